Context: an optimization exercise on an open-source flow, tuned for small area, a short achievable clock period and few clock cycles. The choices shown serve that exercise and are no tape-out recipe.
At most, simulation tests tie the RTL to the original design; equivalence was not proved.
Order is by start time. A run may have started before the one above it ended, and the first run may already hold edits.
Some runs may be left out. An edit can pass the tests and still lose a function that they never use.
For run 1, only the layout was checked, not whether the RTL still works.

==> config.mk <==
export PLATFORM = sky130hd
export DESIGN_NAME = bld_head
export DESIGN_NICKNAME = bld_head
export VERILOG_FILES = /design/flow/design.v
export SDC_FILE = /design/flow/constraint.sdc
export NUM_CORES = 4
export LEC_CHECK = 0
export CAP_MARGIN = 20
export CORE_MARGIN = 2
export CORE_UTILIZATION = 30
export PLACE_DENSITY = 0.4
export SLEW_MARGIN = 20
==> constraint.sdc <==
create_clock -name core_clock -period 50.0 [get_ports {clk}]
set_input_delay 10.0000 -clock core_clock [delete_from_list [all_inputs] [get_ports {clk}]]
set_output_delay 10.0000 -clock core_clock [all_outputs]
set_load 0.01 [all_outputs]
==> design.v <==
module bld_mul16 (
    input  wire [15:0] a,
    input  wire [15:0] b,
    output wire [15:0] y
);
    wire [31:0] p = a * b;
    wire [32:0] q = {1'b0, p} + 33'd32768;
    wire [33:0] s = {1'b0, q} + {17'd0, q[32:16]};
    assign y = s[31:16];
endmodule
module bld_slot_op (
    input  wire [15:0] d,
    input  wire [15:0] l,
    input  wire [15:0] a,
    input  wire [15:0] alpha,
    input  wire        op_att,
    input  wire [1:0]  op_fn,
    input  wire        pre,
    output reg  [15:0] d_next
);
    wire [15:0] a_w;
    wire [15:0] l_w;
    wire [15:0] d_keep;
    bld_mul16 u_aw (.a(a), .b(alpha), .y(a_w));
    bld_mul16 u_lw (.a(l), .b(pre ? alpha : a_w), .y(l_w));
    bld_mul16 u_dk (.a(d), .b(16'hFFFF - a_w), .y(d_keep));
    wire [16:0] over_sum = {1'b0, l_w} + {1'b0, d_keep};
    wire [16:0] add_sum  = {1'b0, d} + {1'b0, l_w};
    wire [15:0] over_v   = over_sum[16] ? 16'hFFFF : over_sum[15:0];
    wire [15:0] add_v    = add_sum[16] ? 16'hFFFF : add_sum[15:0];
    wire [15:0] max_v    = (l_w > d) ? l_w : d;
    wire [15:0] la;
    wire [15:0] m;
    wire [15:0] t;
    wire [15:0] f;
    wire [15:0] mul_v;
    bld_mul16 u_la (.a(l), .b(a), .y(la));
    assign m = pre ? l : la;
    bld_mul16 u_t  (.a(16'hFFFF - m), .b(alpha), .y(t));
    assign f = 16'hFFFF - t;
    bld_mul16 u_df (.a(d), .b(f), .y(mul_v));
    wire [15:0] min_v = (f < d) ? f : d;
    always @(*) begin
        if (op_att)
            d_next = op_fn[0] ? min_v : mul_v;
        else if (op_fn == 2'd0)
            d_next = over_v;
        else if (op_fn == 2'd1)
            d_next = add_v;
        else
            d_next = max_v;
    end
endmodule
module bld_zones (
    input  wire        clk,
    input  wire        rst,
    input  wire        we,
    input  wire [3:0]  zone,
    input  wire [1:0]  word,
    input  wire [31:0] data,
    input  wire [12:0] x,
    input  wire [12:0] y,
    output reg  [15:0] ceiling,
    output reg  [15:0] floor
);
    reg [12:0] x0 [0:15];
    reg [12:0] x1 [0:15];
    reg [12:0] y0 [0:15];
    reg [12:0] y1 [0:15];
    reg [15:0] zc [0:15];
    reg [15:0] zf [0:15];
    reg        en [0:15];
    integer i;
    always @(posedge clk) begin
        if (rst) begin
            for (i = 0; i < 16; i = i + 1) begin
                x0[i] <= 13'd0;
                x1[i] <= 13'd0;
                y0[i] <= 13'd0;
                y1[i] <= 13'd0;
                zc[i] <= 16'd0;
                zf[i] <= 16'd0;
                en[i] <= 1'b0;
            end
        end else if (we) begin
            case (word)
                2'd0: begin x0[zone] <= data[12:0]; x1[zone] <= data[28:16]; end
                2'd1: begin y0[zone] <= data[12:0]; y1[zone] <= data[28:16]; end
                2'd2: begin zc[zone] <= data[15:0]; zf[zone] <= data[31:16]; end
                2'd3: en[zone] <= data[0];
            endcase
        end
    end
    integer k;
    always @(*) begin
        ceiling = 16'hFFFF;
        floor   = 16'h0000;
        for (k = 0; k < 16; k = k + 1) begin
            if (en[k] && x >= x0[k] && x <= x1[k] && y >= y0[k] && y <= y1[k]) begin
                if (zc[k] < ceiling) ceiling = zc[k];
                if (zf[k] > floor)   floor   = zf[k];
            end
        end
    end
endmodule
module bld_head (
    input  wire         clk,
    input  wire         rst,
    input  wire         cfg_we,
    input  wire [6:0]   cfg_addr,
    input  wire [31:0]  cfg_data,
    input  wire         in_valid,
    output wire         in_ready,
    input  wire         in_last,
    input  wire [12:0]  in_x,
    input  wire [12:0]  in_y,
    input  wire [7:0]   in_present,
    input  wire [127:0] in_l,
    input  wire [127:0] in_a,
    output reg          out_valid,
    output reg  [15:0]  out_v,
    output reg          out_lowered,
    output reg          out_raised,
    output reg          sum_valid,
    output reg  [31:0]  sum_drive,
    output reg  [20:0]  sum_clamped,
    output reg  [20:0]  sum_lifted
);
    localparam S_IDLE = 2'd0;
    localparam S_RUN  = 2'd1;
    localparam S_OUT  = 2'd2;
    reg [15:0] slot_alpha [0:7];
    reg [7:0]  slot_op    [0:7];
    reg        slot_pre   [0:7];
    reg        slot_en    [0:7];
    reg        mode_light;
    reg [15:0] headroom;
    integer i;
    always @(posedge clk) begin
        if (rst) begin
            for (i = 0; i < 8; i = i + 1) begin
                slot_alpha[i] <= 16'd0;
                slot_op[i]    <= 8'd0;
                slot_pre[i]   <= 1'b0;
                slot_en[i]    <= 1'b0;
            end
            mode_light <= 1'b0;
            headroom   <= 16'hFFFF;
        end else if (cfg_we) begin
            if (cfg_addr[6:3] == 4'd0) begin
                slot_alpha[cfg_addr[2:0]] <= cfg_data[15:0];
                slot_op[cfg_addr[2:0]]    <= cfg_data[23:16];
                slot_pre[cfg_addr[2:0]]   <= cfg_data[24];
                slot_en[cfg_addr[2:0]]    <= cfg_data[25];
            end else if (cfg_addr == 7'h08) begin
                mode_light <= cfg_data[0];
            end else if (cfg_addr == 7'h09) begin
                headroom <= cfg_data[15:0];
            end
        end
    end
    wire [15:0] zone_ceiling;
    wire [15:0] zone_floor;
    reg  [12:0] px_x;
    reg  [12:0] px_y;
    bld_zones u_zones (
        .clk    (clk),
        .rst    (rst),
        .we     (cfg_we && cfg_addr[6]),
        .zone   (cfg_addr[5:2]),
        .word   (cfg_addr[1:0]),
        .data   (cfg_data),
        .x      (px_x),
        .y      (px_y),
        .ceiling(zone_ceiling),
        .floor  (zone_floor)
    );
    reg [1:0]   state;
    reg [2:0]   step;
    reg         pass;        
    reg [15:0]  d;
    reg         px_last;
    reg [7:0]   px_present;
    reg [127:0] px_l;
    reg [127:0] px_a;
    reg [35:0]  acc_drive;
    reg [20:0]  acc_clamped;
    reg [20:0]  acc_lifted;
    assign in_ready = (state == S_IDLE);
    wire [15:0] cur_l     = px_l[step*16 +: 16];
    wire [15:0] cur_a     = px_a[step*16 +: 16];
    wire [15:0] cur_alpha = slot_alpha[step];
    wire [7:0]  cur_op    = slot_op[step];
    wire        cur_att   = (cur_op == 8'h10) || (cur_op == 8'h11);
    wire        cur_known = (cur_op == 8'h00) || (cur_op == 8'h01) ||
                            (cur_op == 8'h02) || cur_att;
    wire        cur_stage = mode_light ? (cur_att == pass) : 1'b1;
    wire        cur_apply = px_present[step] && slot_en[step] && cur_known && cur_stage;
    wire [15:0] d_next;
    bld_slot_op u_op (
        .d     (d),
        .l     (cur_l),
        .a     (cur_a),
        .alpha (cur_alpha),
        .op_att(cur_att),
        .op_fn (cur_op[1:0]),
        .pre   (slot_pre[step]),
        .d_next(d_next)
    );
    wire [15:0] v_in;
    bld_mul16 u_hr (.a(d), .b(headroom), .y(v_in));
    wire [15:0] v_lo  = (v_in < zone_floor) ? zone_floor : v_in;
    wire [15:0] v_out = (v_lo > zone_ceiling) ? zone_ceiling : v_lo;
    wire        lowered = v_out < v_in;
    wire        raised  = v_out > v_in;
    wire [35:0] drive_next   = acc_drive + {20'd0, v_out};
    wire [20:0] clamped_next = acc_clamped + {20'd0, lowered};
    wire [20:0] lifted_next  = acc_lifted + {20'd0, raised};
    always @(posedge clk) begin
        if (rst) begin
            state       <= S_IDLE;
            out_valid   <= 1'b0;
            sum_valid   <= 1'b0;
            acc_drive   <= 36'd0;
            acc_clamped <= 21'd0;
            acc_lifted  <= 21'd0;
        end else begin
            out_valid <= 1'b0;
            sum_valid <= 1'b0;
            case (state)
                S_IDLE: begin
                    if (in_valid) begin
                        px_x       <= in_x;
                        px_y       <= in_y;
                        px_last    <= in_last;
                        px_present <= in_present;
                        px_l       <= in_l;
                        px_a       <= in_a;
                        d          <= 16'd0;
                        step       <= 3'd0;
                        pass       <= 1'b0;
                        state      <= S_RUN;
                    end
                end
                S_RUN: begin
                    if (cur_apply)
                        d <= d_next;
                    step <= step + 3'd1;
                    if (step == 3'd7) begin
                        if (mode_light && !pass)
                            pass <= 1'b1;
                        else
                            state <= S_OUT;
                    end
                end
                S_OUT: begin
                    out_valid   <= 1'b1;
                    out_v       <= v_out;
                    out_lowered <= lowered;
                    out_raised  <= raised;
                    if (px_last) begin
                        sum_valid   <= 1'b1;
                        sum_drive   <= {4'd0, drive_next[35:8]};
                        sum_clamped <= clamped_next;
                        sum_lifted  <= lifted_next;
                        acc_drive   <= 36'd0;
                        acc_clamped <= 21'd0;
                        acc_lifted  <= 21'd0;
                    end else begin
                        acc_drive   <= drive_next;
                        acc_clamped <= clamped_next;
                        acc_lifted  <= lifted_next;
                    end
                    state <= S_IDLE;
                end
                default: state <= S_IDLE;
            endcase
        end
    end
endmodule
==> run.sh <==
#!/bin/bash
# synth_recipe.tcl (not shown) runs the flow's synth.tcl, then flattens the netlist and writes it again
# the make line also repeats each setting of config.mk as NAME=value (left out here)
make -C /OpenROAD-flow-scripts/flow DESIGN_CONFIG=/design/flow/config.mk WORK_HOME=/design/flow/orfs CLKGATE_MAP_FILE= SYNTH_SCRIPT=/design/flow/synth_recipe.tcl finish
==> impl_metrics.ini, run 1 <==
[outcome]
status = no timing/DRC/antenna violations

[setup_path]
crit_path_start_kind = flip-flop
crit_start = px_y[4]$_DFFE_PP_
r2r-end = acc_drive[35]$_SDFFE_PP0P_
worst-r2r-cell-count = 259
crit_fanout = 33
r2r_slack_ns = 3.43
cp_slowest_stage_delay_ns = 0.58
worstPathArrival_ns = 47.42
crit_type = reg2reg
critPathCaptureType = flip-flop
timing.rr.start = px_y[4]$_DFFE_PP_
required_ns = 50.85
slowest_stage = a21boi_1

[floorplanning]
die-height_microns = 788
die-area_sq_um = 621000
core-area_sq_um = 612000
die_w_microns = 788
rows = 287
initial_core_util = 0.301
io_pins = 429

[clock_tree]
cts_tree = done
clk_pin_slew_ns = 0.06
clockBufferDepth = 4
cts.sinks = 2069
htree_num_levels = 5
clock_latency_ns = 0.99
cts_buffers = 266
root_buffer = clkbuf_16

[flow_run]
cap_violations = 0

[final_layout]
syn_to_final_growth_pct = 13.3
multi_input_area_sq_um = 111000
seq_area_sq_um = 61100
layout.nets = 22600
fin_area_sq_um = 209000
fill_cells = 62000
drive_gt1_frac = 0.0748

[place]
port_buffers = 424
place.gp.congestion = 0.835
place_hpwl_microns = 455000
dp_slack_ns = -0.344
placed_area_sq_um = 199000

[route]
wl_met2_microns = 299000
drt-met1-wl_microns = 308000
final_antenna_net_count = 0
vias = 129000
drt_first_pass_iters = 6
dr_wl_met3_microns = 25300
wl_microns = 641000
wl_per_cell_microns = 23.9
drt_iter0_drc = 9052
highest_layer = met5
vias_per_cell = 4.80
drc = 0

[yosys]
ys_seq_elements = 2069
yosysMostFrequentCell = inv_1
ys_seq_area_frac = 0.332
synth_edf_count = 1967
synth_top_area_cell = edfxtp_1
syn_inst = 18200
syn_area_sq_um = 184000
async_flop_share = 0
synth_top_area_frac = 0.320
ys_warn_count = 3
synth_area_leaders = edfxtp_1 (32%), ha_1 (16%), fa_1 (15%)
yosys-top-cells-count = inv_1 (2857), ha_1 (2368), edfxtp_1 (1967)
synth.distinct_cells = 118
syn_avg_cell_area_sq_um = 10.1
ys.flop_type = edfxtp_1

[hold_path]
min_to = acc_lifted[0]$_SDFFE_PP0P_
hold_path_depth = 2
worst_hold_path_type = reg2reg
hold_start = acc_lifted[0]$_SDFFE_PP0P_

[global_route]
grt_pass1_vias = 131000
grt_max_degree = 163
grt_overflow_total = 0
antenna_found_initial = 101
grt_pass1_wl_microns = 932000
grt_use_total = 0.203

[sta]
slew_violations = 0
fmax_mhz = 21.5
fin_crit_sh = 0.931
clock_skew_ns = 0.110
finalSetupViolCount = 0
layout_setup_ws_ns = 3.43
slew_headroom = 0.209
whs_ns = 0.460
fin_crit_ns = 46.57
worst_pin_slew_ns = 1.19
hold_viol = 0
-- state kept, by name (all words and copies together) (netlist names), 13 cells and up, named ones only --
register / cells
u_zones.en: 16
acc_clamped: 21
acc_lifted: 21
u_zones.zc: 256
out_v: 16
u_zones.zf: 256
slot_alpha: 128
px_y: 13
d: 16
u_zones.x0: 208
px_x: 13
headroom: 16
acc_drive: 36
sum_lifted: 21
sum_drive: 28
slot_op: 64
u_zones.x1: 208
sum_clamped: 21
u_zones.y1: 208
px_l: 128
px_a: 128
u_zones.y0: 208
-- stage by stage --
step / TNS [ns] / instances / utilization
after global routing: -0.276 / 26800 / 0.341
after CTS: 0 / 26800 / 0.340
after detailed placement: -1.07 / 26300 / 0.326
after floorplan: 0 / 18200 / -
after global placement: 0 / 26300 / 0.326
final: 0 / 26900 / 0.341
-- cells by family (layout without fill, tap and decap cells) --
| group | after synthesis | after routing | share of synthesized area |
|---|---|---|---|
| AOI/OAI and AO/OA | 2412 | 2416 | 0.0808 |
| xor gates and xnor gates | 402 | 402 | 0.0191 |
| adders and majority gates | 3738 | 3738 | 0.309 |
| buffers and inverters | 3634 | 4193 | 0.0743 |
| DFF | 2069 | 2069 | 0.332 |
| muxes | 371 | 371 | 0.0290 |
| other | 1 | 55 | 0.0000203 |
| and+or+nand+nor | 5546 | 5548 | 0.156 |
-- cell usage in the layout, fill, tap and decap left out, types with 272 or more instances in the layout --
| master | synthesis | final |
|---|---|---|
| clkdlybuf4s50_1 | 0 | 394 |
| nand2_1 | 1425 | 1420 |
| and2_1 | 1880 | 1877 |
| buf_4 | 7 | 439 |
| fa_1 | 1368 | 1368 |
| a21oi_1 | 845 | 818 |
| clkbuf_16 | 0 | 272 |
| inv_1 | 2857 | 2854 |
| edfxtp_1 | 1967 | 1967 |
| ha_1 | 2368 | 2368 |
| o21ai_0 | 580 | 565 |
| nor2_1 | 948 | 920 |
| nor2b_1 | 303 | 302 |
-- how the worst max path moves through the flow --
stage                                 end  slack [ns]  depth (start not counted)
3_5_place_dp   acc_drive[35]$_SDFFE_PP0P_       -0.34                        260
4_1_cts        acc_drive[35]$_SDFFE_PP0P_        0.03                        262
3_3_place_gp   acc_drive[35]$_SDFFE_PP0P_        0.31                        263
6_report       acc_drive[35]$_SDFFE_PP0P_        3.43                        259
2_1_floorplan  acc_drive[35]$_SDFFE_PP0P_        1.68                        293
5_1_grt        acc_drive[35]$_SDFFE_PP0P_       -0.11                        278
-- per-layer routing --
metal | global-route usage | vias up
met2 | 0.335 | 2422
met1 | 0.296 | 65000
met5 | 0 | -
li1 | - | 61100
met4 | 0.0296 | 2
met3 | 0.0163 | 475
-- layout make-up --
class / count / area share
Antenna cell: 51 / 0.000611
Timing Repair Buffer: 858 / 0.0363
Sequential cell: 2069 / 0.293
Clock buffer: 336 / 0.0340
Tap cell: 8092 / 0.0485
Multi-Input combinational cell: 12500 / 0.530
Clock inverter: 141 / 0.00629
Inverter: 2858 / 0.0514
-- critical path: cells and delay by family (launching register included) --
kind | cells | cell delay, ns
AO/OA/AOI/OAI | 124 | 22.89
XOR/XNOR | 1 | 0.08
adder cells (fa/ha/maj) | 19 | 5.67
buffers and inverters | 26 | 4.08
flip-flops | 1 | 0.43
multiplexers | 1 | 0.23
AND/OR/NAND/NOR | 88 | 12.95
-- what timing repair did --
action                                  in CTS  in global routing
resized for setup                            5                115
setup buffers                                0                 34
pin swaps                                    0                 19
endpoints found under the setup margin      15                151
hold buffers                                 0                  0
cloned                                       1                  7
Power of run 1 is left out: the tool's default activity adds up to more than one toggle a clock period on the data nets, which glitch-free logic cannot reach.
==> inputs of run 2 (changes only) <==
==> design.v (replaced) <==
module bld_mul16 (
    input  wire [15:0] a,
    input  wire [15:0] b,
    output wire [15:0] y
);
    wire [31:0] p = a * b;
    wire [32:0] q = {1'b0, p} + 33'd32768;
    wire [33:0] s = {1'b0, q} + {17'd0, q[32:16]};
    assign y = s[31:16];
endmodule
module bld_slot_op (
    input  wire [15:0] d,
    input  wire [15:0] v,
    input  wire [15:0] k,
    input  wire        att,
    input  wire [1:0]  fn,
    output reg  [15:0] d_next
);
    wire [15:0] prod;
    bld_mul16 u_dk (.a(d), .b(k), .y(prod));
    wire [16:0] over_sum = {1'b0, v} + {1'b0, prod};
    wire [16:0] add_sum  = {1'b0, d} + {1'b0, v};
    wire [15:0] over_v   = over_sum[16] ? 16'hFFFF : over_sum[15:0];
    wire [15:0] add_v    = add_sum[16] ? 16'hFFFF : add_sum[15:0];
    wire        v_gt_d   = v > d;
    always @(*) begin
        if (att)
            d_next = fn[0] ? (v_gt_d ? d : v) : prod;
        else if (fn == 2'd0)
            d_next = over_v;
        else if (fn == 2'd1)
            d_next = add_v;
        else
            d_next = v_gt_d ? v : d;
    end
endmodule
module bld_zones (
    input  wire        clk,
    input  wire        rst,
    input  wire        we,
    input  wire [3:0]  zone,
    input  wire [1:0]  word,
    input  wire [31:0] wdata,
    input  wire [12:0] x,
    input  wire [12:0] y,
    output reg  [15:0] ceiling,
    output reg  [15:0] floor
);
    reg [12:0] x0 [0:15];
    reg [12:0] x1 [0:15];
    reg [12:0] y0 [0:15];
    reg [12:0] y1 [0:15];
    reg [15:0] zc [0:15];
    reg [15:0] zf [0:15];
    reg        en [0:15];
    integer i;
    always @(posedge clk) begin
        for (i = 0; i < 16; i = i + 1) begin
            if (rst || (we && zone == i && word == 2'd0)) begin
                x0[i] <= wdata[12:0];
                x1[i] <= wdata[28:16];
            end
            if (rst || (we && zone == i && word == 2'd1)) begin
                y0[i] <= wdata[12:0];
                y1[i] <= wdata[28:16];
            end
            if (rst || (we && zone == i && word == 2'd2)) begin
                zc[i] <= wdata[15:0];
                zf[i] <= wdata[31:16];
            end
            if (rst || (we && zone == i && word == 2'd3))
                en[i] <= wdata[0];
        end
    end
    integer k;
    always @(*) begin
        ceiling = 16'hFFFF;
        floor   = 16'h0000;
        for (k = 0; k < 16; k = k + 1) begin
            if (en[k] && x >= x0[k] && x <= x1[k] && y >= y0[k] && y <= y1[k]) begin
                if (zc[k] < ceiling) ceiling = zc[k];
                if (zf[k] > floor)   floor   = zf[k];
            end
        end
    end
endmodule
module bld_head (
    input  wire         clk,
    input  wire         rst,
    input  wire         cfg_we,
    input  wire [6:0]   cfg_addr,
    input  wire [31:0]  cfg_data,
    input  wire         in_valid,
    output wire         in_ready,
    input  wire         in_last,
    input  wire [12:0]  in_x,
    input  wire [12:0]  in_y,
    input  wire [7:0]   in_present,
    input  wire [127:0] in_l,
    input  wire [127:0] in_a,
    output reg          out_valid,
    output reg  [15:0]  out_v,
    output reg          out_lowered,
    output reg          out_raised,
    output reg          sum_valid,
    output wire [31:0]  sum_drive,
    output wire [20:0]  sum_clamped,
    output wire [20:0]  sum_lifted
);
    wire [31:0] wdata = cfg_data & {32{~rst}};
    wire        wr    = cfg_we | rst;
    reg [15:0] slot_alpha [0:7];
    reg [7:0]  slot_en;       
    reg [7:0]  slot_att;      
    reg [1:0]  slot_fn [0:7];
    reg [7:0]  slot_pre;
    reg        mode_light;
    reg [15:0] headroom;
    wire [7:0] wop   = wdata[23:16];
    wire       known = (wop == 8'h00) || (wop == 8'h01) || (wop == 8'h02) ||
                       (wop == 8'h10) || (wop == 8'h11);
    integer i;
    always @(posedge clk) begin
        for (i = 0; i < 8; i = i + 1) begin
            if (wr && (rst || (cfg_addr[6:3] == 4'd0 && cfg_addr[2:0] == i))) begin
                slot_alpha[i] <= wdata[15:0];
                slot_en[i]    <= wdata[25] & known;
                slot_att[i]   <= wop[4];
                slot_fn[i]    <= wop[1:0];
                slot_pre[i]   <= wdata[24];
            end
        end
        if (wr && (rst || cfg_addr == 7'h08))
            mode_light <= wdata[0];
        if (rst)
            headroom <= 16'hFFFF;
        else if (cfg_we && cfg_addr == 7'h09)
            headroom <= cfg_data[15:0];
    end
    reg         b_full;
    reg         b_first;
    reg  [15:0] b_todo;      
    reg  [127:0] b_l;
    reg  [127:0] b_a;
    reg  [12:0] b_x, b_y;
    reg         b_last;
    reg         r_ready;
    assign in_ready = r_ready;
    wire accept = in_valid & r_ready;
    wire [7:0]  applied = in_present & slot_en;
    wire [15:0] in_todo = mode_light ? {applied & slot_att, applied & ~slot_att}
                                     : {8'd0, applied};
    wire [15:0] sel16   = b_todo & (~b_todo + 16'd1);
    wire [7:0]  sel     = sel16[7:0] | sel16[15:8];
    wire [15:0] rest    = b_todo & ~sel16;
    wire        is_last = (rest == 16'd0);
    wire        is_nop  = (b_todo == 16'd0);
    wire        issue   = b_full;
    wire        rest_le1 = ((rest & (rest - 16'd1)) == 16'd0);
    reg [15:0] sel_l, sel_a, sel_alpha;
    reg [1:0]  sel_fn;
    reg        sel_att, sel_pre;
    integer j;
    always @(*) begin
        sel_l = 16'd0; sel_a = 16'd0; sel_alpha = 16'd0;
        sel_fn = 2'd0; sel_att = 1'b0; sel_pre = 1'b0;
        for (j = 0; j < 8; j = j + 1) begin
            if (sel[j]) begin
                sel_l     = sel_l     | b_l[16*j +: 16];
                sel_a     = sel_a     | b_a[16*j +: 16];
                sel_alpha = sel_alpha | slot_alpha[j];
                sel_fn    = sel_fn    | slot_fn[j];
                sel_att   = sel_att   | slot_att[j];
                sel_pre   = sel_pre   | slot_pre[j];
            end
        end
    end
    always @(posedge clk) begin
        if (rst) begin
            b_full  <= 1'b0;
            r_ready <= 1'b1;
        end else if (accept) begin
            b_full  <= 1'b1;
            r_ready <= 1'b0;
        end else if (issue) begin
            b_full  <= !is_last;
            r_ready <= is_last || rest_le1;
        end
        if (accept) begin
            b_first <= 1'b1;
            b_todo  <= in_todo;
            b_l     <= in_l;
            b_a     <= in_a;
            b_x     <= in_x;
            b_y     <= in_y;
            b_last  <= in_last;
        end else if (issue) begin
            b_first <= 1'b0;
            b_todo  <= rest;
        end
    end
    reg         s1_v, s1_first, s1_lop, s1_nop, s1_att, s1_pre, s1_plast;
    reg  [1:0]  s1_fn;
    reg  [15:0] s1_l, s1_a, s1_alpha;
    reg  [12:0] s1_x, s1_y;
    always @(posedge clk) begin
        s1_v <= !rst && issue;
        if (issue) begin
            s1_first <= b_first;
            s1_lop   <= is_last;
            s1_nop   <= is_nop;
            s1_att   <= sel_att;
            s1_pre   <= sel_pre;
            s1_fn    <= sel_fn;
            s1_l     <= sel_l;
            s1_a     <= sel_a;
            s1_alpha <= sel_alpha;
            s1_x     <= b_x;
            s1_y     <= b_y;
            s1_plast <= b_last;
        end
    end
    wire [15:0] c1;
    bld_mul16 u_c1 (.a(s1_att ? s1_l : s1_a), .b(s1_att ? s1_a : s1_alpha), .y(c1));
    reg         s2_v, s2_first, s2_lop, s2_nop, s2_att, s2_pre, s2_plast;
    reg  [1:0]  s2_fn;
    reg  [15:0] s2_l, s2_c1, s2_alpha;
    reg  [12:0] s2_x, s2_y;
    always @(posedge clk) begin
        s2_v <= !rst && s1_v;
        if (s1_v) begin
            s2_first <= s1_first;
            s2_lop   <= s1_lop;
            s2_nop   <= s1_nop;
            s2_att   <= s1_att;
            s2_pre   <= s1_pre;
            s2_fn    <= s1_fn;
            s2_l     <= s1_l;
            s2_c1    <= c1;
            s2_alpha <= s1_alpha;
            s2_x     <= s1_x;
            s2_y     <= s1_y;
            s2_plast <= s1_plast;
        end
    end
    wire [15:0] m2 = s2_pre ? s2_l : s2_c1;
    wire [15:0] c2;
    bld_mul16 u_c2 (.a(s2_att ? ~m2 : s2_l),
                    .b((s2_att || s2_pre) ? s2_alpha : s2_c1), .y(c2));
    reg         s3_v, s3_first, s3_lop, s3_nop, s3_att, s3_plast;
    reg  [1:0]  s3_fn;
    reg  [15:0] s3_v16, s3_k;
    reg  [12:0] s3_x, s3_y;
    reg  [15:0] d;
    always @(posedge clk) begin
        s3_v <= !rst && s2_v;
        if (s2_v) begin
            s3_first <= s2_first;
            s3_lop   <= s2_lop;
            s3_nop   <= s2_nop;
            s3_att   <= s2_att;
            s3_fn    <= s2_fn;
            s3_v16   <= s2_att ? ~c2 : c2;
            s3_k     <= s2_att ? ~c2 : ~s2_c1;
            s3_x     <= s2_x;
            s3_y     <= s2_y;
            s3_plast <= s2_plast;
        end
    end
    wire [15:0] d_in = s3_first ? 16'd0 : d;
    wire [15:0] d_op;
    bld_slot_op u_op (.d(d_in), .v(s3_v16), .k(s3_k), .att(s3_att), .fn(s3_fn),
                      .d_next(d_op));
    reg         s4_v, s4_plast;
    reg  [12:0] s4_x, s4_y;
    always @(posedge clk) begin
        if (s3_v)
            d <= s3_nop ? d_in : d_op;
        s4_v <= !rst && s3_v && s3_lop;
        if (s3_v && s3_lop) begin
            s4_x     <= s3_x;
            s4_y     <= s3_y;
            s4_plast <= s3_plast;
        end
    end
    wire [15:0] v_in;
    bld_mul16 u_hr (.a(d), .b(headroom), .y(v_in));
    wire [15:0] zone_ceiling;
    wire [15:0] zone_floor;
    bld_zones u_zones (
        .clk    (clk),
        .rst    (rst),
        .we     (cfg_we && cfg_addr[6]),
        .zone   (cfg_addr[5:2]),
        .word   (cfg_addr[1:0]),
        .wdata  (wdata),
        .x      (s4_x),
        .y      (s4_y),
        .ceiling(zone_ceiling),
        .floor  (zone_floor)
    );
    reg         s5_v, s5_plast;
    reg  [15:0] s5_vin, s5_ceil, s5_floor;
    always @(posedge clk) begin
        s5_v <= !rst && s4_v;
        if (s4_v) begin
            s5_vin   <= v_in;
            s5_ceil  <= zone_ceiling;
            s5_floor <= zone_floor;
            s5_plast <= s4_plast;
        end
    end
    wire [15:0] v_lo    = (s5_vin < s5_floor) ? s5_floor : s5_vin;
    wire [15:0] v_out   = (v_lo > s5_ceil) ? s5_ceil : v_lo;
    wire        lowered = v_out < s5_vin;
    wire        raised  = v_out > s5_vin;
    reg  [35:0] acc_drive;
    reg  [20:0] acc_clamped;
    reg  [20:0] acc_lifted;
    reg         sweep_new;    
    assign sum_drive   = {4'd0, acc_drive[35:8]};
    assign sum_clamped = acc_clamped;
    assign sum_lifted  = acc_lifted;
    always @(posedge clk) begin
        if (rst) begin
            out_valid <= 1'b0;
            sum_valid <= 1'b0;
            sweep_new <= 1'b1;
        end else begin
            out_valid <= s5_v;
            sum_valid <= s5_v && s5_plast;
            if (s5_v)
                sweep_new <= s5_plast;
        end
        if (s5_v) begin
            out_v       <= v_out;
            out_lowered <= lowered;
            out_raised  <= raised;
            if (sweep_new) begin
                acc_drive   <= {20'd0, v_out};
                acc_clamped <= {20'd0, lowered};
                acc_lifted  <= {20'd0, raised};
            end else begin
                acc_drive   <= acc_drive + {20'd0, v_out};
                acc_clamped <= acc_clamped + {20'd0, lowered};
                acc_lifted  <= acc_lifted + {20'd0, raised};
            end
        end
    end
endmodule
==> run 2 against run 1 <==
Against the previous run:
- sequential share of layout area up 9.0 points
- core utilization increased by 0.52 points
- clock-buffer cell count increased by 16
- via count fell by 22%
- critical path type unchanged
- highest routed layer unchanged
==> impl_metrics.ini, run 2 <==
[place]
port_buffers = 424
place.gp.congestion = 0.827
place_hpwl_microns = 354000

[setup_path]
path_delay_family = compound AO/OA/AOI/OAI gates
worst-r2r-cell-count = 235
critPathCaptureType = flip-flop
worstPathArrival_ns = 45.98
required_ns = 50.67
cp_common_cell = a21oi_1
r2r-end = s5_floor[2]$_DFFE_PP_
crit_type = reg2reg
cp_num_buf_inv = 21
timing.rr.start = s4_x[10]$_DFFE_PP_
crit_fanout = 33
cp.depth = 235
crit_path_start_kind = flip-flop
slowest_stage = nand2b_1
r2r_slack_ns = 4.69
cp_slowest_stage_delay_ns = 0.72

[yosys]
syn_inst = 13700
syn_avg_cell_area_sq_um = 11.2
yosysMostFrequentCell = inv_1
synth_top_area_frac = 0.437
synth_top_area_cell = edfxtp_1
synth.distinct_cells = 99
synth_area_leaders = edfxtp_1 (44%), ha_1 (16%), fa_1 (10%)
ys_seq_area_frac = 0.441
ys_seq_elements = 2272
ys.flop_type = edfxtp_1
ys_warn_count = 12
synth_edf_count = 2245
async_flop_share = 0
yosys-top-cells-count = inv_1 (2258), edfxtp_1 (2245), ha_1 (1938)
syn_area_sq_um = 154000

[floorplanning]
core-area_sq_um = 512000
die_w_microns = 721
io_pins = 429
die-height_microns = 721
rows = 263
initial_core_util = 0.301
die-area_sq_um = 519000

[global_route]
grt_pass1_vias = 104000
grt_use_total = 0.186
grt_max_degree = 116
grt_overflow_total = 0
antenna_found_initial = 77
grt_pass1_wl_microns = 719000

[sta]
hold_viol = 0
rsz0062_at_grt = no
fin_crit_sh = 0.906
fin_crit_ns = 45.31
slew_violations = 0
clock_skew_ns = 0.107
finalSetupViolCount = 0
slew_headroom = 0.114
setup_tns_ns = 0
fmax_mhz = 22.1
worst_pin_slew_ns = 1.32

[route]
final_antenna_net_count = 0
drt_iter0_drc = 6221
vias_per_cell = 4.73
wl_per_cell_microns = 22.9
drc = 0
vias = 101000
wl_microns = 489000
drt_first_pass_iters = 8

[final_layout]
layout_commonest_cell = inv_1
finish.utilization = 0.347
layout.nets = 17400
syn_to_final_growth_pct = 15.3
fill_cells = 51000
final_cell_mix = inv_1 (2255), edfxtp_1 (2245), ha_1 (1938)
reg.largest.list = u_zones.zc x256, u_zones.zf x256
drive_gt1_frac = 0.0722

[clock_tree]
clock_latency_ns = 0.98
root_buffer = clkbuf_16
clk_pin_slew_ns = 0.06
cts_tree = done
clockBufferDepth = 4
postCtsSetupRepairBufs = 0
holdBufCountCts = 0
cts.repair.resized = 0
cts_buffers = 293
htree_num_levels = 5
cts.sinks = 2272

[hold_path]
min_to = s2_nop$_DFFE_PP_
hold_start = s1_nop$_DFFE_PP_
worst_hold_path_type = reg2reg
hold_path_depth = 0

[flow_run]
cap_violations = 0

[outcome]
status = no timing/DRC/antenna violations
## run 2: per-stage QoR
stage	hold WS (ns)	worst slack [ns]	instances	instance area, sq um
final	0.389	4.69	21400	178000
after global routing	0.421	0.254	21400	178000
after CTS	0.391	4.02	21400	178000
after detailed placement	0.405	4.22	20800	168000
after global placement	0.401	4.96	20800	168000
after floorplan	0.400	9.99	13700	154000
## run 2: final cells by class
class | instances | area, sq um | area share
sequential | 2272 | 68000 | 0.383
tap | 6757 | 8450 | 0.0476
timing repair buffer | 720 | 6530 | 0.0368
inverter | 2259 | 8490 | 0.0478
multi-input combinational | 8830 | 76700 | 0.431
antenna | 26 | 65.1 | 0.000366
clock inverter | 177 | 1840 | 0.0103
clock buffer | 352 | 7650 | 0.0430
## run 2: kinds of logic (layout without fill, tap and decap cells)
kind of cell    Yosys count  in the layout  synth area share
xor+xnor                292            292            0.0166
mux                     346            346            0.0240
flops                  2272           2272             0.441
compound gates         2275           2275            0.0933
simple gates           3182           3182            0.0999
other cells               1             30         0.0000243
fa+ha+maj              2731           2731             0.260
buf+inv                2644           3508            0.0656
## run 2: worst max path at each step
stage | from | endpoint
2_1_floorplan | s4_x[10]$_DFFE_PP_ | s5_floor[6]$_DFFE_PP_
3_3_place_gp | s4_x[10]$_DFFE_PP_ | s5_floor[2]$_DFFE_PP_
3_5_place_dp | s4_x[10]$_DFFE_PP_ | s5_floor[2]$_DFFE_PP_
4_1_cts | s4_x[10]$_DFFE_PP_ | s5_floor[2]$_DFFE_PP_
5_1_grt | s4_x[10]$_DFFE_PP_ | s5_floor[2]$_DFFE_PP_
6_report | s4_x[10]$_DFFE_PP_ | s5_floor[2]$_DFFE_PP_
## run 2: metal layers
| layer | up-vias | track usage | wire length (microns) |
|---|---|---|---|
| met4 | 48 | 0.0358 | 9170 |
| met3 | 498 | 0.0230 | 18400 |
| met5 | - | 0 | 325 |
| met2 | 1699 | 0.304 | 223000 |
| li1 | 48900 | - | - |
| met1 | 50000 | 0.266 | 238000 |
Testbench counts for the RTL of run 2, summed over its fixed seeds: cycles 43,529.
Power of run 2 is not shown: the default activity estimate is doubtful for this run.
==> inputs of run 3 (changes only) <==
--- a/design.v
+++ b/design.v
@@ -3,10 +3,1363 @@
     input  wire [15:0] b,
     output wire [15:0] y
 );
-    wire [31:0] p = a * b;
-    wire [32:0] q = {1'b0, p} + 33'd32768;
-    wire [33:0] s = {1'b0, q} + {17'd0, q[32:16]};
-    assign y = s[31:16];
+    wire pp0_0;
+    wire pp0_1;
+    wire pp0_2;
+    wire pp0_3;
+    wire pp0_4;
+    wire pp0_5;
+    wire pp0_6;
+    wire pp0_7;
+    wire pp0_8;
+    wire pp0_9;
+    wire pp0_10;
+    wire pp0_11;
+    wire pp0_12;
+    wire pp0_13;
+    wire pp0_14;
+    wire pp0_15;
+    wire pp1_0;
+    wire pp1_1;
+    wire pp1_2;
+    wire pp1_3;
+    wire pp1_4;
+    wire pp1_5;
+    wire pp1_6;
+    wire pp1_7;
+    wire pp1_8;
+    wire pp1_9;
+    wire pp1_10;
+    wire pp1_11;
+    wire pp1_12;
+    wire pp1_13;
+    wire pp1_14;
+    wire pp1_15;
+    wire pp2_0;
+    wire pp2_1;
+    wire pp2_2;
+    wire pp2_3;
+    wire pp2_4;
+    wire pp2_5;
+    wire pp2_6;
+    wire pp2_7;
+    wire pp2_8;
+    wire pp2_9;
+    wire pp2_10;
+    wire pp2_11;
+    wire pp2_12;
+    wire pp2_13;
+    wire pp2_14;
+    wire pp2_15;
+    wire pp3_0;
+    wire pp3_1;
+    wire pp3_2;
+    wire pp3_3;
+    wire pp3_4;
+    wire pp3_5;
+    wire pp3_6;
+    wire pp3_7;
+    wire pp3_8;
+    wire pp3_9;
+    wire pp3_10;
+    wire pp3_11;
+    wire pp3_12;
+    wire pp3_13;
+    wire pp3_14;
+    wire pp3_15;
+    wire pp4_0;
+    wire pp4_1;
+    wire pp4_2;
+    wire pp4_3;
+    wire pp4_4;
+    wire pp4_5;
+    wire pp4_6;
+    wire pp4_7;
+    wire pp4_8;
+    wire pp4_9;
+    wire pp4_10;
+    wire pp4_11;
+    wire pp4_12;
+    wire pp4_13;
+    wire pp4_14;
+    wire pp4_15;
+    wire pp5_0;
+    wire pp5_1;
+    wire pp5_2;
+    wire pp5_3;
+    wire pp5_4;
+    wire pp5_5;
+    wire pp5_6;
+    wire pp5_7;
+    wire pp5_8;
+    wire pp5_9;
+    wire pp5_10;
+    wire pp5_11;
+    wire pp5_12;
+    wire pp5_13;
+    wire pp5_14;
+    wire pp5_15;
+    wire pp6_0;
+    wire pp6_1;
+    wire pp6_2;
+    wire pp6_3;
+    wire pp6_4;
+    wire pp6_5;
+    wire pp6_6;
+    wire pp6_7;
+    wire pp6_8;
+    wire pp6_9;
+    wire pp6_10;
+    wire pp6_11;
+    wire pp6_12;
+    wire pp6_13;
+    wire pp6_14;
+    wire pp6_15;
+    wire pp7_0;
+    wire pp7_1;
+    wire pp7_2;
+    wire pp7_3;
+    wire pp7_4;
+    wire pp7_5;
+    wire pp7_6;
+    wire pp7_7;
+    wire pp7_8;
+    wire pp7_9;
+    wire pp7_10;
+    wire pp7_11;
+    wire pp7_12;
+    wire pp7_13;
+    wire pp7_14;
+    wire pp7_15;
+    wire pp8_0;
+    wire pp8_1;
+    wire pp8_2;
+    wire pp8_3;
+    wire pp8_4;
+    wire pp8_5;
+    wire pp8_6;
+    wire pp8_7;
+    wire pp8_8;
+    wire pp8_9;
+    wire pp8_10;
+    wire pp8_11;
+    wire pp8_12;
+    wire pp8_13;
+    wire pp8_14;
+    wire pp8_15;
+    wire pp9_0;
+    wire pp9_1;
+    wire pp9_2;
+    wire pp9_3;
+    wire pp9_4;
+    wire pp9_5;
+    wire pp9_6;
+    wire pp9_7;
+    wire pp9_8;
+    wire pp9_9;
+    wire pp9_10;
+    wire pp9_11;
+    wire pp9_12;
+    wire pp9_13;
+    wire pp9_14;
+    wire pp9_15;
+    wire pp10_0;
+    wire pp10_1;
+    wire pp10_2;
+    wire pp10_3;
+    wire pp10_4;
+    wire pp10_5;
+    wire pp10_6;
+    wire pp10_7;
+    wire pp10_8;
+    wire pp10_9;
+    wire pp10_10;
+    wire pp10_11;
+    wire pp10_12;
+    wire pp10_13;
+    wire pp10_14;
+    wire pp10_15;
+    wire pp11_0;
+    wire pp11_1;
+    wire pp11_2;
+    wire pp11_3;
+    wire pp11_4;
+    wire pp11_5;
+    wire pp11_6;
+    wire pp11_7;
+    wire pp11_8;
+    wire pp11_9;
+    wire pp11_10;
+    wire pp11_11;
+    wire pp11_12;
+    wire pp11_13;
+    wire pp11_14;
+    wire pp11_15;
+    wire pp12_0;
+    wire pp12_1;
+    wire pp12_2;
+    wire pp12_3;
+    wire pp12_4;
+    wire pp12_5;
+    wire pp12_6;
+    wire pp12_7;
+    wire pp12_8;
+    wire pp12_9;
+    wire pp12_10;
+    wire pp12_11;
+    wire pp12_12;
+    wire pp12_13;
+    wire pp12_14;
+    wire pp12_15;
+    wire pp13_0;
+    wire pp13_1;
+    wire pp13_2;
+    wire pp13_3;
+    wire pp13_4;
+    wire pp13_5;
+    wire pp13_6;
+    wire pp13_7;
+    wire pp13_8;
+    wire pp13_9;
+    wire pp13_10;
+    wire pp13_11;
+    wire pp13_12;
+    wire pp13_13;
+    wire pp13_14;
+    wire pp13_15;
+    wire pp14_0;
+    wire pp14_1;
+    wire pp14_2;
+    wire pp14_3;
+    wire pp14_4;
+    wire pp14_5;
+    wire pp14_6;
+    wire pp14_7;
+    wire pp14_8;
+    wire pp14_9;
+    wire pp14_10;
+    wire pp14_11;
+    wire pp14_12;
+    wire pp14_13;
+    wire pp14_14;
+    wire pp14_15;
+    wire pp15_0;
+    wire pp15_1;
+    wire pp15_2;
+    wire pp15_3;
+    wire pp15_4;
+    wire pp15_5;
+    wire pp15_6;
+    wire pp15_7;
+    wire pp15_8;
+    wire pp15_9;
+    wire pp15_10;
+    wire pp15_11;
+    wire pp15_12;
+    wire pp15_13;
+    wire pp15_14;
+    wire pp15_15;
+    wire s1;
+    wire c2;
+    wire s3;
+    wire c4;
+    wire s5;
+    wire c6;
+    wire s7;
+    wire c8;
+    wire s9;
+    wire c10;
+    wire s11;
+    wire c12;
+    wire s13;
+    wire c14;
+    wire s15;
+    wire c16;
+    wire s17;
+    wire c18;
+    wire s19;
+    wire c20;
+    wire s21;
+    wire c22;
+    wire s23;
+    wire c24;
+    wire s25;
+    wire c26;
+    wire s27;
+    wire c28;
+    wire s29;
+    wire c30;
+    wire s31;
+    wire c32;
+    wire s33;
+    wire c34;
+    wire s35;
+    wire c36;
+    wire s37;
+    wire c38;
+    wire s39;
+    wire c40;
+    wire s41;
+    wire c42;
+    wire s43;
+    wire c44;
+    wire s45;
+    wire c46;
+    wire s47;
+    wire c48;
+    wire s49;
+    wire c50;
+    wire s51;
+    wire c52;
+    wire s53;
+    wire c54;
+    wire s55;
+    wire c56;
+    wire s57;
+    wire c58;
+    wire s59;
+    wire c60;
+    wire s61;
+    wire c62;
+    wire s63;
+    wire c64;
+    wire s65;
+    wire c66;
+    wire s67;
+    wire c68;
+    wire s69;
+    wire c70;
+    wire s71;
+    wire c72;
+    wire s73;
+    wire c74;
+    wire s75;
+    wire c76;
+    wire s77;
+    wire c78;
+    wire s79;
+    wire c80;
+    wire s81;
+    wire c82;
+    wire s83;
+    wire c84;
+    wire s85;
+    wire c86;
+    wire s87;
+    wire c88;
+    wire s89;
+    wire c90;
+    wire s91;
+    wire c92;
+    wire s93;
+    wire c94;
+    wire s95;
+    wire c96;
+    wire s97;
+    wire c98;
+    wire s99;
+    wire c100;
+    wire s101;
+    wire c102;
+    wire s103;
+    wire c104;
+    wire s105;
+    wire c106;
+    wire s107;
+    wire c108;
+    wire s109;
+    wire c110;
+    wire s111;
+    wire c112;
+    wire s113;
+    wire c114;
+    wire s115;
+    wire c116;
+    wire s117;
+    wire c118;
+    wire s119;
+    wire c120;
+    wire s121;
+    wire c122;
+    wire s123;
+    wire c124;
+    wire s125;
+    wire c126;
+    wire s127;
+    wire c128;
+    wire s129;
+    wire c130;
+    wire s131;
+    wire c132;
+    wire s133;
+    wire c134;
+    wire s135;
+    wire c136;
+    wire s137;
+    wire c138;
+    wire s139;
+    wire c140;
+    wire s141;
+    wire c142;
+    wire s143;
+    wire c144;
+    wire s145;
+    wire c146;
+    wire s147;
+    wire c148;
+    wire s149;
+    wire c150;
+    wire s151;
+    wire c152;
+    wire s153;
+    wire c154;
+    wire s155;
+    wire c156;
+    wire s157;
+    wire c158;
+    wire s159;
+    wire c160;
+    wire s161;
+    wire c162;
+    wire s163;
+    wire c164;
+    wire s165;
+    wire c166;
+    wire s167;
+    wire c168;
+    wire s169;
+    wire c170;
+    wire s171;
+    wire c172;
+    wire s173;
+    wire c174;
+    wire s175;
+    wire c176;
+    wire s177;
+    wire c178;
+    wire s179;
+    wire c180;
+    wire s181;
+    wire c182;
+    wire s183;
+    wire c184;
+    wire s185;
+    wire c186;
+    wire s187;
+    wire c188;
+    wire s189;
+    wire c190;
+    wire s191;
+    wire c192;
+    wire s193;
+    wire c194;
+    wire s195;
+    wire c196;
+    wire s197;
+    wire c198;
+    wire s199;
+    wire c200;
+    wire s201;
+    wire c202;
+    wire s203;
+    wire c204;
+    wire s205;
+    wire c206;
+    wire s207;
+    wire c208;
+    wire s209;
+    wire c210;
+    wire s211;
+    wire c212;
+    wire s213;
+    wire c214;
+    wire s215;
+    wire c216;
+    wire s217;
+    wire c218;
+    wire s219;
+    wire c220;
+    wire s221;
+    wire c222;
+    wire s223;
+    wire c224;
+    wire s225;
+    wire c226;
+    wire s227;
+    wire c228;
+    wire s229;
+    wire c230;
+    wire s231;
+    wire c232;
+    wire s233;
+    wire c234;
+    wire s235;
+    wire c236;
+    wire s237;
+    wire c238;
+    wire s239;
+    wire c240;
+    wire s241;
+    wire c242;
+    wire s243;
+    wire c244;
+    wire s245;
+    wire c246;
+    wire s247;
+    wire c248;
+    wire s249;
+    wire c250;
+    wire s251;
+    wire c252;
+    wire s253;
+    wire c254;
+    wire s255;
+    wire c256;
+    wire s257;
+    wire c258;
+    wire s259;
+    wire c260;
+    wire s261;
+    wire c262;
+    wire s263;
+    wire c264;
+    wire s265;
+    wire c266;
+    wire s267;
+    wire c268;
+    wire s269;
+    wire c270;
+    wire s271;
+    wire c272;
+    wire s273;
+    wire c274;
+    wire s275;
+    wire c276;
+    wire s277;
+    wire c278;
+    wire s279;
+    wire c280;
+    wire s281;
+    wire c282;
+    wire s283;
+    wire c284;
+    wire s285;
+    wire c286;
+    wire s287;
+    wire c288;
+    wire s289;
+    wire c290;
+    wire s291;
+    wire c292;
+    wire s293;
+    wire c294;
+    wire s295;
+    wire c296;
+    wire s297;
+    wire c298;
+    wire s299;
+    wire c300;
+    wire s301;
+    wire c302;
+    wire s303;
+    wire c304;
+    wire s305;
+    wire c306;
+    wire s307;
+    wire c308;
+    wire s309;
+    wire c310;
+    wire s311;
+    wire c312;
+    wire s313;
+    wire c314;
+    wire s315;
+    wire c316;
+    wire s317;
+    wire c318;
+    wire s319;
+    wire c320;
+    wire s321;
+    wire c322;
+    wire s323;
+    wire c324;
+    wire s325;
+    wire c326;
+    wire s327;
+    wire c328;
+    wire s329;
+    wire c330;
+    wire s331;
+    wire c332;
+    wire s333;
+    wire c334;
+    wire s335;
+    wire c336;
+    wire s337;
+    wire c338;
+    wire s339;
+    wire c340;
+    wire s341;
+    wire c342;
+    wire s343;
+    wire c344;
+    wire s345;
+    wire c346;
+    wire s347;
+    wire c348;
+    wire s349;
+    wire c350;
+    wire s351;
+    wire c352;
+    wire s353;
+    wire c354;
+    wire s355;
+    wire c356;
+    wire s357;
+    wire c358;
+    wire s359;
+    wire c360;
+    wire s361;
+    wire c362;
+    wire s363;
+    wire c364;
+    wire s365;
+    wire c366;
+    wire s367;
+    wire c368;
+    wire s369;
+    wire c370;
+    wire s371;
+    wire c372;
+    wire s373;
+    wire c374;
+    wire s375;
+    wire c376;
+    wire s377;
+    wire c378;
+    wire s379;
+    wire c380;
+    wire s381;
+    wire c382;
+    wire s383;
+    wire c384;
+    wire s385;
+    wire c386;
+    wire s387;
+    wire c388;
+    wire s389;
+    wire c390;
+    wire s391;
+    wire c392;
+    wire s393;
+    wire c394;
+    wire s395;
+    wire c396;
+    wire s397;
+    wire c398;
+    wire s399;
+    wire c400;
+    wire s401;
+    wire c402;
+    wire s403;
+    wire c404;
+    wire s405;
+    wire c406;
+    wire s407;
+    wire c408;
+    wire s409;
+    wire c410;
+    wire s411;
+    wire c412;
+    wire s413;
+    wire c414;
+    wire s415;
+    wire c416;
+    wire s417;
+    wire c418;
+    wire s419;
+    wire c420;
+    assign pp0_0 = a[0] & b[0];
+    assign pp0_1 = a[0] & b[1];
+    assign pp0_2 = a[0] & b[2];
+    assign pp0_3 = a[0] & b[3];
+    assign pp0_4 = a[0] & b[4];
+    assign pp0_5 = a[0] & b[5];
+    assign pp0_6 = a[0] & b[6];
+    assign pp0_7 = a[0] & b[7];
+    assign pp0_8 = a[0] & b[8];
+    assign pp0_9 = a[0] & b[9];
+    assign pp0_10 = a[0] & b[10];
+    assign pp0_11 = a[0] & b[11];
+    assign pp0_12 = a[0] & b[12];
+    assign pp0_13 = a[0] & b[13];
+    assign pp0_14 = a[0] & b[14];
+    assign pp0_15 = a[0] & b[15];
+    assign pp1_0 = a[1] & b[0];
+    assign pp1_1 = a[1] & b[1];
+    assign pp1_2 = a[1] & b[2];
+    assign pp1_3 = a[1] & b[3];
+    assign pp1_4 = a[1] & b[4];
+    assign pp1_5 = a[1] & b[5];
+    assign pp1_6 = a[1] & b[6];
+    assign pp1_7 = a[1] & b[7];
+    assign pp1_8 = a[1] & b[8];
+    assign pp1_9 = a[1] & b[9];
+    assign pp1_10 = a[1] & b[10];
+    assign pp1_11 = a[1] & b[11];
+    assign pp1_12 = a[1] & b[12];
+    assign pp1_13 = a[1] & b[13];
+    assign pp1_14 = a[1] & b[14];
+    assign pp1_15 = a[1] & b[15];
+    assign pp2_0 = a[2] & b[0];
+    assign pp2_1 = a[2] & b[1];
+    assign pp2_2 = a[2] & b[2];
+    assign pp2_3 = a[2] & b[3];
+    assign pp2_4 = a[2] & b[4];
+    assign pp2_5 = a[2] & b[5];
+    assign pp2_6 = a[2] & b[6];
+    assign pp2_7 = a[2] & b[7];
+    assign pp2_8 = a[2] & b[8];
+    assign pp2_9 = a[2] & b[9];
+    assign pp2_10 = a[2] & b[10];
+    assign pp2_11 = a[2] & b[11];
+    assign pp2_12 = a[2] & b[12];
+    assign pp2_13 = a[2] & b[13];
+    assign pp2_14 = a[2] & b[14];
+    assign pp2_15 = a[2] & b[15];
+    assign pp3_0 = a[3] & b[0];
+    assign pp3_1 = a[3] & b[1];
+    assign pp3_2 = a[3] & b[2];
+    assign pp3_3 = a[3] & b[3];
+    assign pp3_4 = a[3] & b[4];
+    assign pp3_5 = a[3] & b[5];
+    assign pp3_6 = a[3] & b[6];
+    assign pp3_7 = a[3] & b[7];
+    assign pp3_8 = a[3] & b[8];
+    assign pp3_9 = a[3] & b[9];
+    assign pp3_10 = a[3] & b[10];
+    assign pp3_11 = a[3] & b[11];
+    assign pp3_12 = a[3] & b[12];
+    assign pp3_13 = a[3] & b[13];
+    assign pp3_14 = a[3] & b[14];
+    assign pp3_15 = a[3] & b[15];
+    assign pp4_0 = a[4] & b[0];
+    assign pp4_1 = a[4] & b[1];
+    assign pp4_2 = a[4] & b[2];
+    assign pp4_3 = a[4] & b[3];
+    assign pp4_4 = a[4] & b[4];
+    assign pp4_5 = a[4] & b[5];
+    assign pp4_6 = a[4] & b[6];
+    assign pp4_7 = a[4] & b[7];
+    assign pp4_8 = a[4] & b[8];
+    assign pp4_9 = a[4] & b[9];
+    assign pp4_10 = a[4] & b[10];
+    assign pp4_11 = a[4] & b[11];
+    assign pp4_12 = a[4] & b[12];
+    assign pp4_13 = a[4] & b[13];
+    assign pp4_14 = a[4] & b[14];
+    assign pp4_15 = a[4] & b[15];
+    assign pp5_0 = a[5] & b[0];
+    assign pp5_1 = a[5] & b[1];
+    assign pp5_2 = a[5] & b[2];
+    assign pp5_3 = a[5] & b[3];
+    assign pp5_4 = a[5] & b[4];
+    assign pp5_5 = a[5] & b[5];
+    assign pp5_6 = a[5] & b[6];
+    assign pp5_7 = a[5] & b[7];
+    assign pp5_8 = a[5] & b[8];
+    assign pp5_9 = a[5] & b[9];
+    assign pp5_10 = a[5] & b[10];
+    assign pp5_11 = a[5] & b[11];
+    assign pp5_12 = a[5] & b[12];
+    assign pp5_13 = a[5] & b[13];
+    assign pp5_14 = a[5] & b[14];
+    assign pp5_15 = a[5] & b[15];
+    assign pp6_0 = a[6] & b[0];
+    assign pp6_1 = a[6] & b[1];
+    assign pp6_2 = a[6] & b[2];
+    assign pp6_3 = a[6] & b[3];
+    assign pp6_4 = a[6] & b[4];
+    assign pp6_5 = a[6] & b[5];
+    assign pp6_6 = a[6] & b[6];
+    assign pp6_7 = a[6] & b[7];
+    assign pp6_8 = a[6] & b[8];
+    assign pp6_9 = a[6] & b[9];
+    assign pp6_10 = a[6] & b[10];
+    assign pp6_11 = a[6] & b[11];
+    assign pp6_12 = a[6] & b[12];
+    assign pp6_13 = a[6] & b[13];
+    assign pp6_14 = a[6] & b[14];
+    assign pp6_15 = a[6] & b[15];
+    assign pp7_0 = a[7] & b[0];
+    assign pp7_1 = a[7] & b[1];
+    assign pp7_2 = a[7] & b[2];
+    assign pp7_3 = a[7] & b[3];
+    assign pp7_4 = a[7] & b[4];
+    assign pp7_5 = a[7] & b[5];
+    assign pp7_6 = a[7] & b[6];
+    assign pp7_7 = a[7] & b[7];
+    assign pp7_8 = a[7] & b[8];
+    assign pp7_9 = a[7] & b[9];
+    assign pp7_10 = a[7] & b[10];
+    assign pp7_11 = a[7] & b[11];
+    assign pp7_12 = a[7] & b[12];
+    assign pp7_13 = a[7] & b[13];
+    assign pp7_14 = a[7] & b[14];
+    assign pp7_15 = a[7] & b[15];
+    assign pp8_0 = a[8] & b[0];
+    assign pp8_1 = a[8] & b[1];
+    assign pp8_2 = a[8] & b[2];
+    assign pp8_3 = a[8] & b[3];
+    assign pp8_4 = a[8] & b[4];
+    assign pp8_5 = a[8] & b[5];
+    assign pp8_6 = a[8] & b[6];
+    assign pp8_7 = a[8] & b[7];
+    assign pp8_8 = a[8] & b[8];
+    assign pp8_9 = a[8] & b[9];
+    assign pp8_10 = a[8] & b[10];
+    assign pp8_11 = a[8] & b[11];
+    assign pp8_12 = a[8] & b[12];
+    assign pp8_13 = a[8] & b[13];
+    assign pp8_14 = a[8] & b[14];
+    assign pp8_15 = a[8] & b[15];
+    assign pp9_0 = a[9] & b[0];
+    assign pp9_1 = a[9] & b[1];
+    assign pp9_2 = a[9] & b[2];
+    assign pp9_3 = a[9] & b[3];
+    assign pp9_4 = a[9] & b[4];
+    assign pp9_5 = a[9] & b[5];
+    assign pp9_6 = a[9] & b[6];
+    assign pp9_7 = a[9] & b[7];
+    assign pp9_8 = a[9] & b[8];
+    assign pp9_9 = a[9] & b[9];
+    assign pp9_10 = a[9] & b[10];
+    assign pp9_11 = a[9] & b[11];
+    assign pp9_12 = a[9] & b[12];
+    assign pp9_13 = a[9] & b[13];
+    assign pp9_14 = a[9] & b[14];
+    assign pp9_15 = a[9] & b[15];
+    assign pp10_0 = a[10] & b[0];
+    assign pp10_1 = a[10] & b[1];
+    assign pp10_2 = a[10] & b[2];
+    assign pp10_3 = a[10] & b[3];
+    assign pp10_4 = a[10] & b[4];
+    assign pp10_5 = a[10] & b[5];
+    assign pp10_6 = a[10] & b[6];
+    assign pp10_7 = a[10] & b[7];
+    assign pp10_8 = a[10] & b[8];
+    assign pp10_9 = a[10] & b[9];
+    assign pp10_10 = a[10] & b[10];
+    assign pp10_11 = a[10] & b[11];
+    assign pp10_12 = a[10] & b[12];
+    assign pp10_13 = a[10] & b[13];
+    assign pp10_14 = a[10] & b[14];
+    assign pp10_15 = a[10] & b[15];
+    assign pp11_0 = a[11] & b[0];
+    assign pp11_1 = a[11] & b[1];
+    assign pp11_2 = a[11] & b[2];
+    assign pp11_3 = a[11] & b[3];
+    assign pp11_4 = a[11] & b[4];
+    assign pp11_5 = a[11] & b[5];
+    assign pp11_6 = a[11] & b[6];
+    assign pp11_7 = a[11] & b[7];
+    assign pp11_8 = a[11] & b[8];
+    assign pp11_9 = a[11] & b[9];
+    assign pp11_10 = a[11] & b[10];
+    assign pp11_11 = a[11] & b[11];
+    assign pp11_12 = a[11] & b[12];
+    assign pp11_13 = a[11] & b[13];
+    assign pp11_14 = a[11] & b[14];
+    assign pp11_15 = a[11] & b[15];
+    assign pp12_0 = a[12] & b[0];
+    assign pp12_1 = a[12] & b[1];
+    assign pp12_2 = a[12] & b[2];
+    assign pp12_3 = a[12] & b[3];
+    assign pp12_4 = a[12] & b[4];
+    assign pp12_5 = a[12] & b[5];
+    assign pp12_6 = a[12] & b[6];
+    assign pp12_7 = a[12] & b[7];
+    assign pp12_8 = a[12] & b[8];
+    assign pp12_9 = a[12] & b[9];
+    assign pp12_10 = a[12] & b[10];
+    assign pp12_11 = a[12] & b[11];
+    assign pp12_12 = a[12] & b[12];
+    assign pp12_13 = a[12] & b[13];
+    assign pp12_14 = a[12] & b[14];
+    assign pp12_15 = a[12] & b[15];
+    assign pp13_0 = a[13] & b[0];
+    assign pp13_1 = a[13] & b[1];
+    assign pp13_2 = a[13] & b[2];
+    assign pp13_3 = a[13] & b[3];
+    assign pp13_4 = a[13] & b[4];
+    assign pp13_5 = a[13] & b[5];
+    assign pp13_6 = a[13] & b[6];
+    assign pp13_7 = a[13] & b[7];
+    assign pp13_8 = a[13] & b[8];
+    assign pp13_9 = a[13] & b[9];
+    assign pp13_10 = a[13] & b[10];
+    assign pp13_11 = a[13] & b[11];
+    assign pp13_12 = a[13] & b[12];
+    assign pp13_13 = a[13] & b[13];
+    assign pp13_14 = a[13] & b[14];
+    assign pp13_15 = a[13] & b[15];
+    assign pp14_0 = a[14] & b[0];
+    assign pp14_1 = a[14] & b[1];
+    assign pp14_2 = a[14] & b[2];
+    assign pp14_3 = a[14] & b[3];
+    assign pp14_4 = a[14] & b[4];
+    assign pp14_5 = a[14] & b[5];
+    assign pp14_6 = a[14] & b[6];
+    assign pp14_7 = a[14] & b[7];
+    assign pp14_8 = a[14] & b[8];
+    assign pp14_9 = a[14] & b[9];
+    assign pp14_10 = a[14] & b[10];
+    assign pp14_11 = a[14] & b[11];
+    assign pp14_12 = a[14] & b[12];
+    assign pp14_13 = a[14] & b[13];
+    assign pp14_14 = a[14] & b[14];
+    assign pp14_15 = a[14] & b[15];
+    assign pp15_0 = a[15] & b[0];
+    assign pp15_1 = a[15] & b[1];
+    assign pp15_2 = a[15] & b[2];
+    assign pp15_3 = a[15] & b[3];
+    assign pp15_4 = a[15] & b[4];
+    assign pp15_5 = a[15] & b[5];
+    assign pp15_6 = a[15] & b[6];
+    assign pp15_7 = a[15] & b[7];
+    assign pp15_8 = a[15] & b[8];
+    assign pp15_9 = a[15] & b[9];
+    assign pp15_10 = a[15] & b[10];
+    assign pp15_11 = a[15] & b[11];
+    assign pp15_12 = a[15] & b[12];
+    assign pp15_13 = a[15] & b[13];
+    assign pp15_14 = a[15] & b[14];
+    assign pp15_15 = a[15] & b[15];
+    assign s1 = pp0_13 ^ pp1_12;
+    assign c2 = pp0_13 & pp1_12;
+    assign s3 = pp0_14 ^ pp1_13 ^ pp2_12;
+    assign c4 = (pp0_14 & pp1_13) | (pp0_14 & pp2_12) | (pp1_13 & pp2_12);
+    assign s5 = pp3_11 ^ pp4_10;
+    assign c6 = pp3_11 & pp4_10;
+    assign s7 = pp0_15 ^ pp1_14 ^ pp2_13;
+    assign c8 = (pp0_15 & pp1_14) | (pp0_15 & pp2_13) | (pp1_14 & pp2_13);
+    assign s9 = pp3_12 ^ pp4_11 ^ pp5_10;
+    assign c10 = (pp3_12 & pp4_11) | (pp3_12 & pp5_10) | (pp4_11 & pp5_10);
+    assign s11 = pp6_9 ^ pp7_8 ^ pp8_7;
+    assign c12 = (pp6_9 & pp7_8) | (pp6_9 & pp8_7) | (pp7_8 & pp8_7);
+    assign s13 = pp1_15 ^ pp2_14 ^ pp3_13;
+    assign c14 = (pp1_15 & pp2_14) | (pp1_15 & pp3_13) | (pp2_14 & pp3_13);
+    assign s15 = pp4_12 ^ pp5_11 ^ pp6_10;
+    assign c16 = (pp4_12 & pp5_11) | (pp4_12 & pp6_10) | (pp5_11 & pp6_10);
+    assign s17 = pp7_9 ^ pp8_8;
+    assign c18 = pp7_9 & pp8_8;
+    assign s19 = pp2_15 ^ pp3_14 ^ pp4_13;
+    assign c20 = (pp2_15 & pp3_14) | (pp2_15 & pp4_13) | (pp3_14 & pp4_13);
+    assign s21 = pp5_12 ^ pp6_11 ^ pp7_10;
+    assign c22 = (pp5_12 & pp6_11) | (pp5_12 & pp7_10) | (pp6_11 & pp7_10);
+    assign s23 = pp3_15 ^ pp4_14 ^ pp5_13;
+    assign c24 = (pp3_15 & pp4_14) | (pp3_15 & pp5_13) | (pp4_14 & pp5_13);
+    assign s25 = pp0_9 ^ pp1_8;
+    assign c26 = pp0_9 & pp1_8;
+    assign s27 = pp0_10 ^ pp1_9 ^ pp2_8;
+    assign c28 = (pp0_10 & pp1_9) | (pp0_10 & pp2_8) | (pp1_9 & pp2_8);
+    assign s29 = pp3_7 ^ pp4_6;
+    assign c30 = pp3_7 & pp4_6;
+    assign s31 = pp0_11 ^ pp1_10 ^ pp2_9;
+    assign c32 = (pp0_11 & pp1_10) | (pp0_11 & pp2_9) | (pp1_10 & pp2_9);
+    assign s33 = pp3_8 ^ pp4_7 ^ pp5_6;
+    assign c34 = (pp3_8 & pp4_7) | (pp3_8 & pp5_6) | (pp4_7 & pp5_6);
+    assign s35 = pp6_5 ^ pp7_4;
+    assign c36 = pp6_5 & pp7_4;
+    assign s37 = pp0_12 ^ pp1_11 ^ pp2_10;
+    assign c38 = (pp0_12 & pp1_11) | (pp0_12 & pp2_10) | (pp1_11 & pp2_10);
+    assign s39 = pp3_9 ^ pp4_8 ^ pp5_7;
+    assign c40 = (pp3_9 & pp4_8) | (pp3_9 & pp5_7) | (pp4_8 & pp5_7);
+    assign s41 = pp6_6 ^ pp7_5 ^ pp8_4;
+    assign c42 = (pp6_6 & pp7_5) | (pp6_6 & pp8_4) | (pp7_5 & pp8_4);
+    assign s43 = pp9_3 ^ pp10_2;
+    assign c44 = pp9_3 & pp10_2;
+    assign s45 = pp2_11 ^ pp3_10 ^ pp4_9;
+    assign c46 = (pp2_11 & pp3_10) | (pp2_11 & pp4_9) | (pp3_10 & pp4_9);
+    assign s47 = pp5_8 ^ pp6_7 ^ pp7_6;
+    assign c48 = (pp5_8 & pp6_7) | (pp5_8 & pp7_6) | (pp6_7 & pp7_6);
+    assign s49 = pp8_5 ^ pp9_4 ^ pp10_3;
+    assign c50 = (pp8_5 & pp9_4) | (pp8_5 & pp10_3) | (pp9_4 & pp10_3);
+    assign s51 = pp11_2 ^ pp12_1 ^ pp13_0;
+    assign c52 = (pp11_2 & pp12_1) | (pp11_2 & pp13_0) | (pp12_1 & pp13_0);
+    assign s53 = pp5_9 ^ pp6_8 ^ pp7_7;
+    assign c54 = (pp5_9 & pp6_8) | (pp5_9 & pp7_7) | (pp6_8 & pp7_7);
+    assign s55 = pp8_6 ^ pp9_5 ^ pp10_4;
+    assign c56 = (pp8_6 & pp9_5) | (pp8_6 & pp10_4) | (pp9_5 & pp10_4);
+    assign s57 = pp11_3 ^ pp12_2 ^ pp13_1;
+    assign c58 = (pp11_3 & pp12_2) | (pp11_3 & pp13_1) | (pp12_2 & pp13_1);
+    assign s59 = pp14_0 ^ c2 ^ s3;
+    assign c60 = (pp14_0 & c2) | (pp14_0 & s3) | (c2 & s3);
+    assign s61 = pp9_6 ^ pp10_5 ^ pp11_4;
+    assign c62 = (pp9_6 & pp10_5) | (pp9_6 & pp11_4) | (pp10_5 & pp11_4);
+    assign s63 = pp12_3 ^ pp13_2 ^ pp14_1;
+    assign c64 = (pp12_3 & pp13_2) | (pp12_3 & pp14_1) | (pp13_2 & pp14_1);
+    assign s65 = pp15_0 ^ 1'b1 ^ c4;
+    assign c66 = (pp15_0 & 1'b1) | (pp15_0 & c4) | (1'b1 & c4);
+    assign s67 = c6 ^ s7 ^ s9;
+    assign c68 = (c6 & s7) | (c6 & s9) | (s7 & s9);
+    assign s69 = pp9_7 ^ pp10_6 ^ pp11_5;
+    assign c70 = (pp9_7 & pp10_6) | (pp9_7 & pp11_5) | (pp10_6 & pp11_5);
+    assign s71 = pp12_4 ^ pp13_3 ^ pp14_2;
+    assign c72 = (pp12_4 & pp13_3) | (pp12_4 & pp14_2) | (pp13_3 & pp14_2);
+    assign s73 = pp15_1 ^ c8 ^ c10;
+    assign c74 = (pp15_1 & c8) | (pp15_1 & c10) | (c8 & c10);
+    assign s75 = c12 ^ s13 ^ s15;
+    assign c76 = (c12 & s13) | (c12 & s15) | (s13 & s15);
+    assign s77 = pp8_9 ^ pp9_8 ^ pp10_7;
+    assign c78 = (pp8_9 & pp9_8) | (pp8_9 & pp10_7) | (pp9_8 & pp10_7);
+    assign s79 = pp11_6 ^ pp12_5 ^ pp13_4;
+    assign c80 = (pp11_6 & pp12_5) | (pp11_6 & pp13_4) | (pp12_5 & pp13_4);
+    assign s81 = pp14_3 ^ pp15_2 ^ c14;
+    assign c82 = (pp14_3 & pp15_2) | (pp14_3 & c14) | (pp15_2 & c14);
+    assign s83 = c16 ^ c18 ^ s19;
+    assign c84 = (c16 & c18) | (c16 & s19) | (c18 & s19);
+    assign s85 = pp6_12 ^ pp7_11 ^ pp8_10;
+    assign c86 = (pp6_12 & pp7_11) | (pp6_12 & pp8_10) | (pp7_11 & pp8_10);
+    assign s87 = pp9_9 ^ pp10_8 ^ pp11_7;
+    assign c88 = (pp9_9 & pp10_8) | (pp9_9 & pp11_7) | (pp10_8 & pp11_7);
+    assign s89 = pp12_6 ^ pp13_5 ^ pp14_4;
+    assign c90 = (pp12_6 & pp13_5) | (pp12_6 & pp14_4) | (pp13_5 & pp14_4);
+    assign s91 = pp15_3 ^ c20 ^ c22;
+    assign c92 = (pp15_3 & c20) | (pp15_3 & c22) | (c20 & c22);
+    assign s93 = pp4_15 ^ pp5_14 ^ pp6_13;
+    assign c94 = (pp4_15 & pp5_14) | (pp4_15 & pp6_13) | (pp5_14 & pp6_13);
+    assign s95 = pp7_12 ^ pp8_11 ^ pp9_10;
+    assign c96 = (pp7_12 & pp8_11) | (pp7_12 & pp9_10) | (pp8_11 & pp9_10);
+    assign s97 = pp10_9 ^ pp11_8 ^ pp12_7;
+    assign c98 = (pp10_9 & pp11_8) | (pp10_9 & pp12_7) | (pp11_8 & pp12_7);
+    assign s99 = pp13_6 ^ pp14_5 ^ pp15_4;
+    assign c100 = (pp13_6 & pp14_5) | (pp13_6 & pp15_4) | (pp14_5 & pp15_4);
+    assign s101 = pp5_15 ^ pp6_14 ^ pp7_13;
+    assign c102 = (pp5_15 & pp6_14) | (pp5_15 & pp7_13) | (pp6_14 & pp7_13);
+    assign s103 = pp8_12 ^ pp9_11 ^ pp10_10;
+    assign c104 = (pp8_12 & pp9_11) | (pp8_12 & pp10_10) | (pp9_11 & pp10_10);
+    assign s105 = pp11_9 ^ pp12_8 ^ pp13_7;
+    assign c106 = (pp11_9 & pp12_8) | (pp11_9 & pp13_7) | (pp12_8 & pp13_7);
+    assign s107 = pp6_15 ^ pp7_14 ^ pp8_13;
+    assign c108 = (pp6_15 & pp7_14) | (pp6_15 & pp8_13) | (pp7_14 & pp8_13);
+    assign s109 = pp9_12 ^ pp10_11 ^ pp11_10;
+    assign c110 = (pp9_12 & pp10_11) | (pp9_12 & pp11_10) | (pp10_11 & pp11_10);
+    assign s111 = pp7_15 ^ pp8_14 ^ pp9_13;
+    assign c112 = (pp7_15 & pp8_14) | (pp7_15 & pp9_13) | (pp8_14 & pp9_13);
+    assign s113 = pp0_6 ^ pp1_5;
+    assign c114 = pp0_6 & pp1_5;
+    assign s115 = pp0_7 ^ pp1_6 ^ pp2_5;
+    assign c116 = (pp0_7 & pp1_6) | (pp0_7 & pp2_5) | (pp1_6 & pp2_5);
+    assign s117 = pp3_4 ^ pp4_3;
+    assign c118 = pp3_4 & pp4_3;
+    assign s119 = pp0_8 ^ pp1_7 ^ pp2_6;
+    assign c120 = (pp0_8 & pp1_7) | (pp0_8 & pp2_6) | (pp1_7 & pp2_6);
+    assign s121 = pp3_5 ^ pp4_4 ^ pp5_3;
+    assign c122 = (pp3_5 & pp4_4) | (pp3_5 & pp5_3) | (pp4_4 & pp5_3);
+    assign s123 = pp6_2 ^ pp7_1;
+    assign c124 = pp6_2 & pp7_1;
+    assign s125 = pp2_7 ^ pp3_6 ^ pp4_5;
+    assign c126 = (pp2_7 & pp3_6) | (pp2_7 & pp4_5) | (pp3_6 & pp4_5);
+    assign s127 = pp5_4 ^ pp6_3 ^ pp7_2;
+    assign c128 = (pp5_4 & pp6_3) | (pp5_4 & pp7_2) | (pp6_3 & pp7_2);
+    assign s129 = pp8_1 ^ pp9_0 ^ s25;
+    assign c130 = (pp8_1 & pp9_0) | (pp8_1 & s25) | (pp9_0 & s25);
+    assign s131 = pp5_5 ^ pp6_4 ^ pp7_3;
+    assign c132 = (pp5_5 & pp6_4) | (pp5_5 & pp7_3) | (pp6_4 & pp7_3);
+    assign s133 = pp8_2 ^ pp9_1 ^ pp10_0;
+    assign c134 = (pp8_2 & pp9_1) | (pp8_2 & pp10_0) | (pp9_1 & pp10_0);
+    assign s135 = c26 ^ s27 ^ s29;
+    assign c136 = (c26 & s27) | (c26 & s29) | (s27 & s29);
+    assign s137 = pp8_3 ^ pp9_2 ^ pp10_1;
+    assign c138 = (pp8_3 & pp9_2) | (pp8_3 & pp10_1) | (pp9_2 & pp10_1);
+    assign s139 = pp11_0 ^ c28 ^ c30;
+    assign c140 = (pp11_0 & c28) | (pp11_0 & c30) | (c28 & c30);
+    assign s141 = s31 ^ s33 ^ s35;
+    assign c142 = (s31 & s33) | (s31 & s35) | (s33 & s35);
+    assign s143 = pp11_1 ^ pp12_0 ^ c32;
+    assign c144 = (pp11_1 & pp12_0) | (pp11_1 & c32) | (pp12_0 & c32);
+    assign s145 = c34 ^ c36 ^ s37;
+    assign c146 = (c34 & c36) | (c34 & s37) | (c36 & s37);
+    assign s147 = s39 ^ s41 ^ s43;
+    assign c148 = (s39 & s41) | (s39 & s43) | (s41 & s43);
+    assign s149 = s1 ^ c38 ^ c40;
+    assign c150 = (s1 & c38) | (s1 & c40) | (c38 & c40);
+    assign s151 = c42 ^ c44 ^ s45;
+    assign c152 = (c42 & c44) | (c42 & s45) | (c44 & s45);
+    assign s153 = s47 ^ s49 ^ s51;
+    assign c154 = (s47 & s49) | (s47 & s51) | (s49 & s51);
+    assign s155 = s5 ^ c46 ^ c48;
+    assign c156 = (s5 & c46) | (s5 & c48) | (c46 & c48);
+    assign s157 = c50 ^ c52 ^ s53;
+    assign c158 = (c50 & c52) | (c50 & s53) | (c52 & s53);
+    assign s159 = s55 ^ s57 ^ s59;
+    assign c160 = (s55 & s57) | (s55 & s59) | (s57 & s59);
+    assign s161 = s11 ^ c54 ^ c56;
+    assign c162 = (s11 & c54) | (s11 & c56) | (c54 & c56);
+    assign s163 = c58 ^ c60 ^ s61;
+    assign c164 = (c58 & c60) | (c58 & s61) | (c60 & s61);
+    assign s165 = s63 ^ s65 ^ s67;
+    assign c166 = (s63 & s65) | (s63 & s67) | (s65 & s67);
+    assign s167 = s17 ^ c62 ^ c64;
+    assign c168 = (s17 & c62) | (s17 & c64) | (c62 & c64);
+    assign s169 = c66 ^ c68 ^ s69;
+    assign c170 = (c66 & c68) | (c66 & s69) | (c68 & s69);
+    assign s171 = s71 ^ s73 ^ s75;
+    assign c172 = (s71 & s73) | (s71 & s75) | (s73 & s75);
+    assign s173 = s21 ^ c70 ^ c72;
+    assign c174 = (s21 & c70) | (s21 & c72) | (c70 & c72);
+    assign s175 = c74 ^ c76 ^ s77;
+    assign c176 = (c74 & c76) | (c74 & s77) | (c76 & s77);
+    assign s177 = s79 ^ s81 ^ s83;
+    assign c178 = (s79 & s81) | (s79 & s83) | (s81 & s83);
+    assign s179 = s23 ^ c78 ^ c80;
+    assign c180 = (s23 & c78) | (s23 & c80) | (c78 & c80);
+    assign s181 = c82 ^ c84 ^ s85;
+    assign c182 = (c82 & c84) | (c82 & s85) | (c84 & s85);
+    assign s183 = s87 ^ s89 ^ s91;
+    assign c184 = (s87 & s89) | (s87 & s91) | (s89 & s91);
+    assign s185 = c24 ^ c86 ^ c88;
+    assign c186 = (c24 & c86) | (c24 & c88) | (c86 & c88);
+    assign s187 = c90 ^ c92 ^ s93;
+    assign c188 = (c90 & c92) | (c90 & s93) | (c92 & s93);
+    assign s189 = s95 ^ s97 ^ s99;
+    assign c190 = (s95 & s97) | (s95 & s99) | (s97 & s99);
+    assign s191 = pp14_6 ^ pp15_5 ^ c94;
+    assign c192 = (pp14_6 & pp15_5) | (pp14_6 & c94) | (pp15_5 & c94);
+    assign s193 = c96 ^ c98 ^ c100;
+    assign c194 = (c96 & c98) | (c96 & c100) | (c98 & c100);
+    assign s195 = s101 ^ s103 ^ s105;
+    assign c196 = (s101 & s103) | (s101 & s105) | (s103 & s105);
+    assign s197 = pp12_9 ^ pp13_8 ^ pp14_7;
+    assign c198 = (pp12_9 & pp13_8) | (pp12_9 & pp14_7) | (pp13_8 & pp14_7);
+    assign s199 = pp15_6 ^ c102 ^ c104;
+    assign c200 = (pp15_6 & c102) | (pp15_6 & c104) | (c102 & c104);
+    assign s201 = c106 ^ s107 ^ s109;
+    assign c202 = (c106 & s107) | (c106 & s109) | (s107 & s109);
+    assign s203 = pp10_12 ^ pp11_11 ^ pp12_10;
+    assign c204 = (pp10_12 & pp11_11) | (pp10_12 & pp12_10) | (pp11_11 & pp12_10);
+    assign s205 = pp13_9 ^ pp14_8 ^ pp15_7;
+    assign c206 = (pp13_9 & pp14_8) | (pp13_9 & pp15_7) | (pp14_8 & pp15_7);
+    assign s207 = c108 ^ c110 ^ s111;
+    assign c208 = (c108 & c110) | (c108 & s111) | (c110 & s111);
+    assign s209 = pp8_15 ^ pp9_14 ^ pp10_13;
+    assign c210 = (pp8_15 & pp9_14) | (pp8_15 & pp10_13) | (pp9_14 & pp10_13);
+    assign s211 = pp11_12 ^ pp12_11 ^ pp13_10;
+    assign c212 = (pp11_12 & pp12_11) | (pp11_12 & pp13_10) | (pp12_11 & pp13_10);
+    assign s213 = pp14_9 ^ pp15_8 ^ c112;
+    assign c214 = (pp14_9 & pp15_8) | (pp14_9 & c112) | (pp15_8 & c112);
+    assign s215 = pp9_15 ^ pp10_14 ^ pp11_13;
+    assign c216 = (pp9_15 & pp10_14) | (pp9_15 & pp11_13) | (pp10_14 & pp11_13);
+    assign s217 = pp12_12 ^ pp13_11 ^ pp14_10;
+    assign c218 = (pp12_12 & pp13_11) | (pp12_12 & pp14_10) | (pp13_11 & pp14_10);
+    assign s219 = pp10_15 ^ pp11_14 ^ pp12_13;
+    assign c220 = (pp10_15 & pp11_14) | (pp10_15 & pp12_13) | (pp11_14 & pp12_13);
+    assign s221 = pp0_4 ^ pp1_3;
+    assign c222 = pp0_4 & pp1_3;
+    assign s223 = pp0_5 ^ pp1_4 ^ pp2_3;
+    assign c224 = (pp0_5 & pp1_4) | (pp0_5 & pp2_3) | (pp1_4 & pp2_3);
+    assign s225 = pp3_2 ^ pp4_1;
+    assign c226 = pp3_2 & pp4_1;
+    assign s227 = pp2_4 ^ pp3_3 ^ pp4_2;
+    assign c228 = (pp2_4 & pp3_3) | (pp2_4 & pp4_2) | (pp3_3 & pp4_2);
+    assign s229 = pp5_1 ^ pp6_0 ^ s113;
+    assign c230 = (pp5_1 & pp6_0) | (pp5_1 & s113) | (pp6_0 & s113);
+    assign s231 = pp5_2 ^ pp6_1 ^ pp7_0;
+    assign c232 = (pp5_2 & pp6_1) | (pp5_2 & pp7_0) | (pp6_1 & pp7_0);
+    assign s233 = c114 ^ s115 ^ s117;
+    assign c234 = (c114 & s115) | (c114 & s117) | (s115 & s117);
+    assign s235 = pp8_0 ^ c116 ^ c118;
+    assign c236 = (pp8_0 & c116) | (pp8_0 & c118) | (c116 & c118);
+    assign s237 = s119 ^ s121 ^ s123;
+    assign c238 = (s119 & s121) | (s119 & s123) | (s121 & s123);
+    assign s239 = c120 ^ c122 ^ c124;
+    assign c240 = (c120 & c122) | (c120 & c124) | (c122 & c124);
+    assign s241 = s125 ^ s127 ^ s129;
+    assign c242 = (s125 & s127) | (s125 & s129) | (s127 & s129);
+    assign s243 = c126 ^ c128 ^ c130;
+    assign c244 = (c126 & c128) | (c126 & c130) | (c128 & c130);
+    assign s245 = s131 ^ s133 ^ s135;
+    assign c246 = (s131 & s133) | (s131 & s135) | (s133 & s135);
+    assign s247 = c132 ^ c134 ^ c136;
+    assign c248 = (c132 & c134) | (c132 & c136) | (c134 & c136);
+    assign s249 = s137 ^ s139 ^ s141;
+    assign c250 = (s137 & s139) | (s137 & s141) | (s139 & s141);
+    assign s251 = c138 ^ c140 ^ c142;
+    assign c252 = (c138 & c140) | (c138 & c142) | (c140 & c142);
+    assign s253 = s143 ^ s145 ^ s147;
+    assign c254 = (s143 & s145) | (s143 & s147) | (s145 & s147);
+    assign s255 = c144 ^ c146 ^ c148;
+    assign c256 = (c144 & c146) | (c144 & c148) | (c146 & c148);
+    assign s257 = s149 ^ s151 ^ s153;
+    assign c258 = (s149 & s151) | (s149 & s153) | (s151 & s153);
+    assign s259 = c150 ^ c152 ^ c154;
+    assign c260 = (c150 & c152) | (c150 & c154) | (c152 & c154);
+    assign s261 = s155 ^ s157 ^ s159;
+    assign c262 = (s155 & s157) | (s155 & s159) | (s157 & s159);
+    assign s263 = c156 ^ c158 ^ c160;
+    assign c264 = (c156 & c158) | (c156 & c160) | (c158 & c160);
+    assign s265 = s161 ^ s163 ^ s165;
+    assign c266 = (s161 & s163) | (s161 & s165) | (s163 & s165);
+    assign s267 = c162 ^ c164 ^ c166;
+    assign c268 = (c162 & c164) | (c162 & c166) | (c164 & c166);
+    assign s269 = s167 ^ s169 ^ s171;
+    assign c270 = (s167 & s169) | (s167 & s171) | (s169 & s171);
+    assign s271 = c168 ^ c170 ^ c172;
+    assign c272 = (c168 & c170) | (c168 & c172) | (c170 & c172);
+    assign s273 = s173 ^ s175 ^ s177;
+    assign c274 = (s173 & s175) | (s173 & s177) | (s175 & s177);
+    assign s275 = c174 ^ c176 ^ c178;
+    assign c276 = (c174 & c176) | (c174 & c178) | (c176 & c178);
+    assign s277 = s179 ^ s181 ^ s183;
+    assign c278 = (s179 & s181) | (s179 & s183) | (s181 & s183);
+    assign s279 = c180 ^ c182 ^ c184;
+    assign c280 = (c180 & c182) | (c180 & c184) | (c182 & c184);
+    assign s281 = s185 ^ s187 ^ s189;
+    assign c282 = (s185 & s187) | (s185 & s189) | (s187 & s189);
+    assign s283 = c186 ^ c188 ^ c190;
+    assign c284 = (c186 & c188) | (c186 & c190) | (c188 & c190);
+    assign s285 = s191 ^ s193 ^ s195;
+    assign c286 = (s191 & s193) | (s191 & s195) | (s193 & s195);
+    assign s287 = c192 ^ c194 ^ c196;
+    assign c288 = (c192 & c194) | (c192 & c196) | (c194 & c196);
+    assign s289 = s197 ^ s199 ^ s201;
+    assign c290 = (s197 & s199) | (s197 & s201) | (s199 & s201);
+    assign s291 = c198 ^ c200 ^ c202;
+    assign c292 = (c198 & c200) | (c198 & c202) | (c200 & c202);
+    assign s293 = s203 ^ s205 ^ s207;
+    assign c294 = (s203 & s205) | (s203 & s207) | (s205 & s207);
+    assign s295 = c204 ^ c206 ^ c208;
+    assign c296 = (c204 & c206) | (c204 & c208) | (c206 & c208);
+    assign s297 = s209 ^ s211 ^ s213;
+    assign c298 = (s209 & s211) | (s209 & s213) | (s211 & s213);
+    assign s299 = pp15_9 ^ c210 ^ c212;
+    assign c300 = (pp15_9 & c210) | (pp15_9 & c212) | (c210 & c212);
+    assign s301 = c214 ^ s215 ^ s217;
+    assign c302 = (c214 & s215) | (c214 & s217) | (s215 & s217);
+    assign s303 = pp13_12 ^ pp14_11 ^ pp15_10;
+    assign c304 = (pp13_12 & pp14_11) | (pp13_12 & pp15_10) | (pp14_11 & pp15_10);
+    assign s305 = c216 ^ c218 ^ s219;
+    assign c306 = (c216 & c218) | (c216 & s219) | (c218 & s219);
+    assign s307 = pp11_15 ^ pp12_14 ^ pp13_13;
+    assign c308 = (pp11_15 & pp12_14) | (pp11_15 & pp13_13) | (pp12_14 & pp13_13);
+    assign s309 = pp14_12 ^ pp15_11 ^ c220;
+    assign c310 = (pp14_12 & pp15_11) | (pp14_12 & c220) | (pp15_11 & c220);
+    assign s311 = pp12_15 ^ pp13_14 ^ pp14_13;
+    assign c312 = (pp12_15 & pp13_14) | (pp12_15 & pp14_13) | (pp13_14 & pp14_13);
+    assign s313 = pp0_3 ^ pp1_2;
+    assign c314 = pp0_3 & pp1_2;
+    assign s315 = pp2_2 ^ pp3_1 ^ pp4_0;
+    assign c316 = (pp2_2 & pp3_1) | (pp2_2 & pp4_0) | (pp3_1 & pp4_0);
+    assign s317 = pp5_0 ^ c222 ^ s223;
+    assign c318 = (pp5_0 & c222) | (pp5_0 & s223) | (c222 & s223);
+    assign s319 = c224 ^ c226 ^ s227;
+    assign c320 = (c224 & c226) | (c224 & s227) | (c226 & s227);
+    assign s321 = c228 ^ c230 ^ s231;
+    assign c322 = (c228 & c230) | (c228 & s231) | (c230 & s231);
+    assign s323 = c232 ^ c234 ^ s235;
+    assign c324 = (c232 & c234) | (c232 & s235) | (c234 & s235);
+    assign s325 = c236 ^ c238 ^ s239;
+    assign c326 = (c236 & c238) | (c236 & s239) | (c238 & s239);
+    assign s327 = c240 ^ c242 ^ s243;
+    assign c328 = (c240 & c242) | (c240 & s243) | (c242 & s243);
+    assign s329 = c244 ^ c246 ^ s247;
+    assign c330 = (c244 & c246) | (c244 & s247) | (c246 & s247);
+    assign s331 = c248 ^ c250 ^ s251;
+    assign c332 = (c248 & c250) | (c248 & s251) | (c250 & s251);
+    assign s333 = c252 ^ c254 ^ s255;
+    assign c334 = (c252 & c254) | (c252 & s255) | (c254 & s255);
+    assign s335 = c256 ^ c258 ^ s259;
+    assign c336 = (c256 & c258) | (c256 & s259) | (c258 & s259);
+    assign s337 = c260 ^ c262 ^ s263;
+    assign c338 = (c260 & c262) | (c260 & s263) | (c262 & s263);
+    assign s339 = c264 ^ c266 ^ s267;
+    assign c340 = (c264 & c266) | (c264 & s267) | (c266 & s267);
+    assign s341 = c268 ^ c270 ^ s271;
+    assign c342 = (c268 & c270) | (c268 & s271) | (c270 & s271);
+    assign s343 = c272 ^ c274 ^ s275;
+    assign c344 = (c272 & c274) | (c272 & s275) | (c274 & s275);
+    assign s345 = c276 ^ c278 ^ s279;
+    assign c346 = (c276 & c278) | (c276 & s279) | (c278 & s279);
+    assign s347 = c280 ^ c282 ^ s283;
+    assign c348 = (c280 & c282) | (c280 & s283) | (c282 & s283);
+    assign s349 = c284 ^ c286 ^ s287;
+    assign c350 = (c284 & c286) | (c284 & s287) | (c286 & s287);
+    assign s351 = c288 ^ c290 ^ s291;
+    assign c352 = (c288 & c290) | (c288 & s291) | (c290 & s291);
+    assign s353 = c292 ^ c294 ^ s295;
+    assign c354 = (c292 & c294) | (c292 & s295) | (c294 & s295);
+    assign s355 = c296 ^ c298 ^ s299;
+    assign c356 = (c296 & c298) | (c296 & s299) | (c298 & s299);
+    assign s357 = c300 ^ c302 ^ s303;
+    assign c358 = (c300 & c302) | (c300 & s303) | (c302 & s303);
+    assign s359 = c304 ^ c306 ^ s307;
+    assign c360 = (c304 & c306) | (c304 & s307) | (c306 & s307);
+    assign s361 = pp15_12 ^ c308 ^ c310;
+    assign c362 = (pp15_12 & c308) | (pp15_12 & c310) | (c308 & c310);
+    assign s363 = pp13_15 ^ pp14_14 ^ pp15_13;
+    assign c364 = (pp13_15 & pp14_14) | (pp13_15 & pp15_13) | (pp14_14 & pp15_13);
+    assign s365 = pp0_2 ^ pp1_1;
+    assign c366 = pp0_2 & pp1_1;
+    assign s367 = pp2_1 ^ pp3_0 ^ s313;
+    assign c368 = (pp2_1 & pp3_0) | (pp2_1 & s313) | (pp3_0 & s313);
+    assign s369 = s221 ^ c314 ^ s315;
+    assign c370 = (s221 & c314) | (s221 & s315) | (c314 & s315);
+    assign s371 = s225 ^ c316 ^ s317;
+    assign c372 = (s225 & c316) | (s225 & s317) | (c316 & s317);
+    assign s373 = s229 ^ c318 ^ s319;
+    assign c374 = (s229 & c318) | (s229 & s319) | (c318 & s319);
+    assign s375 = s233 ^ c320 ^ s321;
+    assign c376 = (s233 & c320) | (s233 & s321) | (c320 & s321);
+    assign s377 = s237 ^ c322 ^ s323;
+    assign c378 = (s237 & c322) | (s237 & s323) | (c322 & s323);
+    assign s379 = s241 ^ c324 ^ s325;
+    assign c380 = (s241 & c324) | (s241 & s325) | (c324 & s325);
+    assign s381 = s245 ^ c326 ^ s327;
+    assign c382 = (s245 & c326) | (s245 & s327) | (c326 & s327);
+    assign s383 = s249 ^ c328 ^ s329;
+    assign c384 = (s249 & c328) | (s249 & s329) | (c328 & s329);
+    assign s385 = s253 ^ c330 ^ s331;
+    assign c386 = (s253 & c330) | (s253 & s331) | (c330 & s331);
+    assign s387 = s257 ^ c332 ^ s333;
+    assign c388 = (s257 & c332) | (s257 & s333) | (c332 & s333);
+    assign s389 = s261 ^ c334 ^ s335;
+    assign c390 = (s261 & c334) | (s261 & s335) | (c334 & s335);
+    assign s391 = s265 ^ c336 ^ s337;
+    assign c392 = (s265 & c336) | (s265 & s337) | (c336 & s337);
+    assign s393 = s269 ^ c338 ^ s339;
+    assign c394 = (s269 & c338) | (s269 & s339) | (c338 & s339);
+    assign s395 = s273 ^ c340 ^ s341;
+    assign c396 = (s273 & c340) | (s273 & s341) | (c340 & s341);
+    assign s397 = s277 ^ c342 ^ s343;
+    assign c398 = (s277 & c342) | (s277 & s343) | (c342 & s343);
+    assign s399 = s281 ^ c344 ^ s345;
+    assign c400 = (s281 & c344) | (s281 & s345) | (c344 & s345);
+    assign s401 = s285 ^ c346 ^ s347;
+    assign c402 = (s285 & c346) | (s285 & s347) | (c346 & s347);
+    assign s403 = s289 ^ c348 ^ s349;
+    assign c404 = (s289 & c348) | (s289 & s349) | (c348 & s349);
+    assign s405 = s293 ^ c350 ^ s351;
+    assign c406 = (s293 & c350) | (s293 & s351) | (c350 & s351);
+    assign s407 = s297 ^ c352 ^ s353;
+    assign c408 = (s297 & c352) | (s297 & s353) | (c352 & s353);
+    assign s409 = s301 ^ c354 ^ s355;
+    assign c410 = (s301 & c354) | (s301 & s355) | (c354 & s355);
+    assign s411 = s305 ^ c356 ^ s357;
+    assign c412 = (s305 & c356) | (s305 & s357) | (c356 & s357);
+    assign s413 = s309 ^ c358 ^ s359;
+    assign c414 = (s309 & c358) | (s309 & s359) | (c358 & s359);
+    assign s415 = s311 ^ c360 ^ s361;
+    assign c416 = (s311 & c360) | (s311 & s361) | (c360 & s361);
+    assign s417 = c312 ^ c362 ^ s363;
+    assign c418 = (c312 & c362) | (c312 & s363) | (c362 & s363);
+    assign s419 = pp14_15 ^ pp15_14 ^ c364;
+    assign c420 = (pp14_15 & pp15_14) | (pp14_15 & c364) | (pp15_14 & c364);
+    wire [31:0] r0 = {1'b0, pp15_15, c418, c416, c414, c412, c410, c408, c406, c404, c402, c400, c398, c396, c394, c392, c390, c388, c386, c384, c382, c380, c378, c376, c374, c372, c370, c368, c366, pp2_0, pp0_1, pp0_0};
+    wire [31:0] r1 = {1'b0, c420, s419, s417, s415, s413, s411, s409, s407, s405, s403, s401, s399, s397, s395, s393, s391, s389, s387, s385, s383, s381, s379, s377, s375, s373, s371, s369, s367, s365, pp1_0, 1'b0};
+    wire [31:0] q = r0 + r1;
+    wire [16:0] t = {1'b0, q[15:0]} + {1'b0, q[31:16]};
+    assign y = q[31:16] + {15'd0, t[16]};
 endmodule
 module bld_slot_op (
     input  wire [15:0] d,
@@ -43,8 +1396,10 @@
     input  wire [31:0] wdata,
     input  wire [12:0] x,
     input  wire [12:0] y,
-    output reg  [15:0] ceiling,
-    output reg  [15:0] floor
+    output reg  [15:0] hit,
+    input  wire [15:0] sel,
+    output wire [15:0] ceiling,
+    output wire [15:0] floor
 );
     reg [12:0] x0 [0:15];
     reg [12:0] x1 [0:15];
@@ -74,15 +1429,29 @@
     end
     integer k;
     always @(*) begin
-        ceiling = 16'hFFFF;
-        floor   = 16'h0000;
-        for (k = 0; k < 16; k = k + 1) begin
-            if (en[k] && x >= x0[k] && x <= x1[k] && y >= y0[k] && y <= y1[k]) begin
-                if (zc[k] < ceiling) ceiling = zc[k];
-                if (zf[k] > floor)   floor   = zf[k];
-            end
+        for (k = 0; k < 16; k = k + 1)
+            hit[k] = en[k] && x >= x0[k] && x <= x1[k] && y >= y0[k] && y <= y1[k];
+    end
+    reg [15:0] cv [0:30];
+    reg [15:0] fv [0:30];
+    reg        vv [0:30];
+    integer n;
+    always @(*) begin
+        for (n = 0; n < 16; n = n + 1) begin
+            cv[n] = zc[n];
+            fv[n] = zf[n];
+            vv[n] = sel[n];
+        end
+        for (n = 0; n < 15; n = n + 1) begin
+            vv[16 + n] = vv[2 * n] | vv[2 * n + 1];
+            cv[16 + n] = (vv[2 * n] && (!vv[2 * n + 1] || cv[2 * n] < cv[2 * n + 1]))
+                         ? cv[2 * n] : cv[2 * n + 1];
+            fv[16 + n] = (vv[2 * n] && (!vv[2 * n + 1] || fv[2 * n] > fv[2 * n + 1]))
+                         ? fv[2 * n] : fv[2 * n + 1];
         end
     end
+    assign ceiling = vv[30] ? cv[30] : 16'hFFFF;
+    assign floor   = vv[30] ? fv[30] : 16'h0000;
 endmodule
 module bld_head (
     input  wire         clk,
@@ -145,6 +1514,9 @@
     reg  [12:0] b_x, b_y;
     reg         b_last;
     reg         r_ready;
+    wire [15:0] b_cover;     
+    wire [15:0] zone_ceiling;
+    wire [15:0] zone_floor;
     assign in_ready = r_ready;
     wire accept = in_valid & r_ready;
     wire [7:0]  applied = in_present & slot_en;
@@ -202,10 +1574,10 @@
     reg         s1_v, s1_first, s1_lop, s1_nop, s1_att, s1_pre, s1_plast;
     reg  [1:0]  s1_fn;
     reg  [15:0] s1_l, s1_a, s1_alpha;
-    reg  [12:0] s1_x, s1_y;
+    reg  [15:0] s1_cover;
     always @(posedge clk) begin
         s1_v <= !rst && issue;
-        if (issue) begin
+        begin
             s1_first <= b_first;
             s1_lop   <= is_last;
             s1_nop   <= is_nop;
@@ -215,8 +1587,7 @@
             s1_l     <= sel_l;
             s1_a     <= sel_a;
             s1_alpha <= sel_alpha;
-            s1_x     <= b_x;
-            s1_y     <= b_y;
+            s1_cover <= b_cover;
             s1_plast <= b_last;
         end
     end
@@ -225,10 +1596,10 @@
     reg         s2_v, s2_first, s2_lop, s2_nop, s2_att, s2_pre, s2_plast;
     reg  [1:0]  s2_fn;
     reg  [15:0] s2_l, s2_c1, s2_alpha;
-    reg  [12:0] s2_x, s2_y;
+    reg  [15:0] s2_cover;
     always @(posedge clk) begin
         s2_v <= !rst && s1_v;
-        if (s1_v) begin
+        begin
             s2_first <= s1_first;
             s2_lop   <= s1_lop;
             s2_nop   <= s1_nop;
@@ -238,8 +1609,7 @@
             s2_l     <= s1_l;
             s2_c1    <= c1;
             s2_alpha <= s1_alpha;
-            s2_x     <= s1_x;
-            s2_y     <= s1_y;
+            s2_cover <= s1_cover;
             s2_plast <= s1_plast;
         end
     end
@@ -250,11 +1620,11 @@
     reg         s3_v, s3_first, s3_lop, s3_nop, s3_att, s3_plast;
     reg  [1:0]  s3_fn;
     reg  [15:0] s3_v16, s3_k;
-    reg  [12:0] s3_x, s3_y;
+    reg  [15:0] s3_cover;
     reg  [15:0] d;
     always @(posedge clk) begin
         s3_v <= !rst && s2_v;
-        if (s2_v) begin
+        begin
             s3_first <= s2_first;
             s3_lop   <= s2_lop;
             s3_nop   <= s2_nop;
@@ -262,8 +1632,7 @@
             s3_fn    <= s2_fn;
             s3_v16   <= s2_att ? ~c2 : c2;
             s3_k     <= s2_att ? ~c2 : ~s2_c1;
-            s3_x     <= s2_x;
-            s3_y     <= s2_y;
+            s3_cover <= s2_cover;
             s3_plast <= s2_plast;
         end
     end
@@ -272,21 +1641,15 @@
     bld_slot_op u_op (.d(d_in), .v(s3_v16), .k(s3_k), .att(s3_att), .fn(s3_fn),
                       .d_next(d_op));
     reg         s4_v, s4_plast;
-    reg  [12:0] s4_x, s4_y;
+    reg  [15:0] s4_cover;
     always @(posedge clk) begin
-        if (s3_v)
-            d <= s3_nop ? d_in : d_op;
-        s4_v <= !rst && s3_v && s3_lop;
-        if (s3_v && s3_lop) begin
-            s4_x     <= s3_x;
-            s4_y     <= s3_y;
-            s4_plast <= s3_plast;
-        end
+        d        <= s3_nop ? d_in : d_op;
+        s4_v     <= !rst && s3_v && s3_lop;
+        s4_cover <= s3_cover;
+        s4_plast <= s3_plast;
     end
     wire [15:0] v_in;
     bld_mul16 u_hr (.a(d), .b(headroom), .y(v_in));
-    wire [15:0] zone_ceiling;
-    wire [15:0] zone_floor;
     bld_zones u_zones (
         .clk    (clk),
         .rst    (rst),
@@ -294,8 +1657,10 @@
         .zone   (cfg_addr[5:2]),
         .word   (cfg_addr[1:0]),
         .wdata  (wdata),
-        .x      (s4_x),
-        .y      (s4_y),
+        .x      (b_x),
+        .y      (b_y),
+        .hit    (b_cover),
+        .sel    (s4_cover),
         .ceiling(zone_ceiling),
         .floor  (zone_floor)
     );
@@ -303,7 +1668,7 @@
     reg  [15:0] s5_vin, s5_ceil, s5_floor;
     always @(posedge clk) begin
         s5_v <= !rst && s4_v;
-        if (s4_v) begin
+        begin
             s5_vin   <= v_in;
             s5_ceil  <= zone_ceiling;
             s5_floor <= zone_floor;
@@ -332,10 +1697,10 @@
             if (s5_v)
                 sweep_new <= s5_plast;
         end
+        out_v       <= v_out;
+        out_lowered <= lowered;
+        out_raised  <= raised;
         if (s5_v) begin
-            out_v       <= v_out;
-            out_lowered <= lowered;
-            out_raised  <= raised;
             if (sweep_new) begin
                 acc_drive   <= {20'd0, v_out};
                 acc_clamped <= {20'd0, lowered};
==> run 3 against run 2 <==
Against the previous run:
- clock-buffer cell count rose by 37
- still clean
- critical path depth down 229
- non-clock buffer count grew 35
- highest routed layer unchanged
- via count grew 1.8%
- routed wire length is 3.8% higher
- clock skew decreased by 0.028 ns
- cell count is 1.2% lower
- maximum frequency grew to 3.3 times the previous value
- register-to-register slack better by 33 ns
- final area decreased by 2.4%
==> impl_metrics.ini, run 3 <==
[clock_tree]
postCtsSetupRepairBufs = 0
cts_buffers = 284
root_buffer = clkbuf_16
cts.repair.resized = 0
clock_latency_ns = 0.95
cts_tree = done
holdBufCountCts = 0
htree_num_levels = 5
cts.sinks = 2232
clk_pin_slew_ns = 0.05
clockBufferDepth = 4

[yosys]
ys_seq_area_frac = 0.425
yosysMostFrequentCell = inv_1
synth_xor_area_frac = 0.0148
syn_area_sq_um = 150000
ys_warn_count = 15
syn_inst = 13600
ys_seq_elements = 2232
async_flop_share = 0
synth_fa_ha_area_frac = 0.244
synth_top_area_cell = edfxtp_1
synth_compound_area_frac = 0.108
synthMuxAreaShare = 0.0326
synthSimpleGateAreaFrac = 0.108
synth.distinct_cells = 114
syn_avg_cell_area_sq_um = 11.0
synth_comb_area_leader = adder cells
synth_top_area_frac = 0.382
yosys-top-cells-count = inv_1 (2229), edfxtp_1 (1906), ha_1 (1659)
synth_area_leaders = edfxtp_1 (38%), ha_1 (14%), fa_1 (11%)
ys.flop_type = edfxtp_1
synth_edf_count = 1906

[sta]
setup_tns_ns = 0
slew_headroom = 0.224
clock_skew_ns = 0.0796
whs_ns = 0.325
fin_crit_sh = 0.278
fmax_mhz = 72.0
finalSetupViolCount = 0
slew_violations = 0
worst_pin_slew_ns = 1.13
rsz0062_at_grt = no
hold_viol = 0
fin_crit_ns = 13.89

[setup_path]
r2r_slack_ns = 37.50
cp_num_buf_inv = 5
cp_slowest_stage_delay_ns = 0.80
path_delay_family = buffers and inverters
crit_path_start_kind = input pin
required_ns = 50.57
timing.rr.start = d[0]$_DFF_P_
critPathCaptureType = flip-flop
crit_start = in_valid
worstPathCellList = clkdlybuf4s50_1 > nand2_1 > inv_8 > buf_4 > buf_4 > buf_4
r2r-end = d[1]$_DFF_P_
crit_fanout = 120
crit_type = in2reg
worst-r2r-cell-count = 47
cp_common_cell = buf_4
slowest_stage = buf_4
worstPathArrival_ns = 14.45

[place]
place_hpwl_microns = 356000
place.gp.congestion = 0.822
port_buffers = 424
post-place-cells = 20600

[outcome]
status = no timing/DRC/antenna violations

[final_layout]
finish.utilization = 0.348
drive_gt1_frac = 0.0820
multi_input_area_sq_um = 76600
reg.largest.list = u_zones.zc x256, u_zones.zf x256
fill_cells = 50200
layout.nets = 17000
stdcell_count = 21100
layout_commonest_cell = inv_1
syn_to_final_growth_pct = 15.7
final_cell_mix = inv_1 (2226), edfxtp_1 (1906), ha_1 (1659)
seq_area_sq_um = 63800

[global_route]
grt_max_degree = 121
grt_pass1_wl_microns = 737000
grt_use_total = 0.197
antenna_found_initial = 66
grt_pass1_vias = 105000
grt_overflow_total = 0

[floorplanning]
die_w_microns = 711
io_pins = 429
rows = 259
core-area_sq_um = 498000
die-area_sq_um = 505000
die-height_microns = 711
initial_core_util = 0.301

[route]
drt_first_pass_iters = 8
final_antenna_net_count = 0
vias = 103000
wl_microns = 508000
vias_per_cell = 4.87
wl_per_cell_microns = 24.0
drc = 0
drt_iter0_drc = 6920

[flow_run]
cap_violations = 0

[hold_path]
worst_hold_path_type = reg2reg
hold_path_depth = 0
hold_start = s3_plast$_DFF_P_
min_to = s4_plast$_DFF_P_
run 3: cell count changes in the layout (fill, tap and decap cells not counted), sizes merged, moves of 95 or more:
| cell | change |
|---|---|
| a21oi | -276 |
| dfxtp | +299 |
| edfxtp | -339 |
| ha | -279 |
| mux2i | +153 |
| nand2 | -390 |
| nand2b | -98 |
| nand3 | +95 |
| nor2 | +180 |
| nor3 | +128 |
| o21a | +330 |
| o21ai | -159 |
| o21bai | -97 |
run 3: routing by layer:
| layer | global-route usage | vias up | routed length [microns] |
|---|---|---|---|
| met1 | 0.284 | 51600 | 245000 |
| met4 | 0.0339 | 6 | 8810 |
| met5 | 0 | - | 41 |
| li1 | - | 48800 | - |
| met2 | 0.321 | 2110 | 233000 |
| met3 | 0.0212 | 476 | 21300 |
run 3: worst max path at each step:
stage / end / slack (ns) / cells past startpoint
after floorplan: b_todo[8]$_DFFE_PP_ / 30.65 / 5
after global placement: b_x[3]$_DFFE_PP_ / 35.08 / 6
after detailed placement: b_x[2]$_DFFE_PP_ / 35.09 / 6
after CTS: b_x[2]$_DFFE_PP_ / 36.14 / 6
after global routing: b_x[2]$_DFFE_PP_ / 35.88 / 6
final: b_x[2]$_DFFE_PP_ / 36.11 / 6
run 3: cell type report:
| type | count | area share |
|---|---|---|
| clock buffers | 389 | 0.0469 |
| clock inverters | 133 | 0.00764 |
| well taps | 6655 | 0.0480 |
| diodes | 22 | 0.000318 |
| inverters | 2229 | 0.0483 |
| multi-input cells | 8731 | 0.442 |
| flip-flops and latches | 2232 | 0.368 |
| repair buffers | 755 | 0.0389 |
run 3: logic make-up (layout without fill, tap and decap cells):
logic type | count (synthesis) | in the layout
AO/OA/AOI/OAI | 2310 | 2310
adder cells (fa/ha/maj) | 2454 | 2454
other | 1 | 26
multiplexers | 453 | 453
buffers and inverters | 2628 | 3506
flip-flops | 2232 | 2232
XOR/XNOR | 252 | 252
AND/OR/NAND/NOR | 3258 | 3258
run 3: metrics by stage:
| stage | setup slack (ns) | cell area, sq um |
|---|---|---|
| final | 36.11 | 173000 |
| after global routing | 35.88 | 173000 |
| after CTS | 36.14 | 173000 |
| after detailed placement | 35.09 | 164000 |
| after global placement | 35.08 | 164000 |
| after floorplan | 30.65 | 150000 |
Testbench counts for the RTL of run 3, summed over its fixed seeds: cycles 43,529.
Power of run 3 is left out: the tool's default activity adds up to more than one toggle a clock period on the data nets, which glitch-free logic cannot reach.
==> inputs of run 4 (changes only) <==
--- a/design.v
+++ b/design.v
@@ -1,7 +1,9 @@
 module bld_mul16 (
     input  wire [15:0] a,
     input  wire [15:0] b,
-    output wire [15:0] y
+    output wire [15:0] y,
+    output wire [15:0] qh,
+    output wire        c
 );
     wire pp0_0;
     wire pp0_1;
@@ -1359,6 +1361,8 @@
     wire [31:0] r1 = {1'b0, c420, s419, s417, s415, s413, s411, s409, s407, s405, s403, s401, s399, s397, s395, s393, s391, s389, s387, s385, s383, s381, s379, s377, s375, s373, s371, s369, s367, s365, pp1_0, 1'b0};
     wire [31:0] q = r0 + r1;
     wire [16:0] t = {1'b0, q[15:0]} + {1'b0, q[31:16]};
+    assign qh = q[31:16];
+    assign c = t[16];
     assign y = q[31:16] + {15'd0, t[16]};
 endmodule
 module bld_slot_op (
@@ -1369,11 +1373,12 @@
     input  wire [1:0]  fn,
     output reg  [15:0] d_next
 );
-    wire [15:0] prod;
-    bld_mul16 u_dk (.a(d), .b(k), .y(prod));
-    wire [16:0] over_sum = {1'b0, v} + {1'b0, prod};
+    wire [15:0] prod, qh;
+    wire        c;
+    bld_mul16 u_dk (.a(d), .b(k), .y(prod), .qh(qh), .c(c));
+    wire [17:0] over_sum = {1'b0, v, 1'b1} + {1'b0, qh, c};
     wire [16:0] add_sum  = {1'b0, d} + {1'b0, v};
-    wire [15:0] over_v   = over_sum[16] ? 16'hFFFF : over_sum[15:0];
+    wire [15:0] over_v   = over_sum[17] ? 16'hFFFF : over_sum[16:1];
     wire [15:0] add_v    = add_sum[16] ? 16'hFFFF : add_sum[15:0];
     wire        v_gt_d   = v > d;
     always @(*) begin
@@ -1397,61 +1402,100 @@
     input  wire [12:0] x,
     input  wire [12:0] y,
     output reg  [15:0] hit,
-    input  wire [15:0] sel,
-    output wire [15:0] ceiling,
-    output wire [15:0] floor
+    input  wire [15:0] a_sel,
+    output reg  [15:0] a_cc,      
+    output reg  [15:0] a_cf,      
+    output reg  [7:0]  a_rc,      
+    output reg  [7:0]  a_rf,      
+    input  wire [15:0] b_cc,
+    input  wire [15:0] b_cf,
+    input  wire [7:0]  b_rc,
+    input  wire [7:0]  b_rf,
+    output reg  [15:0] ceiling,
+    output reg  [15:0] floor
 );
-    reg [12:0] x0 [0:15];
-    reg [12:0] x1 [0:15];
-    reg [12:0] y0 [0:15];
-    reg [12:0] y1 [0:15];
-    reg [15:0] zc [0:15];
-    reg [15:0] zf [0:15];
-    reg        en [0:15];
+    reg [12:0] x0n [0:15];
+    reg [12:0] x1  [0:15];
+    reg [12:0] y0n [0:15];
+    reg [12:0] y1  [0:15];
+    reg [15:0] zcn [0:15];
+    reg [15:0] zf  [0:15];
+    reg        en  [0:15];
     integer i;
     always @(posedge clk) begin
         for (i = 0; i < 16; i = i + 1) begin
             if (rst || (we && zone == i && word == 2'd0)) begin
-                x0[i] <= wdata[12:0];
-                x1[i] <= wdata[28:16];
+                x0n[i] <= ~wdata[12:0];
+                x1[i]  <= wdata[28:16];
             end
             if (rst || (we && zone == i && word == 2'd1)) begin
-                y0[i] <= wdata[12:0];
-                y1[i] <= wdata[28:16];
+                y0n[i] <= ~wdata[12:0];
+                y1[i]  <= wdata[28:16];
             end
             if (rst || (we && zone == i && word == 2'd2)) begin
-                zc[i] <= wdata[15:0];
-                zf[i] <= wdata[31:16];
+                zcn[i] <= ~wdata[15:0];
+                zf[i]  <= wdata[31:16];
             end
             if (rst || (we && zone == i && word == 2'd3))
                 en[i] <= wdata[0];
         end
     end
+    function automatic ge13(input [12:0] a, input [12:0] bn);
+        reg c;
+        integer t;
+        begin
+            c = 1'b1;
+            for (t = 0; t < 13; t = t + 1)
+                c = (a[t] & bn[t]) | (a[t] & c) | (bn[t] & c);
+            ge13 = c;
+        end
+    endfunction
+    wire [12:0] xn = ~x;
+    wire [12:0] yn = ~y;
     integer k;
     always @(*) begin
         for (k = 0; k < 16; k = k + 1)
-            hit[k] = en[k] && x >= x0[k] && x <= x1[k] && y >= y0[k] && y <= y1[k];
+            hit[k] = en[k] && ge13(x, x0n[k]) && ge13(x1[k], xn) &&
+                     ge13(y, y0n[k]) && ge13(y1[k], yn);
     end
-    reg [15:0] cv [0:30];
-    reg [15:0] fv [0:30];
-    reg        vv [0:30];
-    integer n;
+    reg [15:0] zc0, zf1, cc, cf;
+    integer b, z;
     always @(*) begin
-        for (n = 0; n < 16; n = n + 1) begin
-            cv[n] = zc[n];
-            fv[n] = zf[n];
-            vv[n] = sel[n];
+        cc = a_sel;
+        cf = a_sel;
+        a_rc = 8'd0;
+        a_rf = 8'd0;
+        for (b = 15; b >= 8; b = b - 1) begin
+            for (z = 0; z < 16; z = z + 1) begin
+                zc0[z] = cc[z] & zcn[z][b];
+                zf1[z] = cf[z] & zf[z][b];
+            end
+            a_rc[b - 8] = ~(|zc0);
+            a_rf[b - 8] = |zf1;
+            if (|zc0) cc = zc0;
+            if (|zf1) cf = zf1;
         end
-        for (n = 0; n < 15; n = n + 1) begin
-            vv[16 + n] = vv[2 * n] | vv[2 * n + 1];
-            cv[16 + n] = (vv[2 * n] && (!vv[2 * n + 1] || cv[2 * n] < cv[2 * n + 1]))
-                         ? cv[2 * n] : cv[2 * n + 1];
-            fv[16 + n] = (vv[2 * n] && (!vv[2 * n + 1] || fv[2 * n] > fv[2 * n + 1]))
-                         ? fv[2 * n] : fv[2 * n + 1];
+        a_cc = cc;
+        a_cf = cf;
+    end
+    reg [15:0] zc0b, zf1b, ccb, cfb;
+    integer bb, zz;
+    always @(*) begin
+        ccb = b_cc;
+        cfb = b_cf;
+        ceiling = {b_rc, 8'd0};
+        floor   = {b_rf, 8'd0};
+        for (bb = 7; bb >= 0; bb = bb - 1) begin
+            for (zz = 0; zz < 16; zz = zz + 1) begin
+                zc0b[zz] = ccb[zz] & zcn[zz][bb];
+                zf1b[zz] = cfb[zz] & zf[zz][bb];
+            end
+            ceiling[bb] = ~(|zc0b);
+            floor[bb]   = |zf1b;
+            if (|zc0b) ccb = zc0b;
+            if (|zf1b) cfb = zf1b;
         end
     end
-    assign ceiling = vv[30] ? cv[30] : 16'hFFFF;
-    assign floor   = vv[30] ? fv[30] : 16'h0000;
 endmodule
 module bld_head (
     input  wire         clk,
@@ -1507,7 +1551,6 @@
             headroom <= cfg_data[15:0];
     end
     reg         b_full;
-    reg         b_first;
     reg  [15:0] b_todo;      
     reg  [127:0] b_l;
     reg  [127:0] b_a;
@@ -1558,8 +1601,7 @@
             b_full  <= !is_last;
             r_ready <= is_last || rest_le1;
         end
-        if (accept) begin
-            b_first <= 1'b1;
+        if (r_ready) begin
             b_todo  <= in_todo;
             b_l     <= in_l;
             b_a     <= in_a;
@@ -1567,18 +1609,16 @@
             b_y     <= in_y;
             b_last  <= in_last;
         end else if (issue) begin
-            b_first <= 1'b0;
             b_todo  <= rest;
         end
     end
-    reg         s1_v, s1_first, s1_lop, s1_nop, s1_att, s1_pre, s1_plast;
+    reg         s1_v, s1_lop, s1_nop, s1_att, s1_pre, s1_plast;
     reg  [1:0]  s1_fn;
     reg  [15:0] s1_l, s1_a, s1_alpha;
     reg  [15:0] s1_cover;
     always @(posedge clk) begin
         s1_v <= !rst && issue;
         begin
-            s1_first <= b_first;
             s1_lop   <= is_last;
             s1_nop   <= is_nop;
             s1_att   <= sel_att;
@@ -1592,15 +1632,15 @@
         end
     end
     wire [15:0] c1;
-    bld_mul16 u_c1 (.a(s1_att ? s1_l : s1_a), .b(s1_att ? s1_a : s1_alpha), .y(c1));
-    reg         s2_v, s2_first, s2_lop, s2_nop, s2_att, s2_pre, s2_plast;
+    bld_mul16 u_c1 (.a(s1_att ? s1_l : s1_a), .b(s1_att ? s1_a : s1_alpha), .y(c1),
+                    .qh(), .c());
+    reg         s2_v, s2_lop, s2_nop, s2_att, s2_pre, s2_plast;
     reg  [1:0]  s2_fn;
     reg  [15:0] s2_l, s2_c1, s2_alpha;
     reg  [15:0] s2_cover;
     always @(posedge clk) begin
         s2_v <= !rst && s1_v;
         begin
-            s2_first <= s1_first;
             s2_lop   <= s1_lop;
             s2_nop   <= s1_nop;
             s2_att   <= s1_att;
@@ -1616,16 +1656,18 @@
     wire [15:0] m2 = s2_pre ? s2_l : s2_c1;
     wire [15:0] c2;
     bld_mul16 u_c2 (.a(s2_att ? ~m2 : s2_l),
-                    .b((s2_att || s2_pre) ? s2_alpha : s2_c1), .y(c2));
-    reg         s3_v, s3_first, s3_lop, s3_nop, s3_att, s3_plast;
+                    .b((s2_att || s2_pre) ? s2_alpha : s2_c1), .y(c2),
+                    .qh(), .c());
+    reg         s3_v, s3_lop, s3_nop, s3_att, s3_plast;
     reg  [1:0]  s3_fn;
     reg  [15:0] s3_v16, s3_k;
     reg  [15:0] s3_cover;
-    reg  [15:0] d;
+    reg  [15:0] d;           
+    reg  [15:0] s4_d;        
+    wire [15:0] d_res;
     always @(posedge clk) begin
         s3_v <= !rst && s2_v;
         begin
-            s3_first <= s2_first;
             s3_lop   <= s2_lop;
             s3_nop   <= s2_nop;
             s3_att   <= s2_att;
@@ -1636,20 +1678,30 @@
             s3_plast <= s2_plast;
         end
     end
-    wire [15:0] d_in = s3_first ? 16'd0 : d;
     wire [15:0] d_op;
-    bld_slot_op u_op (.d(d_in), .v(s3_v16), .k(s3_k), .att(s3_att), .fn(s3_fn),
+    bld_slot_op u_op (.d(d), .v(s3_v16), .k(s3_k), .att(s3_att), .fn(s3_fn),
                       .d_next(d_op));
+    assign d_res = s3_nop ? d : d_op;
     reg         s4_v, s4_plast;
-    reg  [15:0] s4_cover;
+    reg  [15:0] s4_cc, s4_cf;
+    reg  [7:0]  s4_rc, s4_rf;
+    wire [15:0] a_cc, a_cf;
+    wire [7:0]  a_rc, a_rf;
     always @(posedge clk) begin
-        d        <= s3_nop ? d_in : d_op;
+        if (rst)
+            d <= 16'd0;
+        else if (s3_v)
+            d <= s3_lop ? 16'd0 : d_res;
+        s4_d     <= d_res;
         s4_v     <= !rst && s3_v && s3_lop;
-        s4_cover <= s3_cover;
+        s4_cc    <= a_cc;
+        s4_cf    <= a_cf;
+        s4_rc    <= a_rc;
+        s4_rf    <= a_rf;
         s4_plast <= s3_plast;
     end
     wire [15:0] v_in;
-    bld_mul16 u_hr (.a(d), .b(headroom), .y(v_in));
+    bld_mul16 u_hr (.a(s4_d), .b(headroom), .y(v_in), .qh(), .c());
     bld_zones u_zones (
         .clk    (clk),
         .rst    (rst),
@@ -1660,7 +1712,15 @@
         .x      (b_x),
         .y      (b_y),
         .hit    (b_cover),
-        .sel    (s4_cover),
+        .a_sel  (s3_cover),
+        .a_cc   (a_cc),
+        .a_cf   (a_cf),
+        .a_rc   (a_rc),
+        .a_rf   (a_rf),
+        .b_cc   (s4_cc),
+        .b_cf   (s4_cf),
+        .b_rc   (s4_rc),
+        .b_rf   (s4_rf),
         .ceiling(zone_ceiling),
         .floor  (zone_floor)
     );
==> run 4 against run 3 <==
Against the previous run:
- sequential share of layout area increased by 6.7 points
- routed wire length decreased by 12%
- setup slack improved by 1.2 ns
- worst hold slack got worse by 0.016 ns
- maximum frequency increased by 9.6%
- core utilization increased by 0.29 points
- non-clock buffer count decreased by 71
- synthesized cell count decreased by 22%
- via count decreased by 17%
- final area decreased by 14%
- clock skew increased by 0.015 ns
- largest cell class is now registers
==> impl_metrics.ini, run 4 <==
[yosys]
synth_top_area_cell = edfxtp_1
ys_warn_count = 12
ys_seq_area_frac = 0.507
yosysMostFrequentCell = edfxtp_1
syn_area_sq_um = 127000
syn_inst = 10500
yosys-top-cells-count = edfxtp_1 (1906), inv_1 (1262), fa_1 (787)
ys_seq_elements = 2276
async_flop_share = 0
synth_top_area_frac = 0.449
synth_edf_count = 1906
synth.distinct_cells = 98
syn_avg_cell_area_sq_um = 12.1
synth_area_leaders = edfxtp_1 (45%), fa_1 (12%), dfxtp_1 (5.8%)
ys.flop_type = edfxtp_1

[floorplanning]
die_w_microns = 656
die-area_sq_um = 430000
rows = 239
core-area_sq_um = 423000
initial_core_util = 0.301
io_pins = 429
die-height_microns = 656

[route]
wl_microns = 447000
drt_first_pass_iters = 9
final_antenna_net_count = 0
drc = 0
vias = 85600
vias_per_cell = 5.05
drt_iter0_drc = 6865
wl_per_cell_microns = 26.4

[final_layout]
fill_cells = 41600
final_cell_mix = edfxtp_1 (1906), inv_1 (1262), fa_1 (787)
syn_to_final_growth_pct = 16.7
seq_area_sq_um = 64700
multi_input_area_sq_um = 56600
reg.largest.list = u_zones.zcn x256, u_zones.zf x256
layout_commonest_cell = edfxtp_1
layout.nets = 12600
finish.utilization = 0.351
drive_gt1_frac = 0.0896

[global_route]
grt_max_degree = 130
grt_use_total = 0.203
grt_pass1_vias = 88700
antenna_found_initial = 50
grt_pass1_wl_microns = 641000
grt_overflow_total = 0

[sta]
finalSetupViolCount = 0
worst_pin_slew_ns = 1.16
clock_skew_ns = 0.0941
hold_viol = 0
rsz0062_at_grt = no
fin_crit_ns = 12.67
fmax_mhz = 78.9
fin_crit_sh = 0.253
slew_violations = 0
setup_tns_ns = 0
slew_headroom = 0.229
layout_setup_ws_ns = 37.33

[clock_tree]
cts.sinks = 2276
htree_num_levels = 5
clock_latency_ns = 0.94
cts.repair.resized = 0
root_buffer = clkbuf_16
holdBufCountCts = 0
clockBufferDepth = 4
cts_buffers = 283
postCtsSetupRepairBufs = 0
cts_tree = done
clk_pin_slew_ns = 0.05

[setup_path]
critPathCaptureType = flip-flop
r2r_slack_ns = 37.33
crit_path_start_kind = flip-flop
crit_type = reg2reg
required_ns = 50.72
cp_slowest_stage_delay_ns = 0.53
slowest_stage = dfxtp_1
worstPathArrival_ns = 13.39
crit_fanout = 16
cp_common_cell = a21oi_1

[place]
place.gp.congestion = 0.881
place_hpwl_microns = 314000
port_buffers = 424
dp_slack_ns = 36.93

[hold_path]
worst_hold_path_type = reg2reg

[flow_run]
cap_violations = 0

[outcome]
status = no timing/DRC/antenna violations
-- run 4: cell count changes after synthesis, sizes merged, moves of 118 or more --
cell and change:
ha -1297, inv -965, maj3 +624, o21a -361
a21oi -206, mux2i -178, nand4 -165, nor2b -138
nand2 -128, a21o -118
-- run 4: worst max-delay path, delay by kind of cell (launching register included) --
kind | cells | cell delay, ns
fa+ha+maj | 8 | 3.29
buf+inv | 5 | 0.67
simple gates | 8 | 1.60
compound gates | 30 | 6.00
xor+xnor | 1 | 0.40
flops | 1 | 0.53
-- run 4: through the flow --
| step | instance area (sq um) | hold WS [ns] | cells |
|---|---|---|---|
| 2_1_floorplan | 127000 | 0.310 | 10500 |
| 3_3_place_gp | 139000 | 0.310 | 16400 |
| 3_5_place_dp | 139000 | 0.312 | 16400 |
| 4_1_cts | 149000 | 0.300 | 17000 |
| 5_1_grt | 149000 | 0.310 | 17000 |
| 6_report | 149000 | 0.308 | 17000 |
-- run 4: cells by family (layout without fill, tap and decap cells) --
group,count (synthesis),count (layout),share of synthesized area
multiplexers,186,186,0.0151
adder cells (fa/ha/maj),1781,1781,0.209
buffers and inverters,1737,2482,0.0528
XOR/XNOR,242,242,0.0166
other,1,14,0.0000294
AND/OR/NAND/NOR,2524,2524,0.0952
AO/OA/AOI/OAI,1799,1799,0.104
flip-flops,2276,2276,0.507
-- run 4: metal layers --
layer | vias to the layer above | part of all wire | track usage
met5 | - | 0.00013 | 0
met4 | 8 | 0.033 | 0.0620
met3 | 621 | 0.050 | 0.0238
met2 | 2526 | 0.47 | 0.334
met1 | 44000 | 0.45 | 0.280
li1 | 38400 | - | -
-- run 4: worst paths after layout --
check	endpoint	cells after the start	startpoint
hold / removal	s2_cover[12]$_DFF_P_	0	s1_cover[12]$_DFF_P_
setup / recovery	d[15]$_SDFFE_PP0P_	52	d[0]$_SDFFE_PP0P_
setup reg to reg	d[15]$_SDFFE_PP0P_	52	d[0]$_SDFFE_PP0P_
hold reg to reg	s2_cover[12]$_DFF_P_	0	s1_cover[12]$_DFF_P_
-- run 4: final cells by class --
cell class              count  share of cell area
well taps                5663              0.0477
repair buffers            684              0.0418
diodes                     10            0.000168
clock inverters           130             0.00879
clock buffers             380              0.0532
multi-input cells        6536               0.381
inverters                1288              0.0325
flip-flops and latches   2276               0.435
Testbench counts for the RTL of run 4, summed over its fixed seeds: cycles 43,529.
Power of run 4 is left out for the same reason.
==> inputs of run 5 (changes only) <==
--- a/design.v
+++ b/design.v
@@ -1365,6 +1365,192 @@
     assign c = t[16];
     assign y = q[31:16] + {15'd0, t[16]};
 endmodule
+module bld_engine #(
+    parameter NP = 3             
+) (
+    input  wire         clk,
+    input  wire         rst,
+    input  wire [127:0] alpha,       
+    input  wire [7:0]   att,
+    input  wire [15:0]  fn,          
+    input  wire [7:0]   pre,
+    input  wire         load,        
+    input  wire         take,        
+    input  wire [15:0]  in_todo,
+    input  wire [127:0] in_l,
+    input  wire [127:0] in_a,
+    input  wire [12:0]  in_x,
+    input  wire [12:0]  in_y,
+    input  wire         in_last,
+    output wire         ready_next,  
+    input  wire         retire,
+    output wire         done,
+    output wire [15:0]  r_d,
+    output wire [12:0]  r_x,
+    output wire [12:0]  r_y,
+    output wire         r_last
+);
+    reg          b_full;
+    reg  [15:0]  b_todo;
+    reg  [127:0] b_l;
+    reg  [127:0] b_a;
+    wire [15:0] sel16    = b_todo & (~b_todo + 16'd1);
+    wire [7:0]  sel      = sel16[7:0] | sel16[15:8];
+    wire [15:0] rest     = b_todo & ~sel16;
+    wire        is_last  = (rest == 16'd0);
+    wire        is_nop   = (b_todo == 16'd0);
+    wire        issue    = b_full;
+    wire        rest_le1 = ((rest & (rest - 16'd1)) == 16'd0);
+    reg [15:0] sel_l, sel_a, sel_alpha;
+    reg [1:0]  sel_fn;
+    reg        sel_att, sel_pre;
+    integer j;
+    always @(*) begin
+        sel_l = 16'd0; sel_a = 16'd0; sel_alpha = 16'd0;
+        sel_fn = 2'd0; sel_att = 1'b0; sel_pre = 1'b0;
+        for (j = 0; j < 8; j = j + 1) begin
+            if (sel[j]) begin
+                sel_l     = sel_l     | b_l[16*j +: 16];
+                sel_a     = sel_a     | b_a[16*j +: 16];
+                sel_alpha = sel_alpha | alpha[16*j +: 16];
+                sel_fn    = sel_fn    | fn[2*j +: 2];
+                sel_att   = sel_att   | att[j];
+                sel_pre   = sel_pre   | pre[j];
+            end
+        end
+    end
+    reg  [2:0] cnt;
+    wire [2:0] cnt_next = cnt + {2'd0, take} - {2'd0, retire};
+    wire       bfree_next = take ? 1'b0 : (issue ? (is_last || rest_le1) : 1'b1);
+    assign ready_next = bfree_next && (cnt_next != NP);
+    always @(posedge clk) begin
+        if (rst) begin
+            b_full <= 1'b0;
+            cnt    <= 3'd0;
+        end else begin
+            cnt <= cnt_next;
+            if (take)
+                b_full <= 1'b1;
+            else if (issue && is_last)
+                b_full <= 1'b0;
+        end
+        if (load) begin
+            b_todo <= in_todo;
+            b_l    <= in_l;
+            b_a    <= in_a;
+        end else if (issue) begin
+            b_todo <= rest;
+        end
+    end
+    reg [NP-1:0] wptr, dptr, rptr;
+    reg [12:0]   p_x [0:NP-1];
+    reg [12:0]   p_y [0:NP-1];
+    reg [NP-1:0] p_last;
+    reg [15:0]   p_d [0:NP-1];
+    reg [NP-1:0] p_done;
+    reg [15:0] rd_d;
+    reg [12:0] rd_x, rd_y;
+    integer r;
+    always @(*) begin
+        rd_d = 16'd0; rd_x = 13'd0; rd_y = 13'd0;
+        for (r = 0; r < NP; r = r + 1) begin
+            if (rptr[r]) begin
+                rd_d = rd_d | p_d[r];
+                rd_x = rd_x | p_x[r];
+                rd_y = rd_y | p_y[r];
+            end
+        end
+    end
+    assign done   = |(p_done & rptr);
+    assign r_d    = rd_d;
+    assign r_x    = rd_x;
+    assign r_y    = rd_y;
+    assign r_last = |(p_last & rptr);
+    reg         s1_v, s1_lop, s1_nop, s1_att, s1_pre;
+    reg  [1:0]  s1_fn;
+    reg  [15:0] s1_l, s1_a, s1_alpha;
+    always @(posedge clk) begin
+        s1_v     <= !rst && issue;
+        s1_lop   <= is_last;
+        s1_nop   <= is_nop;
+        s1_att   <= sel_att;
+        s1_pre   <= sel_pre;
+        s1_fn    <= sel_fn;
+        s1_l     <= sel_l;
+        s1_a     <= sel_a;
+        s1_alpha <= sel_alpha;
+    end
+    wire [15:0] c1;
+    bld_mul16 u_c1 (.a(s1_att ? s1_l : s1_a), .b(s1_att ? s1_a : s1_alpha), .y(c1),
+                    .qh(), .c());
+    reg         s2_v, s2_lop, s2_nop, s2_att, s2_pre;
+    reg  [1:0]  s2_fn;
+    reg  [15:0] s2_l, s2_c1, s2_alpha;
+    always @(posedge clk) begin
+        s2_v     <= !rst && s1_v;
+        s2_lop   <= s1_lop;
+        s2_nop   <= s1_nop;
+        s2_att   <= s1_att;
+        s2_pre   <= s1_pre;
+        s2_fn    <= s1_fn;
+        s2_l     <= s1_l;
+        s2_c1    <= c1;
+        s2_alpha <= s1_alpha;
+    end
+    wire [15:0] m2 = s2_pre ? s2_l : s2_c1;
+    wire [15:0] c2;
+    bld_mul16 u_c2 (.a(s2_att ? ~m2 : s2_l),
+                    .b((s2_att || s2_pre) ? s2_alpha : s2_c1), .y(c2),
+                    .qh(), .c());
+    reg         s3_v, s3_lop, s3_nop, s3_att;
+    reg  [1:0]  s3_fn;
+    reg  [15:0] s3_v16, s3_k;
+    reg  [15:0] d;           
+    always @(posedge clk) begin
+        s3_v   <= !rst && s2_v;
+        s3_lop <= s2_lop;
+        s3_nop <= s2_nop;
+        s3_att <= s2_att;
+        s3_fn  <= s2_fn;
+        s3_v16 <= s2_att ? ~c2 : c2;
+        s3_k   <= s2_att ? ~c2 : ~s2_c1;
+    end
+    wire [15:0] d_op;
+    bld_slot_op u_op (.d(d), .v(s3_v16), .k(s3_k), .att(s3_att), .fn(s3_fn),
+                      .d_next(d_op));
+    wire [15:0] d_res = s3_nop ? d : d_op;
+    wire        fin   = s3_v && s3_lop;
+    always @(posedge clk) begin
+        if (rst)
+            d <= 16'd0;
+        else if (s3_v)
+            d <= s3_lop ? 16'd0 : d_res;
+        if (rst) begin
+            wptr   <= {{(NP-1){1'b0}}, 1'b1};
+            dptr   <= {{(NP-1){1'b0}}, 1'b1};
+            rptr   <= {{(NP-1){1'b0}}, 1'b1};
+            p_done <= {NP{1'b0}};
+        end else begin
+            if (take)
+                wptr <= {wptr[NP-2:0], wptr[NP-1]};
+            if (fin)
+                dptr <= {dptr[NP-2:0], dptr[NP-1]};
+            if (retire)
+                rptr <= {rptr[NP-2:0], rptr[NP-1]};
+            p_done <= (p_done | (fin ? dptr : {NP{1'b0}}))
+                      & ~(retire ? rptr : {NP{1'b0}});
+        end
+        for (r = 0; r < NP; r = r + 1) begin
+            if (load && wptr[r]) begin
+                p_x[r]    <= in_x;
+                p_y[r]    <= in_y;
+                p_last[r] <= in_last;
+            end
+            if (fin && dptr[r])
+                p_d[r] <= d_res;
+        end
+    end
+endmodule
 module bld_slot_op (
     input  wire [15:0] d,
     input  wire [15:0] v,
@@ -1520,15 +1706,16 @@
     output wire [20:0]  sum_clamped,
     output wire [20:0]  sum_lifted
 );
+    localparam NE = 3;           
     wire [31:0] wdata = cfg_data & {32{~rst}};
     wire        wr    = cfg_we | rst;
-    reg [15:0] slot_alpha [0:7];
-    reg [7:0]  slot_en;       
-    reg [7:0]  slot_att;      
-    reg [1:0]  slot_fn [0:7];
-    reg [7:0]  slot_pre;
-    reg        mode_light;
-    reg [15:0] headroom;
+    reg [127:0] slot_alpha;
+    reg [7:0]   slot_en;      
+    reg [7:0]   slot_att;     
+    reg [15:0]  slot_fn;
+    reg [7:0]   slot_pre;
+    reg         mode_light;
+    reg [15:0]  headroom;
     wire [7:0] wop   = wdata[23:16];
     wire       known = (wop == 8'h00) || (wop == 8'h01) || (wop == 8'h02) ||
                        (wop == 8'h10) || (wop == 8'h11);
@@ -1536,11 +1723,11 @@
     always @(posedge clk) begin
         for (i = 0; i < 8; i = i + 1) begin
             if (wr && (rst || (cfg_addr[6:3] == 4'd0 && cfg_addr[2:0] == i))) begin
-                slot_alpha[i] <= wdata[15:0];
-                slot_en[i]    <= wdata[25] & known;
-                slot_att[i]   <= wop[4];
-                slot_fn[i]    <= wop[1:0];
-                slot_pre[i]   <= wdata[24];
+                slot_alpha[16*i +: 16] <= wdata[15:0];
+                slot_en[i]             <= wdata[25] & known;
+                slot_att[i]            <= wop[4];
+                slot_fn[2*i +: 2]      <= wop[1:0];
+                slot_pre[i]            <= wdata[24];
             end
         end
         if (wr && (rst || cfg_addr == 7'h08))
@@ -1550,158 +1737,97 @@
         else if (cfg_we && cfg_addr == 7'h09)
             headroom <= cfg_data[15:0];
     end
-    reg         b_full;
-    reg  [15:0] b_todo;      
-    reg  [127:0] b_l;
-    reg  [127:0] b_a;
-    reg  [12:0] b_x, b_y;
-    reg         b_last;
-    reg         r_ready;
-    wire [15:0] b_cover;     
-    wire [15:0] zone_ceiling;
-    wire [15:0] zone_floor;
+    reg  [NE-1:0] in_ptr;        
+    reg  [NE-1:0] out_ptr;       
+    reg           r_ready;
     assign in_ready = r_ready;
     wire accept = in_valid & r_ready;
     wire [7:0]  applied = in_present & slot_en;
     wire [15:0] in_todo = mode_light ? {applied & slot_att, applied & ~slot_att}
                                      : {8'd0, applied};
-    wire [15:0] sel16   = b_todo & (~b_todo + 16'd1);
-    wire [7:0]  sel     = sel16[7:0] | sel16[15:8];
-    wire [15:0] rest    = b_todo & ~sel16;
-    wire        is_last = (rest == 16'd0);
-    wire        is_nop  = (b_todo == 16'd0);
-    wire        issue   = b_full;
-    wire        rest_le1 = ((rest & (rest - 16'd1)) == 16'd0);
-    reg [15:0] sel_l, sel_a, sel_alpha;
-    reg [1:0]  sel_fn;
-    reg        sel_att, sel_pre;
-    integer j;
-    always @(*) begin
-        sel_l = 16'd0; sel_a = 16'd0; sel_alpha = 16'd0;
-        sel_fn = 2'd0; sel_att = 1'b0; sel_pre = 1'b0;
-        for (j = 0; j < 8; j = j + 1) begin
-            if (sel[j]) begin
-                sel_l     = sel_l     | b_l[16*j +: 16];
-                sel_a     = sel_a     | b_a[16*j +: 16];
-                sel_alpha = sel_alpha | slot_alpha[j];
-                sel_fn    = sel_fn    | slot_fn[j];
-                sel_att   = sel_att   | slot_att[j];
-                sel_pre   = sel_pre   | slot_pre[j];
-            end
-        end
-    end
+    wire [NE-1:0] e_ready_next, e_done, e_retire;
+    wire [15:0]   e_d    [0:NE-1];
+    wire [12:0]   e_x    [0:NE-1];
+    wire [12:0]   e_y    [0:NE-1];
+    wire [NE-1:0] e_last;
+    genvar g;
+    generate
+        for (g = 0; g < NE; g = g + 1) begin : eng
+            assign e_retire[g] = out_ptr[g] & e_done[g];
+            bld_engine u_eng (
+                .clk       (clk),
+                .rst       (rst),
+                .alpha     (slot_alpha),
+                .att       (slot_att),
+                .fn        (slot_fn),
+                .pre       (slot_pre),
+                .load      (r_ready & in_ptr[g]),
+                .take      (accept & in_ptr[g]),
+                .in_todo   (in_todo),
+                .in_l      (in_l),
+                .in_a      (in_a),
+                .in_x      (in_x),
+                .in_y      (in_y),
+                .in_last   (in_last),
+                .ready_next(e_ready_next[g]),
+                .retire    (e_retire[g]),
+                .done      (e_done[g]),
+                .r_d       (e_d[g]),
+                .r_x       (e_x[g]),
+                .r_y       (e_y[g]),
+                .r_last    (e_last[g])
+            );
+        end
+    endgenerate
+    wire [NE-1:0] in_ptr_next = accept ? {in_ptr[NE-2:0], in_ptr[NE-1]} : in_ptr;
+    wire          retire      = |e_retire;
     always @(posedge clk) begin
         if (rst) begin
-            b_full  <= 1'b0;
+            in_ptr  <= {{(NE-1){1'b0}}, 1'b1};
+            out_ptr <= {{(NE-1){1'b0}}, 1'b1};
             r_ready <= 1'b1;
-        end else if (accept) begin
-            b_full  <= 1'b1;
-            r_ready <= 1'b0;
-        end else if (issue) begin
-            b_full  <= !is_last;
-            r_ready <= is_last || rest_le1;
-        end
-        if (r_ready) begin
-            b_todo  <= in_todo;
-            b_l     <= in_l;
-            b_a     <= in_a;
-            b_x     <= in_x;
-            b_y     <= in_y;
-            b_last  <= in_last;
-        end else if (issue) begin
-            b_todo  <= rest;
-        end
-    end
-    reg         s1_v, s1_lop, s1_nop, s1_att, s1_pre, s1_plast;
-    reg  [1:0]  s1_fn;
-    reg  [15:0] s1_l, s1_a, s1_alpha;
-    reg  [15:0] s1_cover;
-    always @(posedge clk) begin
-        s1_v <= !rst && issue;
-        begin
-            s1_lop   <= is_last;
-            s1_nop   <= is_nop;
-            s1_att   <= sel_att;
-            s1_pre   <= sel_pre;
-            s1_fn    <= sel_fn;
-            s1_l     <= sel_l;
-            s1_a     <= sel_a;
-            s1_alpha <= sel_alpha;
-            s1_cover <= b_cover;
-            s1_plast <= b_last;
-        end
-    end
-    wire [15:0] c1;
-    bld_mul16 u_c1 (.a(s1_att ? s1_l : s1_a), .b(s1_att ? s1_a : s1_alpha), .y(c1),
-                    .qh(), .c());
-    reg         s2_v, s2_lop, s2_nop, s2_att, s2_pre, s2_plast;
-    reg  [1:0]  s2_fn;
-    reg  [15:0] s2_l, s2_c1, s2_alpha;
-    reg  [15:0] s2_cover;
-    always @(posedge clk) begin
-        s2_v <= !rst && s1_v;
-        begin
-            s2_lop   <= s1_lop;
-            s2_nop   <= s1_nop;
-            s2_att   <= s1_att;
-            s2_pre   <= s1_pre;
-            s2_fn    <= s1_fn;
-            s2_l     <= s1_l;
-            s2_c1    <= c1;
-            s2_alpha <= s1_alpha;
-            s2_cover <= s1_cover;
-            s2_plast <= s1_plast;
+        end else begin
+            in_ptr  <= in_ptr_next;
+            r_ready <= |(e_ready_next & in_ptr_next);
+            if (retire)
+                out_ptr <= {out_ptr[NE-2:0], out_ptr[NE-1]};
         end
     end
-    wire [15:0] m2 = s2_pre ? s2_l : s2_c1;
-    wire [15:0] c2;
-    bld_mul16 u_c2 (.a(s2_att ? ~m2 : s2_l),
-                    .b((s2_att || s2_pre) ? s2_alpha : s2_c1), .y(c2),
-                    .qh(), .c());
-    reg         s3_v, s3_lop, s3_nop, s3_att, s3_plast;
-    reg  [1:0]  s3_fn;
-    reg  [15:0] s3_v16, s3_k;
-    reg  [15:0] s3_cover;
-    reg  [15:0] d;           
-    reg  [15:0] s4_d;        
-    wire [15:0] d_res;
-    always @(posedge clk) begin
-        s3_v <= !rst && s2_v;
-        begin
-            s3_lop   <= s2_lop;
-            s3_nop   <= s2_nop;
-            s3_att   <= s2_att;
-            s3_fn    <= s2_fn;
-            s3_v16   <= s2_att ? ~c2 : c2;
-            s3_k     <= s2_att ? ~c2 : ~s2_c1;
-            s3_cover <= s2_cover;
-            s3_plast <= s2_plast;
+    reg [15:0] a_d;
+    reg [12:0] a_x, a_y;
+    reg        a_last;
+    integer q;
+    always @(*) begin
+        a_d = 16'd0; a_x = 13'd0; a_y = 13'd0; a_last = 1'b0;
+        for (q = 0; q < NE; q = q + 1) begin
+            if (out_ptr[q]) begin
+                a_d    = a_d | e_d[q];
+                a_x    = a_x | e_x[q];
+                a_y    = a_y | e_y[q];
+                a_last = a_last | e_last[q];
+            end
         end
     end
-    wire [15:0] d_op;
-    bld_slot_op u_op (.d(d), .v(s3_v16), .k(s3_k), .att(s3_att), .fn(s3_fn),
-                      .d_next(d_op));
-    assign d_res = s3_nop ? d : d_op;
-    reg         s4_v, s4_plast;
-    reg  [15:0] s4_cc, s4_cf;
-    reg  [7:0]  s4_rc, s4_rf;
+    wire [15:0] a_hit;
     wire [15:0] a_cc, a_cf;
     wire [7:0]  a_rc, a_rf;
+    reg         b_v, b_last;
+    reg  [15:0] b_d;
+    reg  [15:0] b_cc, b_cf;
+    reg  [7:0]  b_rc, b_rf;
     always @(posedge clk) begin
-        if (rst)
-            d <= 16'd0;
-        else if (s3_v)
-            d <= s3_lop ? 16'd0 : d_res;
-        s4_d     <= d_res;
-        s4_v     <= !rst && s3_v && s3_lop;
-        s4_cc    <= a_cc;
-        s4_cf    <= a_cf;
-        s4_rc    <= a_rc;
-        s4_rf    <= a_rf;
-        s4_plast <= s3_plast;
+        b_v    <= !rst && retire;
+        b_last <= a_last;
+        b_d    <= a_d;
+        b_cc   <= a_cc;
+        b_cf   <= a_cf;
+        b_rc   <= a_rc;
+        b_rf   <= a_rf;
     end
     wire [15:0] v_in;
-    bld_mul16 u_hr (.a(s4_d), .b(headroom), .y(v_in), .qh(), .c());
+    bld_mul16 u_hr (.a(b_d), .b(headroom), .y(v_in), .qh(), .c());
+    wire [15:0] zone_ceiling;
+    wire [15:0] zone_floor;
     bld_zones u_zones (
         .clk    (clk),
         .rst    (rst),
@@ -1709,36 +1835,34 @@
         .zone   (cfg_addr[5:2]),
         .word   (cfg_addr[1:0]),
         .wdata  (wdata),
-        .x      (b_x),
-        .y      (b_y),
-        .hit    (b_cover),
-        .a_sel  (s3_cover),
+        .x      (a_x),
+        .y      (a_y),
+        .hit    (a_hit),
+        .a_sel  (a_hit),
         .a_cc   (a_cc),
         .a_cf   (a_cf),
         .a_rc   (a_rc),
         .a_rf   (a_rf),
-        .b_cc   (s4_cc),
-        .b_cf   (s4_cf),
-        .b_rc   (s4_rc),
-        .b_rf   (s4_rf),
+        .b_cc   (b_cc),
+        .b_cf   (b_cf),
+        .b_rc   (b_rc),
+        .b_rf   (b_rf),
         .ceiling(zone_ceiling),
         .floor  (zone_floor)
     );
-    reg         s5_v, s5_plast;
-    reg  [15:0] s5_vin, s5_ceil, s5_floor;
+    reg         c_v, c_last;
+    reg  [15:0] c_vin, c_ceil, c_floor;
     always @(posedge clk) begin
-        s5_v <= !rst && s4_v;
-        begin
-            s5_vin   <= v_in;
-            s5_ceil  <= zone_ceiling;
-            s5_floor <= zone_floor;
-            s5_plast <= s4_plast;
-        end
-    end
-    wire [15:0] v_lo    = (s5_vin < s5_floor) ? s5_floor : s5_vin;
-    wire [15:0] v_out   = (v_lo > s5_ceil) ? s5_ceil : v_lo;
-    wire        lowered = v_out < s5_vin;
-    wire        raised  = v_out > s5_vin;
+        c_v     <= !rst && b_v;
+        c_last  <= b_last;
+        c_vin   <= v_in;
+        c_ceil  <= zone_ceiling;
+        c_floor <= zone_floor;
+    end
+    wire [15:0] v_lo    = (c_vin < c_floor) ? c_floor : c_vin;
+    wire [15:0] v_out   = (v_lo > c_ceil) ? c_ceil : v_lo;
+    wire        lowered = v_out < c_vin;
+    wire        raised  = v_out > c_vin;
     reg  [35:0] acc_drive;
     reg  [20:0] acc_clamped;
     reg  [20:0] acc_lifted;
@@ -1752,15 +1876,15 @@
             sum_valid <= 1'b0;
             sweep_new <= 1'b1;
         end else begin
-            out_valid <= s5_v;
-            sum_valid <= s5_v && s5_plast;
-            if (s5_v)
-                sweep_new <= s5_plast;
+            out_valid <= c_v;
+            sum_valid <= c_v && c_last;
+            if (c_v)
+                sweep_new <= c_last;
         end
         out_v       <= v_out;
         out_lowered <= lowered;
         out_raised  <= raised;
-        if (s5_v) begin
+        if (c_v) begin
             if (sweep_new) begin
                 acc_drive   <= {20'd0, v_out};
                 acc_clamped <= {20'd0, lowered};
==> run 5 against run 4 <==
Against the previous run:
- still clean
- critical path depth shrank 19
- core utilization fell by 0.74 points
- worst hold slack worse by 0.0038 ns
- synthesized area up 81%
- die area up 80%
- clock skew increased by 0.070 ns
- final area increased by 77%
- critical path type unchanged
- critical endpoint is now b_cf[15]$_DFF_P_
==> impl_metrics.ini, run 5 <==
[outcome]
status = no timing/DRC/antenna violations

[global_route]
antenna_found_initial = 174
grt_overflow_total = 0
grt_use_total = 0.231
grt_pass1_wl_microns = 1300000
grt_pass1_vias = 167000
grt_max_degree = 104

[place]
place_hpwl_microns = 676000
place.gp.congestion = 0.934
port_buffers = 424
post-place-cells = 31200

[flow_run]
cap_violations = 0

[clock_tree]
clk_pin_slew_ns = 0.06
cts_buffers = 411
cts.sinks = 3510
clockBufferDepth = 4
cts.repair.resized = 0
holdBufCountCts = 0
clock_latency_ns = 1.11
cts_tree = done
root_buffer = clkbuf_16
htree_num_levels = 5
postCtsSetupRepairBufs = 0

[yosys]
synth_top_area_frac = 0.367
ys_warn_count = 14
syn_area_sq_um = 230000
yosys-top-cells-count = inv_1 (2867), edfxtp_1 (2810), fa_1 (1970)
syn_avg_cell_area_sq_um = 10.9
syn_inst = 21000
yosysMostFrequentCell = inv_1
synth_area_leaders = edfxtp_1 (37%), fa_1 (17%), dfxtp_1 (6.1%)
synth_top_area_cell = edfxtp_1
ys_seq_elements = 3510
ys.flop_type = edfxtp_1
ys_seq_area_frac = 0.428
async_flop_share = 0
synth.distinct_cells = 120
synth_edf_count = 2810

[setup_path]
worstPathArrival_ns = 15.60
critPathCaptureType = flip-flop
crit_fanout = 62
r2r_slack_ns = 35.27
slowest_stage = a221oi_1
r2r-end = b_cf[15]$_DFF_P_
cp_num_buf_inv = 4
path_delay_family = simple AND/OR/NAND/NOR gates
worst-r2r-cell-count = 33
required_ns = 50.87
crit_path_start_kind = flip-flop
crit_type = reg2reg
timing.rr.start = out_ptr[1]$_SDFFE_PP0N_
cp_slowest_stage_delay_ns = 0.99

[route]
drt_first_pass_iters = 10
vias_per_cell = 5.23
wl_microns = 920000
drc = 0
vias = 168000
drt_iter0_drc = 16900
final_antenna_net_count = 0
wl_per_cell_microns = 28.6

[final_layout]
fill_cells = 76800
drive_gt1_frac = 0.0884
layout.nets = 24600
finish.utilization = 0.344
syn_to_final_growth_pct = 14.2
layout_commonest_cell = inv_1
reg.largest.list = eng.u_eng.b_a x384, eng.u_eng.b_l x384
stdcell_count = 32100
final_cell_mix = inv_1 (2864), edfxtp_1 (2810), fa_1 (1970)

[hold_path]
hold_path_depth = 0
hold_start = eng[2].u_eng.s1_lop$_DFF_P_
min_to = eng[2].u_eng.s2_lop$_DFF_P_
worst_hold_path_type = reg2reg

[floorplanning]
core-area_sq_um = 764000
io_pins = 429
initial_core_util = 0.301
die-height_microns = 880
rows = 321
die_w_microns = 880
die-area_sq_um = 774000

[sta]
setup_tns_ns = 0
rsz0062_at_grt = no
clock_skew_ns = 0.164
fin_crit_ns = 14.73
hold_viol = 0
fin_crit_sh = 0.295
slew_headroom = 0.143
slew_violations = 0
worst_pin_slew_ns = 1.28
fmax_mhz = 67.9
finalSetupViolCount = 0
-- run 5: cell type report --
type | instances | area [sq um] | share of cell area
flip-flops and latches | 3510 | 98400 | 0.375
multi-input cells | 13700 | 118000 | 0.449
diodes | 115 | 288 | 0.00110
clock inverters | 241 | 2680 | 0.0102
well taps | 10200 | 12700 | 0.0485
clock buffers | 532 | 11200 | 0.0426
inverters | 2880 | 10800 | 0.0413
repair buffers | 1007 | 8620 | 0.0328
-- run 5: worst max-delay path by stage --
stage / start / endpoint / slack [ns] / cells after the start
after global routing: out_ptr[1]$_SDFFE_PP0N_ / b_cf[15]$_DFF_P_ / 34.78 / 33
final: out_ptr[1]$_SDFFE_PP0N_ / b_cf[15]$_DFF_P_ / 35.27 / 33
after detailed placement: out_ptr[1]$_SDFFE_PP0N_ / b_cf[15]$_DFF_P_ / 35.76 / 33
after floorplan: cfg_addr[6] / u_zones.zcn[4][0]$_DFFE_PP_ / 37.16 / 4
after CTS: out_ptr[1]$_SDFFE_PP0N_ / b_cf[15]$_DFF_P_ / 35.62 / 33
after global placement: out_ptr[2]$_SDFFE_PP0N_ / b_cf[15]$_DFF_P_ / 35.80 / 32
-- run 5: stage by stage --
| step | setup slack (ns) | hold WS, ns | area, sq um |
|---|---|---|---|
| final | 35.27 | 0.304 | 263000 |
| after global routing | 34.78 | 0.312 | 263000 |
| after CTS | 35.62 | 0.295 | 262000 |
| after detailed placement | 35.76 | 0.312 | 248000 |
| after global placement | 35.80 | 0.312 | 248000 |
| after floorplan | 37.16 | 0.310 | 230000 |
-- run 5: cells by family (layout without fill, tap and decap cells) --
logic type / count (synthesis) / in the layout / synth area share
simple gates: 5788 / 5788 / 0.120
flops: 3510 / 3510 / 0.428
other cells: 1 / 119 / 0.0000163
fa+ha+maj: 2878 / 2878 / 0.220
compound gates: 4038 / 4038 / 0.129
buf+inv: 3866 / 4660 / 0.0644
mux: 415 / 415 / 0.0185
xor+xnor: 544 / 544 / 0.0207
-- run 5: worst reg2reg max path: cells and delay by family, from the launching register on --
| family | cells | cell delay, ns |
|---|---|---|
| AOI/OAI and AO/OA | 15 | 6.14 |
| buffers and inverters | 4 | 1.33 |
| adders and majority gates | 1 | 0.69 |
| and+or+nand+nor | 13 | 6.10 |
| DFF | 1 | 0.29 |
-- run 5: routing by layer --
layer  up-vias  global-route usage  part of all wire
li1      74200                   -                 -
met1     86700               0.333              0.46
met2      5843               0.360              0.44
met3      1158              0.0340             0.063
met4        74              0.0683             0.034
met5         -                   0           0.00054
Testbench counts for the RTL of run 5, summed over its fixed seeds: cycles 18,822.
Power of run 5 is left out for the same reason.
==> inputs of run 6 (changes only) <==
--- a/config.mk
+++ b/config.mk
@@ -7,6 +7,6 @@
 export LEC_CHECK = 0
 export CAP_MARGIN = 20
 export CORE_MARGIN = 2
-export CORE_UTILIZATION = 30
-export PLACE_DENSITY = 0.4
+export CORE_UTILIZATION = 55
+export PLACE_DENSITY = 0.65
 export SLEW_MARGIN = 20
==> run 6 against run 5 <==
Against the previous run:
- still clean on timing, DRC and antenna
- critical path depth grew 1
- final area down 2.9%
- synthesized area is the same
- critical endpoint unchanged
- highest routed layer unchanged
==> impl_metrics.ini, run 6 <==
[sta]
finalSetupViolCount = 0
fin_crit_sh = 0.284
setup_tns_ns = 0
fin_crit_ns = 14.21
worst_pin_slew_ns = 1.38
fmax_mhz = 70.4
hold_viol = 0
rsz0062_at_grt = no
slew_violations = 0
slew_headroom = 0.0732
clock_skew_ns = 0.106

[floorplanning]
core-area_sq_um = 417000
io_pins = 429
initial_core_util = 0.552
die-area_sq_um = 423000
die-height_microns = 651
die_w_microns = 651
rows = 237

[hold_path]
worst_hold_path_type = reg2reg

[clock_tree]
cts_buffers = 372
clock_latency_ns = 1.01
htree_num_levels = 5
clk_pin_slew_ns = 0.06
holdBufCountCts = 0
cts.sinks = 3510
cts.repair.resized = 0
clockBufferDepth = 4
cts_tree = done
root_buffer = clkbuf_16
postCtsSetupRepairBufs = 0

[yosys]
syn_inst = 21000
ys.flop_type = edfxtp_1
synth_edf_count = 2810
ys_warn_count = 14
synth_top_area_cell = edfxtp_1
synth_top_area_frac = 0.367
ys_seq_area_frac = 0.428
yosysMostFrequentCell = inv_1
ys_seq_elements = 3510
synth.distinct_cells = 120
syn_area_sq_um = 230000
async_flop_share = 0
yosys-top-cells-count = inv_1 (2867), edfxtp_1 (2810), fa_1 (1970)
synth_area_leaders = edfxtp_1 (37%), fa_1 (17%), dfxtp_1 (6.1%)
syn_avg_cell_area_sq_um = 10.9

[route]
wl_per_cell_microns = 28.8
drt_first_pass_iters = 10
final_antenna_net_count = 0
drc = 0
vias_per_cell = 6.25
wl_microns = 787000
vias = 171000
drt_iter0_drc = 21600

[global_route]
grt_overflow_total = 0
grt_pass1_wl_microns = 1140000
antenna_found_initial = 116
grt_pass1_vias = 168000
grt_max_degree = 153
grt_use_total = 0.367

[place]
place.gp.congestion = 1.04
placed_area_sq_um = 242000
port_buffers = 424
place_hpwl_microns = 572000
post-place-cells = 26500

[setup_path]
worst-r2r-cell-count = 34
crit_start = out_ptr[1]$_SDFFE_PP0N_
cp_num_buf_inv = 6
path_delay_family = compound AO/OA/AOI/OAI gates
crit_type = reg2reg
cp.depth = 34
r2r_slack_ns = 35.79
r2r-end = b_cf[15]$_DFF_P_
crit_path_start_kind = flip-flop
slowest_stage = o311ai_0
cp_slowest_stage_delay_ns = 0.94
crit_fanout = 48
critPathCaptureType = flip-flop
crit_path_end = b_cf[15]$_DFF_P_
worstPathArrival_ns = 15.06
cp_common_cell = buf_4
timing.rr.start = out_ptr[1]$_SDFFE_PP0N_
required_ns = 50.85

[final_layout]
fin_area_sq_um = 255000
reg.largest.list = eng.u_eng.b_a x384, eng.u_eng.b_l x384
drive_gt1_frac = 0.0864
stdcell_count = 27300
fill_cells = 34000
layout.nets = 24600
final_cell_mix = inv_1 (2864), edfxtp_1 (2810), fa_1 (1970)
layout_commonest_cell = inv_1
syn_to_final_growth_pct = 10.9

[outcome]
status = no timing/DRC/antenna violations

[flow_run]
cap_violations = 0
run 6: cell count changes in the layout (fill, tap and decap cells not counted), moves of 9 or more:
cell | previous run | this run
o21ai_0 | 647 | 660
mux2i_2 | 25 | 34
clkbuf_1 | 80 | 65
clkinv_1 | 65 | 44
clkinv_16 | 16 | 7
nand2b_2 | 1 | 12
nand2b_4 | 12 | 1
o21ai_1 | 23 | 10
diode_2 | 115 | 51
clkbuf_16 | 417 | 383
run 6: per-stage QoR:
stage	hold slack (ns)	utilization	setup slack, ns
final	0.314	0.612	35.79
after global routing	0.331	0.612	35.04
after CTS	0.318	0.612	35.91
after detailed placement	0.312	0.582	35.92
after global placement	0.312	0.582	36.08
after floorplan	0.310	-	37.16
run 6: area by class of cell:
class                   instances  area, sq um  area share
multi-input cells           13700       118000       0.461
flip-flops and latches       3510        98400       0.386
well taps                    5497         6880      0.0270
inverters                    2880        10800      0.0425
clock buffers                 477        10200      0.0400
diodes                         51          128    0.000500
repair buffers                997         8570      0.0336
clock inverters               217         2420     0.00948
run 6: routing by layer:
layer | up-vias | GRT usage | share of wire | wire length, microns
li1 | 73900 | - | - | -
met5 | - | 0.000453 | 0.00075 | 587
met1 | 85600 | 0.495 | 0.39 | 310000
met2 | 9265 | 0.564 | 0.44 | 349000
met3 | 1710 | 0.0934 | 0.11 | 87700
met4 | 90 | 0.161 | 0.051 | 40000
run 6: how the worst min path moves through the flow:
stage	cells past startpoint	to	slack [ns]	start
5_1_grt	0	c_ceil[8]$_DFF_P_	0.33	b_rc[0]$_DFF_P_
3_3_place_gp	0	eng[1].u_eng.s2_nop$_DFF_P_	0.31	eng[1].u_eng.s1_nop$_DFF_P_
4_1_cts	0	c_ceil[8]$_DFF_P_	0.32	b_rc[0]$_DFF_P_
6_report	0	c_ceil[8]$_DFF_P_	0.31	b_rc[0]$_DFF_P_
3_5_place_dp	0	c_last$_DFF_P_	0.31	b_last$_DFF_P_
2_1_floorplan	0	c_ceil[10]$_DFF_P_	0.31	b_rc[2]$_DFF_P_
run 6: cell families after synthesis:
| kind of cell | count (synthesis) | share of synthesized area |
|---|---|---|
| buffers and inverters | 3866 | 0.0644 |
| xor gates and xnor gates | 544 | 0.0207 |
| AOI/OAI and AO/OA | 4038 | 0.129 |
| other | 1 | 0.0000163 |
| muxes | 415 | 0.0185 |
| and+or+nand+nor | 5788 | 0.120 |
| adders and majority gates | 2878 | 0.220 |
| DFF | 3510 | 0.428 |
Power of run 6 is left out for the same reason.
==> inputs of run 7 (changes only) <==
--- a/design.v
+++ b/design.v
@@ -939,424 +939,228 @@
     assign pp15_15 = a[15] & b[15];
     assign s1 = pp0_13 ^ pp1_12;
     assign c2 = pp0_13 & pp1_12;
-    assign s3 = pp0_14 ^ pp1_13 ^ pp2_12;
-    assign c4 = (pp0_14 & pp1_13) | (pp0_14 & pp2_12) | (pp1_13 & pp2_12);
+    assign {c4, s3} = pp0_14 + pp1_13 + pp2_12;
     assign s5 = pp3_11 ^ pp4_10;
     assign c6 = pp3_11 & pp4_10;
-    assign s7 = pp0_15 ^ pp1_14 ^ pp2_13;
-    assign c8 = (pp0_15 & pp1_14) | (pp0_15 & pp2_13) | (pp1_14 & pp2_13);
-    assign s9 = pp3_12 ^ pp4_11 ^ pp5_10;
-    assign c10 = (pp3_12 & pp4_11) | (pp3_12 & pp5_10) | (pp4_11 & pp5_10);
-    assign s11 = pp6_9 ^ pp7_8 ^ pp8_7;
-    assign c12 = (pp6_9 & pp7_8) | (pp6_9 & pp8_7) | (pp7_8 & pp8_7);
-    assign s13 = pp1_15 ^ pp2_14 ^ pp3_13;
-    assign c14 = (pp1_15 & pp2_14) | (pp1_15 & pp3_13) | (pp2_14 & pp3_13);
-    assign s15 = pp4_12 ^ pp5_11 ^ pp6_10;
-    assign c16 = (pp4_12 & pp5_11) | (pp4_12 & pp6_10) | (pp5_11 & pp6_10);
+    assign {c8, s7} = pp0_15 + pp1_14 + pp2_13;
+    assign {c10, s9} = pp3_12 + pp4_11 + pp5_10;
+    assign {c12, s11} = pp6_9 + pp7_8 + pp8_7;
+    assign {c14, s13} = pp1_15 + pp2_14 + pp3_13;
+    assign {c16, s15} = pp4_12 + pp5_11 + pp6_10;
     assign s17 = pp7_9 ^ pp8_8;
     assign c18 = pp7_9 & pp8_8;
-    assign s19 = pp2_15 ^ pp3_14 ^ pp4_13;
-    assign c20 = (pp2_15 & pp3_14) | (pp2_15 & pp4_13) | (pp3_14 & pp4_13);
-    assign s21 = pp5_12 ^ pp6_11 ^ pp7_10;
-    assign c22 = (pp5_12 & pp6_11) | (pp5_12 & pp7_10) | (pp6_11 & pp7_10);
-    assign s23 = pp3_15 ^ pp4_14 ^ pp5_13;
-    assign c24 = (pp3_15 & pp4_14) | (pp3_15 & pp5_13) | (pp4_14 & pp5_13);
+    assign {c20, s19} = pp2_15 + pp3_14 + pp4_13;
+    assign {c22, s21} = pp5_12 + pp6_11 + pp7_10;
+    assign {c24, s23} = pp3_15 + pp4_14 + pp5_13;
     assign s25 = pp0_9 ^ pp1_8;
     assign c26 = pp0_9 & pp1_8;
-    assign s27 = pp0_10 ^ pp1_9 ^ pp2_8;
-    assign c28 = (pp0_10 & pp1_9) | (pp0_10 & pp2_8) | (pp1_9 & pp2_8);
+    assign {c28, s27} = pp0_10 + pp1_9 + pp2_8;
     assign s29 = pp3_7 ^ pp4_6;
     assign c30 = pp3_7 & pp4_6;
-    assign s31 = pp0_11 ^ pp1_10 ^ pp2_9;
-    assign c32 = (pp0_11 & pp1_10) | (pp0_11 & pp2_9) | (pp1_10 & pp2_9);
-    assign s33 = pp3_8 ^ pp4_7 ^ pp5_6;
-    assign c34 = (pp3_8 & pp4_7) | (pp3_8 & pp5_6) | (pp4_7 & pp5_6);
+    assign {c32, s31} = pp0_11 + pp1_10 + pp2_9;
+    assign {c34, s33} = pp3_8 + pp4_7 + pp5_6;
     assign s35 = pp6_5 ^ pp7_4;
     assign c36 = pp6_5 & pp7_4;
-    assign s37 = pp0_12 ^ pp1_11 ^ pp2_10;
-    assign c38 = (pp0_12 & pp1_11) | (pp0_12 & pp2_10) | (pp1_11 & pp2_10);
-    assign s39 = pp3_9 ^ pp4_8 ^ pp5_7;
-    assign c40 = (pp3_9 & pp4_8) | (pp3_9 & pp5_7) | (pp4_8 & pp5_7);
-    assign s41 = pp6_6 ^ pp7_5 ^ pp8_4;
-    assign c42 = (pp6_6 & pp7_5) | (pp6_6 & pp8_4) | (pp7_5 & pp8_4);
+    assign {c38, s37} = pp0_12 + pp1_11 + pp2_10;
+    assign {c40, s39} = pp3_9 + pp4_8 + pp5_7;
+    assign {c42, s41} = pp6_6 + pp7_5 + pp8_4;
     assign s43 = pp9_3 ^ pp10_2;
     assign c44 = pp9_3 & pp10_2;
-    assign s45 = pp2_11 ^ pp3_10 ^ pp4_9;
-    assign c46 = (pp2_11 & pp3_10) | (pp2_11 & pp4_9) | (pp3_10 & pp4_9);
-    assign s47 = pp5_8 ^ pp6_7 ^ pp7_6;
-    assign c48 = (pp5_8 & pp6_7) | (pp5_8 & pp7_6) | (pp6_7 & pp7_6);
-    assign s49 = pp8_5 ^ pp9_4 ^ pp10_3;
-    assign c50 = (pp8_5 & pp9_4) | (pp8_5 & pp10_3) | (pp9_4 & pp10_3);
-    assign s51 = pp11_2 ^ pp12_1 ^ pp13_0;
-    assign c52 = (pp11_2 & pp12_1) | (pp11_2 & pp13_0) | (pp12_1 & pp13_0);
-    assign s53 = pp5_9 ^ pp6_8 ^ pp7_7;
-    assign c54 = (pp5_9 & pp6_8) | (pp5_9 & pp7_7) | (pp6_8 & pp7_7);
-    assign s55 = pp8_6 ^ pp9_5 ^ pp10_4;
-    assign c56 = (pp8_6 & pp9_5) | (pp8_6 & pp10_4) | (pp9_5 & pp10_4);
-    assign s57 = pp11_3 ^ pp12_2 ^ pp13_1;
-    assign c58 = (pp11_3 & pp12_2) | (pp11_3 & pp13_1) | (pp12_2 & pp13_1);
-    assign s59 = pp14_0 ^ c2 ^ s3;
-    assign c60 = (pp14_0 & c2) | (pp14_0 & s3) | (c2 & s3);
-    assign s61 = pp9_6 ^ pp10_5 ^ pp11_4;
-    assign c62 = (pp9_6 & pp10_5) | (pp9_6 & pp11_4) | (pp10_5 & pp11_4);
-    assign s63 = pp12_3 ^ pp13_2 ^ pp14_1;
-    assign c64 = (pp12_3 & pp13_2) | (pp12_3 & pp14_1) | (pp13_2 & pp14_1);
-    assign s65 = pp15_0 ^ 1'b1 ^ c4;
-    assign c66 = (pp15_0 & 1'b1) | (pp15_0 & c4) | (1'b1 & c4);
-    assign s67 = c6 ^ s7 ^ s9;
-    assign c68 = (c6 & s7) | (c6 & s9) | (s7 & s9);
-    assign s69 = pp9_7 ^ pp10_6 ^ pp11_5;
-    assign c70 = (pp9_7 & pp10_6) | (pp9_7 & pp11_5) | (pp10_6 & pp11_5);
-    assign s71 = pp12_4 ^ pp13_3 ^ pp14_2;
-    assign c72 = (pp12_4 & pp13_3) | (pp12_4 & pp14_2) | (pp13_3 & pp14_2);
-    assign s73 = pp15_1 ^ c8 ^ c10;
-    assign c74 = (pp15_1 & c8) | (pp15_1 & c10) | (c8 & c10);
-    assign s75 = c12 ^ s13 ^ s15;
-    assign c76 = (c12 & s13) | (c12 & s15) | (s13 & s15);
-    assign s77 = pp8_9 ^ pp9_8 ^ pp10_7;
-    assign c78 = (pp8_9 & pp9_8) | (pp8_9 & pp10_7) | (pp9_8 & pp10_7);
-    assign s79 = pp11_6 ^ pp12_5 ^ pp13_4;
-    assign c80 = (pp11_6 & pp12_5) | (pp11_6 & pp13_4) | (pp12_5 & pp13_4);
-    assign s81 = pp14_3 ^ pp15_2 ^ c14;
-    assign c82 = (pp14_3 & pp15_2) | (pp14_3 & c14) | (pp15_2 & c14);
-    assign s83 = c16 ^ c18 ^ s19;
-    assign c84 = (c16 & c18) | (c16 & s19) | (c18 & s19);
-    assign s85 = pp6_12 ^ pp7_11 ^ pp8_10;
-    assign c86 = (pp6_12 & pp7_11) | (pp6_12 & pp8_10) | (pp7_11 & pp8_10);
-    assign s87 = pp9_9 ^ pp10_8 ^ pp11_7;
-    assign c88 = (pp9_9 & pp10_8) | (pp9_9 & pp11_7) | (pp10_8 & pp11_7);
-    assign s89 = pp12_6 ^ pp13_5 ^ pp14_4;
-    assign c90 = (pp12_6 & pp13_5) | (pp12_6 & pp14_4) | (pp13_5 & pp14_4);
-    assign s91 = pp15_3 ^ c20 ^ c22;
-    assign c92 = (pp15_3 & c20) | (pp15_3 & c22) | (c20 & c22);
-    assign s93 = pp4_15 ^ pp5_14 ^ pp6_13;
-    assign c94 = (pp4_15 & pp5_14) | (pp4_15 & pp6_13) | (pp5_14 & pp6_13);
-    assign s95 = pp7_12 ^ pp8_11 ^ pp9_10;
-    assign c96 = (pp7_12 & pp8_11) | (pp7_12 & pp9_10) | (pp8_11 & pp9_10);
-    assign s97 = pp10_9 ^ pp11_8 ^ pp12_7;
-    assign c98 = (pp10_9 & pp11_8) | (pp10_9 & pp12_7) | (pp11_8 & pp12_7);
-    assign s99 = pp13_6 ^ pp14_5 ^ pp15_4;
-    assign c100 = (pp13_6 & pp14_5) | (pp13_6 & pp15_4) | (pp14_5 & pp15_4);
-    assign s101 = pp5_15 ^ pp6_14 ^ pp7_13;
-    assign c102 = (pp5_15 & pp6_14) | (pp5_15 & pp7_13) | (pp6_14 & pp7_13);
-    assign s103 = pp8_12 ^ pp9_11 ^ pp10_10;
-    assign c104 = (pp8_12 & pp9_11) | (pp8_12 & pp10_10) | (pp9_11 & pp10_10);
-    assign s105 = pp11_9 ^ pp12_8 ^ pp13_7;
-    assign c106 = (pp11_9 & pp12_8) | (pp11_9 & pp13_7) | (pp12_8 & pp13_7);
-    assign s107 = pp6_15 ^ pp7_14 ^ pp8_13;
-    assign c108 = (pp6_15 & pp7_14) | (pp6_15 & pp8_13) | (pp7_14 & pp8_13);
-    assign s109 = pp9_12 ^ pp10_11 ^ pp11_10;
-    assign c110 = (pp9_12 & pp10_11) | (pp9_12 & pp11_10) | (pp10_11 & pp11_10);
-    assign s111 = pp7_15 ^ pp8_14 ^ pp9_13;
-    assign c112 = (pp7_15 & pp8_14) | (pp7_15 & pp9_13) | (pp8_14 & pp9_13);
+    assign {c46, s45} = pp2_11 + pp3_10 + pp4_9;
+    assign {c48, s47} = pp5_8 + pp6_7 + pp7_6;
+    assign {c50, s49} = pp8_5 + pp9_4 + pp10_3;
+    assign {c52, s51} = pp11_2 + pp12_1 + pp13_0;
+    assign {c54, s53} = pp5_9 + pp6_8 + pp7_7;
+    assign {c56, s55} = pp8_6 + pp9_5 + pp10_4;
+    assign {c58, s57} = pp11_3 + pp12_2 + pp13_1;
+    assign {c60, s59} = pp14_0 + c2 + s3;
+    assign {c62, s61} = pp9_6 + pp10_5 + pp11_4;
+    assign {c64, s63} = pp12_3 + pp13_2 + pp14_1;
+    assign {c66, s65} = pp15_0 + 1'b1 + c4;
+    assign {c68, s67} = c6 + s7 + s9;
+    assign {c70, s69} = pp9_7 + pp10_6 + pp11_5;
+    assign {c72, s71} = pp12_4 + pp13_3 + pp14_2;
+    assign {c74, s73} = pp15_1 + c8 + c10;
+    assign {c76, s75} = c12 + s13 + s15;
+    assign {c78, s77} = pp8_9 + pp9_8 + pp10_7;
+    assign {c80, s79} = pp11_6 + pp12_5 + pp13_4;
+    assign {c82, s81} = pp14_3 + pp15_2 + c14;
+    assign {c84, s83} = c16 + c18 + s19;
+    assign {c86, s85} = pp6_12 + pp7_11 + pp8_10;
+    assign {c88, s87} = pp9_9 + pp10_8 + pp11_7;
+    assign {c90, s89} = pp12_6 + pp13_5 + pp14_4;
+    assign {c92, s91} = pp15_3 + c20 + c22;
+    assign {c94, s93} = pp4_15 + pp5_14 + pp6_13;
+    assign {c96, s95} = pp7_12 + pp8_11 + pp9_10;
+    assign {c98, s97} = pp10_9 + pp11_8 + pp12_7;
+    assign {c100, s99} = pp13_6 + pp14_5 + pp15_4;
+    assign {c102, s101} = pp5_15 + pp6_14 + pp7_13;
+    assign {c104, s103} = pp8_12 + pp9_11 + pp10_10;
+    assign {c106, s105} = pp11_9 + pp12_8 + pp13_7;
+    assign {c108, s107} = pp6_15 + pp7_14 + pp8_13;
+    assign {c110, s109} = pp9_12 + pp10_11 + pp11_10;
+    assign {c112, s111} = pp7_15 + pp8_14 + pp9_13;
     assign s113 = pp0_6 ^ pp1_5;
     assign c114 = pp0_6 & pp1_5;
-    assign s115 = pp0_7 ^ pp1_6 ^ pp2_5;
-    assign c116 = (pp0_7 & pp1_6) | (pp0_7 & pp2_5) | (pp1_6 & pp2_5);
+    assign {c116, s115} = pp0_7 + pp1_6 + pp2_5;
     assign s117 = pp3_4 ^ pp4_3;
     assign c118 = pp3_4 & pp4_3;
-    assign s119 = pp0_8 ^ pp1_7 ^ pp2_6;
-    assign c120 = (pp0_8 & pp1_7) | (pp0_8 & pp2_6) | (pp1_7 & pp2_6);
-    assign s121 = pp3_5 ^ pp4_4 ^ pp5_3;
-    assign c122 = (pp3_5 & pp4_4) | (pp3_5 & pp5_3) | (pp4_4 & pp5_3);
+    assign {c120, s119} = pp0_8 + pp1_7 + pp2_6;
+    assign {c122, s121} = pp3_5 + pp4_4 + pp5_3;
     assign s123 = pp6_2 ^ pp7_1;
     assign c124 = pp6_2 & pp7_1;
-    assign s125 = pp2_7 ^ pp3_6 ^ pp4_5;
-    assign c126 = (pp2_7 & pp3_6) | (pp2_7 & pp4_5) | (pp3_6 & pp4_5);
-    assign s127 = pp5_4 ^ pp6_3 ^ pp7_2;
-    assign c128 = (pp5_4 & pp6_3) | (pp5_4 & pp7_2) | (pp6_3 & pp7_2);
-    assign s129 = pp8_1 ^ pp9_0 ^ s25;
-    assign c130 = (pp8_1 & pp9_0) | (pp8_1 & s25) | (pp9_0 & s25);
-    assign s131 = pp5_5 ^ pp6_4 ^ pp7_3;
-    assign c132 = (pp5_5 & pp6_4) | (pp5_5 & pp7_3) | (pp6_4 & pp7_3);
-    assign s133 = pp8_2 ^ pp9_1 ^ pp10_0;
-    assign c134 = (pp8_2 & pp9_1) | (pp8_2 & pp10_0) | (pp9_1 & pp10_0);
-    assign s135 = c26 ^ s27 ^ s29;
-    assign c136 = (c26 & s27) | (c26 & s29) | (s27 & s29);
-    assign s137 = pp8_3 ^ pp9_2 ^ pp10_1;
-    assign c138 = (pp8_3 & pp9_2) | (pp8_3 & pp10_1) | (pp9_2 & pp10_1);
-    assign s139 = pp11_0 ^ c28 ^ c30;
-    assign c140 = (pp11_0 & c28) | (pp11_0 & c30) | (c28 & c30);
-    assign s141 = s31 ^ s33 ^ s35;
-    assign c142 = (s31 & s33) | (s31 & s35) | (s33 & s35);
-    assign s143 = pp11_1 ^ pp12_0 ^ c32;
-    assign c144 = (pp11_1 & pp12_0) | (pp11_1 & c32) | (pp12_0 & c32);
-    assign s145 = c34 ^ c36 ^ s37;
-    assign c146 = (c34 & c36) | (c34 & s37) | (c36 & s37);
-    assign s147 = s39 ^ s41 ^ s43;
-    assign c148 = (s39 & s41) | (s39 & s43) | (s41 & s43);
-    assign s149 = s1 ^ c38 ^ c40;
-    assign c150 = (s1 & c38) | (s1 & c40) | (c38 & c40);
-    assign s151 = c42 ^ c44 ^ s45;
-    assign c152 = (c42 & c44) | (c42 & s45) | (c44 & s45);
-    assign s153 = s47 ^ s49 ^ s51;
-    assign c154 = (s47 & s49) | (s47 & s51) | (s49 & s51);
-    assign s155 = s5 ^ c46 ^ c48;
-    assign c156 = (s5 & c46) | (s5 & c48) | (c46 & c48);
-    assign s157 = c50 ^ c52 ^ s53;
-    assign c158 = (c50 & c52) | (c50 & s53) | (c52 & s53);
-    assign s159 = s55 ^ s57 ^ s59;
-    assign c160 = (s55 & s57) | (s55 & s59) | (s57 & s59);
-    assign s161 = s11 ^ c54 ^ c56;
-    assign c162 = (s11 & c54) | (s11 & c56) | (c54 & c56);
-    assign s163 = c58 ^ c60 ^ s61;
-    assign c164 = (c58 & c60) | (c58 & s61) | (c60 & s61);
-    assign s165 = s63 ^ s65 ^ s67;
-    assign c166 = (s63 & s65) | (s63 & s67) | (s65 & s67);
-    assign s167 = s17 ^ c62 ^ c64;
-    assign c168 = (s17 & c62) | (s17 & c64) | (c62 & c64);
-    assign s169 = c66 ^ c68 ^ s69;
-    assign c170 = (c66 & c68) | (c66 & s69) | (c68 & s69);
-    assign s171 = s71 ^ s73 ^ s75;
-    assign c172 = (s71 & s73) | (s71 & s75) | (s73 & s75);
-    assign s173 = s21 ^ c70 ^ c72;
-    assign c174 = (s21 & c70) | (s21 & c72) | (c70 & c72);
-    assign s175 = c74 ^ c76 ^ s77;
-    assign c176 = (c74 & c76) | (c74 & s77) | (c76 & s77);
-    assign s177 = s79 ^ s81 ^ s83;
-    assign c178 = (s79 & s81) | (s79 & s83) | (s81 & s83);
-    assign s179 = s23 ^ c78 ^ c80;
-    assign c180 = (s23 & c78) | (s23 & c80) | (c78 & c80);
-    assign s181 = c82 ^ c84 ^ s85;
-    assign c182 = (c82 & c84) | (c82 & s85) | (c84 & s85);
-    assign s183 = s87 ^ s89 ^ s91;
-    assign c184 = (s87 & s89) | (s87 & s91) | (s89 & s91);
-    assign s185 = c24 ^ c86 ^ c88;
-    assign c186 = (c24 & c86) | (c24 & c88) | (c86 & c88);
-    assign s187 = c90 ^ c92 ^ s93;
-    assign c188 = (c90 & c92) | (c90 & s93) | (c92 & s93);
-    assign s189 = s95 ^ s97 ^ s99;
-    assign c190 = (s95 & s97) | (s95 & s99) | (s97 & s99);
-    assign s191 = pp14_6 ^ pp15_5 ^ c94;
-    assign c192 = (pp14_6 & pp15_5) | (pp14_6 & c94) | (pp15_5 & c94);
-    assign s193 = c96 ^ c98 ^ c100;
-    assign c194 = (c96 & c98) | (c96 & c100) | (c98 & c100);
-    assign s195 = s101 ^ s103 ^ s105;
-    assign c196 = (s101 & s103) | (s101 & s105) | (s103 & s105);
-    assign s197 = pp12_9 ^ pp13_8 ^ pp14_7;
-    assign c198 = (pp12_9 & pp13_8) | (pp12_9 & pp14_7) | (pp13_8 & pp14_7);
-    assign s199 = pp15_6 ^ c102 ^ c104;
-    assign c200 = (pp15_6 & c102) | (pp15_6 & c104) | (c102 & c104);
-    assign s201 = c106 ^ s107 ^ s109;
-    assign c202 = (c106 & s107) | (c106 & s109) | (s107 & s109);
-    assign s203 = pp10_12 ^ pp11_11 ^ pp12_10;
-    assign c204 = (pp10_12 & pp11_11) | (pp10_12 & pp12_10) | (pp11_11 & pp12_10);
-    assign s205 = pp13_9 ^ pp14_8 ^ pp15_7;
-    assign c206 = (pp13_9 & pp14_8) | (pp13_9 & pp15_7) | (pp14_8 & pp15_7);
-    assign s207 = c108 ^ c110 ^ s111;
-    assign c208 = (c108 & c110) | (c108 & s111) | (c110 & s111);
-    assign s209 = pp8_15 ^ pp9_14 ^ pp10_13;
-    assign c210 = (pp8_15 & pp9_14) | (pp8_15 & pp10_13) | (pp9_14 & pp10_13);
-    assign s211 = pp11_12 ^ pp12_11 ^ pp13_10;
-    assign c212 = (pp11_12 & pp12_11) | (pp11_12 & pp13_10) | (pp12_11 & pp13_10);
-    assign s213 = pp14_9 ^ pp15_8 ^ c112;
-    assign c214 = (pp14_9 & pp15_8) | (pp14_9 & c112) | (pp15_8 & c112);
-    assign s215 = pp9_15 ^ pp10_14 ^ pp11_13;
-    assign c216 = (pp9_15 & pp10_14) | (pp9_15 & pp11_13) | (pp10_14 & pp11_13);
-    assign s217 = pp12_12 ^ pp13_11 ^ pp14_10;
-    assign c218 = (pp12_12 & pp13_11) | (pp12_12 & pp14_10) | (pp13_11 & pp14_10);
-    assign s219 = pp10_15 ^ pp11_14 ^ pp12_13;
-    assign c220 = (pp10_15 & pp11_14) | (pp10_15 & pp12_13) | (pp11_14 & pp12_13);
+    assign {c126, s125} = pp2_7 + pp3_6 + pp4_5;
+    assign {c128, s127} = pp5_4 + pp6_3 + pp7_2;
+    assign {c130, s129} = pp8_1 + pp9_0 + s25;
+    assign {c132, s131} = pp5_5 + pp6_4 + pp7_3;
+    assign {c134, s133} = pp8_2 + pp9_1 + pp10_0;
+    assign {c136, s135} = c26 + s27 + s29;
+    assign {c138, s137} = pp8_3 + pp9_2 + pp10_1;
+    assign {c140, s139} = pp11_0 + c28 + c30;
+    assign {c142, s141} = s31 + s33 + s35;
+    assign {c144, s143} = pp11_1 + pp12_0 + c32;
+    assign {c146, s145} = c34 + c36 + s37;
+    assign {c148, s147} = s39 + s41 + s43;
+    assign {c150, s149} = s1 + c38 + c40;
+    assign {c152, s151} = c42 + c44 + s45;
+    assign {c154, s153} = s47 + s49 + s51;
+    assign {c156, s155} = s5 + c46 + c48;
+    assign {c158, s157} = c50 + c52 + s53;
+    assign {c160, s159} = s55 + s57 + s59;
+    assign {c162, s161} = s11 + c54 + c56;
+    assign {c164, s163} = c58 + c60 + s61;
+    assign {c166, s165} = s63 + s65 + s67;
+    assign {c168, s167} = s17 + c62 + c64;
+    assign {c170, s169} = c66 + c68 + s69;
+    assign {c172, s171} = s71 + s73 + s75;
+    assign {c174, s173} = s21 + c70 + c72;
+    assign {c176, s175} = c74 + c76 + s77;
+    assign {c178, s177} = s79 + s81 + s83;
+    assign {c180, s179} = s23 + c78 + c80;
+    assign {c182, s181} = c82 + c84 + s85;
+    assign {c184, s183} = s87 + s89 + s91;
+    assign {c186, s185} = c24 + c86 + c88;
+    assign {c188, s187} = c90 + c92 + s93;
+    assign {c190, s189} = s95 + s97 + s99;
+    assign {c192, s191} = pp14_6 + pp15_5 + c94;
+    assign {c194, s193} = c96 + c98 + c100;
+    assign {c196, s195} = s101 + s103 + s105;
+    assign {c198, s197} = pp12_9 + pp13_8 + pp14_7;
+    assign {c200, s199} = pp15_6 + c102 + c104;
+    assign {c202, s201} = c106 + s107 + s109;
+    assign {c204, s203} = pp10_12 + pp11_11 + pp12_10;
+    assign {c206, s205} = pp13_9 + pp14_8 + pp15_7;
+    assign {c208, s207} = c108 + c110 + s111;
+    assign {c210, s209} = pp8_15 + pp9_14 + pp10_13;
+    assign {c212, s211} = pp11_12 + pp12_11 + pp13_10;
+    assign {c214, s213} = pp14_9 + pp15_8 + c112;
+    assign {c216, s215} = pp9_15 + pp10_14 + pp11_13;
+    assign {c218, s217} = pp12_12 + pp13_11 + pp14_10;
+    assign {c220, s219} = pp10_15 + pp11_14 + pp12_13;
     assign s221 = pp0_4 ^ pp1_3;
     assign c222 = pp0_4 & pp1_3;
-    assign s223 = pp0_5 ^ pp1_4 ^ pp2_3;
-    assign c224 = (pp0_5 & pp1_4) | (pp0_5 & pp2_3) | (pp1_4 & pp2_3);
+    assign {c224, s223} = pp0_5 + pp1_4 + pp2_3;
     assign s225 = pp3_2 ^ pp4_1;
     assign c226 = pp3_2 & pp4_1;
-    assign s227 = pp2_4 ^ pp3_3 ^ pp4_2;
-    assign c228 = (pp2_4 & pp3_3) | (pp2_4 & pp4_2) | (pp3_3 & pp4_2);
-    assign s229 = pp5_1 ^ pp6_0 ^ s113;
-    assign c230 = (pp5_1 & pp6_0) | (pp5_1 & s113) | (pp6_0 & s113);
-    assign s231 = pp5_2 ^ pp6_1 ^ pp7_0;
-    assign c232 = (pp5_2 & pp6_1) | (pp5_2 & pp7_0) | (pp6_1 & pp7_0);
-    assign s233 = c114 ^ s115 ^ s117;
-    assign c234 = (c114 & s115) | (c114 & s117) | (s115 & s117);
-    assign s235 = pp8_0 ^ c116 ^ c118;
-    assign c236 = (pp8_0 & c116) | (pp8_0 & c118) | (c116 & c118);
-    assign s237 = s119 ^ s121 ^ s123;
-    assign c238 = (s119 & s121) | (s119 & s123) | (s121 & s123);
-    assign s239 = c120 ^ c122 ^ c124;
-    assign c240 = (c120 & c122) | (c120 & c124) | (c122 & c124);
-    assign s241 = s125 ^ s127 ^ s129;
-    assign c242 = (s125 & s127) | (s125 & s129) | (s127 & s129);
-    assign s243 = c126 ^ c128 ^ c130;
-    assign c244 = (c126 & c128) | (c126 & c130) | (c128 & c130);
-    assign s245 = s131 ^ s133 ^ s135;
-    assign c246 = (s131 & s133) | (s131 & s135) | (s133 & s135);
-    assign s247 = c132 ^ c134 ^ c136;
-    assign c248 = (c132 & c134) | (c132 & c136) | (c134 & c136);
-    assign s249 = s137 ^ s139 ^ s141;
-    assign c250 = (s137 & s139) | (s137 & s141) | (s139 & s141);
-    assign s251 = c138 ^ c140 ^ c142;
-    assign c252 = (c138 & c140) | (c138 & c142) | (c140 & c142);
-    assign s253 = s143 ^ s145 ^ s147;
-    assign c254 = (s143 & s145) | (s143 & s147) | (s145 & s147);
-    assign s255 = c144 ^ c146 ^ c148;
-    assign c256 = (c144 & c146) | (c144 & c148) | (c146 & c148);
-    assign s257 = s149 ^ s151 ^ s153;
-    assign c258 = (s149 & s151) | (s149 & s153) | (s151 & s153);
-    assign s259 = c150 ^ c152 ^ c154;
-    assign c260 = (c150 & c152) | (c150 & c154) | (c152 & c154);
-    assign s261 = s155 ^ s157 ^ s159;
-    assign c262 = (s155 & s157) | (s155 & s159) | (s157 & s159);
-    assign s263 = c156 ^ c158 ^ c160;
-    assign c264 = (c156 & c158) | (c156 & c160) | (c158 & c160);
-    assign s265 = s161 ^ s163 ^ s165;
-    assign c266 = (s161 & s163) | (s161 & s165) | (s163 & s165);
-    assign s267 = c162 ^ c164 ^ c166;
-    assign c268 = (c162 & c164) | (c162 & c166) | (c164 & c166);
-    assign s269 = s167 ^ s169 ^ s171;
-    assign c270 = (s167 & s169) | (s167 & s171) | (s169 & s171);
-    assign s271 = c168 ^ c170 ^ c172;
-    assign c272 = (c168 & c170) | (c168 & c172) | (c170 & c172);
-    assign s273 = s173 ^ s175 ^ s177;
-    assign c274 = (s173 & s175) | (s173 & s177) | (s175 & s177);
-    assign s275 = c174 ^ c176 ^ c178;
-    assign c276 = (c174 & c176) | (c174 & c178) | (c176 & c178);
-    assign s277 = s179 ^ s181 ^ s183;
-    assign c278 = (s179 & s181) | (s179 & s183) | (s181 & s183);
-    assign s279 = c180 ^ c182 ^ c184;
-    assign c280 = (c180 & c182) | (c180 & c184) | (c182 & c184);
-    assign s281 = s185 ^ s187 ^ s189;
-    assign c282 = (s185 & s187) | (s185 & s189) | (s187 & s189);
-    assign s283 = c186 ^ c188 ^ c190;
-    assign c284 = (c186 & c188) | (c186 & c190) | (c188 & c190);
-    assign s285 = s191 ^ s193 ^ s195;
-    assign c286 = (s191 & s193) | (s191 & s195) | (s193 & s195);
-    assign s287 = c192 ^ c194 ^ c196;
-    assign c288 = (c192 & c194) | (c192 & c196) | (c194 & c196);
-    assign s289 = s197 ^ s199 ^ s201;
-    assign c290 = (s197 & s199) | (s197 & s201) | (s199 & s201);
-    assign s291 = c198 ^ c200 ^ c202;
-    assign c292 = (c198 & c200) | (c198 & c202) | (c200 & c202);
-    assign s293 = s203 ^ s205 ^ s207;
-    assign c294 = (s203 & s205) | (s203 & s207) | (s205 & s207);
-    assign s295 = c204 ^ c206 ^ c208;
-    assign c296 = (c204 & c206) | (c204 & c208) | (c206 & c208);
-    assign s297 = s209 ^ s211 ^ s213;
-    assign c298 = (s209 & s211) | (s209 & s213) | (s211 & s213);
-    assign s299 = pp15_9 ^ c210 ^ c212;
-    assign c300 = (pp15_9 & c210) | (pp15_9 & c212) | (c210 & c212);
-    assign s301 = c214 ^ s215 ^ s217;
-    assign c302 = (c214 & s215) | (c214 & s217) | (s215 & s217);
-    assign s303 = pp13_12 ^ pp14_11 ^ pp15_10;
-    assign c304 = (pp13_12 & pp14_11) | (pp13_12 & pp15_10) | (pp14_11 & pp15_10);
-    assign s305 = c216 ^ c218 ^ s219;
-    assign c306 = (c216 & c218) | (c216 & s219) | (c218 & s219);
-    assign s307 = pp11_15 ^ pp12_14 ^ pp13_13;
-    assign c308 = (pp11_15 & pp12_14) | (pp11_15 & pp13_13) | (pp12_14 & pp13_13);
-    assign s309 = pp14_12 ^ pp15_11 ^ c220;
-    assign c310 = (pp14_12 & pp15_11) | (pp14_12 & c220) | (pp15_11 & c220);
-    assign s311 = pp12_15 ^ pp13_14 ^ pp14_13;
-    assign c312 = (pp12_15 & pp13_14) | (pp12_15 & pp14_13) | (pp13_14 & pp14_13);
+    assign {c228, s227} = pp2_4 + pp3_3 + pp4_2;
+    assign {c230, s229} = pp5_1 + pp6_0 + s113;
+    assign {c232, s231} = pp5_2 + pp6_1 + pp7_0;
+    assign {c234, s233} = c114 + s115 + s117;
+    assign {c236, s235} = pp8_0 + c116 + c118;
+    assign {c238, s237} = s119 + s121 + s123;
+    assign {c240, s239} = c120 + c122 + c124;
+    assign {c242, s241} = s125 + s127 + s129;
+    assign {c244, s243} = c126 + c128 + c130;
+    assign {c246, s245} = s131 + s133 + s135;
+    assign {c248, s247} = c132 + c134 + c136;
+    assign {c250, s249} = s137 + s139 + s141;
+    assign {c252, s251} = c138 + c140 + c142;
+    assign {c254, s253} = s143 + s145 + s147;
+    assign {c256, s255} = c144 + c146 + c148;
+    assign {c258, s257} = s149 + s151 + s153;
+    assign {c260, s259} = c150 + c152 + c154;
+    assign {c262, s261} = s155 + s157 + s159;
+    assign {c264, s263} = c156 + c158 + c160;
+    assign {c266, s265} = s161 + s163 + s165;
+    assign {c268, s267} = c162 + c164 + c166;
+    assign {c270, s269} = s167 + s169 + s171;
+    assign {c272, s271} = c168 + c170 + c172;
+    assign {c274, s273} = s173 + s175 + s177;
+    assign {c276, s275} = c174 + c176 + c178;
+    assign {c278, s277} = s179 + s181 + s183;
+    assign {c280, s279} = c180 + c182 + c184;
+    assign {c282, s281} = s185 + s187 + s189;
+    assign {c284, s283} = c186 + c188 + c190;
+    assign {c286, s285} = s191 + s193 + s195;
+    assign {c288, s287} = c192 + c194 + c196;
+    assign {c290, s289} = s197 + s199 + s201;
+    assign {c292, s291} = c198 + c200 + c202;
+    assign {c294, s293} = s203 + s205 + s207;
+    assign {c296, s295} = c204 + c206 + c208;
+    assign {c298, s297} = s209 + s211 + s213;
+    assign {c300, s299} = pp15_9 + c210 + c212;
+    assign {c302, s301} = c214 + s215 + s217;
+    assign {c304, s303} = pp13_12 + pp14_11 + pp15_10;
+    assign {c306, s305} = c216 + c218 + s219;
+    assign {c308, s307} = pp11_15 + pp12_14 + pp13_13;
+    assign {c310, s309} = pp14_12 + pp15_11 + c220;
+    assign {c312, s311} = pp12_15 + pp13_14 + pp14_13;
     assign s313 = pp0_3 ^ pp1_2;
     assign c314 = pp0_3 & pp1_2;
-    assign s315 = pp2_2 ^ pp3_1 ^ pp4_0;
-    assign c316 = (pp2_2 & pp3_1) | (pp2_2 & pp4_0) | (pp3_1 & pp4_0);
-    assign s317 = pp5_0 ^ c222 ^ s223;
-    assign c318 = (pp5_0 & c222) | (pp5_0 & s223) | (c222 & s223);
-    assign s319 = c224 ^ c226 ^ s227;
-    assign c320 = (c224 & c226) | (c224 & s227) | (c226 & s227);
-    assign s321 = c228 ^ c230 ^ s231;
-    assign c322 = (c228 & c230) | (c228 & s231) | (c230 & s231);
-    assign s323 = c232 ^ c234 ^ s235;
-    assign c324 = (c232 & c234) | (c232 & s235) | (c234 & s235);
-    assign s325 = c236 ^ c238 ^ s239;
-    assign c326 = (c236 & c238) | (c236 & s239) | (c238 & s239);
-    assign s327 = c240 ^ c242 ^ s243;
-    assign c328 = (c240 & c242) | (c240 & s243) | (c242 & s243);
-    assign s329 = c244 ^ c246 ^ s247;
-    assign c330 = (c244 & c246) | (c244 & s247) | (c246 & s247);
-    assign s331 = c248 ^ c250 ^ s251;
-    assign c332 = (c248 & c250) | (c248 & s251) | (c250 & s251);
-    assign s333 = c252 ^ c254 ^ s255;
-    assign c334 = (c252 & c254) | (c252 & s255) | (c254 & s255);
-    assign s335 = c256 ^ c258 ^ s259;
-    assign c336 = (c256 & c258) | (c256 & s259) | (c258 & s259);
-    assign s337 = c260 ^ c262 ^ s263;
-    assign c338 = (c260 & c262) | (c260 & s263) | (c262 & s263);
-    assign s339 = c264 ^ c266 ^ s267;
-    assign c340 = (c264 & c266) | (c264 & s267) | (c266 & s267);
-    assign s341 = c268 ^ c270 ^ s271;
-    assign c342 = (c268 & c270) | (c268 & s271) | (c270 & s271);
-    assign s343 = c272 ^ c274 ^ s275;
-    assign c344 = (c272 & c274) | (c272 & s275) | (c274 & s275);
-    assign s345 = c276 ^ c278 ^ s279;
-    assign c346 = (c276 & c278) | (c276 & s279) | (c278 & s279);
-    assign s347 = c280 ^ c282 ^ s283;
-    assign c348 = (c280 & c282) | (c280 & s283) | (c282 & s283);
-    assign s349 = c284 ^ c286 ^ s287;
-    assign c350 = (c284 & c286) | (c284 & s287) | (c286 & s287);
-    assign s351 = c288 ^ c290 ^ s291;
-    assign c352 = (c288 & c290) | (c288 & s291) | (c290 & s291);
-    assign s353 = c292 ^ c294 ^ s295;
-    assign c354 = (c292 & c294) | (c292 & s295) | (c294 & s295);
-    assign s355 = c296 ^ c298 ^ s299;
-    assign c356 = (c296 & c298) | (c296 & s299) | (c298 & s299);
-    assign s357 = c300 ^ c302 ^ s303;
-    assign c358 = (c300 & c302) | (c300 & s303) | (c302 & s303);
-    assign s359 = c304 ^ c306 ^ s307;
-    assign c360 = (c304 & c306) | (c304 & s307) | (c306 & s307);
-    assign s361 = pp15_12 ^ c308 ^ c310;
-    assign c362 = (pp15_12 & c308) | (pp15_12 & c310) | (c308 & c310);
-    assign s363 = pp13_15 ^ pp14_14 ^ pp15_13;
-    assign c364 = (pp13_15 & pp14_14) | (pp13_15 & pp15_13) | (pp14_14 & pp15_13);
+    assign {c316, s315} = pp2_2 + pp3_1 + pp4_0;
+    assign {c318, s317} = pp5_0 + c222 + s223;
+    assign {c320, s319} = c224 + c226 + s227;
+    assign {c322, s321} = c228 + c230 + s231;
+    assign {c324, s323} = c232 + c234 + s235;
+    assign {c326, s325} = c236 + c238 + s239;
+    assign {c328, s327} = c240 + c242 + s243;
+    assign {c330, s329} = c244 + c246 + s247;
+    assign {c332, s331} = c248 + c250 + s251;
+    assign {c334, s333} = c252 + c254 + s255;
+    assign {c336, s335} = c256 + c258 + s259;
+    assign {c338, s337} = c260 + c262 + s263;
+    assign {c340, s339} = c264 + c266 + s267;
+    assign {c342, s341} = c268 + c270 + s271;
+    assign {c344, s343} = c272 + c274 + s275;
+    assign {c346, s345} = c276 + c278 + s279;
+    assign {c348, s347} = c280 + c282 + s283;
+    assign {c350, s349} = c284 + c286 + s287;
+    assign {c352, s351} = c288 + c290 + s291;
+    assign {c354, s353} = c292 + c294 + s295;
+    assign {c356, s355} = c296 + c298 + s299;
+    assign {c358, s357} = c300 + c302 + s303;
+    assign {c360, s359} = c304 + c306 + s307;
+    assign {c362, s361} = pp15_12 + c308 + c310;
+    assign {c364, s363} = pp13_15 + pp14_14 + pp15_13;
     assign s365 = pp0_2 ^ pp1_1;
     assign c366 = pp0_2 & pp1_1;
-    assign s367 = pp2_1 ^ pp3_0 ^ s313;
-    assign c368 = (pp2_1 & pp3_0) | (pp2_1 & s313) | (pp3_0 & s313);
-    assign s369 = s221 ^ c314 ^ s315;
-    assign c370 = (s221 & c314) | (s221 & s315) | (c314 & s315);
-    assign s371 = s225 ^ c316 ^ s317;
-    assign c372 = (s225 & c316) | (s225 & s317) | (c316 & s317);
-    assign s373 = s229 ^ c318 ^ s319;
-    assign c374 = (s229 & c318) | (s229 & s319) | (c318 & s319);
-    assign s375 = s233 ^ c320 ^ s321;
-    assign c376 = (s233 & c320) | (s233 & s321) | (c320 & s321);
-    assign s377 = s237 ^ c322 ^ s323;
-    assign c378 = (s237 & c322) | (s237 & s323) | (c322 & s323);
-    assign s379 = s241 ^ c324 ^ s325;
-    assign c380 = (s241 & c324) | (s241 & s325) | (c324 & s325);
-    assign s381 = s245 ^ c326 ^ s327;
-    assign c382 = (s245 & c326) | (s245 & s327) | (c326 & s327);
-    assign s383 = s249 ^ c328 ^ s329;
-    assign c384 = (s249 & c328) | (s249 & s329) | (c328 & s329);
-    assign s385 = s253 ^ c330 ^ s331;
-    assign c386 = (s253 & c330) | (s253 & s331) | (c330 & s331);
-    assign s387 = s257 ^ c332 ^ s333;
-    assign c388 = (s257 & c332) | (s257 & s333) | (c332 & s333);
-    assign s389 = s261 ^ c334 ^ s335;
-    assign c390 = (s261 & c334) | (s261 & s335) | (c334 & s335);
-    assign s391 = s265 ^ c336 ^ s337;
-    assign c392 = (s265 & c336) | (s265 & s337) | (c336 & s337);
-    assign s393 = s269 ^ c338 ^ s339;
-    assign c394 = (s269 & c338) | (s269 & s339) | (c338 & s339);
-    assign s395 = s273 ^ c340 ^ s341;
-    assign c396 = (s273 & c340) | (s273 & s341) | (c340 & s341);
-    assign s397 = s277 ^ c342 ^ s343;
-    assign c398 = (s277 & c342) | (s277 & s343) | (c342 & s343);
-    assign s399 = s281 ^ c344 ^ s345;
-    assign c400 = (s281 & c344) | (s281 & s345) | (c344 & s345);
-    assign s401 = s285 ^ c346 ^ s347;
-    assign c402 = (s285 & c346) | (s285 & s347) | (c346 & s347);
-    assign s403 = s289 ^ c348 ^ s349;
-    assign c404 = (s289 & c348) | (s289 & s349) | (c348 & s349);
-    assign s405 = s293 ^ c350 ^ s351;
-    assign c406 = (s293 & c350) | (s293 & s351) | (c350 & s351);
-    assign s407 = s297 ^ c352 ^ s353;
-    assign c408 = (s297 & c352) | (s297 & s353) | (c352 & s353);
-    assign s409 = s301 ^ c354 ^ s355;
-    assign c410 = (s301 & c354) | (s301 & s355) | (c354 & s355);
-    assign s411 = s305 ^ c356 ^ s357;
-    assign c412 = (s305 & c356) | (s305 & s357) | (c356 & s357);
-    assign s413 = s309 ^ c358 ^ s359;
-    assign c414 = (s309 & c358) | (s309 & s359) | (c358 & s359);
-    assign s415 = s311 ^ c360 ^ s361;
-    assign c416 = (s311 & c360) | (s311 & s361) | (c360 & s361);
-    assign s417 = c312 ^ c362 ^ s363;
-    assign c418 = (c312 & c362) | (c312 & s363) | (c362 & s363);
-    assign s419 = pp14_15 ^ pp15_14 ^ c364;
-    assign c420 = (pp14_15 & pp15_14) | (pp14_15 & c364) | (pp15_14 & c364);
+    assign {c368, s367} = pp2_1 + pp3_0 + s313;
+    assign {c370, s369} = s221 + c314 + s315;
+    assign {c372, s371} = s225 + c316 + s317;
+    assign {c374, s373} = s229 + c318 + s319;
+    assign {c376, s375} = s233 + c320 + s321;
+    assign {c378, s377} = s237 + c322 + s323;
+    assign {c380, s379} = s241 + c324 + s325;
+    assign {c382, s381} = s245 + c326 + s327;
+    assign {c384, s383} = s249 + c328 + s329;
+    assign {c386, s385} = s253 + c330 + s331;
+    assign {c388, s387} = s257 + c332 + s333;
+    assign {c390, s389} = s261 + c334 + s335;
+    assign {c392, s391} = s265 + c336 + s337;
+    assign {c394, s393} = s269 + c338 + s339;
+    assign {c396, s395} = s273 + c340 + s341;
+    assign {c398, s397} = s277 + c342 + s343;
+    assign {c400, s399} = s281 + c344 + s345;
+    assign {c402, s401} = s285 + c346 + s347;
+    assign {c404, s403} = s289 + c348 + s349;
+    assign {c406, s405} = s293 + c350 + s351;
+    assign {c408, s407} = s297 + c352 + s353;
+    assign {c410, s409} = s301 + c354 + s355;
+    assign {c412, s411} = s305 + c356 + s357;
+    assign {c414, s413} = s309 + c358 + s359;
+    assign {c416, s415} = s311 + c360 + s361;
+    assign {c418, s417} = c312 + c362 + s363;
+    assign {c420, s419} = pp14_15 + pp15_14 + c364;
     wire [31:0] r0 = {1'b0, pp15_15, c418, c416, c414, c412, c410, c408, c406, c404, c402, c400, c398, c396, c394, c392, c390, c388, c386, c384, c382, c380, c378, c376, c374, c372, c370, c368, c366, pp2_0, pp0_1, pp0_0};
     wire [31:0] r1 = {1'b0, c420, s419, s417, s415, s413, s411, s409, s407, s405, s403, s401, s399, s397, s395, s393, s391, s389, s387, s385, s383, s381, s379, s377, s375, s373, s371, s369, s367, s365, pp1_0, 1'b0};
     wire [31:0] q = r0 + r1;
@@ -1379,15 +1183,14 @@
     input  wire [15:0]  in_todo,
     input  wire [127:0] in_l,
     input  wire [127:0] in_a,
-    input  wire [12:0]  in_x,
-    input  wire [12:0]  in_y,
     input  wire         in_last,
+    input  wire         hit_we,      
+    input  wire [15:0]  hit_in,
     output wire         ready_next,  
     input  wire         retire,
     output wire         done,
     output wire [15:0]  r_d,
-    output wire [12:0]  r_x,
-    output wire [12:0]  r_y,
+    output wire [15:0]  r_hit,
     output wire         r_last
 );
     reg          b_full;
@@ -1442,29 +1245,26 @@
             b_todo <= rest;
         end
     end
-    reg [NP-1:0] wptr, dptr, rptr;
-    reg [12:0]   p_x [0:NP-1];
-    reg [12:0]   p_y [0:NP-1];
+    reg [NP-1:0] wptr, hptr, dptr, rptr;
+    reg [15:0]   p_hit [0:NP-1];
     reg [NP-1:0] p_last;
     reg [15:0]   p_d [0:NP-1];
     reg [NP-1:0] p_done;
     reg [15:0] rd_d;
-    reg [12:0] rd_x, rd_y;
+    reg [15:0] rd_hit;
     integer r;
     always @(*) begin
-        rd_d = 16'd0; rd_x = 13'd0; rd_y = 13'd0;
+        rd_d = 16'd0; rd_hit = 16'd0;
         for (r = 0; r < NP; r = r + 1) begin
             if (rptr[r]) begin
                 rd_d = rd_d | p_d[r];
-                rd_x = rd_x | p_x[r];
-                rd_y = rd_y | p_y[r];
+                rd_hit = rd_hit | p_hit[r];
             end
         end
     end
     assign done   = |(p_done & rptr);
     assign r_d    = rd_d;
-    assign r_x    = rd_x;
-    assign r_y    = rd_y;
+    assign r_hit  = rd_hit;
     assign r_last = |(p_last & rptr);
     reg         s1_v, s1_lop, s1_nop, s1_att, s1_pre;
     reg  [1:0]  s1_fn;
@@ -1483,25 +1283,21 @@
     wire [15:0] c1;
     bld_mul16 u_c1 (.a(s1_att ? s1_l : s1_a), .b(s1_att ? s1_a : s1_alpha), .y(c1),
                     .qh(), .c());
-    reg         s2_v, s2_lop, s2_nop, s2_att, s2_pre;
+    reg         s2_v, s2_lop, s2_nop, s2_att;
     reg  [1:0]  s2_fn;
-    reg  [15:0] s2_l, s2_c1, s2_alpha;
+    reg  [15:0] s2_c1, s2_xa, s2_xb;
     always @(posedge clk) begin
-        s2_v     <= !rst && s1_v;
-        s2_lop   <= s1_lop;
-        s2_nop   <= s1_nop;
-        s2_att   <= s1_att;
-        s2_pre   <= s1_pre;
-        s2_fn    <= s1_fn;
-        s2_l     <= s1_l;
-        s2_c1    <= c1;
-        s2_alpha <= s1_alpha;
+        s2_v   <= !rst && s1_v;
+        s2_lop <= s1_lop;
+        s2_nop <= s1_nop;
+        s2_att <= s1_att;
+        s2_fn  <= s1_fn;
+        s2_c1  <= c1;
+        s2_xa  <= s1_att ? ~(s1_pre ? s1_l : c1) : s1_l;
+        s2_xb  <= (s1_att || s1_pre) ? s1_alpha : c1;
     end
-    wire [15:0] m2 = s2_pre ? s2_l : s2_c1;
     wire [15:0] c2;
-    bld_mul16 u_c2 (.a(s2_att ? ~m2 : s2_l),
-                    .b((s2_att || s2_pre) ? s2_alpha : s2_c1), .y(c2),
-                    .qh(), .c());
+    bld_mul16 u_c2 (.a(s2_xa), .b(s2_xb), .y(c2), .qh(), .c());
     reg         s3_v, s3_lop, s3_nop, s3_att;
     reg  [1:0]  s3_fn;
     reg  [15:0] s3_v16, s3_k;
@@ -1527,12 +1323,15 @@
             d <= s3_lop ? 16'd0 : d_res;
         if (rst) begin
             wptr   <= {{(NP-1){1'b0}}, 1'b1};
+            hptr   <= {{(NP-1){1'b0}}, 1'b1};
             dptr   <= {{(NP-1){1'b0}}, 1'b1};
             rptr   <= {{(NP-1){1'b0}}, 1'b1};
             p_done <= {NP{1'b0}};
         end else begin
             if (take)
                 wptr <= {wptr[NP-2:0], wptr[NP-1]};
+            if (hit_we)
+                hptr <= {hptr[NP-2:0], hptr[NP-1]};
             if (fin)
                 dptr <= {dptr[NP-2:0], dptr[NP-1]};
             if (retire)
@@ -1541,11 +1340,10 @@
                       & ~(retire ? rptr : {NP{1'b0}});
         end
         for (r = 0; r < NP; r = r + 1) begin
-            if (load && wptr[r]) begin
-                p_x[r]    <= in_x;
-                p_y[r]    <= in_y;
+            if (load && wptr[r])
                 p_last[r] <= in_last;
-            end
+            if (hit_we && hptr[r])
+                p_hit[r] <= hit_in;
             if (fin && dptr[r])
                 p_d[r] <= d_res;
         end
@@ -1747,8 +1545,19 @@
                                      : {8'd0, applied};
     wire [NE-1:0] e_ready_next, e_done, e_retire;
     wire [15:0]   e_d    [0:NE-1];
-    wire [12:0]   e_x    [0:NE-1];
-    wire [12:0]   e_y    [0:NE-1];
+    wire [15:0]   e_hit  [0:NE-1];
+    reg  [12:0]   h_x, h_y;
+    reg           h_v;
+    reg  [NE-1:0] h_eng;
+    wire [15:0]   h_hit;
+    always @(posedge clk) begin
+        if (r_ready) begin
+            h_x <= in_x;
+            h_y <= in_y;
+        end
+        h_v   <= !rst && accept;
+        h_eng <= in_ptr;
+    end
     wire [NE-1:0] e_last;
     genvar g;
     generate
@@ -1766,15 +1575,14 @@
                 .in_todo   (in_todo),
                 .in_l      (in_l),
                 .in_a      (in_a),
-                .in_x      (in_x),
-                .in_y      (in_y),
                 .in_last   (in_last),
+                .hit_we    (h_v & h_eng[g]),
+                .hit_in    (h_hit),
                 .ready_next(e_ready_next[g]),
                 .retire    (e_retire[g]),
                 .done      (e_done[g]),
                 .r_d       (e_d[g]),
-                .r_x       (e_x[g]),
-                .r_y       (e_y[g]),
+                .r_hit     (e_hit[g]),
                 .r_last    (e_last[g])
             );
         end
@@ -1794,21 +1602,19 @@
         end
     end
     reg [15:0] a_d;
-    reg [12:0] a_x, a_y;
+    reg [15:0] a_hit;
     reg        a_last;
     integer q;
     always @(*) begin
-        a_d = 16'd0; a_x = 13'd0; a_y = 13'd0; a_last = 1'b0;
+        a_d = 16'd0; a_hit = 16'd0; a_last = 1'b0;
         for (q = 0; q < NE; q = q + 1) begin
             if (out_ptr[q]) begin
                 a_d    = a_d | e_d[q];
-                a_x    = a_x | e_x[q];
-                a_y    = a_y | e_y[q];
+                a_hit  = a_hit | e_hit[q];
                 a_last = a_last | e_last[q];
             end
         end
     end
-    wire [15:0] a_hit;
     wire [15:0] a_cc, a_cf;
     wire [7:0]  a_rc, a_rf;
     reg         b_v, b_last;
@@ -1835,9 +1641,9 @@
         .zone   (cfg_addr[5:2]),
         .word   (cfg_addr[1:0]),
         .wdata  (wdata),
-        .x      (a_x),
-        .y      (a_y),
-        .hit    (a_hit),
+        .x      (h_x),
+        .y      (h_y),
+        .hit    (h_hit),
         .a_sel  (a_hit),
         .a_cc   (a_cc),
         .a_cf   (a_cf),
--- a/config.mk
+++ b/config.mk
@@ -7,6 +7,6 @@
 export LEC_CHECK = 0
 export CAP_MARGIN = 20
 export CORE_MARGIN = 2
-export CORE_UTILIZATION = 55
-export PLACE_DENSITY = 0.65
+export CORE_UTILIZATION = 30
+export PLACE_DENSITY = 0.4
 export SLEW_MARGIN = 20
==> run 7 against run 6 <==
Against the previous run:
- cell count rose by 14%
- first-iteration DRC count fell by 37%
- die area rose by 79%
- flip-flop and latch count fell by 54
- register-to-register slack improved by 2.2 ns
- worst hold slack improved by 0.0075 ns
- still clean
==> impl_metrics.ini, run 7 <==
[sta]
fin_crit_ns = 12.22
fin_crit_sh = 0.244
layout_setup_ws_ns = 37.78
clock_skew_ns = 0.125
worst_pin_slew_ns = 1.28
rsz0062_at_grt = no
slew_violations = 0
hold_viol = 0
fmax_mhz = 81.8
finalSetupViolCount = 0
slew_headroom = 0.140
setup_tns_ns = 0

[clock_tree]
clockBufferDepth = 4
clk_pin_slew_ns = 0.06
htree_num_levels = 5
holdBufCountCts = 0
postCtsSetupRepairBufs = 0
cts.sinks = 3456
cts_tree = done
root_buffer = clkbuf_16
cts.repair.resized = 0
clock_latency_ns = 1.08
cts_buffers = 406

[route]
drt_iter0_drc = 13500
wl_per_cell_microns = 25.9
vias = 155000
drc = 0
wl_microns = 802000
final_antenna_net_count = 0
drt_first_pass_iters = 10
vias_per_cell = 5.01

[place]
port_buffers = 424
dp_slack_ns = 36.71
place.gp.congestion = 0.880
place_hpwl_microns = 581000

[floorplanning]
die-height_microns = 872
initial_core_util = 0.301
core-area_sq_um = 750000
rows = 318
die_w_microns = 872
io_pins = 429
die-area_sq_um = 760000

[yosys]
ys_warn_count = 13
ys_seq_elements = 3456
synth_top_area_cell = edfxtp_1
ys.flop_type = edfxtp_1
ys_seq_area_frac = 0.428
async_flop_share = 0
synth.distinct_cells = 110
yosys-top-cells-count = inv_1 (2807), edfxtp_1 (2746), fa_1 (1970)
syn_inst = 20100
yosysMostFrequentCell = inv_1
syn_avg_cell_area_sq_um = 11.2
synth_area_leaders = edfxtp_1 (37%), fa_1 (17%), dfxtp_1 (6.3%)
synth_edf_count = 2746
synth_top_area_frac = 0.365
syn_area_sq_um = 226000

[flow_run]
cap_violations = 0

[setup_path]
critPathCaptureType = primary output
cp_slowest_stage_delay_ns = 0.62
cp_num_buf_inv = 1
path_delay_family = buffers and inverters
crit_path_start_kind = flip-flop
crit_type = reg2out
worstPathCellList = clkdlybuf4s50_1
slowest_stage = clkdlybuf4s50_1
crit_fanout = 14
required_ns = 40.00
worstPathArrival_ns = 2.22

[global_route]
antenna_found_initial = 132
grt_pass1_wl_microns = 1160000
grt_max_degree = 143
grt_pass1_vias = 159000
grt_use_total = 0.205
grt_overflow_total = 0

[final_layout]
finish.utilization = 0.343
drive_gt1_frac = 0.0740
layout.nets = 23600
final_cell_mix = inv_1 (2804), edfxtp_1 (2746), fa_1 (1970)
fill_cells = 75000
syn_to_final_growth_pct = 13.9
reg.largest.list = eng.u_eng.b_a x384, eng.u_eng.b_l x384
layout_commonest_cell = inv_1

[outcome]
status = no timing/DRC/antenna violations

[hold_path]
worst_hold_path_type = reg2reg
run 7: final timing paths:
path,from,end,slack (ns),depth (start not counted)
worst max register to register,eng[1].u_eng.s3_k[10]$_DFF_P_,eng[1].u_eng.p_d[2][15]$_DFFE_PP_,37.97,47
worst max-delay path,r_ready$_SDFF_PP1_,in_ready,37.78,1
worst min-delay path,eng[1].u_eng.s1_fn[0]$_DFF_P_,eng[1].u_eng.s2_fn[0]$_DFF_P_,0.32,0
worst min register to register,eng[1].u_eng.s1_fn[0]$_DFF_P_,eng[1].u_eng.s2_fn[0]$_DFF_P_,0.32,0
run 7: cell type report:
cell class                 instances  area, sq um  share of cell area
inverter                        2834        10700              0.0415
timing repair buffer             912         8010              0.0311
multi-input combinational      12900       116000               0.450
tap                             9920        12400              0.0482
clock inverter                   198         1820             0.00706
sequential                      3456        96700               0.376
clock buffer                     556        11300              0.0438
antenna                          214          536             0.00208
run 7: stage by stage:
step,instances,hold slack [ns],cell area (sq um)
2_1_floorplan,20100,0.310,226000
3_3_place_gp,30000,0.312,244000
3_5_place_dp,30000,0.312,244000
4_1_cts,30800,0.323,257000
5_1_grt,30900,0.330,257000
6_report,31000,0.321,257000
run 7: cells by family (layout without fill, tap and decap cells):
logic type | after synthesis | after routing | share of synthesized area
other cells | 1 | 218 | 0.0000166
simple gates | 5289 | 5289 | 0.118
fa+ha+maj | 3443 | 3443 | 0.249
flops | 3456 | 3456 | 0.428
compound gates | 3351 | 3351 | 0.107
buf+inv | 3753 | 4500 | 0.0640
xor+xnor | 516 | 516 | 0.0200
mux | 292 | 292 | 0.0135
run 7: layer usage:
metal	wire (microns)	vias up	track usage	share of wire
li1	-	70300	-	-
met1	377000	79700	0.296	0.47
met2	364000	4065	0.329	0.45
met3	40800	976	0.0271	0.051
met4	19400	60	0.0479	0.024
met5	389	-	0	0.00049
Testbench counts for the RTL of run 7, summed over its fixed seeds: cycles 18,822.
Power of run 7 is left out for the same reason.
==> inputs of run 8 (changes only) <==
--- a/config.mk
+++ b/config.mk
@@ -7,6 +7,6 @@
 export LEC_CHECK = 0
 export CAP_MARGIN = 20
 export CORE_MARGIN = 2
-export CORE_UTILIZATION = 30
-export PLACE_DENSITY = 0.4
+export CORE_UTILIZATION = 45
+export PLACE_DENSITY = 0.55
 export SLEW_MARGIN = 20
==> run 8 against run 7 <==
Against the previous run:
- register-to-register slack improved by 0.21 ns
- worst hold slack got worse by 0.037 ns
- cell count decreased by 11%
- critical endpoint unchanged
- die area decreased by 33%
- clock skew increased by 0.032 ns
- still clean on timing, DRC and antenna
- routed wire length decreased by 12%
- critical path depth increased by 1
- clock-buffer cell count decreased by 69
- maximum frequency decreased by 0.93%
- global-route usage increased by 6.9 points
==> impl_metrics.ini, run 8 <==
[floorplanning]
die_w_microns = 713
initial_core_util = 0.451
rows = 260
io_pins = 429
die-area_sq_um = 508000
die-height_microns = 713
core-area_sq_um = 501000

[sta]
worst_pin_slew_ns = 1.20
clock_skew_ns = 0.156
setup_tns_ns = 0
slew_headroom = 0.198
fin_crit_ns = 12.34
slew_violations = 0
fin_crit_sh = 0.247
fmax_mhz = 81.1
finalSetupViolCount = 0
hold_viol = 0
rsz0062_at_grt = no

[yosys]
synth_compound_area_frac = 0.107
synthSimpleGateAreaFrac = 0.118
ys_seq_elements = 3456
syn_inst = 20100
yosysMostFrequentCell = inv_1
synth_top_area_frac = 0.365
ys_seq_area_frac = 0.428
synthMuxAreaShare = 0.0135
synth_top_area_cell = edfxtp_1
syn_avg_cell_area_sq_um = 11.2
async_flop_share = 0
ys_warn_count = 13
synth_area_leaders = edfxtp_1 (37%), fa_1 (17%), dfxtp_1 (6.3%)
synth.distinct_cells = 110
yosys-top-cells-count = inv_1 (2807), edfxtp_1 (2746), fa_1 (1970)
synth_xor_area_frac = 0.0200
synth_fa_ha_area_frac = 0.249
ys.flop_type = edfxtp_1
syn_area_sq_um = 226000
synth_edf_count = 2746
synth_comb_area_leader = adder cells

[setup_path]
r2r_slack_ns = 38.18
worstPathArrival_ns = 2.34
worst-r2r-cell-count = 46
required_ns = 40.00
crit_fanout = 20
critPathCaptureType = primary output
crit_type = reg2out
timing.rr.start = eng[1].u_eng.d[4]$_SDFFE_PP0P_
crit_path_start_kind = flip-flop
crit_start = r_ready$_SDFF_PP1_
r2r-end = eng[1].u_eng.p_d[2][15]$_DFFE_PP_

[clock_tree]
cts_tree = done
cts.sinks = 3456
postCtsSetupRepairBufs = 0
clock_latency_ns = 1.08
holdBufCountCts = 0
cts_buffers = 376
root_buffer = clkbuf_16
clockBufferDepth = 4
cts.repair.resized = 0
clk_pin_slew_ns = 0.06
htree_num_levels = 5

[route]
vias = 156000
drc = 0
wl_per_cell_microns = 25.8
wl_microns = 709000
vias_per_cell = 5.66
drt_first_pass_iters = 8
drt_iter0_drc = 15000
final_antenna_net_count = 0

[final_layout]
layout.nets = 23600
reg.largest.list = eng.u_eng.b_a x384, eng.u_eng.b_l x384
syn_to_final_growth_pct = 11.5
layout_commonest_cell = inv_1
fin_area_sq_um = 252000
final_cell_mix = inv_1 (2804), edfxtp_1 (2746), fa_1 (1970)
drive_gt1_frac = 0.0691

[outcome]
status = no timing/DRC/antenna violations

[global_route]
grt_pass1_vias = 157000
grt_max_degree = 152
grt_overflow_total = 0
antenna_found_initial = 130
grt_pass1_wl_microns = 1040000
grt_use_total = 0.274

[place]
place.gp.congestion = 0.933
place_hpwl_microns = 508000
port_buffers = 424
placed_area_sq_um = 239000

[hold_path]
hold_start = b_rc[4]$_DFF_P_
worst_hold_path_type = reg2reg
hold_path_depth = 0
min_to = c_ceil[12]$_DFF_P_

[flow_run]
cap_violations = 0
-- run 8: cell types whose count changed in the layout (fill, tap and decap cells not counted), sizes merged --
cell / previous run / this run
clkbuf: 557 / 487
bufinv: 15 / 30
inv: 2833 / 2834
diode: 214 / 87
buf: 488 / 430
clkinvlp: 14 / 15
-- run 8: worst max path at each step --
stage / cells past startpoint / end
5_1_grt: 54 / eng[1].u_eng.p_d[0][15]$_DFFE_PP_
4_1_cts: 2 / in_ready
2_1_floorplan: 3 / u_zones.x0n[2][0]$_DFFE_PP_
3_5_place_dp: 5 / u_zones.y0n[0][0]$_DFFE_PP_
6_report: 2 / in_ready
3_3_place_gp: 5 / u_zones.y0n[8][0]$_DFFE_PP_
-- run 8: per-layer routing --
| metal | routed length (microns) | track usage |
|---|---|---|
| met1 | 309000 | 0.384 |
| met2 | 317000 | 0.429 |
| met3 | 54900 | 0.0517 |
| met4 | 26900 | 0.0948 |
| met5 | 680 | 0 |
-- run 8: worst max-delay path: stages (launching register included) --
cell	delay, ns
dfxtp_2	0.34
buf_4	0.38
clkdlybuf4s50_1	0.64
-- run 8: cells by family (layout without fill, tap and decap cells) --
kind of cell    Yosys count  after routing
compound gates         3351           3351
xor+xnor                516            516
fa+ha+maj              3443           3443
buf+inv                3753           4389
flops                  3456           3456
mux                     292            292
other cells               1             91
simple gates           5289           5289
-- run 8: layout make-up --
class / instances / area [sq um]
tap: 6681 / 8360
multi-input combinational: 12900 / 116000
inverter: 2834 / 10700
sequential: 3456 / 96700
fill: 44800 / 249000
clock buffer: 487 / 10400
timing repair buffer: 853 / 7520
clock inverter: 215 / 2300
antenna: 87 / 218
-- run 8: metrics by stage --
stage          hold WS [ns]  std cells   util  setup WS (ns)
2_1_floorplan         0.310      20100      -          36.30
3_3_place_gp          0.313      26700  0.477          36.81
3_5_place_dp          0.312      26700  0.477          36.77
4_1_cts               0.269      27400  0.502          37.55
5_1_grt               0.278      27500  0.503          37.10
6_report              0.284      27500  0.503          37.66
Power of run 8 is left out for the same reason.
==> inputs of run 9 (changes only) <==
--- a/config.mk
+++ b/config.mk
@@ -7,6 +7,8 @@
 export LEC_CHECK = 0
 export CAP_MARGIN = 20
 export CORE_MARGIN = 2
-export CORE_UTILIZATION = 45
-export PLACE_DENSITY = 0.55
+export CORE_UTILIZATION = 30
+export CTS_BUF_LIST = sky130_fd_sc_hd__clkbuf_8 sky130_fd_sc_hd__clkbuf_16
+export CTS_CLUSTER_SIZE = 24
+export PLACE_DENSITY = 0.4
 export SLEW_MARGIN = 20
==> run 9 against run 8 <==
Against the previous run:
- sequential share of layout area is 0.81 points lower
- critical path type is now in2reg
- synthesized area unchanged
- still clean on timing, DRC and antenna
- clock-buffer cell count down 33
- clock skew fell by 0.031 ns
- maximum frequency rose by 0.89%
- flip-flop and latch count did not move
- largest cell class unchanged
==> impl_metrics.ini, run 9 <==
[clock_tree]
postCtsSetupRepairBufs = 0
cts.repair.resized = 0
clock_latency_ns = 1.08
root_buffer = clkbuf_16
clockBufferDepth = 4
clk_pin_slew_ns = 0.06
cts_tree = done
holdBufCountCts = 0
htree_num_levels = 5
cts.sinks = 3456
cts_buffers = 406

[setup_path]
cp_common_cell = buf_4
worstPathCellList = buf_6 > buf_4 > buf_4 > nor2b_4 > buf_4 > and4b_1
critPathCaptureType = flip-flop
r2r-end = eng[1].u_eng.p_d[2][15]$_DFFE_PP_
slowest_stage = and4b_1
crit_path_end = slot_en[5]$_DFFE_PP_
required_ns = 50.65
timing.rr.start = eng[1].u_eng.s3_k[10]$_DFF_P_
path_delay_family = buffers and inverters
r2r_slack_ns = 37.98
worstPathArrival_ns = 12.87
worst-r2r-cell-count = 47
crit_fanout = 49
cp.depth = 6
crit_start = rst
crit_path_start_kind = input pin
cp_slowest_stage_delay_ns = 0.94
cp_num_buf_inv = 4
crit_type = in2reg

[yosys]
synth_area_leaders = edfxtp_1 (37%), fa_1 (17%), dfxtp_1 (6.3%)
yosysMostFrequentCell = inv_1
synthMuxAreaShare = 0.0135
ys_seq_area_frac = 0.428
synth_comb_area_leader = adder cells
synthSimpleGateAreaFrac = 0.118
ys_warn_count = 13
syn_avg_cell_area_sq_um = 11.2
synth_fa_ha_area_frac = 0.249
synth_top_area_frac = 0.365
ys.flop_type = edfxtp_1
syn_inst = 20100
ys_seq_elements = 3456
synth_compound_area_frac = 0.107
synth_top_area_cell = edfxtp_1
synth_edf_count = 2746
syn_area_sq_um = 226000
synth.distinct_cells = 110
async_flop_share = 0
synth_xor_area_frac = 0.0200
yosys-top-cells-count = inv_1 (2807), edfxtp_1 (2746), fa_1 (1970)

[global_route]
grt_max_degree = 143
grt_pass1_wl_microns = 1160000
antenna_found_initial = 132
grt_pass1_vias = 159000
grt_overflow_total = 0
grt_use_total = 0.205

[place]
place.gp.congestion = 0.880
port_buffers = 424
place_hpwl_microns = 581000

[final_layout]
layout.nets = 23600
syn_to_final_growth_pct = 13.9
drive_gt1_frac = 0.0740
reg.largest.list = eng.u_eng.b_a x384, eng.u_eng.b_l x384
final_cell_mix = inv_1 (2906), edfxtp_1 (2746), fa_1 (1970)
layout_commonest_cell = inv_1

[sta]
slew_violations = 0
rsz0062_at_grt = no
setup_tns_ns = 0
finalSetupViolCount = 0
hold_viol = 0
fin_crit_ns = 12.23
fin_crit_sh = 0.245
clock_skew_ns = 0.126
slew_headroom = 0.0934
fmax_mhz = 81.8
worst_pin_slew_ns = 1.35

[floorplanning]
initial_core_util = 0.301
die-height_microns = 872
rows = 318
die-area_sq_um = 760000
die_w_microns = 872
core-area_sq_um = 750000
io_pins = 429

[route]
drc = 0
drt_first_pass_iters = 7
final_antenna_net_count = 0
vias_per_cell = 5.01
wl_per_cell_microns = 25.9
wl_microns = 802000
vias = 155000
drt_iter0_drc = 13400

[hold_path]
hold_path_depth = 0
worst_hold_path_type = reg2reg

[outcome]
status = no timing/DRC/antenna violations

[flow_run]
cap_violations = 0
## run 9: worst reg2reg max path, delay by kind of cell, from the launching register on
family / cells / cell delay (ns)
adders and majority gates: 9 / 4.13
AOI/OAI and AO/OA: 24 / 4.16
buffers and inverters: 3 / 0.22
DFF: 1 / 0.83
and+or+nand+nor: 11 / 2.38
## run 9: worst min-delay path by stage
stage / from / endpoint / slack, ns
5_1_grt: eng[1].u_eng.s2_lop$_DFF_P_ / eng[1].u_eng.s3_lop$_DFF_P_ / 0.33
3_3_place_gp: eng[1].u_eng.s1_fn[0]$_DFF_P_ / eng[1].u_eng.s2_fn[0]$_DFF_P_ / 0.31
6_report: eng[1].u_eng.s1_fn[0]$_DFF_P_ / eng[1].u_eng.s2_fn[0]$_DFF_P_ / 0.32
4_1_cts: eng[0].u_eng.s1_lop$_DFF_P_ / eng[0].u_eng.s2_lop$_DFF_P_ / 0.32
2_1_floorplan: b_rc[2]$_DFF_P_ / c_ceil[10]$_DFF_P_ / 0.31
3_5_place_dp: b_rf[1]$_DFF_P_ / c_floor[9]$_DFF_P_ / 0.31
## run 9: logic make-up after synthesis
group                    Yosys count
flip-flops                      3456
adder cells (fa/ha/maj)         3443
multiplexers                     292
other                              1
buffers and inverters           3753
AO/OA/AOI/OAI                   3351
XOR/XNOR                         516
AND/OR/NAND/NOR                 5289
## run 9: metal layers
layer | GRT usage | wire (microns) | vias up
met5 | 0 | 388 | -
met4 | 0.0479 | 19300 | 60
met3 | 0.0271 | 40900 | 970
met2 | 0.329 | 364000 | 4077
met1 | 0.296 | 377000 | 79800
li1 | - | - | 70300
## run 9: area by class of cell
class | count | area [sq um]
fill | 75000 | 493000
multi-input combinational | 12900 | 116000
sequential | 3456 | 96700
tap | 9920 | 12400
clock buffer | 454 | 10900
inverter | 2834 | 10700
timing repair buffer | 912 | 8010
clock inverter | 300 | 2200
antenna | 213 | 533
## run 9: metrics by stage
stage	hold WS (ns)	setup slack (ns)	cell area, sq um	utilization	cells
after floorplan	0.310	36.30	226000	-	20100
after global placement	0.312	36.71	244000	0.325	30000
after detailed placement	0.312	36.71	244000	0.325	30000
after CTS	0.323	37.63	257000	0.342	30800
after global routing	0.330	37.16	257000	0.343	30900
final	0.322	37.77	257000	0.343	31000
Power of run 9 is left out for the same reason.
==> inputs of run 10 (changes only) <==
==> config.mk (replaced) <==
export PLATFORM = sky130hd
export DESIGN_NAME = bld_head
export DESIGN_NICKNAME = bld_head
export VERILOG_FILES = /design/flow/design.v
export SDC_FILE = /design/flow/constraint.sdc
export NUM_CORES = 4
export LEC_CHECK = 0
export CAP_MARGIN = 20
export CORE_MARGIN = 2
export CORE_UTILIZATION = 55
export PLACE_DENSITY = 0.65
export SLEW_MARGIN = 20
==> run 10 against run 9 <==
Against the previous run:
- clock-buffer cell count grew 7
- maximum frequency shrank 0.55%
- final area shrank 2.9%
- global-route usage grew 12 points
- still clean on timing, DRC and antenna
- via count grew 1.8%
- flip-flop and latch count is the same
- worst hold slack gained 0.0035 ns
- register-to-register slack gained 0.08 ns
==> impl_metrics.ini, run 10 <==
[setup_path]
cp_num_buf_inv = 2
critPathCaptureType = primary output
worstPathCellList = buf_4 > clkdlybuf4s50_1
cp.depth = 2
worst-r2r-cell-count = 50
crit_type = reg2out
r2r_slack_ns = 38.06
worstPathArrival_ns = 2.30
cp_slowest_stage_delay_ns = 0.60
path_delay_family = buffers and inverters
timing.rr.start = eng[0].u_eng.d[4]$_SDFFE_PP0P_
required_ns = 40.00
r2r-end = eng[0].u_eng.p_d[2][15]$_DFFE_PP_
crit_fanout = 9
crit_path_start_kind = flip-flop
slowest_stage = clkdlybuf4s50_1

[route]
wl_per_cell_microns = 26.0
drt_iter0_drc = 17800
drc = 0
vias = 158000
final_antenna_net_count = 0
wl_microns = 683000
vias_per_cell = 6.02
drt_first_pass_iters = 8

[sta]
slew_headroom = 0.154
finalSetupViolCount = 0
clock_skew_ns = 0.0762
whs_ns = 0.325
slew_violations = 0
fin_crit_sh = 0.246
hold_viol = 0
setup_tns_ns = 0
fmax_mhz = 81.3
rsz0062_at_grt = no
fin_crit_ns = 12.30
worst_pin_slew_ns = 1.26

[final_layout]
final_cell_mix = inv_1 (2804), edfxtp_1 (2746), fa_1 (1970)
reg.largest.list = eng.u_eng.b_a x384, eng.u_eng.b_l x384
drive_gt1_frac = 0.0669
syn_to_final_growth_pct = 10.6
finish.utilization = 0.610
layout_commonest_cell = inv_1
layout.nets = 23500

[yosys]
synth.distinct_cells = 110
synth_comb_area_leader = adder cells
ys_seq_elements = 3456
synthMuxAreaShare = 0.0135
async_flop_share = 0
synth_xor_area_frac = 0.0200
synth_top_area_frac = 0.365
synth_fa_ha_area_frac = 0.249
synth_area_leaders = edfxtp_1 (37%), fa_1 (17%), dfxtp_1 (6.3%)
syn_area_sq_um = 226000
synth_compound_area_frac = 0.107
ys_warn_count = 13
synth_top_area_cell = edfxtp_1
syn_inst = 20100
ys_seq_area_frac = 0.428
synth_edf_count = 2746
yosysMostFrequentCell = inv_1
ys.flop_type = edfxtp_1
yosys-top-cells-count = inv_1 (2807), edfxtp_1 (2746), fa_1 (1970)
syn_avg_cell_area_sq_um = 11.2
synthSimpleGateAreaFrac = 0.118

[global_route]
grt_overflow_total = 0
grt_pass1_wl_microns = 1010000
grt_max_degree = 151
grt_pass1_vias = 157000
antenna_found_initial = 142
grt_use_total = 0.325

[hold_path]
min_to = eng[1].u_eng.s2_nop$_DFF_P_
hold_start = eng[1].u_eng.s1_nop$_DFF_P_
hold_path_depth = 0
worst_hold_path_type = reg2reg

[clock_tree]
clock_latency_ns = 0.98
cts.repair.resized = 0
cts_tree = done
clk_pin_slew_ns = 0.06
postCtsSetupRepairBufs = 0
clockBufferDepth = 4
holdBufCountCts = 0
cts.sinks = 3456
cts_buffers = 358
root_buffer = clkbuf_16
htree_num_levels = 5

[place]
place_hpwl_microns = 489000
port_buffers = 424
place.gp.congestion = 0.964

[floorplanning]
io_pins = 429
rows = 235
die-area_sq_um = 416000
die_w_microns = 645
initial_core_util = 0.552
core-area_sq_um = 409000
die-height_microns = 645

[flow_run]
cap_violations = 0

[outcome]
status = no timing/DRC/antenna violations
==> run 10: cell type report <==
cell class / count / area [sq um]
fill: 33300 / 160000
clock buffer: 461 / 9730
sequential: 3456 / 96700
timing repair buffer: 832 / 7380
multi-input combinational: 12900 / 116000
tap: 5451 / 6820
antenna: 116 / 290
inverter: 2834 / 10700
clock inverter: 207 / 2500
==> run 10: cells by family after synthesis <==
family                   count (synthesis)
buffers and inverters                 3753
XOR/XNOR                               516
flip-flops                            3456
other                                    1
AND/OR/NAND/NOR                       5289
adder cells (fa/ha/maj)               3443
AO/OA/AOI/OAI                         3351
multiplexers                           292
==> run 10: layer usage <==
layer  vias to the layer above  GRT usage  part of all wire
li1                      69900          -                 -
met2                      7474      0.502              0.45
met5                         -          0           0.00094
met4                       102      0.122             0.042
met3                      1395     0.0771              0.10
met1                     79100      0.447              0.41
==> run 10: stage by stage <==
step,setup WS (ns),instances,cell area (sq um)
finish,37.70,26300,250000
global route,37.09,26200,250000
CTS,37.64,26100,249000
detailed placement,36.67,25500,237000
global placement,36.76,25500,237000
floorplan,36.30,20100,226000
==> run 10: worst max-delay path by stage <==
stage / startpoint / end / slack, ns
after global routing: eng[0].u_eng.d[4]$_SDFFE_PP0P_ / eng[0].u_eng.p_d[2][15]$_DFFE_PP_ / 37.09
after CTS: r_ready$_SDFF_PP1_ / in_ready / 37.64
after detailed placement: rst / u_zones.x0n[12][0]$_DFFE_PP_ / 36.67
final: r_ready$_SDFF_PP1_ / in_ready / 37.70
after floorplan: cfg_addr[1] / u_zones.x0n[2][0]$_DFFE_PP_ / 36.30
after global placement: rst / u_zones.x0n[12][0]$_DFFE_PP_ / 36.76
Power of run 10 is left out for the same reason.
==> inputs of run 11 (changes only) <==
--- a/config.mk
+++ b/config.mk
@@ -7,6 +7,6 @@
 export LEC_CHECK = 0
 export CAP_MARGIN = 20
 export CORE_MARGIN = 2
-export CORE_UTILIZATION = 55
-export PLACE_DENSITY = 0.65
+export CORE_UTILIZATION = 65
+export PLACE_DENSITY = 0.75
 export SLEW_MARGIN = 20
==> run 11 against run 10 <==
Against the previous run:
- global-route usage is 4.8 points higher
- maximum frequency is 0.21% higher
- first-iteration DRC count is 10% higher
- clock-buffer cell count is 27 lower
- critical endpoint unchanged
- critical path type unchanged
- register-to-register slack better by 0.17 ns
- still clean on timing, DRC and antenna
- cell count is 3.7% lower
- final area is 0.84% lower
- non-clock buffer count is 42 lower
- setup slack better by 0.026 ns
- worst hold slack worse by 0.0043 ns
- flip-flop and latch count stayed put
==> impl_metrics.ini, run 11 <==
[place]
place_hpwl_microns = 466000
place.gp.congestion = 0.977
port_buffers = 424

[clock_tree]
root_buffer = clkbuf_16
clk_pin_slew_ns = 0.06
holdBufCountCts = 0
htree_num_levels = 5
cts_tree = done
clock_latency_ns = 0.99
postCtsSetupRepairBufs = 0
clockBufferDepth = 4
cts.sinks = 3456
cts_buffers = 348
cts.repair.resized = 0

[setup_path]
crit_path_start_kind = flip-flop
critPathCaptureType = primary output
worstPathArrival_ns = 2.27
crit_fanout = 5
slowest_stage = dfxtp_2
cp_num_buf_inv = 1
required_ns = 40.00
path_delay_family = flip-flops
worstPathCellList = clkdlybuf4s50_1
crit_type = reg2out
cp_slowest_stage_delay_ns = 0.65

[sta]
clock_skew_ns = 0.0948
slew_headroom = 0.0916
fmax_mhz = 81.5
setup_tns_ns = 0
fin_crit_sh = 0.245
worst_pin_slew_ns = 1.36
slew_violations = 0
fin_crit_ns = 12.27
hold_viol = 0
rsz0062_at_grt = no
finalSetupViolCount = 0

[floorplanning]
io_pins = 429
core-area_sq_um = 346000
die-area_sq_um = 352000
rows = 216
initial_core_util = 0.653
die_w_microns = 594
die-height_microns = 594

[yosys]
yosys-top-cells-count = inv_1 (2807), edfxtp_1 (2746), fa_1 (1970)
syn_area_sq_um = 226000
ys_warn_count = 13
async_flop_share = 0
syn_inst = 20100
ys_seq_area_frac = 0.428
synth.distinct_cells = 110
ys.flop_type = edfxtp_1
synth_top_area_cell = edfxtp_1
yosysMostFrequentCell = inv_1
synth_top_area_frac = 0.365
syn_avg_cell_area_sq_um = 11.2
synth_edf_count = 2746
ys_seq_elements = 3456
synth_area_leaders = edfxtp_1 (37%), fa_1 (17%), dfxtp_1 (6.3%)

[route]
final_antenna_net_count = 0
drt_first_pass_iters = 14
vias = 160000
drc = 0
wl_per_cell_microns = 26.2
wl_microns = 662000
vias_per_cell = 6.33
drt_iter0_drc = 19600

[final_layout]
syn_to_final_growth_pct = 9.64
drive_gt1_frac = 0.0636
reg.largest.list = eng.u_eng.b_a x384, eng.u_eng.b_l x384
fill_cells = 24500
final_cell_mix = inv_1 (2804), edfxtp_1 (2746), fa_1 (1970)
layout_commonest_cell = inv_1
layout.nets = 23500

[global_route]
grt_use_total = 0.373
antenna_found_initial = 131
grt_overflow_total = 0
grt_pass1_wl_microns = 989000
grt_pass1_vias = 159000
grt_max_degree = 122

[outcome]
status = no timing/DRC/antenna violations

[flow_run]
cap_violations = 0

[hold_path]
worst_hold_path_type = reg2reg
-- run 11: cell counts after synthesis --
Identical to the previous run, type by type.
-- run 11: cell families after synthesis --
| group | count (synthesis) | share of synthesized area |
|---|---|---|
| buf+inv | 3753 | 0.0640 |
| flops | 3456 | 0.428 |
| xor+xnor | 516 | 0.0200 |
| compound gates | 3351 | 0.107 |
| other cells | 1 | 0.0000166 |
| simple gates | 5289 | 0.118 |
| mux | 292 | 0.0135 |
| fa+ha+maj | 3443 | 0.249 |
-- run 11: area by class of cell --
type                            count  area [sq um]  area share
Tap cell                         4578          5730      0.0231
Clock buffer                      434          9370      0.0378
Sequential cell                  3456         96700       0.390
Inverter                         2834         10700      0.0431
Timing Repair Buffer              790          7040      0.0284
Multi-Input combinational cell  12900        116000       0.467
Antenna cell                       85           213    0.000859
Clock inverter                    198          2220     0.00895
-- run 11: metrics by stage --
step	hold WS (ns)	cells	setup WS [ns]	instance area, sq um	utilization
2_1_floorplan	0.310	20100	36.30	226000	-
3_3_place_gp	0.310	24500	36.83	236000	0.681
3_5_place_dp	0.312	24500	36.78	236000	0.681
4_1_cts	0.318	25200	37.70	247000	0.715
5_1_grt	0.328	25200	37.32	248000	0.716
6_report	0.321	25300	37.73	248000	0.716
-- run 11: path summary, 6_finish.rpt --
check | start | endpoint | slack (ns) | depth (start not counted)
max | r_ready$_SDFF_PP1_ | in_ready | 37.73 | 1
min | b_rc[3]$_DFF_P_ | c_ceil[11]$_DFF_P_ | 0.32 | 0
max reg2reg | eng[0].u_eng.d[2]$_SDFFE_PP0P_ | eng[0].u_eng.p_d[1][15]$_DFFE_PP_ | 38.23 | 49
min reg2reg | b_rc[3]$_DFF_P_ | c_ceil[11]$_DFF_P_ | 0.32 | 0
-- run 11: routing by layer --
metal  routed length [microns]  vias to the layer above  GRT usage
li1                          -                    69700          -
met1                    253000                    79000      0.508
met2                    288000                     9528      0.555
met3                     90900                     1673      0.122
met4                     30000                      104      0.151
met5                       697                        -          0
Power of run 11 is left out for the same reason.

re-timing with driven ports:
Ports are ideal in the flow. The routed layouts listed here were re-timed in OpenROAD. Step 1 sets driving cells, clkbuf_16 on the clock port and buf_2 on the other inputs (assumed; they add their load-dependent delay and slew). Step 2 times the ports against the registers' clock, not the clock port: input delays grow and output delays shrink by t, the midpoint of the rising clock arrivals with the driver on. Slacks: ideal / step 1 / step 2; pairs: ideal / step 1.
| run | shift t [ns] | setup WS [ns] | worst setup path after step 2 | latest minus earliest clock arrival (ns) | pins driven straight from the clock port |
|---|---|---|---|---|---|
| run 1 | 1.050 | 3.432 / 3.432 / 3.432 | register to register | 0.109 / 0.109 | 1 |
| run 2 | 1.047 | 4.692 / 4.692 / 4.692 | register to register | 0.115 / 0.115 | 1 |
| run 3 | 1.028 | 36.115 / 36.208 / 35.180 | input to register | 0.094 / 0.094 | 1 |
| run 4 | 1.002 | 37.333 / 37.333 / 36.975 | input to register | 0.094 / 0.094 | 1 |
| run 5 | 1.166 | 35.272 / 35.272 / 35.272 | register to register | 0.167 / 0.167 | 1 |
| run 6 | 1.087 | 35.792 / 35.792 / 35.792 | register to register | 0.120 / 0.121 | 1 |
| run 7 | 1.160 | 37.778 / 37.628 / 36.748 | input to register | 0.136 / 0.136 | 1 |
| run 8 | 1.123 | 37.664 / 37.526 / 36.712 | input to register | 0.189 / 0.189 | 1 |
| run 9 | 1.161 | 37.772 / 37.636 / 36.718 | input to register | 0.136 / 0.137 | 1 |
| run 10 | 1.070 | 37.705 / 37.575 / 36.744 | input to register | 0.097 / 0.097 | 1 |
| run 11 | 1.059 | 37.731 / 37.607 / 36.922 | input to register | 0.101 / 0.101 | 1 |
After both steps every run listed still meets setup and hold. The setup slack of run 9, which loses most, moves by -0.136 ns with the drivers and by -1.054 ns with both steps.
